From an optimization exercise on the open Yosys and OpenROAD flow, aimed at small area and a short achievable clock period; shortcuts taken in it are not production practice. Where RTL was checked, it was by simulation tests only, not by an equivalence proof against the original. Order is by start time. A run may have started before the one above it ended, and the first run may already hold edits. Not every run is shown, and edits may drop behaviour that the tests do not exercise. Function not checked in run 5: the RTL went through the layout flow alone. Power is estimated from default activity; no workload was simulated.

==> design.v <==
module yuv_rgb (
    input  wire        clk,
    input  wire        rst,
    input  wire        in_valid,
    input  wire [1:0]  in_matrix,
    input  wire        in_full,
    input  wire        in_ten,
    input  wire [9:0]  in_c0,
    input  wire [9:0]  in_c1,
    input  wire [9:0]  in_c2,
    output reg         out_valid,
    output reg  [15:0] out_r,
    output reg  [15:0] out_g,
    output reg  [15:0] out_b
);
    reg        p_valid;
    reg [1:0]  p_matrix;
    reg        p_full, p_ten;
    reg [9:0]  p_c0, p_c1, p_c2;
    always @(posedge clk) begin
        if (rst)
            p_valid <= 1'b0;
        else
            p_valid <= in_valid;
        p_matrix <= in_matrix;
        p_full   <= in_full;
        p_ten    <= in_ten;
        p_c0     <= in_c0;
        p_c1     <= in_c1;
        p_c2     <= in_c2;
    end
    function [15:0] expand(input [9:0] c, input ten);
        expand = ten ? {c, c[9:4]} : {c[7:0], c[7:0]};
    endfunction
    wire [1:0]  mode = !p_full ? 2'd0 : (p_ten ? 2'd2 : 2'd1);
    wire [9:0]  y10  = p_ten ? p_c0 : {p_c0[7:0], 2'b00};
    wire [9:0]  cb10 = p_ten ? p_c1 : {p_c1[7:0], 2'b00};
    wire [9:0]  cr10 = p_ten ? p_c2 : {p_c2[7:0], 2'b00};
    reg  signed [10:0] yd, cbd, crd;
    always @(*) begin
        case (mode)
            2'd0: begin
                yd  = $signed({1'b0, y10})  - 11'sd64;
                cbd = $signed({1'b0, cb10}) - 11'sd512;
                crd = $signed({1'b0, cr10}) - 11'sd512;
            end
            2'd1: begin
                yd  = $signed({3'b000, p_c0[7:0]});
                cbd = $signed({3'b000, p_c1[7:0]}) - 11'sd128;
                crd = $signed({3'b000, p_c2[7:0]}) - 11'sd128;
            end
            default: begin
                yd  = $signed({1'b0, p_c0});
                cbd = $signed({1'b0, p_c1}) - 11'sd512;
                crd = $signed({1'b0, p_c2}) - 11'sd512;
            end
        endcase
    end
    reg [24:0] ky, krv, kbu, kgu, kgv;
    always @(*) begin
        case (mode)
            2'd0:    ky = 25'd4902856;
            2'd1:    ky = 25'd16842752;
            default: ky = 25'd4198340;
        endcase
        krv = 25'd0; kbu = 25'd0; kgu = 25'd0; kgv = 25'd0;
        case ({p_matrix, mode})
            {2'd1, 2'd0}: begin krv = 25'd6720371; kbu = 25'd8493935; kgu = 25'd1649589; kgv = 25'd3423153; end
            {2'd1, 2'd1}: begin krv = 25'd23613538; kbu = 25'd29845357; kgu = 25'd5796202; kgv = 25'd12028020; end
            {2'd1, 2'd2}: begin krv = 25'd5886073; kbu = 25'd7439458; kgu = 25'd1444801; kgv = 25'd2998187; end
            {2'd2, 2'd0}: begin krv = 25'd7548673; kbu = 25'd8894665; kgu = 25'd897923; kgv = 25'd2243915; end
            {2'd2, 2'd1}: begin krv = 25'd26523966; kbu = 25'd31253411; kgu = 25'd3155056; kgv = 25'd7884501; end
            {2'd2, 2'd2}: begin krv = 25'd6611546; kbu = 25'd7790440; kgu = 25'd786451; kgv = 25'd1965345; end
            {2'd3, 2'd0}: begin krv = 25'd7068373; kbu = 25'd9018335; kgu = 25'd788772; kgv = 25'd2738734; end
            {2'd3, 2'd1}: begin krv = 25'd24836322; kbu = 25'd31687954; kgu = 25'd2771528; kgv = 25'd9623159; end
            {2'd3, 2'd2}: begin krv = 25'd6190872; kbu = 25'd7898757; kgu = 25'd690850; kgv = 25'd2398735; end
            default: ;
        endcase
    end
    wire signed [37:0] ty  = yd  * $signed({1'b0, ky});
    wire signed [37:0] trv = crd * $signed({1'b0, krv});
    wire signed [37:0] tbu = cbd * $signed({1'b0, kbu});
    wire signed [37:0] tgu = cbd * $signed({1'b0, kgu});
    wire signed [37:0] tgv = crd * $signed({1'b0, kgv});
    wire signed [37:0] sr = ty + trv + 38'sd32768;
    wire signed [37:0] sg = ty - tgu - tgv + 38'sd32768;
    wire signed [37:0] sb = ty + tbu + 38'sd32768;
    function [15:0] clamp16(input signed [37:0] s);
        begin
            if (s[37])
                clamp16 = 16'd0;
            else if (s[36:32] != 5'd0)
                clamp16 = 16'hFFFF;
            else
                clamp16 = s[31:16];
        end
    endfunction
    always @(posedge clk) begin
        if (rst)
            out_valid <= 1'b0;
        else
            out_valid <= p_valid;
        if (p_matrix == 2'd0) begin
            out_r <= expand(p_c0, p_ten);
            out_g <= expand(p_c1, p_ten);
            out_b <= expand(p_c2, p_ten);
        end else begin
            out_r <= clamp16(sr);
            out_g <= clamp16(sg);
            out_b <= clamp16(sb);
        end
    end
endmodule
==> run.sh <==
#!/bin/bash
# synth_recipe.tcl (not shown) runs the flow's synth.tcl, then flattens the netlist and writes it again
# the make line also repeats each setting of config.mk as NAME=value (left out here)
make -C /OpenROAD-flow-scripts/flow DESIGN_CONFIG=/design/flow/config.mk WORK_HOME=/design/flow/orfs CLKGATE_MAP_FILE= SYNTH_SCRIPT=/design/flow/synth_recipe.tcl finish
==> config.mk <==
export PLATFORM = sky130hd
export DESIGN_NAME = yuv_rgb
export DESIGN_NICKNAME = yuv_rgb
export VERILOG_FILES = /design/flow/design.v
export SDC_FILE = /design/flow/constraint.sdc
export NUM_CORES = 4
export LEC_CHECK = 0
export CAP_MARGIN = 20
export CORE_MARGIN = 2
export CORE_UTILIZATION = 40
export SLEW_MARGIN = 20
==> constraint.sdc <==
create_clock -name core_clock -period 13.0 [get_ports {clk}]
set_input_delay 2.6000 -clock core_clock [delete_from_list [all_inputs] [get_ports {clk}]]
set_output_delay 2.6000 -clock core_clock [all_outputs]
set_load 0.01 [all_outputs]
==> results of run 1 <==
[layer usage]
layer,up-vias,track usage (%),wire (um)
met1,18400,36.9,62700
met4,6,12.8,8880
li1,15700,-,-
met2,1641,44.0,70100
met5,-,1.23,237
met3,290,6.98,15800
[sequential cells by signal, summed over array words and instances (netlist names), 2 cells and up]
| name | count |
|---|---|
| p_c2 | 10 |
| p_c1 | 10 |
| out_g | 16 |
| out_b | 16 |
| p_c0 | 10 |
| p_matrix | 2 |
| out_r | 16 |
[cell usage in the layout (no fill, tap or decap), drive strengths merged, types with 39 or more instances in the layout]
| cell type | instances |
|---|---|
| nor2 | 648 |
| a21oi | 152 |
| nand2 | 631 |
| clkdlybuf4s50 | 85 |
| o21ai | 116 |
| xnor2 | 57 |
| nor2b | 40 |
| xor2 | 42 |
| buf | 113 |
| nand3 | 39 |
| dfxtp | 84 |
| ha | 508 |
| fa | 1070 |
| inv | 1200 |
| a21o | 42 |
[stage by stage]
step	hold WS [ns]	setup slack, ns	cell area (um2)
after floorplan	0.414	1.62	45400
after global placement	0.418	0.308	48300
after detailed placement	0.427	0.308	48400
after CTS	0.445	0.248	48600
after global routing	0.461	0.00312	48700
final	0.447	0.647	48700
[area by class of cell]
cell class                 count  area share [%]
clock buffer                  11           0.542
tap                         1500            3.85
sequential                    84            3.47
clock inverter                 4          0.0616
timing repair buffer         198            3.51
multi-input combinational   3720            79.3
inverter                    1200            9.25
[worst max-delay path, delay by kind of cell, from the launching register on]
family / cells / cell delay (ns)
buf+inv: 7 / 0.88
flops: 1 / 0.39
xor+xnor: 3 / 0.72
mux: 2 / 1.00
compound gates: 8 / 2.04
simple gates: 7 / 1.60
fa+ha+maj: 12 / 5.57
[timing repair]
| action | CTS | global route |
|---|---|---|
| gates resized for setup | 0 | 4 |
| setup endpoints to repair | 0 | 48 |
| setup buffers | 0 | 3 |
[path summary, 6_finish.rpt]
check,from,cells past startpoint,to
setup / recovery,p_ten$_DFF_P_,39,out_b[10]$_DFF_P_
hold / removal,p_valid$_SDFF_PP0_,1,out_valid$_SDFF_PP0_
setup reg to reg,p_ten$_DFF_P_,39,out_b[10]$_DFF_P_
hold reg to reg,p_valid$_SDFF_PP0_,1,out_valid$_SDFF_PP0_
[cell families after synthesis]
kind of cell / after synthesis / synth area share [%]
AO/OA/AOI/OAI: 483 / 7.13
buffers and inverters: 1372 / 11.5
XOR/XNOR: 99 / 1.93
flip-flops: 84 / 3.71
multiplexers: 26 / 0.629
AND/OR/NAND/NOR: 1522 / 13.8
other: 2 / 0.0166
adder cells (fa/ha/maj): 1578 / 61.3
==> metrics.md, run 1 <==
| Metric | Value |
|---|---|
| Sequential-to-total area share from yosys stat | 3.71% |
| Global-route wire length before repair | 241000 um |
| Fin crit period | 12.35 ns |
| Largest net degree at the start of global routing | 52 |
| Mapped cell area | 45300 um2 |
| Hold crit path type | reg -> reg |
| Max-Cap Viols | 0 |
| DR iter-0 viols | 3213 |
| Final hold viol count | 0 |
| Largest stage delay, worst path | 0.57 ns |
| Share of layout cells above drive strength 1 | 4.33% |
| # hold bufs at CTS | 0 |
| Netlist cell types | 91 |
| Drt total wl | 158000 um |
| Htree depth | 3 |
| Worst skew pair latency | 0.44 ns |
| Reg2Reg Setup Slack | 0.65 ns |
| Port bufs | 85 |
| Syn avg cell area | 8.77 um2 |
| CP Launch Type | flop |
| Worst Setup Path Type | reg -> reg |
| Chip width | 341 um |
| Fin crit share | 95.0% |
| Cells taking the most area after synthesis | fa_1, ha_1, inv_1 |
| Starting Density | 40.3% |
| CP required | 13.29 ns |
| Layout Cells excl Fill | 6717 |
| Vias in the first global route | 38400 |
| Residual DRC | 0 |
| Avg Vias per Cell | 5.36 |
| Sequential cell area | 1690 um2 |
| Crit path capture type | flop |
| IO Pins | 86 |
| Fill cells | 11200 |
| Routed Antenna Nets | 0 |
| Critical Path AT | 12.65 ns |
| Number of flops mapped to enable cells by yosys | 0 |
| FP Rows | 123 |
| RSZ-0062 raised after global routing | false |
| Num CTS Buffers | 9 |
| CTS tree | done |
| Clock Skew | 0.0426 ns |
| Half-perimeter wire length after placement | 134000 um |
| Reg clk slew, reported paths | 0.08 ns |
| Slew HR | 18.8% |
| YS warnings | 1 |
| Mapped Cells | 5166 |
| Final core utilization | 43.3% |
| Fmax | 0.0809 GHz |
| Die ar. | 116000 um2 |
| Area Growth Syn to Fin | 7.47% |
| Vias post-DR | 36000 |
| Synthesis-stage register bit count | 84 |
| Fin. max-slew vios | 0 |
| Measured slew at the worst slew-check pin | 1.20 ns |
| Share of the synthesized area in the top cell type | 47.3% |
| Cells after DPL | 6698 |
| Cell taking the most area after synthesis | fa_1 |
| CTS max path bufs | 2 |
| Status | complete, no violations |
| Critical Path Most Common Cell | fa_1 |
| Gr usage total | 28.2% |
| Final setup viols | 0 |
| Core area | 112000 um2 |
| Sum Neg Setup Slack | 0 ns |
| Chip Height | 341 um |
| Final Wtd Congestion | 1.00 |
| Congestion Overflow GR | 0 |
| Initial antenna violation count | 3 |
| Area occupied by multi-input gates | 38600 um2 |
| Worst path slowest cell | fa_1 |
| Total clock sinks | 84 |
| Async SR Flop Fraction | 0% |
| Root buf cell | clkbuf_16 |
| DR WL/cell | 23.5 um |
| Pre-antenna DRT Iters | 8 |
| Critical path peak fanout | 29 |
| Post-layout nets | 6828 |
| Top post-synthesis cells by count | inv_1, fa_1, nor2_1 |
| Ant. Diodes | 0 |
| Top-count cell post-synth | inv_1 |
| Most used DFF post-synth | dfxtp_1 |
Power of run 1 is left out: the tool's default activity adds up to more than one toggle a clock period on the data nets, which glitch-free logic cannot reach.
==> run 2: too many edits to list; what changed since run 1 <==
design.v: 113 -> 2067 lines; modules unchanged: 0
  yuv_rgb: edited, 113 -> 2057 lines, shown in part
  yuv_rgb_fa: new, 10 lines
==> module yuv_rgb, changes in run 2, first 44 of 2100 lines <==
@@ -15,6 +15,7 @@
 );
-    reg        p_valid;
-    reg [1:0]  p_matrix;
-    reg        p_full, p_ten;
-    reg [9:0]  p_c0, p_c1, p_c2;
+    wire        in_lo = in_full & (in_matrix != 2'd0);
+    reg         p_valid;
+    reg [1:0]   p_matrix;
+    reg         p_full, p_ten;
+    reg [9:0]   p_sy, p_scb, p_scr;
     always @(posedge clk) begin
@@ -27,67 +28,2010 @@
         p_ten    <= in_ten;
-        p_c0     <= in_c0;
-        p_c1     <= in_c1;
-        p_c2     <= in_c2;
+        p_sy     <= in_ten ? in_c0 : (in_lo ? {2'b00, in_c0[7:0]} : {in_c0[7:0], 2'b00});
+        p_scb    <= in_ten ? in_c1 : (in_lo ? {2'b00, in_c1[7:0]} : {in_c1[7:0], 2'b00});
+        p_scr    <= in_ten ? in_c2 : (in_lo ? {2'b00, in_c2[7:0]} : {in_c2[7:0], 2'b00});
     end
-    function [15:0] expand(input [9:0] c, input ten);
-        expand = ten ? {c, c[9:4]} : {c[7:0], c[7:0]};
+    function [15:0] expand(input [9:0] s, input ten);
+        expand = ten ? {s, s[9:4]} : {s[9:2], s[9:2]};
     endfunction
-    wire [1:0]  mode = !p_full ? 2'd0 : (p_ten ? 2'd2 : 2'd1);
-    wire [9:0]  y10  = p_ten ? p_c0 : {p_c0[7:0], 2'b00};
-    wire [9:0]  cb10 = p_ten ? p_c1 : {p_c1[7:0], 2'b00};
-    wire [9:0]  cr10 = p_ten ? p_c2 : {p_c2[7:0], 2'b00};
-    reg  signed [10:0] yd, cbd, crd;
-    always @(*) begin
-        case (mode)
-            2'd0: begin
-                yd  = $signed({1'b0, y10})  - 11'sd64;
-                cbd = $signed({1'b0, cb10}) - 11'sd512;
-                crd = $signed({1'b0, cr10}) - 11'sd512;
-            end
-            2'd1: begin
-                yd  = $signed({3'b000, p_c0[7:0]});
-                cbd = $signed({3'b000, p_c1[7:0]}) - 11'sd128;
-                crd = $signed({3'b000, p_c2[7:0]}) - 11'sd128;
-            end
-            default: begin
==> module yuv_rgb_fa as of run 2 <==
module yuv_rgb_fa (
    input  wire a,
    input  wire b,
    input  wire c,
    output wire s,
    output wire co
);
    assign s  = a ^ b ^ c;
    assign co = (a & b) | (a & c) | (b & c);
endmodule
--- a/config.mk
+++ b/config.mk
@@ -7,2 +7,3 @@
 export LEC_CHECK = 0
+export ABC_AREA = 1
 export CAP_MARGIN = 20
@@ -11 +12,3 @@
 export SLEW_MARGIN = 20
+export SYNTH_HIERARCHICAL = 1
+export SYNTH_MINIMUM_KEEP_SIZE = 0
==> run 2 against run 1 <==
Net effect: maximum frequency grew 19%; sequential share of layout area up 1.7 points; cell count is 27% lower; non-clock buffer count is 14 lower; area after synthesis shrank 34%; highest routed layer unchanged; flip-flop and latch count is the same; still clean on timing, DRC and antenna; largest cell class unchanged; hold slack lost 0.038 ns.
==> metrics.md, run 2 <==
| Metric | Value |
|---|---|
| Status | complete, no violations |
| Fill cells | 7683 |
| Critical Path AT | 10.69 ns |
| Synthesis-stage register bit count | 84 |
| Final Wtd Congestion | 1.10 |
| XOR/XNOR share of the synthesized area | 0.378% |
| Reg clk slew, reported paths | 0.08 ns |
| Crit-path leading delay family | adder cells |
| Final hold viol count | 0 |
| Commonest cells after routing, fill and taps aside | nand2_1, fa_1, inv_1 |
| Die ar. | 77500 um2 |
| Mapped cell area | 30100 um2 |
| IO Pins | 86 |
| Global-route wire length before repair | 234000 um |
| Num CTS Buffers | 9 |
| Chip width | 278 um |
| Sum Neg Setup Slack | 0 ns |
| Pre-antenna DRT Iters | 7 |
| Vias post-DR | 32000 |
| Cell taking the most area after synthesis | fa_1 |
| Sequential-to-total area share from yosys stat | 5.58% |
| R2R depth | 33 |
| FP Rows | 100 |
| Crit path capture type | flop |
| Congestion Overflow GR | 0 |
| Avg Vias per Cell | 6.56 |
| Htree depth | 3 |
| Syn avg cell area | 7.72 um2 |
| Routed Antenna Nets | 0 |
| Post-synthesis simple-gate area fraction | 24.1% |
| Half-perimeter wire length after placement | 129000 um |
| Largest net degree at the start of global routing | 48 |
| Share of the synthesized area in the top cell type | 42.3% |
| Worst Path Buf+Inv | 7 |
| Clock Skew | 0.0183 ns |
| Reg-to-reg critical path endpoint | out_g[1]$_DFF_P_ |
| YS warnings | 7 |
| Gr usage total | 42.5% |
| Hold crit path type | reg -> reg |
| Fin crit period | 10.42 ns |
| Root buf cell | clkbuf_16 |
| Post-CTS resize count | 0 |
| Chip Height | 278 um |
| Slew HR | 26.5% |
| Max-Cap Viols | 0 |
| Cells taking the most area after synthesis | fa_1, nand2_1, o221ai_1 |
| Fin crit share | 80.1% |
| Number of flops mapped to enable cells by yosys | 0 |
| Worst Setup Path Type | reg -> reg |
| Initial antenna violation count | 8 |
| Post-layout nets | 4638 |
| CTS max path bufs | 2 |
| Most common cell after layout, fill and taps aside | nand2_1 |
| Main combinational cell family by area after synthesis | adder cells |
| CP required | 13.27 ns |
| Drt total wl | 165000 um |
| Final setup viols | 0 |
| Measured slew at the worst slew-check pin | 1.10 ns |
| RSZ-0062 raised after global routing | false |
| Post-synthesis mux area share | 0% |
| DR WL/cell | 33.9 um |
| Critical path endpoint | out_g[1]$_DFF_P_ |
| CTS tree | done |
| Vias in the first global route | 31600 |
| # hold bufs at CTS | 0 |
| Residual DRC | 0 |
| Total clock sinks | 84 |
| Port bufs | 85 |
| Fin. max-slew vios | 0 |
| Critical R2R Launch | p_full$_DFF_P_ |
| Reg2Reg Setup Slack | 2.58 ns |
| Compound-Gate Fraction of Synth Area | 16.5% |
| Worst hold margin | 0.409 ns |
| Netlist cell types | 43 |
| Critical path peak fanout | 47 |
| DR iter-0 viols | 5405 |
| Most used DFF post-synth | dfxtp_1 |
| Core area | 74400 um2 |
| Worst skew pair latency | 0.38 ns |
| Mapped Cells | 3899 |
| Area Growth Syn to Fin | 7.64% |
| Largest regs | out_b (16), out_g (16), out_r (16) |
| Fmax | 0.0960 GHz |
| Adder-Cell Fraction of Synth Area | 45.0% |
| Starting Density | 40.5% |
| Largest stage delay, worst path | 0.75 ns |
| Worst path depth | 33 |
| Share of layout cells above drive strength 1 | 5.69% |
| Top-count cell post-synth | nand2_1 |
| CP Launch Type | flop |
| CP Launch Point | p_full$_DFF_P_ |
| Worst path slowest cell | nand2_2 |
| Top post-synthesis cells by count | nand2_1, fa_1, inv_1 |
| Async SR Flop Fraction | 0% |
| Postcts setup bufs | 0 |
[run 2: cell type report]
cell class                      count  area [um2]  share of cell area, %
Tap cell                          969        1210                   3.74
Inverter                          452        1700                   5.25
Sequential cell                    84        1680                   5.20
Multi-Input combinational cell   3168       25900                   80.0
Antenna cell                        7        17.5                 0.0540
Clock buffer                        9         225                  0.695
Timing Repair Buffer              184        1590                   4.92
Clock inverter                      6        47.5                  0.147
[run 2: kinds of logic (layout without fill, tap and decap cells)]
kind of cell,count (synthesis),in the layout
xor+xnor,13,13
simple gates,1784,1784
buf+inv,651,651
compound gates,664,664
flops,84,84
other cells,1,12
fa+ha+maj,702,702
[run 2: per-layer routing]
metal | wire length, um | share of wire [%] | vias up | GRT usage (%)
li1 | - | - | 12900 | -
met1 | 60400 | 37 | 15500 | 53.4
met2 | 64600 | 39 | 2829 | 58.0
met3 | 24800 | 15 | 830 | 18.1
met4 | 15400 | 9.3 | 4 | 30.5
met5 | 140 | 0.085 | - | 1.06
[run 2: metrics by stage]
stage,cells,setup slack (ns),cell area (um2),util [%]
global placement,4856,3.09,32100,43.1
floorplan,3903,6.03,30100,-
finish,4879,2.58,32400,43.5
detailed placement,4856,2.94,32100,43.1
CTS,4871,2.93,32400,43.5
global route,4874,2.28,32400,43.5
[run 2: worst register-to-register path, delay by kind of cell, from the launching register on]
family | cells | cell delay [ns]
and+or+nand+nor | 14 | 3.41
DFF | 1 | 0.32
buffers and inverters | 7 | 2.00
AOI/OAI and AO/OA | 2 | 0.34
adders and majority gates | 10 | 4.25
[run 2: modules after synthesis, one instance, submodules excluded]
module	copies in the design	cells inside	flip-flops and latches
yuv_rgb_fa	636	1	0
yuv_rgb	1	3263	84
[run 2: worst min path at each step]
stage,startpoint,to,cells past startpoint
2_1_floorplan,p_valid$_SDFF_PP0_,out_valid$_SDFF_PP0_,2
3_3_place_gp,p_valid$_SDFF_PP0_,out_valid$_SDFF_PP0_,2
3_5_place_dp,p_valid$_SDFF_PP0_,out_valid$_SDFF_PP0_,2
4_1_cts,p_valid$_SDFF_PP0_,out_valid$_SDFF_PP0_,2
5_1_grt,p_valid$_SDFF_PP0_,out_valid$_SDFF_PP0_,2
6_report,p_valid$_SDFF_PP0_,out_valid$_SDFF_PP0_,2
Power of run 2 is left out for the same reason.
==> run 3: too many edits to list; what changed since run 2 <==
design.v: 2067 -> 2834 lines; modules unchanged: 1
  yuv_rgb: edited, 2057 -> 2824 lines, shown in part
==> module yuv_rgb, changes in run 3, first 35 of 4802 lines <==
@@ -16,6 +16,18 @@
     wire        in_lo = in_full & (in_matrix != 2'd0);
-    reg         p_valid;
-    reg [1:0]   p_matrix;
-    reg         p_full, p_ten;
-    reg [9:0]   p_sy, p_scb, p_scr;
+    wire [9:0]  in_sy  = in_ten ? in_c0 : (in_lo ? {2'b00, in_c0[7:0]} : {in_c0[7:0], 2'b00});
+    wire [9:0]  in_scb = in_ten ? in_c1 : (in_lo ? {2'b00, in_c1[7:0]} : {in_c1[7:0], 2'b00});
+    wire [9:0]  in_scr = in_ten ? in_c2 : (in_lo ? {2'b00, in_c2[7:0]} : {in_c2[7:0], 2'b00});
+    wire        in_m2 = (in_matrix == 2'd2), in_m3 = (in_matrix == 2'd3), in_m1 = ~in_m2 & ~in_m3;
+    wire        in_d0 = ~in_full, in_d1 = in_full & ~in_ten, in_d2 = in_full & in_ten;
+    function [4:0] dsel(input [9:0] s, input [1:0] v);
+        integer r;
+        for (r = 0; r < 5; r = r + 1)
+            dsel[r] = (s[2*r +: 2] == v);
+    endfunction
+    reg         p_valid, p_pk, p_ten;
+    reg         md0, md1, md2;
+    reg         cf10, cf11, cf12, cf20, cf21, cf22, cf30, cf31, cf32;
+    reg [4:0]   p_sy_z, p_sy_o, p_sy_t, p_sy_h;
+    reg [4:0]   p_scb_z, p_scb_o, p_scb_t, p_scb_h;
+    reg [4:0]   p_scr_z, p_scr_o, p_scr_t, p_scr_h;
     always @(posedge clk) begin
@@ -25,9 +37,25 @@
             p_valid <= in_valid;
-        p_matrix <= in_matrix;
-        p_full   <= in_full;
-        p_ten    <= in_ten;
-        p_sy     <= in_ten ? in_c0 : (in_lo ? {2'b00, in_c0[7:0]} : {in_c0[7:0], 2'b00});
-        p_scb    <= in_ten ? in_c1 : (in_lo ? {2'b00, in_c1[7:0]} : {in_c1[7:0], 2'b00});
-        p_scr    <= in_ten ? in_c2 : (in_lo ? {2'b00, in_c2[7:0]} : {in_c2[7:0], 2'b00});
+        p_pk <= (in_matrix == 2'd0);
+        p_ten <= in_ten;
+        md0 <= in_d0; md1 <= in_d1; md2 <= in_d2;
+        cf10 <= in_m1 & in_d0; cf11 <= in_m1 & in_d1; cf12 <= in_m1 & in_d2;
==> run 3 against run 2 <==
Net effect: still clean; flip-flop and latch count is 349 higher; first-iteration DRC count is 7.5% higher; hold slack worse by 0.082 ns; count of clock-buffer cells in the layout is 60 higher; wire length is 42% higher; final area is 30% higher; synthesized cell count is 17% higher; critical path depth is 19 lower; utilization is 1.5 points higher; maximum frequency is 71% higher; clock skew is 0.027 ns higher; register-to-register slack better by 4.3 ns; critical path type unchanged; highest routed layer unchanged.
==> metrics.md, run 3 <==
| Metric | Value |
|---|---|
| Status | complete, no violations |
| Chip width | 311 um |
| Worst skew pair latency | 0.71 ns |
| Vias post-DR | 37600 |
| Main combinational cell family by area after synthesis | adder cells |
| Max-Cap Viols | 0 |
| Root buf cell | clkbuf_16 |
| RSZ-0062 raised after global routing | false |
| Residual DRC | 0 |
| Gr usage total | 47.8% |
| Top post-synthesis cells by count | nand2_1, fa_1, inv_1 |
| Measured slew at the worst slew-check pin | 1.26 ns |
| Total clock sinks | 433 |
| Largest stage delay, worst path | 0.89 ns |
| Half-perimeter wire length after placement | 187000 um |
| Initial antenna violation count | 15 |
| YS warnings | 7 |
| Adder-Cell Fraction of Synth Area | 34.3% |
| Fin. max-slew vios | 0 |
| Post-CTS resize count | 0 |
| Crit path capture type | flop |
| Fin crit share | 46.8% |
| Worst Setup Path Type | reg -> reg |
| Final setup margin | 6.92 ns |
| Netlist cell types | 37 |
| Async SR Flop Fraction | 0% |
| Pre-antenna DRT Iters | 7 |
| Global-route wire length before repair | 315000 um |
| Syn avg cell area | 8.27 um2 |
| Critical Path AT | 6.66 ns |
| Sequential-to-total area share from yosys stat | 22.9% |
| Die ar. | 97000 um2 |
| IO Pins | 86 |
| Mapped Cells | 4573 |
| Clock Skew | 0.0450 ns |
| Final setup viols | 0 |
| Cells taking the most area after synthesis | fa_1, dfxtp_1, nand2_1 |
| Critical Path Most Common Cell | fa_1 |
| Area Growth Syn to Fin | 11.3% |
| Final hold viol count | 0 |
| Core area | 93500 um2 |
| Chip Height | 311 um |
| Worst slack at placement | 7.53 ns |
| Congestion Overflow GR | 0 |
| Sum Neg Setup Slack | 0 ns |
| Synthesis-stage register bit count | 433 |
| Share of the synthesized area in the top cell type | 29.8% |
| Htree depth | 2 |
| Avg Vias per Cell | 6.36 |
| Most common cell after layout, fill and taps aside | nand2_1 |
| Commonest cells after routing, fill and taps aside | nand2_1, fa_1, inv_1 |
| Hold crit path type | reg -> reg |
| # hold bufs at CTS | 0 |
| Fin crit period | 6.08 ns |
| Final Wtd Congestion | 1.11 |
| Slew HR | 15.8% |
| Largest regs | out_b (16), out_g (16), out_r (16) |
| Crit-path leading delay family | adder cells |
| Vias in the first global route | 36300 |
| Port bufs | 85 |
| Starting Density | 40.5% |
| FP Rows | 112 |
| Top-count cell post-synth | nand2_1 |
| Crit-path cells | buf_4, nor2_2, inv_2, nor2_4, inv_2, nor2_2, buf_4, inv_2, buf_4, o221ai_1, fa_1, fa_1, fa_1, fa_1 |
| Post-layout nets | 5346 |
| CP Launch Type | flop |
| DR iter-0 viols | 5812 |
| CP required | 13.58 ns |
| Share of layout cells above drive strength 1 | 6.75% |
| Routed Antenna Nets | 0 |
| Reg clk slew, reported paths | 0.07 ns |
| Postcts setup bufs | 0 |
| Mapped cell area | 37800 um2 |
| Number of flops mapped to enable cells by yosys | 0 |
| Critical path peak fanout | 25 |
| Post-synthesis mux area share | 0% |
| Num CTS Buffers | 51 |
| CTS max path bufs | 3 |
| Cell taking the most area after synthesis | fa_1 |
| Fill cells | 9396 |
| Post-synthesis simple-gate area fraction | 19.6% |
| CTS tree | done |
| Compound-Gate Fraction of Synth Area | 15.5% |
| Worst Path Buf+Inv | 6 |
| Fmax | 0.164 GHz |
| XOR/XNOR share of the synthesized area | 0.255% |
| Worst path slowest cell | nor2_2 |
| Drt total wl | 235000 um |
| Most used DFF post-synth | dfxtp_1 |
| Largest net degree at the start of global routing | 44 |
| DR WL/cell | 39.8 um |
[run 3: cell types whose count changed in the layout (fill, tap and decap cells not counted), sizes merged, moves of 29 or more]
cell	change
o21ai	+158
nor2	+83
nand2	-69
o221ai	-97
a22oi	+29
dfxtp	+349
fa	-73
ha	+70
inv	+63
a21oi	+64
o211ai	+30
clkbuf	+60
[run 3: Yosys stat by module, one instance, submodules excluded]
| module | flops+latches | cells | times used | cell area [um2] |
|---|---|---|---|---|
| yuv_rgb_fa | 0 | 1 | 563 | 20.0 |
| yuv_rgb | 433 | 4010 | 1 | 26500 |
[run 3: area by class of cell]
cell class | instances | area, um2 | share of cell area [%]
diodes | 10 | 25.0 | 0.0595
clock buffers | 69 | 1430 | 3.41
clock inverters | 26 | 380 | 0.904
inverters | 507 | 1910 | 4.53
multi-input cells | 3419 | 26400 | 62.7
flip-flops and latches | 433 | 8680 | 20.6
well taps | 1254 | 1570 | 3.73
repair buffers | 198 | 1700 | 4.05
[run 3: cells by family (layout without fill, tap and decap cells)]
logic type               Yosys count  in the layout
AO/OA/AOI/OAI                    875            875
other                              1             11
buffers and inverters            721            800
XOR/XNOR                          11             11
flip-flops                       433            433
AND/OR/NAND/NOR                 1833           1833
adder cells (fa/ha/maj)          699            699
[run 3: per-stage QoR]
stage / hold slack [ns] / std cells / utilization [%] / area, um2
global route: 0.333 / 5906 / 45.0 / 42000
global placement: 0.312 / 5810 / 43.0 / 40200
floorplan: 0.310 / 4573 / - / 37800
finish: 0.326 / 5916 / 45.0 / 42100
detailed placement: 0.314 / 5811 / 43.0 / 40200
CTS: 0.328 / 5906 / 45.0 / 42000
[run 3: worst paths after layout]
check / cells past startpoint / startpoint / endpoint / slack, ns
worst max-delay path: 14 / cf10$_DFF_P_ / qg_1426$_DFF_P_ / 6.92
worst min-delay path: 0 / p_ten$_DFF_P_ / q_ten$_DFF_P_ / 0.33
worst max register to register: 14 / cf10$_DFF_P_ / qg_1426$_DFF_P_ / 6.92
worst min register to register: 0 / p_ten$_DFF_P_ / q_ten$_DFF_P_ / 0.33
[run 3: layer usage]
layer	up-vias	global-route usage, %	share of wire [%]
met2	3141	66.9	40
met5	-	0	0.049
met1	18300	57.5	37
li1	15200	-	-
met4	18	39.4	10
met3	954	19.2	13
Power of run 3 is not shown: the default activity estimate is doubtful for this run.
==> run 4: changes to the inputs <==
==> flow/run.sh (new file) <==
#!/bin/bash
# The standard layout (standard.sh), with ORFS's setup repair aimed at
# TARGET_NS rather than at the clock period: the constraints are unchanged,
# only the repair works towards more slack. make's full output goes to
# make.log here; ORFS's own per-step logs are under orfs/logs.
set -euo pipefail
TARGET_NS=${TARGET_NS:-3.6}
M=$(python3 -c "print(round($FLOW_PERIOD_NS - $TARGET_NS, 3))")
bash standard.sh SETUP_SLACK_MARGIN=$M finish > make.log 2>&1
==> standard.sh (new file) <==
#!/bin/bash
# synth_recipe.tcl (not shown) runs the flow's synth.tcl, then flattens the netlist and writes it again
# the make line also repeats each setting of config.mk as NAME=value (left out here)
make -C /OpenROAD-flow-scripts/flow DESIGN_CONFIG=/design/flow/config.mk WORK_HOME=/design/flow/orfs CLKGATE_MAP_FILE= SYNTH_SCRIPT=/design/flow/synth_recipe.tcl "${@:-finish}"
removed: run.sh
==> run 4 against run 3 <==
Net effect: cell count rose by 6.3%; area after synthesis is the same; wire length up 3.6%; first-iteration DRC count up 5.2%; global-route usage up 1.2 points; utilization is 7.9 points higher; maximum frequency increased by 49%; critical path depth unchanged; via count rose by 5.8%; die area unchanged.
==> metrics.md, run 4 <==
| Metric | Value |
|---|---|
| Status | complete, no violations |
| Worst path slowest cell | fa_2 |
| Final setup viols | 0 |
| Netlist cell types | 37 |
| DR iter-0 viols | 6112 |
| Port bufs | 85 |
| Core area | 93500 um2 |
| Chip width | 311 um |
| Global-route wire length before repair | 322000 um |
| Top post-synthesis cells by count | nand2_1, fa_1, inv_1 |
| Half-perimeter wire length after placement | 183000 um |
| Cell taking the most area after synthesis | fa_1 |
| Fin crit share | 31.4% |
| Fmax | 0.245 GHz |
| Final Cell Area | 49500 um2 |
| Critical R2R Launch | cf32$_DFF_P_ |
| Avg Vias per Cell | 6.33 |
| Worst hold margin | 0.327 ns |
| Crit-path leading delay family | adder cells |
| CTS tree | done |
| Residual DRC | 0 |
| Measured slew at the worst slew-check pin | 1.29 ns |
| Top-count cell post-synth | nand2_1 |
| Initial antenna violation count | 10 |
| Chip Height | 311 um |
| # hold bufs at CTS | 0 |
| Share of the synthesized area in the top cell type | 29.8% |
| Mapped Cells | 4573 |
| Sequential-to-total area share from yosys stat | 22.9% |
| Worst skew pair latency | 0.70 ns |
| Synthesis-stage register bit count | 433 |
| Post-layout nets | 5718 |
| Cells after DPL | 5804 |
| CTS max path bufs | 3 |
| Final hold viol count | 0 |
| Fin. max-slew vios | 0 |
| FP Rows | 112 |
| Drt total wl | 244000 um |
| Gr usage total | 49.0% |
| Largest stage delay, worst path | 0.71 ns |
| Async SR Flop Fraction | 0% |
| Clock Skew | 0.0340 ns |
| Fin crit period | 4.08 ns |
| Hold path start | p_ten$_DFF_P_ |
| Worst Setup Path Type | reg -> reg |
| Most common cell after layout, fill and taps aside | nand2_1 |
| IO Pins | 86 |
| Most used DFF post-synth | dfxtp_1 |
| DR WL/cell | 38.7 um |
| Routed Antenna Nets | 0 |
| Crit-path cells | buf_12, nor2_4, inv_6, nor2_4, buf_12, clkinvlp_4, nor2_4, inv_4, nand2_2, nand4_1, fa_2, fa_1, fa_1, fa_1 |
| Critical path peak fanout | 4 |
| RSZ-0062 raised after global routing | true |
| Fill cells | 8758 |
| Cells taking the most area after synthesis | fa_1, dfxtp_1, nand2_1 |
| Starting Density | 40.5% |
| Largest regs | out_b (16), out_g (16), out_r (16) |
| Area Growth Syn to Fin | 30.8% |
| Vias post-DR | 39800 |
| Reg clk slew, reported paths | 0.06 ns |
| YS warnings | 7 |
| Total clock sinks | 433 |
| Pre-antenna DRT Iters | 10 |
| Largest net degree at the start of global routing | 44 |
| CP required | 13.56 ns |
| Syn avg cell area | 8.27 um2 |
| Htree depth | 2 |
| Slew HR | 12.8% |
| Hold crit path type | reg -> reg |
| Placed standard-cell area | 40200 um2 |
| CP Launch Point | cf32$_DFF_P_ |
| Final Wtd Congestion | 1.12 |
| Num CTS Buffers | 50 |
| CP Launch Type | flop |
| Share of layout cells above drive strength 1 | 26.4% |
| Mapped cell area | 37800 um2 |
| Congestion Overflow GR | 0 |
| Max-Cap Viols | 0 |
| Critical Path AT | 4.64 ns |
| Vias in the first global route | 37900 |
| Commonest cells after routing, fill and taps aside | nand2_1, fa_1, inv_1 |
| Die ar. | 97000 um2 |
| Worst Path Buf+Inv | 5 |
| Number of flops mapped to enable cells by yosys | 0 |
| Crit path capture type | flop |
| Sum Neg Setup Slack | 0 ns |
| Layout Cells excl Fill | 6289 |
| Root buf cell | clkbuf_16 |
[run 4: cell counts after synthesis]
No cell type changed its count.
[run 4: path summary, 6_finish.rpt]
kind	slack, ns	cells past startpoint	endpoint
hold / removal	0.33	0	q_ten$_DFF_P_
setup / recovery	8.92	14	qg_1441$_DFF_P_
hold reg to reg	0.33	0	q_ten$_DFF_P_
setup reg to reg	8.92	14	qg_1441$_DFF_P_
[run 4: area by class of cell]
type / instances / area, um2 / area share, %
Multi-Input combinational cell: 3421 / 29500 / 59.6
Sequential cell: 433 / 8800 / 17.8
Clock inverter: 29 / 407 / 0.822
Clock buffer: 65 / 1380 / 2.79
Timing Repair Buffer: 567 / 5560 / 11.2
Tap cell: 1254 / 1570 / 3.17
Antenna cell: 11 / 27.5 / 0.0557
Timing Repair inverter: 2 / 17.5 / 0.0354
Inverter: 507 / 2210 / 4.48
[run 4: layer usage]
layer	vias to the layer above	global-route usage (%)	wire, um
li1	16000	-	-
met1	19200	57.9	86900
met2	3425	67.6	95100
met3	1115	21.6	33900
met4	12	41.2	27400
met5	-	2.17	241
[run 4: modules after synthesis, one instance, submodules excluded]
| module | area, um2 | flops+latches | cells inside | copies in the design |
|---|---|---|---|---|
| yuv_rgb_fa | 20.0 | 0 | 1 | 563 |
| yuv_rgb | 26500 | 433 | 4010 | 1 |
[run 4: metrics by stage]
step / util (%) / worst slack (ns)
6_report: 52.9 / 8.92
2_1_floorplan: - / 9.42
3_3_place_gp: 43.0 / 7.56
5_1_grt: 52.9 / 8.98
3_5_place_dp: 43.0 / 7.57
4_1_cts: 50.5 / 9.07
[run 4: worst register-to-register path, cell delays in order (launching register included)]
cell and delay (ns):
dfxtp_4 0.35, buf_12 0.13, nor2_4 0.14, inv_6 0.08
nor2_4 0.14, buf_12 0.15, clkinvlp_4 0.19, nor2_4 0.21
inv_4 0.06, nand2_2 0.06, nand4_1 0.37, fa_2 0.71
fa_1 0.45, fa_1 0.54, fa_1 0.40
[run 4: kinds of logic after synthesis]
| family | synth area share [%] |
|---|---|
| XOR/XNOR | 0.255 |
| AO/OA/AOI/OAI | 15.5 |
| buffers and inverters | 7.39 |
| adder cells (fa/ha/maj) | 34.3 |
| flip-flops | 22.9 |
| other | 0.00992 |
| AND/OR/NAND/NOR | 19.6 |
[run 4: repair_timing]
item | in CTS | in global routing
endpoints found under the hold margin | 0 | 0
cloned | 12 | 1
pin swaps | 197 | 182
setup endpoints to repair | 385 | 244
setup buffers | 263 | 104
resized for setup | 1016 | 341
Power of run 4 is not shown: the default activity estimate is doubtful for this run.
==> run 5: too many edits to list; what changed since run 4 <==
design.v: 2834 -> 3160 lines; modules unchanged: 1
  yuv_rgb: edited, 2824 -> 3150 lines, shown in part
==> module yuv_rgb, changes in run 5, first 41 of 5651 lines <==
@@ -21,2 +21,5 @@
     wire        in_d0 = ~in_full, in_d1 = in_full & ~in_ten, in_d2 = in_full & in_ten;
+    wire        in_cf10 = in_m1 & in_d0, in_cf11 = in_m1 & in_d1, in_cf12 = in_m1 & in_d2;
+    wire        in_cf20 = in_m2 & in_d0, in_cf21 = in_m2 & in_d1, in_cf22 = in_m2 & in_d2;
+    wire        in_cf30 = in_m3 & in_d0, in_cf31 = in_m3 & in_d1, in_cf32 = in_m3 & in_d2;
     function [4:0] dsel(input [9:0] s, input [1:0] v);
@@ -27,5 +30,5 @@
     reg         p_valid, p_pk, p_ten;
-    reg         md0, md1, md2;
+    reg         md0, md1, md2, mx1, mx2, mx3;
     reg         cf10, cf11, cf12, cf20, cf21, cf22, cf30, cf31, cf32;
-    reg [4:0]   p_sy_z, p_sy_o, p_sy_t, p_sy_h;
+    reg [9:0]   p_sy;
     reg [4:0]   p_scb_z, p_scb_o, p_scb_t, p_scb_h;
@@ -40,2 +43,3 @@
         md0 <= in_d0; md1 <= in_d1; md2 <= in_d2;
+        mx1 <= in_m1; mx2 <= in_m2; mx3 <= in_m3;
         cf10 <= in_m1 & in_d0; cf11 <= in_m1 & in_d1; cf12 <= in_m1 & in_d2;
@@ -43,4 +47,3 @@
         cf30 <= in_m3 & in_d0; cf31 <= in_m3 & in_d1; cf32 <= in_m3 & in_d2;
-        p_sy_z  <= dsel(in_sy, 2'd0);  p_sy_o  <= dsel(in_sy, 2'd1);
-        p_sy_t  <= dsel(in_sy, 2'd2);  p_sy_h  <= dsel(in_sy, 2'd3);
+        p_sy    <= in_sy;
         p_scb_z <= dsel(in_scb, 2'd0); p_scb_o <= dsel(in_scb, 2'd1);
@@ -50,7 +53,5 @@
     end
-    wire [9:0]  p_sy, p_scb, p_scr;
+    wire [9:0]  p_scb, p_scr;
     genvar gi;
     generate for (gi = 0; gi < 5; gi = gi + 1) begin : g_op
-        assign p_sy[2*gi]    = p_sy_o[gi]  | p_sy_h[gi];
-        assign p_sy[2*gi+1]  = p_sy_t[gi]  | p_sy_h[gi];
         assign p_scb[2*gi]   = p_scb_o[gi] | p_scb_h[gi];
@@ -63,2 +64,29 @@
     endfunction
+    reg qy_219;
+    reg qy_220;
+    reg qy_221;
+    reg qy_222;
+    reg qy_223;
+    reg qy_224;
==> run 5 against run 4 <==
Net effect: critical path depth down 2; final area down 8.1%; utilization up 1.4 points; hold slack worse by 0.0021 ns; highest routed layer unchanged; count of clock-buffer cells in the layout down 5; sequential share of layout area about the same.
==> metrics.md, run 5 <==
| Metric | Value |
|---|---|
| CTS max path bufs | 3 |
| Most used DFF post-synth | dfxtp_1 |
| Share of layout cells above drive strength 1 | 28.9% |
| Clock Skew | 0.0352 ns |
| Final hold viol count | 0 |
| Worst Setup Path Type | reg -> reg |
| DR WL/cell | 39.6 um |
| Mapped Cells | 4017 |
| Vias in the first global route | 34500 |
| CP required | 13.52 ns |
| Starting Density | 40.4% |
| Cell taking the most area after synthesis | fa_1 |
| IO Pins | 86 |
| Final core utilization | 54.3% |
| Die ar. | 86900 um2 |
| Leak Pwr | 19.8 nW |
| Netlist cell types | 50 |
| RSZ-0062 raised after global routing | true |
| DR iter-0 viols | 5677 |
| FP Rows | 106 |
| Critical Path AT | 4.68 ns |
| Critical path peak fanout | 7 |
| CTS tree | done |
| Largest regs | out_b (16), out_g (16), out_r (16) |
| Largest net degree at the start of global routing | 44 |
| Fin crit period | 4.16 ns |
| Reg clk slew, reported paths | 0.06 ns |
| Global-route wire length before repair | 290000 um |
| Worst skew pair latency | 0.64 ns |
| Chip Height | 295 um |
| Final setup viols | 0 |
| Gr usage total | 49.7% |
| Sum Neg Setup Slack | 0 ns |
| Cells taking the most area after synthesis | fa_1, dfxtp_1, nand2_1 |
| Slew HR | 22.1% |
| Core area | 83700 um2 |
| Initial antenna violation count | 23 |
| Port bufs | 85 |
| Vias post-DR | 36900 |
| Routed Antenna Nets | 0 |
| Number of flops mapped to enable cells by yosys | 0 |
| Total clock sinks | 400 |
| Num CTS Buffers | 46 |
| Top-count cell post-synth | nand2_1 |
| Area Growth Syn to Fin | 34.4% |
| Fin. max-slew vios | 0 |
| Post-layout nets | 5052 |
| Async SR Flop Fraction | 0% |
| Hold crit path type | reg -> reg |
| Commonest cells after routing, fill and taps aside | nand2_1, fa_1, dfxtp_1 |
| Power Density | 281 nW/um2 |
| Synthesis-stage register bit count | 400 |
| Final setup margin | 8.84 ns |
| Congestion Overflow GR | 0 |
| Fin crit share | 32.0% |
| YS warnings | 7 |
| Sequential-to-total area share from yosys stat | 23.7% |
| Final Wtd Congestion | 1.18 |
| Residual DRC | 0 |
| Avg Vias per Cell | 6.59 |
| Half-perimeter wire length after placement | 159000 um |
| Syn avg cell area | 8.42 um2 |
| Max-Cap Viols | 0 |
| Most common cell after layout, fill and taps aside | nand2_1 |
| Pre-antenna DRT Iters | 8 |
| Crit path capture type | flop |
| Layout Cells excl Fill | 5601 |
| Mapped cell area | 33800 um2 |
| Status | complete, no violations |
| Drt total wl | 222000 um |
| Worst slack at placement | 7.44 ns |
| Share of the synthesized area in the top cell type | 28.3% |
| CP Launch Type | flop |
| Measured slew at the worst slew-check pin | 1.17 ns |
| VDD IR max | 380 uV |
| Fmax | 0.240 GHz |
| Root buf cell | clkbuf_16 |
| Worst hold margin | 0.325 ns |
| Top post-synthesis cells by count | nand2_1, fa_1, dfxtp_1 |
| Cells after DPL | 5139 |
| Chip width | 295 um |
| Htree depth | 2 |
[run 5: cell types whose count changed after synthesis, moves of 14 or more]
cell,before,now
nand2_1,1168,1012
a22oi_1,66,44
inv_1,456,327
o21ai_0,243,215
xor2_1,0,20
dfxtp_1,433,400
o211ai_1,80,94
or2_2,0,14
a21oi_1,149,107
nor2_1,405,279
fa_1,563,478
ha_1,136,119
a21o_1,0,17
[run 5: metal layers]
metal / track usage, % / vias to the layer above / share of wire, %
li1: - / 14400 / -
met1: 58.2 / 17900 / 36
met2: 65.5 / 3418 / 37
met3: 26.8 / 1237 / 16
met4: 42.0 / 14 / 11
met5: 0.510 / - / 0.087
[run 5: worst max-delay path, stage by stage, from the launching register on]
cell,delay [ns]
dfxtp_4,0.35
buf_12,0.15
nand2_4,0.07
buf_8,0.13
inv_12,0.05
nor2_4,0.21
inv_4,0.10
a22oi_2,0.45
o211ai_1,0.43
fa_2,0.67
fa_2,0.45
fa_1,0.54
fa_2,0.43
[run 5: modules after synthesis, one instance, submodules excluded]
module	cells inside	flip-flops and latches	cell area [um2]	copies in the design
yuv_rgb_fa	1	0	20.0	474
yuv_rgb	3543	400	24300	1
[run 5: per-stage QoR]
| stage | power, mW | instance area [um2] |
|---|---|---|
| final | 12.8 | 45400 |
| after global routing | 13.7 | 45400 |
| after CTS | 11.7 | 42200 |
| after detailed placement | 9.81 | 36200 |
| after global placement | 9.67 | 36100 |
| after floorplan | 7.24 | 33900 |
[run 5: cell families after synthesis]
kind of cell	Yosys count	synth area share [%]
and+or+nand+nor	1577	19.3
adders and majority gates	597	32.7
AOI/OAI and AO/OA	823	16.7
DFF	400	23.7
xor gates and xnor gates	32	0.829
buffers and inverters	588	6.77
[run 5: power by group]
| part | internal [mW] | switching, mW |
|---|---|---|
| sequential | 1.72 | 0.416 |
| combinational | 3.51 | 5.64 |
| clock | 0.909 | 0.565 |
| total | 6.14 | 6.63 |
[run 5: what timing repair did]
item,CTS,global route
endpoints found under the setup margin,338,244
pin swaps,170,245
hold buffers,0,0
resized for setup,912,426
gates cloned,7,4
setup buffers,200,154
[run 5: final timing paths]
path / cells past startpoint / to / slack (ns) / startpoint
max: 12 / qg_1525$_DFF_P_ / 8.84 / mx1$_DFF_P_
min: 0 / q_pk$_DFF_P_ / 0.33 / p_pk$_DFF_P_
max reg2reg: 12 / qg_1525$_DFF_P_ / 8.84 / mx1$_DFF_P_
min reg2reg: 0 / q_pk$_DFF_P_ / 0.33 / p_pk$_DFF_P_
[run 5: layout make-up]
cell class	count	area [um2]
Timing Repair Buffer	554	5720
Fill cell	7725	38200
Tap cell	1134	1420
Antenna cell	13	32.5
Clock inverter	24	438
Clock buffer	60	1260
Inverter	386	1870
Sequential cell	400	8080
Multi-Input combinational cell	3030	26600
==> run 6: changes to the inputs <==
--- a/design.v
+++ b/design.v
@@ -327,2 +327,216 @@
     reg qb_2244;
+    reg kc0;
+    reg kc1;
+    reg kc2;
+    reg kc3;
+    reg kc4;
+    reg kc5;
+    reg kc6;
+    reg kc7;
+    reg kc8;
+    reg kc9;
+    reg kc10;
+    reg kc11;
+    reg kc12;
+    reg kc13;
+    reg kc14;
+    reg kc15;
+    reg kc16;
+    reg kc17;
+    reg kc18;
+    reg kc19;
+    reg kc20;
+    reg kc21;
+    reg kc22;
+    reg kc23;
+    reg kc24;
+    reg kc25;
+    reg kc26;
+    reg kc27;
+    reg kc28;
+    reg kc29;
+    reg kc30;
+    reg kc31;
+    reg kc32;
+    reg kc33;
+    reg kc34;
+    reg kc35;
+    reg kc36;
+    reg kc37;
+    reg kc38;
+    reg kc39;
+    reg kc40;
+    reg kc41;
+    reg kc42;
+    reg kc43;
+    reg kc44;
+    reg kc45;
+    reg kc46;
+    reg kc47;
+    reg kc48;
+    reg kc49;
+    reg kc50;
+    reg kc51;
+    reg kc52;
+    reg kc53;
+    reg kc54;
+    reg kc55;
+    reg kc56;
+    reg kc57;
+    reg kc58;
+    reg kc59;
+    reg kc60;
+    reg kc61;
+    reg kc62;
+    reg kc63;
+    reg kc64;
+    reg kc65;
+    reg kc66;
+    reg kc67;
+    reg kc68;
+    reg kc69;
+    reg kc70;
+    reg kc71;
+    reg kc72;
+    reg kc73;
+    reg kc74;
+    reg kc75;
+    reg kc76;
+    reg kc77;
+    reg kc78;
+    reg kc79;
+    reg kc80;
+    reg kc81;
+    reg kc82;
+    reg kc83;
+    reg kc84;
+    reg kc85;
+    reg kc86;
+    reg kc87;
+    reg kc88;
+    reg kc89;
+    reg kc90;
+    reg kc91;
+    reg kc92;
+    reg kc93;
+    reg kc94;
+    reg kc95;
+    reg kc96;
+    reg kc97;
+    reg kc98;
+    reg kc99;
+    reg kc100;
+    reg kc101;
+    reg kc102;
+    reg kc103;
+    reg kc104;
+    reg kc105;
+    reg kc106;
+    reg kc107;
+    reg kc108;
+    reg kc109;
+    reg kc110;
+    reg kc111;
+    reg kc112;
+    reg kc113;
+    reg kc114;
+    reg kc115;
+    reg kc116;
+    reg kc117;
+    reg kc118;
+    reg kc119;
+    reg kc120;
+    reg kc121;
+    reg kc122;
+    reg kc123;
+    reg kc124;
+    reg kc125;
+    reg kc126;
+    reg kc127;
+    reg kc128;
+    reg kc129;
+    reg kc130;
+    reg kc131;
+    reg kc132;
+    reg kc133;
+    reg kc134;
+    reg kc135;
+    reg kc136;
+    reg kc137;
+    reg kc138;
+    reg kc139;
+    reg kc140;
+    reg kc141;
+    reg kc142;
+    reg kc143;
+    reg kc144;
+    reg kc145;
+    reg kc146;
+    reg kc147;
+    reg kc148;
+    reg kc149;
+    reg kc150;
+    reg kc151;
+    reg kc152;
+    reg kc153;
+    reg kc154;
+    reg kc155;
+    reg kc156;
+    reg kc157;
+    reg kc158;
+    reg kc159;
+    reg kc160;
+    reg kc161;
+    reg kc162;
+    reg kc163;
+    reg kc164;
+    reg kc165;
+    reg kc166;
+    reg kc167;
+    reg kc168;
+    reg kc169;
+    reg kc170;
+    reg kc171;
+    reg kc172;
+    reg kc173;
+    reg kc174;
+    reg kc175;
+    reg kc176;
+    reg kc177;
+    reg kc178;
+    reg kc179;
+    reg kc180;
+    reg kc181;
+    reg kc182;
+    reg kc183;
+    reg kc184;
+    reg kc185;
+    reg kc186;
+    reg kc187;
+    reg kc188;
+    reg kc189;
+    reg kc190;
+    reg kc191;
+    reg kc192;
+    reg kc193;
+    reg kc194;
+    reg kc195;
+    reg kc196;
+    reg kc197;
+    reg kc198;
+    reg kc199;
+    reg kc200;
+    reg kc201;
+    reg kc202;
+    reg kc203;
+    reg kc204;
+    reg kc205;
+    reg kc206;
+    reg kc207;
+    reg kc208;
+    reg kc209;
+    reg kc210;
+    reg kc211;
+    reg kc212;
+    reg kc213;
     reg yen_2;
@@ -332,2 +546,216 @@
     always @(posedge clk) begin
+        kc0 <= in_cf10 | in_cf12 | in_cf20 | in_cf30;
+        kc1 <= in_cf10 | in_cf11 | in_cf21 | in_cf22 | in_cf31;
+        kc2 <= in_cf11 | in_cf12 | in_cf20 | in_cf21 | in_cf22 | in_cf30 | in_cf31;
+        kc3 <= in_cf21 | in_cf30;
+        kc4 <= in_cf11 | in_cf22 | in_cf30 | in_cf31;
+        kc5 <= in_cf12 | in_cf21 | in_cf22 | in_cf32;
+        kc6 <= in_cf10 | in_cf12 | in_cf21 | in_cf22 | in_cf30 | in_cf32;
+        kc7 <= in_cf10 | in_cf21 | in_cf30;
+        kc8 <= in_cf10 | in_cf11 | in_cf12 | in_cf21 | in_cf31;
+        kc9 <= in_cf11 | in_cf12 | in_cf21 | in_cf30 | in_cf31;
+        kc10 <= in_cf10 | in_cf12 | in_cf20 | in_cf22 | in_cf30 | in_cf32;
+        kc11 <= in_cf11 | in_cf20 | in_cf31 | in_cf32;
+        kc12 <= in_cf11 | in_cf20 | in_cf21 | in_cf22 | in_cf30 | in_cf31 | in_cf32;
+        kc13 <= in_cf20 | in_cf22;
+        kc14 <= in_cf10 | in_cf12 | in_cf22 | in_cf31;
+        kc15 <= in_cf10 | in_cf12 | in_cf21 | in_cf30 | in_cf31 | in_cf32;
+        kc16 <= in_cf10 | in_cf11 | in_cf20 | in_cf30 | in_cf31 | in_cf32;
+        kc17 <= in_cf10 | in_cf11 | in_cf12 | in_cf21 | in_cf30;
+        kc18 <= in_cf12 | in_cf20 | in_cf22 | in_cf31 | in_cf32;
+        kc19 <= in_cf11 | in_cf12 | in_cf31;
+        kc20 <= in_cf10 | in_cf11 | in_cf12 | in_cf20 | in_cf21 | in_cf32;
+        kc21 <= in_cf10 | in_cf12 | in_cf22;
+        kc22 <= in_cf11 | in_cf12 | in_cf20 | in_cf22 | in_cf30 | in_cf31;
+        kc23 <= in_cf11 | in_cf12 | in_cf22 | in_cf30 | in_cf31 | in_cf32;
+        kc24 <= in_cf10 | in_cf11 | in_cf12 | in_cf32;
+        kc25 <= in_cf12 | in_cf21 | in_cf30 | in_cf32;
+        kc26 <= in_cf10 | in_cf11 | in_cf12 | in_cf20 | in_cf22 | in_cf31;
+        kc27 <= in_cf11 | in_cf12 | in_cf20 | in_cf21 | in_cf22 | in_cf30;
+        kc28 <= in_cf10 | in_cf11 | in_cf12 | in_cf20 | in_cf30 | in_cf32;
+        kc29 <= in_cf10 | in_cf12 | in_cf20 | in_cf21 | in_cf31;
+        kc30 <= in_cf32;
+        kc31 <= in_cf10 | in_cf11 | in_cf12 | in_cf20 | in_cf21 | in_cf30;
+        kc32 <= in_cf10 | in_cf21 | in_cf22 | in_cf30 | in_cf32;
+        kc33 <= in_cf12 | in_cf20 | in_cf22 | in_cf30 | in_cf31 | in_cf32;
+        kc34 <= in_cf10 | in_cf20 | in_cf22 | in_cf30;
+        kc35 <= in_cf10 | in_cf11 | in_cf12 | in_cf20 | in_cf32;
+        kc36 <= in_cf12 | in_cf22 | in_cf30 | in_cf31 | in_cf32;
+        kc37 <= in_cf10 | in_cf11 | in_cf20 | in_cf21 | in_cf22 | in_cf32;
+        kc38 <= in_cf10 | in_cf12 | in_cf20 | in_cf30 | in_cf32;
+        kc39 <= in_cf11 | in_cf12 | in_cf20 | in_cf22 | in_cf31;
+        kc40 <= in_cf10 | in_cf12 | in_cf20 | in_cf21 | in_cf22;
+        kc41 <= in_cf11 | in_cf20 | in_cf21 | in_cf22 | in_cf30 | in_cf32;
+        kc42 <= in_cf10 | in_cf11 | in_cf22 | in_cf30;
+        kc43 <= in_cf10 | in_cf12 | in_cf30 | in_cf31 | in_cf32;
+        kc44 <= in_cf20 | in_cf21;
+        kc45 <= in_cf10 | in_cf11 | in_cf12 | in_cf22;
+        kc46 <= in_cf12 | in_cf20 | in_cf21 | in_cf22 | in_cf30;
+        kc47 <= in_cf22 | in_cf30 | in_cf31 | in_cf32;
+        kc48 <= in_cf12 | in_cf21 | in_cf30;
+        kc49 <= in_cf12 | in_cf31;
+        kc50 <= in_cf20 | in_cf22 | in_cf30 | in_cf31 | in_cf32;
+        kc51 <= in_cf10 | in_cf21 | in_cf22 | in_cf32;
+        kc52 <= in_cf10 | in_cf20 | in_cf30 | in_cf31 | in_cf32;
+        kc53 <= in_cf10 | in_cf11 | in_cf12 | in_cf22 | in_cf30;
+        kc54 <= in_cf12 | in_cf21 | in_cf22 | in_cf31 | in_cf32;
+        kc55 <= in_cf11 | in_cf20 | in_cf21 | in_cf31 | in_cf32;
+        kc56 <= in_cf10 | in_cf11 | in_cf12 | in_cf20 | in_cf22 | in_cf30 | in_cf32;
+        kc57 <= in_cf12 | in_cf21 | in_cf22 | in_cf31;
+        kc58 <= in_cf12 | in_cf20 | in_cf30 | in_cf31;
+        kc59 <= in_cf11 | in_cf30 | in_cf31;
+        kc60 <= in_cf10 | in_cf20 | in_cf21 | in_cf22;
+        kc61 <= in_cf10 | in_cf12 | in_cf20 | in_cf21 | in_cf31 | in_cf32;
+        kc62 <= in_cf10 | in_cf12 | in_cf21 | in_cf22 | in_cf31 | in_cf32;
+        kc63 <= in_cf11 | in_cf12 | in_cf20;
+        kc64 <= in_cf10 | in_cf12 | in_cf20 | in_cf21 | in_cf22 | in_cf30 | in_cf31;
+        kc65 <= in_cf11 | in_cf20 | in_cf21 | in_cf30 | in_cf31;
+        kc66 <= in_cf11 | in_cf20 | in_cf21 | in_cf32;
+        kc67 <= in_cf30 | in_cf31;
+        kc68 <= in_cf10 | in_cf11 | in_cf20 | in_cf21 | in_cf32;
+        kc69 <= in_cf10 | in_cf11 | in_cf21 | in_cf30 | in_cf31 | in_cf32;
+        kc70 <= in_cf12 | in_cf20 | in_cf22 | in_cf30;
+        kc71 <= in_cf10 | in_cf11 | in_cf22 | in_cf31 | in_cf32;
+        kc72 <= in_cf10 | in_cf20 | in_cf21 | in_cf22 | in_cf31 | in_cf32;
+        kc73 <= in_cf11 | in_cf20 | in_cf22 | in_cf32;
+        kc74 <= in_cf20 | in_cf21 | in_cf22 | in_cf31;
+        kc75 <= in_cf10 | in_cf11 | in_cf12 | in_cf22 | in_cf31;
+        kc76 <= in_cf10 | in_cf12 | in_cf22 | in_cf31 | in_cf32;
+        kc77 <= in_cf10 | in_cf11 | in_cf12;
+        kc78 <= in_cf10 | in_cf12 | in_cf21;
+        kc79 <= in_cf20 | in_cf21 | in_cf22;
+        kc80 <= in_cf11 | in_cf12 | in_cf20 | in_cf31 | in_cf32;
+        kc81 <= in_cf20;
+        kc82 <= in_cf10 | in_cf11 | in_cf12 | in_cf22 | in_cf30 | in_cf31;
+        kc83 <= in_cf10 | in_cf12 | in_cf30 | in_cf32;
+        kc84 <= in_cf10 | in_cf20 | in_cf21 | in_cf32;
+        kc85 <= in_cf11 | in_cf12 | in_cf20 | in_cf21 | in_cf22 | in_cf32;
+        kc86 <= in_cf10 | in_cf20 | in_cf22 | in_cf30 | in_cf32;
+        kc87 <= in_cf10 | in_cf21 | in_cf22 | in_cf31;
+        kc88 <= in_cf20 | in_cf32;
+        kc89 <= in_cf20 | in_cf22 | in_cf32;
+        kc90 <= in_cf10 | in_cf20 | in_cf21 | in_cf30 | in_cf31;
+        kc91 <= in_cf20 | in_cf21 | in_cf31;
+        kc92 <= in_cf11 | in_cf12 | in_cf21 | in_cf30 | in_cf31 | in_cf32;
+        kc93 <= in_cf20 | in_cf21 | in_cf22 | in_cf31 | in_cf32;
+        kc94 <= in_cf10 | in_cf11 | in_cf12 | in_cf21 | in_cf22 | in_cf31 | in_cf32;
+        kc95 <= in_cf11 | in_cf12 | in_cf31 | in_cf32;
+        kc96 <= in_cf10 | in_cf12 | in_cf21 | in_cf22 | in_cf30 | in_cf31;
+        kc97 <= in_cf10 | in_cf11 | in_cf20 | in_cf22 | in_cf30 | in_cf31;
+        kc98 <= in_cf12 | in_cf20 | in_cf30;
+        kc99 <= in_cf10 | in_cf11 | in_cf20 | in_cf21 | in_cf31 | in_cf32;
+        kc100 <= in_cf10 | in_cf11 | in_cf12 | in_cf20 | in_cf22 | in_cf30 | in_cf31 | in_cf32;
+        kc101 <= in_cf20 | in_cf30 | in_cf31;
+        kc102 <= in_cf10 | in_cf12 | in_cf20 | in_cf21 | in_cf22 | in_cf31 | in_cf32;
+        kc103 <= in_cf21 | in_cf31 | in_cf32;
+        kc104 <= in_cf12 | in_cf20 | in_cf30 | in_cf31 | in_cf32;
+        kc105 <= in_cf10 | in_cf22 | in_cf30 | in_cf31 | in_cf32;
+        kc106 <= in_cf12 | in_cf21 | in_cf22 | in_cf30 | in_cf31;
+        kc107 <= in_cf10 | in_cf11 | in_cf12 | in_cf20 | in_cf21 | in_cf22 | in_cf31;
+        kc108 <= in_cf11 | in_cf12 | in_cf22 | in_cf30;
+        kc109 <= in_cf10 | in_cf11 | in_cf20 | in_cf22 | in_cf30 | in_cf32;
+        kc110 <= in_cf10 | in_cf20 | in_cf21 | in_cf30 | in_cf32;
+        kc111 <= in_cf11 | in_cf22 | in_cf30 | in_cf31 | in_cf32;
+        kc112 <= in_cf11 | in_cf12 | in_cf21 | in_cf32;
+        kc113 <= in_cf11 | in_cf21 | in_cf22 | in_cf32;
+        kc114 <= in_cf11 | in_cf21 | in_cf22 | in_cf30 | in_cf31;
+        kc115 <= in_cf10 | in_cf11 | in_cf12 | in_cf21 | in_cf30 | in_cf32;
+        kc116 <= in_cf10 | in_cf12 | in_cf20 | in_cf22 | in_cf30 | in_cf31;
+        kc117 <= in_cf11 | in_cf12 | in_cf20 | in_cf32;
+        kc118 <= in_cf10 | in_cf11 | in_cf12 | in_cf20 | in_cf21 | in_cf22;
+        kc119 <= in_cf10 | in_cf11 | in_cf12 | in_cf20 | in_cf21 | in_cf22 | in_cf30 | in_cf32;
+        kc120 <= in_cf22 | in_cf30;
+        kc121 <= in_cf10 | in_cf11 | in_cf20 | in_cf21 | in_cf30;
+        kc122 <= in_cf11 | in_cf12 | in_cf20 | in_cf21 | in_cf30 | in_cf32;
+        kc123 <= in_cf10 | in_cf11 | in_cf30;
+        kc124 <= in_cf21 | in_cf22 | in_cf31 | in_cf32;
+        kc125 <= in_cf12 | in_cf21 | in_cf22 | in_cf30;
+        kc126 <= in_cf11;
+        kc127 <= in_cf11 | in_cf12 | in_cf21;
+        kc128 <= in_cf10 | in_cf11 | in_cf32;
+        kc129 <= in_cf11 | in_cf12 | in_cf20 | in_cf21 | in_cf32;
+        kc130 <= in_cf10 | in_cf11 | in_cf12 | in_cf21 | in_cf32;
+        kc131 <= in_cf21 | in_cf22;
+        kc132 <= in_cf10 | in_cf11 | in_cf20 | in_cf21 | in_cf22 | in_cf30 | in_cf31 | in_cf32;
+        kc133 <= in_cf10 | in_cf12 | in_cf21 | in_cf22;
+        kc134 <= in_cf20 | in_cf21 | in_cf22 | in_cf32;
+        kc135 <= in_cf11 | in_cf12 | in_cf21 | in_cf22 | in_cf31 | in_cf32;
+        kc136 <= in_cf10 | in_cf11 | in_cf20 | in_cf21 | in_cf22 | in_cf30;
+        kc137 <= in_cf11 | in_cf21 | in_cf22;
+        kc138 <= in_cf10 | in_cf11 | in_cf12 | in_cf20 | in_cf21 | in_cf31;
+        kc139 <= in_cf12 | in_cf20 | in_cf21 | in_cf30 | in_cf32;
+        kc140 <= in_cf20 | in_cf30 | in_cf32;
+        kc141 <= in_cf12 | in_cf20 | in_cf21 | in_cf22;
+        kc142 <= in_cf11 | in_cf12 | in_cf21 | in_cf22 | in_cf30 | in_cf32;
+        kc143 <= in_cf12 | in_cf20 | in_cf21 | in_cf31;
+        kc144 <= in_cf11 | in_cf12 | in_cf20 | in_cf21 | in_cf30 | in_cf31 | in_cf32;
+        kc145 <= in_cf10 | in_cf12 | in_cf20 | in_cf21 | in_cf30 | in_cf32;
+        kc146 <= in_cf30;
+        kc147 <= in_cf10 | in_cf31;
+        kc148 <= in_cf10 | in_cf11 | in_cf12 | in_cf20 | in_cf21 | in_cf22 | in_cf30;
+        kc149 <= in_cf10 | in_cf11 | in_cf12 | in_cf20;
+        kc150 <= in_cf11 | in_cf12 | in_cf20 | in_cf30;
+        kc151 <= in_cf10 | in_cf12 | in_cf20 | in_cf22;
+        kc152 <= in_cf10 | in_cf11 | in_cf30 | in_cf32;
+        kc153 <= in_cf10 | in_cf30;
+        kc154 <= in_cf11 | in_cf31;
+        kc155 <= in_cf10 | in_cf21 | in_cf22;
+        kc156 <= in_cf10 | in_cf11 | in_cf21 | in_cf30 | in_cf32;
+        kc157 <= in_cf12 | in_cf21 | in_cf30 | in_cf31 | in_cf32;
+        kc158 <= in_cf20 | in_cf31 | in_cf32;
+        kc159 <= in_cf10 | in_cf12 | in_cf21 | in_cf30 | in_cf32;
+        kc160 <= in_cf10 | in_cf12 | in_cf20 | in_cf31 | in_cf32;
+        kc161 <= in_cf11 | in_cf21 | in_cf31 | in_cf32;
+        kc162 <= in_cf11 | in_cf20;
+        kc163 <= in_cf12 | in_cf21;
+        kc164 <= in_cf10 | in_cf20;
+        kc165 <= in_cf10 | in_cf12 | in_cf31 | in_cf32;
+        kc166 <= in_cf10 | in_cf12 | in_cf32;
+        kc167 <= in_cf10 | in_cf30 | in_cf32;
+        kc168 <= in_cf12 | in_cf30 | in_cf32;
+        kc169 <= in_cf10 | in_cf20 | in_cf32;
+        kc170 <= in_cf20 | in_cf22 | in_cf30;
+        kc171 <= in_cf11 | in_cf21 | in_cf30 | in_cf32;
+        kc172 <= in_cf10 | in_cf11 | in_cf21 | in_cf31;
+        kc173 <= in_cf11 | in_cf20 | in_cf21 | in_cf31;
+        kc174 <= in_cf10 | in_cf12 | in_cf20 | in_cf22 | in_cf30 | in_cf31 | in_cf32;
+        kc175 <= in_cf12 | in_cf20 | in_cf21 | in_cf22 | in_cf30 | in_cf32;
+        kc176 <= in_cf11 | in_cf12 | in_cf21 | in_cf30 | in_cf32;
+        kc177 <= in_cf10 | in_cf12 | in_cf20 | in_cf22 | in_cf31 | in_cf32;
+        kc178 <= in_cf21 | in_cf22 | in_cf30 | in_cf32;
+        kc179 <= in_cf10 | in_cf11 | in_cf20 | in_cf21 | in_cf22 | in_cf31 | in_cf32;
+        kc180 <= in_cf12 | in_cf22 | in_cf30 | in_cf32;
+        kc181 <= in_cf10 | in_cf11 | in_cf12 | in_cf22 | in_cf32;
+        kc182 <= in_cf10 | in_cf11 | in_cf12 | in_cf20 | in_cf21 | in_cf30 | in_cf32;
+        kc183 <= in_cf20 | in_cf21 | in_cf22 | in_cf30 | in_cf32;
+        kc184 <= in_cf10 | in_cf12 | in_cf20 | in_cf22 | in_cf32;
+        kc185 <= in_cf10 | in_cf22 | in_cf30;
+        kc186 <= in_cf10;
+        kc187 <= in_cf10 | in_cf20 | in_cf30 | in_cf32;
+        kc188 <= in_cf10 | in_cf11 | in_cf20 | in_cf21 | in_cf30 | in_cf32;
+        kc189 <= in_cf10 | in_cf11 | in_cf20 | in_cf22 | in_cf30;
+        kc190 <= in_cf10 | in_cf11 | in_cf12 | in_cf21 | in_cf22;
+        kc191 <= in_cf20 | in_cf21 | in_cf30;
+        kc192 <= in_cf10 | in_cf22 | in_cf30 | in_cf32;
+        kc193 <= in_cf10 | in_cf12 | in_cf20 | in_cf21 | in_cf22 | in_cf30;
+        kc194 <= in_cf11 | in_cf12 | in_cf21 | in_cf22 | in_cf32;
+        kc195 <= in_cf12 | in_cf20 | in_cf31 | in_cf32;
+        kc196 <= in_cf10 | in_cf11 | in_cf30 | in_cf31;
+        kc197 <= in_cf10 | in_cf11 | in_cf12 | in_cf31 | in_cf32;
+        kc198 <= in_cf12 | in_cf20 | in_cf21 | in_cf32;
+        kc199 <= in_cf10 | in_cf11 | in_cf20 | in_cf21 | in_cf30 | in_cf31;
+        kc200 <= in_cf10 | in_cf12 | in_cf21 | in_cf32;
+        kc201 <= in_cf10 | in_cf11 | in_cf22;
+        kc202 <= in_cf12 | in_cf20 | in_cf21 | in_cf22 | in_cf30 | in_cf31 | in_cf32;
+        kc203 <= in_cf11 | in_cf12 | in_cf20 | in_cf22 | in_cf32;
+        kc204 <= in_cf10 | in_cf11 | in_cf22 | in_cf30 | in_cf31 | in_cf32;
+        kc205 <= in_cf10 | in_cf12 | in_cf21 | in_cf30;
+        kc206 <= in_cf12 | in_cf20;
+        kc207 <= in_cf10 | in_cf11 | in_cf21 | in_cf22 | in_cf30 | in_cf31;
+        kc208 <= in_cf12 | in_cf30 | in_cf31 | in_cf32;
+        kc209 <= in_cf10 | in_cf11 | in_cf21 | in_cf22 | in_cf30 | in_cf32;
+        kc210 <= in_cf11 | in_cf12 | in_cf22 | in_cf31 | in_cf32;
+        kc211 <= in_cf11 | in_cf20 | in_cf21;
+        kc212 <= in_cf10 | in_cf11 | in_cf12 | in_cf20 | in_cf30 | in_cf31;
+        kc213 <= in_cf11 | in_cf12 | in_cf20 | in_cf21 | in_cf30;
         yen_2 <= in_d2;
@@ -578,113 +1006,31 @@
     wire [34:0] Ysum = Ya + Yb;
-    wire kc0 = (mx1 & ~md1) | (mx2 & md0) | (mx3 & md0);
     wire pp252 = (scr_o0 & kc0) | (scr_h0 & kc0);
-    wire kc1 = (mx1 & ~md2) | (mx2 & ~md0) | (mx3 & md1);
-    wire kc2 = (mx1 & ~md0) | mx2 | (mx3 & ~md2);
     wire pp253 = (scr_o0 & kc1) | (scr_t0 & kc0) | (scr_h0 & kc2);
-    wire kc3 = (mx2 & md1) | (mx3 & md0);
-    wire kc4 = (mx1 & md1) | (mx2 & md2) | (mx3 & ~md2);
     wire pp254 = (scr_o0 & kc3) | (scr_t0 & kc1) | (scr_h0 & kc4);
-    wire kc5 = (mx1 & md2) | (mx2 & ~md0) | (mx3 & md2);
-    wire kc6 = (mx1 & ~md1) | (mx2 & ~md0) | (mx3 & ~md1);
     wire pp255 = (scr_o0 & kc5) | (scr_t0 & kc3) | (scr_h0 & kc6);
-    wire kc7 = (mx1 & md0) | (mx2 & md1) | (mx3 & md0);
     wire pp256 = (scr_o0 & kc6) | (scr_t0 & kc5) | (scr_h0 & kc7);
-    wire kc8 = mx1 | (mx2 & md1) | (mx3 & md1);
-    wire kc9 = (mx1 & ~md0) | (mx2 & md1) | (mx3 & ~md2);
     wire pp257 = (scr_o0 & kc8) | (scr_t0 & kc6) | (scr_h0 & kc9);
-    wire kc10 = (mx1 & ~md1) | (mx2 & ~md1) | (mx3 & ~md1);
-    wire kc11 = (mx1 & md1) | (mx2 & md0) | (mx3 & ~md0);
-    wire kc12 = (mx1 & md1) | mx2 | mx3;
-    wire kc13 = (mx2 & ~md1);
     wire pp258 = (scr_z0 & kc10) | (scr_o0 & kc11) | (scr_t0 & kc12) | (scr_h0 & kc13);
-    wire kc14 = (mx1 & ~md1) | (mx2 & md2) | (mx3 & md1);
-    wire kc15 = (mx1 & ~md1) | (mx2 & md1) | mx3;
     wire pp259 = (scr_o0 & kc14) | (scr_t0 & kc4) | (scr_h0 & kc15);
-    wire kc16 = (mx1 & ~md2) | (mx2 & md0) | mx3;
-    wire kc17 = mx1 | (mx2 & md1) | (mx3 & md0);
-    wire kc18 = (mx1 & md2) | (mx2 & ~md1) | (mx3 & ~md0);
     wire pp260 = (scr_z0 & ~kc10) | (scr_o0 & kc16) | (scr_t0 & kc17) | (scr_h0 & kc18);
-    wire kc19 = (mx1 & ~md0) | (mx3 & md1);
-    wire kc20 = mx1 | (mx2 & ~md2) | (mx3 & md2);
-    wire kc21 = (mx1 & ~md1) | (mx2 & md2);
     wire pp261 = (scr_z0 & kc19) | scr_o0 | (scr_t0 & kc20) | (scr_h0 & kc21);
-    wire kc22 = (mx1 & ~md0) | (mx2 & ~md1) | (mx3 & ~md2);
-    wire kc23 = (mx1 & ~md0) | (mx2 & md2) | mx3;
-    wire kc24 = mx1 | (mx3 & md2);
-    wire kc25 = (mx1 & md2) | (mx2 & md1) | (mx3 & ~md1);
     wire pp262 = (scr_z0 & kc22) | (scr_o0 & kc23) | (scr_t0 & kc24) | (scr_h0 & kc25);
-    wire kc26 = mx1 | (mx2 & ~md1) | (mx3 & md1);
-    wire kc27 = (mx1 & ~md0) | mx2 | (mx3 & md0);
-    wire kc28 = mx1 | (mx2 & md0) | (mx3 & ~md1);
-    wire kc29 = (mx1 & ~md1) | (mx2 & ~md2) | (mx3 & md1);
     wire pp263 = (scr_z0 & kc26) | (scr_o0 & kc27) | (scr_t0 & kc28) | (scr_h0 & kc29);
-    wire kc30 = (mx3 & md2);
-    wire kc31 = mx1 | (mx2 & ~md2) | (mx3 & md0);
-    wire kc32 = (mx1 & md0) | (mx2 & ~md0) | (mx3 & ~md1);
-    wire kc33 = (mx1 & md2) | (mx2 & ~md1) | mx3;
     wire pp264 = (scr_z0 & kc30) | (scr_o0 & kc31) | (scr_t0 & kc32) | (scr_h0 & kc33);
-    wire kc34 = (mx1 & md0) | (mx2 & ~md1) | (mx3 & md0);
-    wire kc35 = mx1 | (mx2 & md0) | (mx3 & md2);
-    wire kc36 = (mx1 & md2) | (mx2 & md2) | mx3;
     wire pp265 = (scr_z0 & kc7) | (scr_o0 & kc34) | (scr_t0 & kc35) | (scr_h0 & kc36);
-    wire kc37 = (mx1 & ~md2) | mx2 | (mx3 & md2);
-    wire kc38 = (mx1 & ~md1) | (mx2 & md0) | (mx3 & ~md1);
-    wire kc39 = (mx1 & ~md0) | (mx2 & ~md1) | (mx3 & md1);
     wire pp266 = (scr_z0 & kc37) | (scr_o0 & kc38) | (scr_t0 & ~kc18) | (scr_h0 & kc39);
-    wire kc40 = (mx1 & ~md1) | mx2;
-    wire kc41 = (mx1 & md1) | mx2 | (mx3 & ~md1);
-    wire kc42 = (mx1 & ~md2) | (mx2 & md2) | (mx3 & md0);
-    wire kc43 = (mx1 & ~md1) | mx3;
     wire pp267 = (scr_z0 & kc40) | (scr_o0 & kc41) | (scr_t0 & kc42) | (scr_h0 & kc43);
-    wire kc44 = (mx2 & ~md2);
-    wire kc45 = mx1 | (mx2 & md2);
     wire pp268 = (scr_z0 & ~kc39) | (scr_o0 & ~kc17) | (scr_t0 & kc44) | (scr_h0 & kc45);
-    wire kc46 = (mx1 & md2) | mx2 | (mx3 & md0);
-    wire kc47 = (mx2 & md2) | mx3;
-    wire kc48 = (mx1 & md2) | (mx2 & md1) | (mx3 & md0);
     wire pp269 = (scr_z0 & kc46) | (scr_o0 & kc47) | (scr_t0 & kc43) | (scr_h0 & kc48);
-    wire kc49 = (mx1 & md2) | (mx3 & md1);
-    wire kc50 = (mx2 & ~md1) | mx3;
-    wire kc51 = (mx1 & md0) | (mx2 & ~md0) | (mx3 & md2);
-    wire kc52 = (mx1 & md0) | (mx2 & md0) | mx3;
     wire pp270 = (scr_z0 & kc49) | (scr_o0 & kc50) | (scr_t0 & kc51) | (scr_h0 & kc52);
-    wire kc53 = mx1 | (mx2 & md2) | (mx3 & md0);
-    wire kc54 = (mx1 & md2) | (mx2 & ~md0) | (mx3 & ~md0);
-    wire kc55 = (mx1 & md1) | (mx2 & ~md2) | (mx3 & ~md0);
     wire pp271 = (scr_z0 & kc53) | (scr_o0 & kc54) | (scr_t0 & kc55) | (scr_h0 & kc10);
-    wire kc56 = mx1 | (mx2 & ~md1) | (mx3 & ~md1);
-    wire kc57 = (mx1 & md2) | (mx2 & ~md0) | (mx3 & md1);
-    wire kc58 = (mx1 & md2) | (mx2 & md0) | (mx3 & ~md2);
-    wire kc59 = (mx1 & md1) | (mx3 & ~md2);
     wire pp272 = (scr_z0 & kc56) | (scr_o0 & kc57) | (scr_t0 & kc58) | (scr_h0 & kc59);
-    wire kc60 = (mx1 & md0) | mx2;
-    wire kc61 = (mx1 & ~md1) | (mx2 & ~md2) | (mx3 & ~md0);
-    wire kc62 = (mx1 & ~md1) | (mx2 & ~md0) | (mx3 & ~md0);
     wire pp273 = (scr_z0 & kc60) | (scr_o0 & kc61) | (scr_t0 & kc59) | (scr_h0 & kc62);
-    wire kc63 = (mx1 & ~md0) | (mx2 & md0);
-    wire kc64 = (mx1 & ~md1) | mx2 | (mx3 & ~md2);
     wire pp274 = (scr_z0 & kc63) | (scr_o0 & kc11) | (scr_t0 & ~kc45) | (scr_h0 & kc64);
-    wire kc65 = (mx1 & md1) | (mx2 & ~md2) | (mx3 & ~md2);
-    wire kc66 = (mx1 & md1) | (mx2 & ~md2) | (mx3 & md2);
-    wire kc67 = (mx3 & ~md2);
     wire pp275 = (scr_z0 & kc65) | (scr_o0 & kc14) | (scr_t0 & kc66) | (scr_h0 & kc67);
-    wire kc68 = (mx1 & ~md2) | (mx2 & ~md2) | (mx3 & md2);
-    wire kc69 = (mx1 & ~md2) | (mx2 & md1) | mx3;
-    wire kc70 = (mx1 & md2) | (mx2 & ~md1) | (mx3 & md0);
     wire pp276 = (scr_z0 & kc68) | (scr_o0 & kc69) | (scr_t0 & kc36) | (scr_h0 & kc70);
-    wire kc71 = (mx1 & ~md2) | (mx2 & md2) | (mx3 & ~md0);
-    wire kc72 = (mx1 & md0) | mx2 | (mx3 & ~md0);
-    wire kc73 = (mx1 & md1) | (mx2 & ~md1) | (mx3 & md2);
-    wire kc74 = mx2 | (mx3 & md1);
     wire pp277 = (scr_z0 & kc71) | (scr_o0 & kc72) | (scr_t0 & kc73) | (scr_h0 & kc74);
-    wire kc75 = mx1 | (mx2 & md2) | (mx3 & md1);
-    wire kc76 = (mx1 & ~md1) | (mx2 & md2) | (mx3 & ~md0);
     wire pp278 = (scr_z0 & ~kc16) | (scr_o0 & ~kc52) | (scr_t0 & kc75) | (scr_h0 & kc76);
-    wire kc77 = mx1;
-    wire kc78 = (mx1 & ~md1) | (mx2 & md1);
     wire pp279 = (scr_z0 & kc77) | (scr_o0 & kc77) | (scr_t0 & ~kc50) | (scr_h0 & kc78);
-    wire kc79 = mx2;
     wire pp280 = (scr_z0 & kc79) | (scr_o0 & kc79) | (scr_t0 & kc79) | (scr_h0 & ~kc43);
-    wire kc80 = (mx1 & ~md0) | (mx2 & md0) | (mx3 & ~md0);
-    wire kc81 = (mx2 & md0);
     wire pp281 = (scr_o1 & kc0) | (scr_h1 & kc0);
@@ -695,29 +1041,12 @@
     wire pp286 = (scr_o1 & kc8) | (scr_t1 & kc6) | (scr_h1 & kc9);
-    wire kc82 = mx1 | (mx2 & md2) | (mx3 & ~md2);
-    wire kc83 = (mx1 & ~md1) | (mx3 & ~md1);
     wire pp287 = (scr_o1 & kc82) | (scr_t1 & kc8) | (scr_h1 & kc83);
     wire pp288 = (scr_o1 & kc67) | (scr_t1 & kc82) | (scr_h1 & ~kc56);
-    wire kc84 = (mx1 & md0) | (mx2 & ~md2) | (mx3 & md2);
-    wire kc85 = (mx1 & ~md0) | mx2 | (mx3 & md2);
     wire pp289 = (scr_o1 & kc84) | (scr_t1 & kc67) | (scr_h1 & kc85);
-    wire kc86 = (mx1 & md0) | (mx2 & ~md1) | (mx3 & ~md1);
-    wire kc87 = (mx1 & md0) | (mx2 & ~md0) | (mx3 & md1);
     wire pp290 = (scr_o1 & kc86) | (scr_t1 & kc84) | (scr_h1 & kc87);
-    wire kc88 = (mx2 & md0) | (mx3 & md2);
-    wire kc89 = (mx2 & ~md1) | (mx3 & md2);
     wire pp291 = (scr_o1 & kc88) | (scr_t1 & kc86) | (scr_h1 & kc89);
-    wire kc90 = (mx1 & md0) | (mx2 & ~md2) | (mx3 & ~md2);
-    wire kc91 = (mx2 & ~md2) | (mx3 & md1);
     wire pp292 = (scr_o1 & kc90) | (scr_t1 & kc88) | (scr_h1 & kc91);
-    wire kc92 = (mx1 & ~md0) | (mx2 & md1) | mx3;
     wire pp293 = (scr_o1 & kc92) | (scr_t1 & kc90) | (scr_h1 & ~kc72);
-    wire kc93 = mx2 | (mx3 & ~md0);
-    wire kc94 = mx1 | (mx2 & ~md0) | (mx3 & ~md0);
     wire pp294 = (scr_o1 & kc93) | (scr_t1 & kc92) | (scr_h1 & kc94);
-    wire kc95 = (mx1 & ~md0) | (mx3 & ~md0);
     wire pp295 = (scr_o1 & kc23) | (scr_t1 & kc93) | (scr_h1 & kc95);
-    wire kc96 = (mx1 & ~md1) | (mx2 & ~md0) | (mx3 & ~md2);
-    wire kc97 = (mx1 & ~md2) | (mx2 & ~md1) | (mx3 & ~md2);
     wire pp296 = (scr_o1 & kc96) | (scr_t1 & kc23) | (scr_h1 & kc97);
-    wire kc98 = (mx1 & md2) | (mx2 & md0) | (mx3 & md0);
     wire pp297 = (scr_o1 & kc98) | (scr_t1 & kc96) | (scr_h1 & kc38);
@@ -726,7 +1055,4 @@
     wire pp300 = (scr_o1 & ~kc60) | (scr_t1 & kc51) | (scr_h1 & kc85);
-    wire kc99 = (mx1 & ~md2) | (mx2 & ~md2) | (mx3 & ~md0);
     wire pp301 = (scr_o1 & ~kc42) | (scr_t1 & ~kc60) | (scr_h1 & kc99);
     wire pp302 = (scr_o1 & kc97) | (scr_t1 & ~kc42) | (scr_h1 & kc1);
-    wire kc100 = mx1 | (mx2 & ~md1) | mx3;
-    wire kc101 = (mx2 & md0) | (mx3 & ~md2);
     wire pp303 = (scr_o1 & kc100) | (scr_t1 & kc97) | (scr_h1 & kc101);
@@ -1242,103 +1568,41 @@
     wire [34:0] SR = {ax870, ax869, ax868, ax867, ax866, ax865, ax864, ax863, ax862, ax861, ax860, ax859, ax858, ax857, ax856, ax855, ax854, ax853, ax852, 16'd0};
-    wire kc102 = (mx1 & ~md1) | mx2 | (mx3 & ~md0);
-    wire kc103 = (mx2 & md1) | (mx3 & ~md0);
     wire pp871 = (scb_z0 & kc102) | (scb_o0 & kc103) | (scb_t0 & kc102) | (scb_h0 & kc103);
-    wire kc104 = (mx1 & md2) | (mx2 & md0) | mx3;
-    wire kc105 = (mx1 & md0) | (mx2 & md2) | mx3;
     wire pp872 = (scb_z0 & kc104) | (scb_o0 & ~kc84) | (scb_t0 & kc105) | (scb_h0 & ~kc5);
-    wire kc106 = (mx1 & md2) | (mx2 & ~md0) | (mx3 & ~md2);
-    wire kc107 = mx1 | mx2 | (mx3 & md1);
     wire pp873 = scb_z0 | (scb_o0 & ~kc42) | (scb_t0 & kc106) | (scb_h0 & kc107);
-    wire kc108 = (mx1 & ~md0) | (mx2 & md2) | (mx3 & md0);
     wire pp874 = (scb_z0 & kc108) | (scb_o0 & ~kc68) | (scb_t0 & kc77) | (scb_h0 & ~kc32);
-    wire kc109 = (mx1 & ~md2) | (mx2 & ~md1) | (mx3 & ~md1);
-    wire kc110 = (mx1 & md0) | (mx2 & ~md2) | (mx3 & ~md1);
-    wire kc111 = (mx1 & md1) | (mx2 & md2) | mx3;
     wire pp875 = (scb_z0 & ~kc21) | (scb_o0 & kc109) | (scb_t0 & kc110) | (scb_h0 & kc111);
-    wire kc112 = (mx1 & ~md0) | (mx2 & md1) | (mx3 & md2);
     wire pp876 = (scb_z0 & ~kc99) | (scb_o0 & kc112) | (scb_t0 & kc48) | (scb_h0 & kc76);
-    wire kc113 = (mx1 & md1) | (mx2 & ~md0) | (mx3 & md2);
     wire pp877 = (scb_z0 & kc83) | (scb_o0 & kc67) | (scb_t0 & kc77) | (scb_h0 & kc113);
-    wire kc114 = (mx1 & md1) | (mx2 & ~md0) | (mx3 & ~md2);
-    wire kc115 = mx1 | (mx2 & md1) | (mx3 & ~md1);
     wire pp878 = (scb_z0 & kc10) | (scb_o0 & kc114) | (scb_t0 & kc50) | (scb_h0 & kc115);
-    wire kc116 = (mx1 & ~md1) | (mx2 & ~md1) | (mx3 & ~md2);
     wire pp879 = (scb_z0 & ~kc15) | (scb_o0 & ~kc88) | (scb_t0 & kc62) | (scb_h0 & kc116);
-    wire kc117 = (mx1 & ~md0) | (mx2 & md0) | (mx3 & md2);
     wire pp880 = (scb_z0 & kc112) | (scb_o0 & kc98) | (scb_t0 & kc58) | (scb_h0 & kc117);
-    wire kc118 = mx1 | mx2;
-    wire kc119 = mx1 | mx2 | (mx3 & ~md1);
-    wire kc120 = (mx2 & md2) | (mx3 & md0);
     wire pp881 = (scb_z0 & kc118) | (scb_o0 & kc4) | (scb_t0 & kc119) | (scb_h0 & kc120);
-    wire kc121 = (mx1 & ~md2) | (mx2 & ~md2) | (mx3 & md0);
-    wire kc122 = (mx1 & ~md0) | (mx2 & ~md2) | (mx3 & ~md1);
-    wire kc123 = (mx1 & ~md2) | (mx3 & md0);
     wire pp882 = (scb_z0 & kc121) | (scb_o0 & kc122) | (scb_t0 & kc95) | (scb_h0 & kc123);
-    wire kc124 = (mx2 & ~md0) | (mx3 & ~md0);
-    wire kc125 = (mx1 & md2) | (mx2 & ~md0) | (mx3 & md0);
     wire pp883 = (scb_z0 & kc27) | (scb_o0 & kc124) | (scb_t0 & kc118) | (scb_h0 & kc125);
-    wire kc126 = (mx1 & md1);
-    wire kc127 = (mx1 & ~md0) | (mx2 & md1);
     wire pp884 = (scb_z0 & ~kc108) | (scb_o0 & kc126) | (scb_t0 & kc127) | (scb_h0 & kc0);
-    wire kc128 = (mx1 & ~md2) | (mx3 & md2);
-    wire kc129 = (mx1 & ~md0) | (mx2 & ~md2) | (mx3 & md2);
     wire pp885 = (scb_z0 & kc128) | (scb_o0 & ~kc46) | (scb_t0 & kc129) | (scb_h0 & kc15);
-    wire kc130 = mx1 | (mx2 & md1) | (mx3 & md2);
     wire pp886 = (scb_z0 & kc130) | (scb_o0 & kc29) | (scb_t0 & ~kc125) | (scb_h0 & ~kc102);
-    wire kc131 = (mx2 & ~md0);
-    wire kc132 = (mx1 & ~md2) | mx2 | mx3;
     wire pp887 = (scb_z0 & kc131) | (scb_o0 & kc87) | (scb_t0 & ~kc0) | (scb_h0 & kc132);
-    wire kc133 = (mx1 & ~md1) | (mx2 & ~md0);
-    wire kc134 = mx2 | (mx3 & md2);
-    wire kc135 = (mx1 & ~md0) | (mx2 & ~md0) | (mx3 & ~md0);
-    wire kc136 = (mx1 & ~md2) | mx2 | (mx3 & md0);
     wire pp888 = (scb_z0 & kc133) | (scb_o0 & kc134) | (scb_t0 & kc135) | (scb_h0 & kc136);
-    wire kc137 = (mx1 & md1) | (mx2 & ~md0);
     wire pp889 = (scb_z0 & kc92) | (scb_o0 & kc137) | (scb_t0 & ~kc45) | (scb_h0 & ~kc126);
-    wire kc138 = mx1 | (mx2 & ~md2) | (mx3 & md1);
-    wire kc139 = (mx1 & md2) | (mx2 & ~md2) | (mx3 & ~md1);
     wire pp890 = (scb_z0 & kc138) | (scb_o0 & kc139) | (scb_t0 & ~kc49) | (scb_h0 & kc64);
     wire pp891 = (scb_z0 & ~kc104) | (scb_o0 & ~kc1) | (scb_t0 & ~kc28) | (scb_h0 & ~kc62);
-    wire kc140 = (mx2 & md0) | (mx3 & ~md1);
     wire pp892 = (scb_z0 & ~kc109) | (scb_o0 & kc140) | (scb_t0 & kc109) | (scb_h0 & kc54);
-    wire kc141 = (mx1 & md2) | mx2;
-    wire kc142 = (mx1 & ~md0) | (mx2 & ~md0) | (mx3 & ~md1);
     wire pp893 = (scb_z0 & kc141) | (scb_o0 & kc142) | (scb_t0 & ~kc79) | (scb_h0 & ~kc39);
-    wire kc143 = (mx1 & md2) | (mx2 & ~md2) | (mx3 & md1);
-    wire kc144 = (mx1 & ~md0) | (mx2 & ~md2) | mx3;
-    wire kc145 = (mx1 & ~md1) | (mx2 & ~md2) | (mx3 & ~md1);
     wire pp894 = (scb_z0 & kc143) | (scb_o0 & kc144) | (scb_t0 & kc145) | (scb_h0 & kc38);
-    wire kc146 = (mx3 & md0);
     wire pp895 = (scb_z0 & kc146) | (scb_o0 & ~kc64) | (scb_t0 & kc128) | (scb_h0 & kc128);
-    wire kc147 = (mx1 & md0) | (mx3 & md1);
     wire pp896 = (scb_z0 & ~kc46) | (scb_o0 & kc147) | (scb_t0 & ~kc119) | (scb_h0 & ~kc119);
-    wire kc148 = mx1 | mx2 | (mx3 & md0);
-    wire kc149 = mx1 | (mx2 & md0);
-    wire kc150 = (mx1 & ~md0) | (mx2 & md0) | (mx3 & md0);
-    wire kc151 = (mx1 & ~md1) | (mx2 & ~md1);
     wire pp897 = (scb_z1 & kc151) | (scb_t1 & kc151);
     wire pp898 = (scb_z1 & kc24) | (scb_o1 & kc151) | (scb_t1 & kc73);
-    wire kc152 = (mx1 & ~md2) | (mx3 & ~md1);
-    wire kc153 = (mx1 & md0) | (mx3 & md0);
     wire pp899 = (scb_z1 & kc152) | (scb_o1 & kc73) | (scb_t1 & kc153);
-    wire kc154 = (mx1 & md1) | (mx3 & md1);
     wire pp900 = (scb_z1 & kc97) | (scb_o1 & kc153) | (scb_t1 & kc154);
-    wire kc155 = (mx1 & md0) | (mx2 & ~md0);
     wire pp901 = (scb_z1 & kc1) | (scb_o1 & kc154) | (scb_t1 & kc155);
-    wire kc156 = (mx1 & ~md2) | (mx2 & md1) | (mx3 & ~md1);
     wire pp902 = (scb_z1 & ~kc29) | (scb_o1 & kc155) | (scb_t1 & kc156);
-    wire kc157 = (mx1 & md2) | (mx2 & md1) | mx3;
     wire pp903 = (scb_z1 & kc157) | (scb_o1 & kc156) | (scb_t1 & ~kc86);
-    wire kc158 = (mx2 & md0) | (mx3 & ~md0);
     wire pp904 = (scb_z1 & kc158) | (scb_o1 & ~kc86) | (scb_t1 & ~kc114);
-    wire kc159 = (mx1 & ~md1) | (mx2 & md1) | (mx3 & ~md1);
     wire pp905 = (scb_z1 & kc159) | (scb_o1 & ~kc114) | (scb_t1 & ~kc124);
-    wire kc160 = (mx1 & ~md1) | (mx2 & md0) | (mx3 & ~md0);
     wire pp906 = (scb_z1 & ~kc137) | (scb_o1 & ~kc124) | (scb_t1 & kc160);
-    wire kc161 = (mx1 & md1) | (mx2 & md1) | (mx3 & ~md0);
     wire pp907 = (scb_z1 & kc161) | (scb_o1 & kc160) | (scb_t1 & ~kc100);
     wire pp908 = (scb_z1 & ~kc45) | (scb_o1 & ~kc100) | (scb_t1 & kc43);
-    wire kc162 = (mx1 & md1) | (mx2 & md0);
     wire pp909 = (scb_z1 & ~kc133) | (scb_o1 & kc43) | (scb_t1 & kc162);
-    wire kc163 = (mx1 & md2) | (mx2 & md1);
     wire pp910 = (scb_z1 & kc163) | (scb_o1 & kc162) | (scb_t1 & ~kc36);
@@ -1346,5 +1610,3 @@
     wire pp912 = (scb_z1 & ~kc27) | (scb_o1 & kc154) | (scb_t1 & kc88);
-    wire kc164 = (mx1 & md0) | (mx2 & md0);
     wire pp913 = (scb_z1 & ~kc106) | (scb_o1 & kc88) | (scb_t1 & kc164);
-    wire kc165 = (mx1 & ~md1) | (mx3 & ~md0);
     wire pp914 = (scb_z1 & kc165) | (scb_o1 & kc164) | (scb_t1 & ~kc136);
@@ -1408,5 +1670,3 @@
     wire pp972 = (scb_z4 & kc151) | (scb_t4 & kc26);
-    wire kc166 = (mx1 & ~md1) | (mx3 & md2);
     wire pp973 = (scb_z4 & kc166) | (scb_o4 & kc26) | (scb_t4 & ~kc17);
-    wire kc167 = (mx1 & md0) | (mx3 & ~md1);
     wire pp974 = (scb_z4 & kc167) | (scb_o4 & ~kc17) | (scb_t4 & kc7);
@@ -1415,3 +1675,2 @@
     wire pp977 = (scb_z4 & ~kc138) | (scb_o4 & kc1) | (scb_t4 & ~kc39);
-    wire kc168 = (mx1 & md2) | (mx3 & ~md1);
     wire pp978 = (scb_z4 & kc168) | (scb_o4 & ~kc39) | (scb_t4 & kc19);
@@ -1426,3 +1685,2 @@
     wire pp987 = (scb_z4 & ~kc2) | (scb_t4 & kc11);
-    wire kc169 = (mx1 & md0) | (mx2 & md0) | (mx3 & md2);
     wire pp988 = (scb_z4 & kc169) | (scb_o4 & kc11) | (scb_t4 & ~kc23);
@@ -1432,3 +1690,2 @@
     wire pp992 = (scb_z4 & kc30) | (scb_o4 & ~kc19) | (scb_t4 & kc8);
-    wire kc170 = (mx2 & ~md1) | (mx3 & md0);
     wire pp993 = (scb_z4 & kc170) | (scb_o4 & kc8);
@@ -1438,8 +1695,5 @@
     wire pp997 = (scr_z0 & kc161) | (scr_o0 & kc104) | (scr_t0 & ~kc151);
-    wire kc171 = (mx1 & md1) | (mx2 & md1) | (mx3 & ~md1);
     wire pp998 = (scr_z0 & kc171) | (scr_o0 & ~kc151) | (scr_t0 & ~kc1);
-    wire kc172 = (mx1 & ~md2) | (mx2 & md1) | (mx3 & md1);
     wire pp999 = (scr_z0 & ~kc33) | (scr_o0 & ~kc1) | (scr_t0 & kc172);
     wire pp1000 = (scr_z0 & kc93) | (scr_o0 & kc172) | (scr_t0 & kc82);
-    wire kc173 = (mx1 & md1) | (mx2 & ~md2) | (mx3 & md1);
     wire pp1001 = (scr_z0 & ~kc83) | (scr_o0 & kc82) | (scr_t0 & kc173);
@@ -1447,19 +1701,11 @@
     wire pp1003 = (scr_z0 & kc26) | (scr_o0 & kc78) | (scr_t0 & kc151);
-    wire kc174 = (mx1 & ~md1) | (mx2 & ~md1) | mx3;
     wire pp1004 = (scr_z0 & kc174) | (scr_o0 & kc151) | (scr_t0 & kc15);
-    wire kc175 = (mx1 & md2) | mx2 | (mx3 & ~md1);
     wire pp1005 = (scr_z0 & kc175) | (scr_o0 & kc15) | (scr_t0 & ~kc152);
-    wire kc176 = (mx1 & ~md0) | (mx2 & md1) | (mx3 & ~md1);
     wire pp1006 = (scr_z0 & kc176) | (scr_o0 & ~kc152) | (scr_t0 & kc119);
-    wire kc177 = (mx1 & ~md1) | (mx2 & ~md1) | (mx3 & ~md0);
     wire pp1007 = (scr_z0 & ~kc103) | (scr_o0 & kc119) | (scr_t0 & kc177);
     wire pp1008 = (scr_z0 & kc40) | (scr_o0 & kc177) | (scr_t0 & kc151);
-    wire kc178 = (mx2 & ~md0) | (mx3 & ~md1);
     wire pp1009 = (scr_z0 & kc178) | (scr_o0 & kc151) | (scr_t0 & ~kc35);
-    wire kc179 = (mx1 & ~md2) | mx2 | (mx3 & ~md0);
     wire pp1010 = (scr_z0 & kc179) | (scr_o0 & ~kc35) | (scr_t0 & kc23);
-    wire kc180 = (mx1 & md2) | (mx2 & md2) | (mx3 & ~md1);
     wire pp1011 = (scr_z0 & kc180) | (scr_o0 & kc23) | (scr_t0 & kc108);
     wire pp1012 = (scr_z0 & kc162) | (scr_o0 & kc108) | (scr_t0 & ~kc6);
-    wire kc181 = mx1 | (mx2 & md2) | (mx3 & md2);
     wire pp1013 = (scr_z0 & ~kc57) | (scr_o0 & ~kc6) | (scr_t0 & kc181);
@@ -1467,5 +1713,3 @@
     wire pp1015 = (scr_z0 & ~kc129) | (scr_o0 & kc125) | (scr_t0 & kc1);
-    wire kc182 = mx1 | (mx2 & ~md2) | (mx3 & ~md1);
     wire pp1016 = (scr_z0 & ~kc21) | (scr_o0 & kc1) | (scr_t0 & kc182);
-    wire kc183 = mx2 | (mx3 & ~md1);
     wire pp1017 = (scr_z0 & kc183) | (scr_o0 & kc182) | (scr_t0 & ~kc100);
@@ -1552,5 +1796,3 @@
     wire pp1098 = (scr_z3 & kc126);
-    wire kc184 = (mx1 & ~md1) | (mx2 & ~md1) | (mx3 & md2);
     wire pp1099 = (scr_z4 & kc184) | (scr_t4 & ~kc3);
-    wire kc185 = (mx1 & md0) | (mx2 & md2) | (mx3 & md0);
     wire pp1100 = (scr_z4 & kc185) | (scr_o4 & ~kc3) | (scr_t4 & ~kc1);
@@ -1558,3 +1800,2 @@
     wire pp1102 = (scr_z4 & ~kc107) | (scr_o4 & ~kc26) | (scr_t4 & ~kc1);
-    wire kc186 = (mx1 & md0);
     wire pp1103 = (scr_z4 & kc186) | (scr_o4 & ~kc1) | (scr_t4 & ~kc33);
@@ -1573,3 +1814,2 @@
     wire pp1116 = (scr_z4 & kc81) | (scr_o4 & ~kc68) | (scr_t4 & ~kc6);
-    wire kc187 = (mx1 & md0) | (mx2 & md0) | (mx3 & ~md1);
     wire pp1117 = (scr_z4 & kc187) | (scr_o4 & ~kc6) | (scr_t4 & kc62);
@@ -2257,3 +2497,2 @@
     wire [34:0] SG = {ax1881, ax1880, ax1879, ax1878, ax1877, ax1876, ax1875, ax1874, ax1873, ax1872, ax1871, ax1870, ax1869, ax1868, ax1867, ax1866, ax1865, ax1864, ax1863, 16'd0};
-    wire kc188 = (mx1 & ~md2) | (mx2 & ~md2) | (mx3 & ~md1);
     wire pp1882 = (scb_o0 & kc188) | (scb_h0 & kc188);
@@ -2261,16 +2500,10 @@
     wire pp1884 = (scb_o0 & kc152) | (scb_t0 & ~kc73) | (scb_h0 & ~kc79);
-    wire kc189 = (mx1 & ~md2) | (mx2 & ~md1) | (mx3 & md0);
     wire pp1885 = (scb_o0 & kc189) | (scb_t0 & kc152) | (scb_h0 & ~kc19);
     wire pp1886 = (scb_o0 & kc67) | (scb_t0 & kc189) | (scb_h0 & ~kc130);
-    wire kc190 = mx1 | (mx2 & ~md0);
     wire pp1887 = (scb_o0 & kc190) | (scb_t0 & kc67) | (scb_h0 & kc57);
     wire pp1888 = (scb_z0 & kc10) | (scb_o0 & ~kc64) | (scb_t0 & ~kc14) | (scb_h0 & kc142);
-    wire kc191 = (mx2 & ~md2) | (mx3 & md0);
     wire pp1889 = (scb_z0 & ~kc174) | (scb_o0 & kc181) | (scb_t0 & kc191) | (scb_h0 & ~kc57);
     wire pp1890 = (scb_z0 & kc154) | (scb_o0 & ~kc92) | (scb_t0 & ~kc126) | (scb_h0 & kc176);
-    wire kc192 = (mx1 & md0) | (mx2 & md2) | (mx3 & ~md1);
     wire pp1891 = (scb_z0 & kc103) | (scb_o0 & kc155) | (scb_t0 & kc192) | (scb_h0 & kc97);
-    wire kc193 = (mx1 & ~md1) | mx2 | (mx3 & md0);
     wire pp1892 = (scb_z0 & ~kc42) | (scb_o0 & kc50) | (scb_t0 & kc193) | (scb_h0 & ~kc159);
-    wire kc194 = (mx1 & ~md0) | (mx2 & ~md0) | (mx3 & md2);
     wire pp1893 = (scb_z0 & ~kc105) | (scb_o0 & kc105) | (scb_t0 & ~kc15) | (scb_h0 & kc194);
@@ -2278,19 +2511,10 @@
     wire pp1895 = (scb_z0 & kc102) | (scb_o0 & ~kc133) | (scb_t0 & kc60) | (scb_h0 & ~kc62);
-    wire kc195 = (mx1 & md2) | (mx2 & md0) | (mx3 & ~md0);
     wire pp1896 = (scb_z0 & ~kc46) | (scb_o0 & kc195) | (scb_t0 & kc125) | (scb_h0 & kc148);
-    wire kc196 = (mx1 & ~md2) | (mx3 & ~md2);
     wire pp1897 = (scb_z0 & ~kc140) | (scb_o0 & ~kc19) | (scb_t0 & kc117) | (scb_h0 & kc196);
-    wire kc197 = mx1 | (mx3 & ~md0);
     wire pp1898 = (scb_z0 & ~kc194) | (scb_o0 & kc87) | (scb_t0 & kc197) | (scb_h0 & kc125);
-    wire kc198 = (mx1 & md2) | (mx2 & ~md2) | (mx3 & md2);
     wire pp1899 = (scb_z0 & kc198) | (scb_o0 & ~kc19) | (scb_t0 & kc73) | (scb_h0 & kc149);
     wire pp1900 = (scb_z0 & ~kc192) | (scb_o0 & ~kc15) | (scb_t0 & ~kc112) | (scb_h0 & ~kc19);
-    wire kc199 = (mx1 & ~md2) | (mx2 & ~md2) | (mx3 & ~md2);
-    wire kc200 = (mx1 & ~md1) | (mx2 & md1) | (mx3 & md2);
     wire pp1901 = (scb_z0 & kc199) | (scb_o0 & kc200) | (scb_t0 & kc148) | (scb_h0 & kc165);
-    wire kc201 = (mx1 & ~md2) | (mx2 & md2);
     wire pp1902 = (scb_z0 & ~kc137) | (scb_o0 & kc201) | (scb_t0 & kc77) | (scb_h0 & kc187);
-    wire kc202 = (mx1 & md2) | mx2 | mx3;
     wire pp1903 = (scb_z0 & ~kc136) | (scb_o0 & kc202) | (scb_t0 & ~kc8) | (scb_h0 & ~kc166);
-    wire kc203 = (mx1 & ~md0) | (mx2 & ~md1) | (mx3 & md2);
     wire pp1904 = (scb_z0 & kc203) | (scb_o0 & kc198) | (scb_t0 & kc129) | (scb_h0 & kc195);
@@ -2298,7 +2522,4 @@
     wire pp1906 = (scb_z0 & kc7) | (scb_o0 & kc145) | (scb_t0 & kc85) | (scb_h0 & ~kc38);
-    wire kc204 = (mx1 & ~md2) | (mx2 & md2) | mx3;
     wire pp1907 = (scb_z0 & ~kc31) | (scb_o0 & kc113) | (scb_t0 & kc204) | (scb_h0 & kc64);
-    wire kc205 = (mx1 & ~md1) | (mx2 & md1) | (mx3 & md0);
     wire pp1908 = (scb_z0 & ~kc79) | (scb_o0 & ~kc74) | (scb_t0 & kc115) | (scb_h0 & kc205);
-    wire kc206 = (mx1 & md2) | (mx2 & md0);
     wire pp1909 = (scb_z0 & kc80) | (scb_o0 & kc117) | (scb_t0 & kc117) | (scb_h0 & kc206);
@@ -2314,8 +2535,4 @@
     wire pp1919 = (scb_o1 & ~kc75) | (scb_t1 & ~kc103) | (scb_h1 & ~kc26);
-    wire kc207 = (mx1 & ~md2) | (mx2 & ~md0) | (mx3 & ~md2);
-    wire kc208 = (mx1 & md2) | mx3;
     wire pp1920 = (scb_o1 & kc207) | (scb_t1 & ~kc75) | (scb_h1 & kc208);
-    wire kc209 = (mx1 & ~md2) | (mx2 & ~md0) | (mx3 & ~md1);
     wire pp1921 = (scb_o1 & kc209) | (scb_t1 & kc207) | (scb_h1 & kc132);
-    wire kc210 = (mx1 & ~md0) | (mx2 & md2) | (mx3 & ~md0);
     wire pp1922 = (scb_o1 & kc210) | (scb_t1 & kc209) | (scb_h1 & ~kc110);
@@ -2323,3 +2540,2 @@
     wire pp1924 = (scb_o1 & kc34) | (scb_t1 & kc34) | (scb_h1 & ~kc143);
-    wire kc211 = (mx1 & md1) | (mx2 & ~md2);
     wire pp1925 = (scb_o1 & kc211) | (scb_t1 & kc34) | (scb_h1 & kc211);
@@ -2327,3 +2543,2 @@
     wire pp1927 = (scb_o1 & ~kc126) | (scb_t1 & kc137) | (scb_h1 & ~kc162);
-    wire kc212 = mx1 | (mx2 & md0) | (mx3 & ~md2);
     wire pp1928 = (scb_o1 & kc212) | (scb_t1 & ~kc126) | (scb_h1 & kc88);
@@ -2332,3 +2547,2 @@
     wire pp1931 = (scb_o1 & ~kc26) | (scb_t1 & ~kc43) | (scb_h1 & ~kc118);
-    wire kc213 = (mx1 & ~md0) | (mx2 & ~md2) | (mx3 & md0);
     wire pp1932 = (scb_o1 & kc5) | (scb_t1 & ~kc26) | (scb_h1 & kc213);
==> run 6 against run 5 <==
Net effect: total power grew 1.0%; clock skew grew 0.0072 ns; setup slack gained 0.38 ns; sequential share of layout area grew 9.9 points; hold slack gained 0.0013 ns; via count shrank 5.5%; maximum frequency grew 10%; highest routed layer unchanged; cell count grew 1.7%; wire length grew 1.2%; sequential power grew 37%.
==> metrics.md, run 6 <==
| Metric | Value |
|---|---|
| Status | complete, no violations |
| DR iter-0 viols | 4764 |
| Measured slew at the worst slew-check pin | 1.14 ns |
| Critical path peak fanout | 16 |
| Area occupied by multi-input gates | 24200 um2 |
| Synthesis-stage register bit count | 610 |
| Clock Power Share | 15.2% |
| NetSw | 6.36 mW |
| Congestion Overflow GR | 0 |
| Routed Antenna Nets | 0 |
| Switching share of power | 49.4% |
| Comb pwr share | 62.1% |
| VDD IR max | 279 uV |
| Total clock sinks | 610 |
| Final core utilization | 46.9% |
| Worst Setup Path Type | reg -> reg |
| Root buf cell | clkbuf_16 |
| Cell taking the most area after synthesis | dfxtp_1 |
| Num CTS Buffers | 70 |
| Mapped cell area | 38000 um2 |
| Crit path capture type | flop |
| Starting Density | 40.2% |
| Global-route wire length before repair | 300000 um |
| Sequential-to-total area share from yosys stat | 32.1% |
| Largest regs | out_b (16), out_g (16), out_r (16) |
| Residual DRC | 0 |
| Commonest cells after routing, fill and taps aside | nand2_1, dfxtp_1, fa_1 |
| Fin crit period | 3.78 ns |
| Drt total wl | 224000 um |
| Avg Vias per Cell | 6.12 |
| Chip Height | 312 um |
| Initial antenna violation count | 12 |
| CP required | 13.54 ns |
| Fill cells | 9025 |
| FP Rows | 113 |
| Clock Skew | 0.0424 ns |
| RSZ-0062 raised after global routing | true |
| Leak Pwr | 19.7 nW |
| Gr usage total | 45.6% |
| Area Growth Syn to Fin | 16.7% |
| Final Cell Area | 44400 um2 |
| Critical Path AT | 4.32 ns |
| CP Launch Type | flop |
| Most common cell after layout, fill and taps aside | nand2_1 |
| YS warnings | 7 |
| Worst slack at placement | 6.66 ns |
| Final hold viol count | 0 |
| Fmax | 0.264 GHz |
| Port bufs | 85 |
| Async SR Flop Fraction | 0% |
| Most used DFF post-synth | dfxtp_1 |
| Share of layout cells above drive strength 1 | 14.3% |
| Int Pwr | 6.53 mW |
| Final Wtd Congestion | 1.09 |
| CTS tree | done |
| Max-Cap Viols | 0 |
| Chip width | 312 um |
| Cells taking the most area after synthesis | dfxtp_1, fa_1, nand2_1 |
| Share of the synthesized area in the top cell type | 32.1% |
| Half-perimeter wire length after placement | 173000 um |
| Hold crit path type | reg -> reg |
| Fin. max-slew vios | 0 |
| Post-layout nets | 5011 |
| Syn avg cell area | 8.90 um2 |
| CTS max path bufs | 3 |
| Reg clk slew, reported paths | 0.06 ns |
| Vias in the first global route | 34600 |
| Fin crit share | 29.1% |
| Pre-antenna DRT Iters | 6 |
| Seq pwr share | 22.7% |
| Netlist cell types | 55 |
| Sequential cell area | 12300 um2 |
| Top post-synthesis cells by count | nand2_1, dfxtp_1, fa_1 |
| Slew HR | 24.1% |
| Worst skew pair latency | 0.69 ns |
| Largest net degree at the start of global routing | 44 |
| # hold bufs at CTS | 0 |
| Final setup margin | 9.22 ns |
| Core area | 94600 um2 |
| Top-count cell post-synth | nand2_1 |
| Final setup viols | 0 |
| Sum Neg Setup Slack | 0 ns |
| IO Pins | 86 |
| Htree depth | 3 |
| Vias post-DR | 34900 |
| Reg2Reg Setup Slack | 9.22 ns |
| Mapped Cells | 4271 |
| Pwr Total | 12.9 mW |
| Placed standard-cell area | 40300 um2 |
| Die ar. | 97600 um2 |
| Number of flops mapped to enable cells by yosys | 0 |
| Power Density | 290 nW/um2 |
| DR WL/cell | 39.4 um |
==> run 6: power groups by stage <==
| stage | logic, mW | registers (mW) | clock network (mW) |
|---|---|---|---|
| floorplan | 5.07 | 2.71 | 0 |
| global placement | 7.35 | 2.94 | 0 |
| detailed placement | 7.42 | 2.95 | 0 |
| CTS | 7.74 | 2.91 | 1.97 |
| global route | 8.83 | 2.95 | 2.05 |
| finish | 8.01 | 2.92 | 1.96 |
==> run 6: metrics by stage <==
step	instances	hold slack [ns]
after floorplan	4271	0.310
after global placement	5481	0.328
after detailed placement	5481	0.317
after CTS	5671	0.329
after global routing	5692	0.347
final	5697	0.327
==> run 6: routing by layer <==
layer,global-route usage (%),vias to the layer above,routed length (um)
met2,64.4,2479,90400
met3,18.0,814,26900
met4,36.6,10,23000
met5,0,-,68
li1,-,14400,-
met1,55.1,17100,84000
==> run 6: final cells by class <==
cell class	instances	area share [%]
Multi-Input combinational cell	3038	54.6
Sequential cell	610	27.7
Timing Repair Buffer	260	5.35
Clock buffer	91	4.28
Inverter	394	3.68
Tap cell	1265	3.57
Clock inverter	30	0.739
Timing Repair inverter	3	0.0395
Antenna cell	6	0.0338
==> run 6: what timing repair did <==
item,4_1_cts,5_1_grt
gates cloned,8,2
setup endpoints to repair,415,212
setup buffers,61,18
resized for setup,454,101
pin swaps,64,27
==> run 6: Yosys stat by module, one instance, submodules excluded <==
| module | flip-flops and latches | copies in the design | cells |
|---|---|---|---|
| yuv_rgb | 610 | 1 | 3797 |
| yuv_rgb_fa | 0 | 474 | 1 |
==> run 6: path summary, 6_finish.rpt <==
check                                        start               to  cells past startpoint
worst min register to register       p_ten$_DFF_P_    q_ten$_DFF_P_                      0
worst max-delay path            p_scr_z[1]$_DFF_P_  qg_1528$_DFF_P_                      6
worst min-delay path                 p_ten$_DFF_P_    q_ten$_DFF_P_                      0
worst max register to register  p_scr_z[1]$_DFF_P_  qg_1528$_DFF_P_                      6
==> run 6: worst max-delay path: stages (launching register included) <==
cell        delay [ns]
dfxtp_1           0.30
buf_4             0.35
clkinvlp_4        0.71
o211ai_1          0.71
fa_1              0.55
fa_1              0.52
fa_1              0.49
==> run 6: logic make-up (layout without fill, tap and decap cells) <==
group	count (synthesis)	after routing	share of synthesized area, %
AND/OR/NAND/NOR	1633	1633	17.4
adder cells (fa/ha/maj)	597	597	29.1
buffers and inverters	623	778	6.36
AO/OA/AOI/OAI	771	771	14.2
XOR/XNOR	37	37	0.852
flip-flops	610	610	32.1
other	0	6	0
==> run 7: changes to the inputs <==
==> flow/run.sh (replaced) <==
#!/bin/bash
# The standard layout (standard.sh), with ORFS's setup repair aimed at
# TARGET_NS rather than at the clock period, and allowed to change a cell's
# footprint (e.g. a stronger flip-flop): the constraints are unchanged, only
# the repair works towards more slack. make's full output goes to make.log
# here; ORFS's own per-step logs are under orfs/logs.
set -euo pipefail
TARGET_NS=${TARGET_NS:-3.6}
M=$(python3 -c "print(round($FLOW_PERIOD_NS - $TARGET_NS, 3))")
bash standard.sh SETUP_SLACK_MARGIN=$M MATCH_CELL_FOOTPRINT=0 finish > make.log 2>&1
==> run 7 against run 6 <==
Net effect: still clean; largest power group unchanged; critical path depth unchanged; critical endpoint is now qg_1492$_DFF_P_; clock skew is 0.0061 ns lower; hold slack worse by 0.010 ns; setup slack got worse by 0.020 ns; maximum frequency shrank 0.52%; first-iteration DRC count is 10% higher; synthesized cell count stayed put.
==> metrics.md, run 7 <==
| Metric | Value |
|---|---|
| # hold bufs at CTS | 0 |
| Max Used Layer | met5 |
| Chip Height | 312 um |
| DR iter-0 viols | 5260 |
| Critical Path AT | 4.33 ns |
| Async SR Flop Fraction | 0% |
| Area Growth Syn to Fin | 15.9% |
| Residual DRC | 0 |
| FP Rows | 113 |
| Status | complete, no violations |
| CTS tree | done |
| VDD IR max | 208 uV |
| Most used DFF post-synth | dfxtp_1 |
| CTS max path bufs | 3 |
| Final hold viol count | 0 |
| DR WL/cell | 37.7 um |
| Clock Skew | 0.0363 ns |
| Share of layout cells above drive strength 1 | 13.1% |
| YS warnings | 7 |
| Commonest cells after routing, fill and taps aside | nand2_1, dfxtp_1, fa_1 |
| Number of flops mapped to enable cells by yosys | 0 |
| Min-Delay Path Depth | 0 |
| Final Wtd Congestion | 1.13 |
| Fill cells | 9017 |
| Worst Setup Path Type | reg -> reg |
| Starting Density | 40.2% |
| Global-route wire length before repair | 290000 um |
| R2R depth | 6 |
| Sum Neg Setup Slack | 0 ns |
| Share of the synthesized area in the top cell type | 32.1% |
| Congestion Overflow GR | 0 |
| Avg Vias per Cell | 6.19 |
| Vias in the first global route | 34200 |
| Top-count cell post-synth | nand2_1 |
| Fin. max-slew vios | 0 |
| Largest regs | out_b (16), out_g (16), out_r (16) |
| RSZ-0062 raised after global routing | true |
| Crit path capture type | flop |
| Fmax | 0.263 GHz |
| Chip width | 312 um |
| Power Density | 294 nW/um2 |
| Largest net degree at the start of global routing | 44 |
| Mapped Cells | 4271 |
| Total clock sinks | 610 |
| Met1 wire length | 80600 um |
| Sequential-to-total area share from yosys stat | 32.1% |
| Fin crit period | 3.80 ns |
| Hold crit path type | reg -> reg |
| Num CTS Buffers | 70 |
| Syn avg cell area | 8.90 um2 |
| Reg clk slew, reported paths | 0.06 ns |
| Routed Antenna Nets | 0 |
| Slew HR | 15.4% |
| Met3 WL | 27800 um |
| Pre-antenna DRT Iters | 9 |
| Worst skew pair latency | 0.66 ns |
| Final setup viols | 0 |
| Most common cell after layout, fill and taps aside | nand2_1 |
| Metal2 WL | 85000 um |
| IO Pins | 86 |
| Htree depth | 3 |
| Vias post-DR | 35200 |
| CP required | 13.53 ns |
| Root buf cell | clkbuf_16 |
| Mapped cell area | 38000 um2 |
| Critical path peak fanout | 11 |
| Netlist cell types | 55 |
| Port bufs | 85 |
| Measured slew at the worst slew-check pin | 1.26 ns |
| Layout Cells excl Fill | 5693 |
| Half-perimeter wire length after placement | 166000 um |
| Synthesis-stage register bit count | 610 |
| Leak Pwr | 19.6 nW |
| Die ar. | 97600 um2 |
| Drt total wl | 215000 um |
| Cell taking the most area after synthesis | dfxtp_1 |
| Initial antenna violation count | 14 |
| Max-Cap Viols | 0 |
| Top post-synthesis cells by count | nand2_1, dfxtp_1, fa_1 |
| Post-layout nets | 5003 |
| Core area | 94600 um2 |
| Cells after DPL | 5476 |
| Cells taking the most area after synthesis | dfxtp_1, fa_1, nand2_1 |
| Gr usage total | 43.7% |
| Fin crit share | 29.2% |
| CP Launch Type | flop |
-- run 7: cell types whose count changed in the layout (fill, tap and decap cells not counted), moves of 10 or more --
| cell | delta |
|---|---|
| dfxtp_1 | +15 |
| dfxtp_2 | -14 |
| clkinvlp_4 | +11 |
| fa_1 | +10 |
| fa_2 | -10 |
-- run 7: cells by family after synthesis --
logic type | share of synthesized area (%)
buf+inv | 6.36
fa+ha+maj | 29.1
flops | 32.1
simple gates | 17.4
xor+xnor | 0.852
compound gates | 14.2
-- run 7: metal layers --
layer / vias to the layer above / global-route usage [%]
li1: 14400 / -
met1: 17100 / 53.5
met2: 2871 / 60.7
met3: 890 / 18.0
met4: 8 / 34.1
met5: - / 0.484
-- run 7: report_power, final --
group	total (mW)	internal [mW]	switching, mW
Clock	2.06	1.23	0.839
Combinational	7.99	3.00	4.99
Sequential	2.91	2.40	0.507
Total	13.0	6.62	6.34
-- run 7: worst paths after layout --
path                                          from         endpoint  slack, ns
worst max-delay path            p_scr_z[1]$_DFF_P_  qg_1492$_DFF_P_       9.20
worst min-delay path                  p_pk$_DFF_P_     q_pk$_DFF_P_       0.32
worst max register to register  p_scr_z[1]$_DFF_P_  qg_1492$_DFF_P_       9.20
worst min register to register        p_pk$_DFF_P_     q_pk$_DFF_P_       0.32
-- run 7: final cells by class --
type                    count  area [um2]  area share, %
repair inverters            1        7.51         0.0170
multi-input cells        3039       24000           54.5
clock buffers              93        2000           4.54
flip-flops and latches    610       12300           27.8
diodes                      8        20.0         0.0454
inverters                 394        1610           3.66
clock inverters            30         363          0.823
well taps                1265        1580           3.59
repair buffers            253        2180           4.94
-- run 7: repair_timing --
item                       in CTS  in global routing
cloned                          4                  0
setup endpoints to repair     400                194
setup buffers                  57                 25
hold endpoints to repair        0                  0
gates resized for setup       337                 83
pin swaps                      51                 29
-- run 7: critical path, stage by stage, from the launching register on --
cell and delay [ns]:
dfxtp_1 1.07, clkinvlp_4 0.27, buf_4 0.27, o221ai_1 0.49
fa_1 0.53, fa_1 0.55, fa_1 0.48
-- run 7: stage by stage --
step	cell area, um2	utilization [%]	setup slack (ns)	power (mW)	hold slack, ns
4_1_cts	43600	46.1	9.26	12.6	0.317
2_1_floorplan	38200	-	9.34	7.80	0.310
3_5_place_dp	40300	42.6	6.84	10.4	0.315
5_1_grt	44100	46.6	9.13	13.9	0.330
3_3_place_gp	40300	42.6	6.90	10.3	0.314
6_report	44100	46.6	9.20	13.0	0.316
-- run 7: per-module statistics from Yosys (local to each module, per instance) --
module | flip-flops and latches | cells inside
yuv_rgb | 610 | 3797
yuv_rgb_fa | 0 | 1
==> run 8: changes to the inputs <==
--- a/design.v
+++ b/design.v
@@ -329,27 +329,5 @@
     reg kc1;
-    reg kc2;
-    reg kc3;
     reg kc4;
-    reg kc5;
-    reg kc6;
-    reg kc7;
-    reg kc8;
-    reg kc9;
     reg kc10;
-    reg kc11;
-    reg kc12;
-    reg kc13;
-    reg kc14;
     reg kc15;
-    reg kc16;
-    reg kc17;
-    reg kc18;
-    reg kc19;
-    reg kc20;
-    reg kc21;
-    reg kc22;
-    reg kc23;
-    reg kc24;
-    reg kc25;
-    reg kc26;
     reg kc27;
@@ -357,17 +335,7 @@
     reg kc29;
-    reg kc30;
-    reg kc31;
-    reg kc32;
-    reg kc33;
-    reg kc34;
-    reg kc35;
     reg kc36;
-    reg kc37;
     reg kc38;
     reg kc39;
-    reg kc40;
     reg kc41;
-    reg kc42;
     reg kc43;
-    reg kc44;
     reg kc45;
@@ -375,40 +343,12 @@
     reg kc47;
-    reg kc48;
     reg kc49;
     reg kc50;
-    reg kc51;
-    reg kc52;
-    reg kc53;
     reg kc54;
-    reg kc55;
     reg kc56;
-    reg kc57;
     reg kc58;
-    reg kc59;
-    reg kc60;
-    reg kc61;
     reg kc62;
-    reg kc63;
     reg kc64;
-    reg kc65;
-    reg kc66;
-    reg kc67;
-    reg kc68;
-    reg kc69;
     reg kc70;
-    reg kc71;
-    reg kc72;
-    reg kc73;
-    reg kc74;
-    reg kc75;
-    reg kc76;
-    reg kc77;
-    reg kc78;
     reg kc79;
     reg kc80;
-    reg kc81;
-    reg kc82;
-    reg kc83;
-    reg kc84;
-    reg kc85;
     reg kc86;
@@ -416,15 +356,6 @@
     reg kc88;
-    reg kc89;
-    reg kc90;
-    reg kc91;
     reg kc92;
-    reg kc93;
-    reg kc94;
     reg kc95;
-    reg kc96;
-    reg kc97;
     reg kc98;
-    reg kc99;
     reg kc100;
-    reg kc101;
     reg kc102;
@@ -432,13 +363,7 @@
     reg kc104;
-    reg kc105;
     reg kc106;
-    reg kc107;
     reg kc108;
     reg kc109;
-    reg kc110;
-    reg kc111;
     reg kc112;
-    reg kc113;
     reg kc114;
-    reg kc115;
     reg kc116;
@@ -475,8 +400,2 @@
     reg kc147;
-    reg kc148;
-    reg kc149;
-    reg kc150;
-    reg kc151;
-    reg kc152;
-    reg kc153;
     reg kc154;
@@ -493,50 +412,2 @@
     reg kc165;
-    reg kc166;
-    reg kc167;
-    reg kc168;
-    reg kc169;
-    reg kc170;
-    reg kc171;
-    reg kc172;
-    reg kc173;
-    reg kc174;
-    reg kc175;
-    reg kc176;
-    reg kc177;
-    reg kc178;
-    reg kc179;
-    reg kc180;
-    reg kc181;
-    reg kc182;
-    reg kc183;
-    reg kc184;
-    reg kc185;
-    reg kc186;
-    reg kc187;
-    reg kc188;
-    reg kc189;
-    reg kc190;
-    reg kc191;
-    reg kc192;
-    reg kc193;
-    reg kc194;
-    reg kc195;
-    reg kc196;
-    reg kc197;
-    reg kc198;
-    reg kc199;
-    reg kc200;
-    reg kc201;
-    reg kc202;
-    reg kc203;
-    reg kc204;
-    reg kc205;
-    reg kc206;
-    reg kc207;
-    reg kc208;
-    reg kc209;
-    reg kc210;
-    reg kc211;
-    reg kc212;
-    reg kc213;
     reg yen_2;
@@ -545,2 +416,11 @@
     reg yen_1;
+    reg cp112;
+    reg cp301;
+    reg cp212;
+    reg cp102;
+    reg cp302;
+    reg cp312;
+    reg cp202;
+    reg cp101;
+    reg cp201;
     always @(posedge clk) begin
@@ -548,27 +428,5 @@
         kc1 <= in_cf10 | in_cf11 | in_cf21 | in_cf22 | in_cf31;
-        kc2 <= in_cf11 | in_cf12 | in_cf20 | in_cf21 | in_cf22 | in_cf30 | in_cf31;
-        kc3 <= in_cf21 | in_cf30;
         kc4 <= in_cf11 | in_cf22 | in_cf30 | in_cf31;
-        kc5 <= in_cf12 | in_cf21 | in_cf22 | in_cf32;
-        kc6 <= in_cf10 | in_cf12 | in_cf21 | in_cf22 | in_cf30 | in_cf32;
-        kc7 <= in_cf10 | in_cf21 | in_cf30;
-        kc8 <= in_cf10 | in_cf11 | in_cf12 | in_cf21 | in_cf31;
-        kc9 <= in_cf11 | in_cf12 | in_cf21 | in_cf30 | in_cf31;
         kc10 <= in_cf10 | in_cf12 | in_cf20 | in_cf22 | in_cf30 | in_cf32;
-        kc11 <= in_cf11 | in_cf20 | in_cf31 | in_cf32;
-        kc12 <= in_cf11 | in_cf20 | in_cf21 | in_cf22 | in_cf30 | in_cf31 | in_cf32;
-        kc13 <= in_cf20 | in_cf22;
-        kc14 <= in_cf10 | in_cf12 | in_cf22 | in_cf31;
         kc15 <= in_cf10 | in_cf12 | in_cf21 | in_cf30 | in_cf31 | in_cf32;
-        kc16 <= in_cf10 | in_cf11 | in_cf20 | in_cf30 | in_cf31 | in_cf32;
-        kc17 <= in_cf10 | in_cf11 | in_cf12 | in_cf21 | in_cf30;
-        kc18 <= in_cf12 | in_cf20 | in_cf22 | in_cf31 | in_cf32;
-        kc19 <= in_cf11 | in_cf12 | in_cf31;
-        kc20 <= in_cf10 | in_cf11 | in_cf12 | in_cf20 | in_cf21 | in_cf32;
-        kc21 <= in_cf10 | in_cf12 | in_cf22;
-        kc22 <= in_cf11 | in_cf12 | in_cf20 | in_cf22 | in_cf30 | in_cf31;
-        kc23 <= in_cf11 | in_cf12 | in_cf22 | in_cf30 | in_cf31 | in_cf32;
-        kc24 <= in_cf10 | in_cf11 | in_cf12 | in_cf32;
-        kc25 <= in_cf12 | in_cf21 | in_cf30 | in_cf32;
-        kc26 <= in_cf10 | in_cf11 | in_cf12 | in_cf20 | in_cf22 | in_cf31;
         kc27 <= in_cf11 | in_cf12 | in_cf20 | in_cf21 | in_cf22 | in_cf30;
@@ -576,17 +434,7 @@
         kc29 <= in_cf10 | in_cf12 | in_cf20 | in_cf21 | in_cf31;
-        kc30 <= in_cf32;
-        kc31 <= in_cf10 | in_cf11 | in_cf12 | in_cf20 | in_cf21 | in_cf30;
-        kc32 <= in_cf10 | in_cf21 | in_cf22 | in_cf30 | in_cf32;
-        kc33 <= in_cf12 | in_cf20 | in_cf22 | in_cf30 | in_cf31 | in_cf32;
-        kc34 <= in_cf10 | in_cf20 | in_cf22 | in_cf30;
-        kc35 <= in_cf10 | in_cf11 | in_cf12 | in_cf20 | in_cf32;
         kc36 <= in_cf12 | in_cf22 | in_cf30 | in_cf31 | in_cf32;
-        kc37 <= in_cf10 | in_cf11 | in_cf20 | in_cf21 | in_cf22 | in_cf32;
         kc38 <= in_cf10 | in_cf12 | in_cf20 | in_cf30 | in_cf32;
         kc39 <= in_cf11 | in_cf12 | in_cf20 | in_cf22 | in_cf31;
-        kc40 <= in_cf10 | in_cf12 | in_cf20 | in_cf21 | in_cf22;
         kc41 <= in_cf11 | in_cf20 | in_cf21 | in_cf22 | in_cf30 | in_cf32;
-        kc42 <= in_cf10 | in_cf11 | in_cf22 | in_cf30;
         kc43 <= in_cf10 | in_cf12 | in_cf30 | in_cf31 | in_cf32;
-        kc44 <= in_cf20 | in_cf21;
         kc45 <= in_cf10 | in_cf11 | in_cf12 | in_cf22;
@@ -594,40 +442,12 @@
         kc47 <= in_cf22 | in_cf30 | in_cf31 | in_cf32;
-        kc48 <= in_cf12 | in_cf21 | in_cf30;
         kc49 <= in_cf12 | in_cf31;
         kc50 <= in_cf20 | in_cf22 | in_cf30 | in_cf31 | in_cf32;
-        kc51 <= in_cf10 | in_cf21 | in_cf22 | in_cf32;
-        kc52 <= in_cf10 | in_cf20 | in_cf30 | in_cf31 | in_cf32;
-        kc53 <= in_cf10 | in_cf11 | in_cf12 | in_cf22 | in_cf30;
         kc54 <= in_cf12 | in_cf21 | in_cf22 | in_cf31 | in_cf32;
-        kc55 <= in_cf11 | in_cf20 | in_cf21 | in_cf31 | in_cf32;
         kc56 <= in_cf10 | in_cf11 | in_cf12 | in_cf20 | in_cf22 | in_cf30 | in_cf32;
-        kc57 <= in_cf12 | in_cf21 | in_cf22 | in_cf31;
         kc58 <= in_cf12 | in_cf20 | in_cf30 | in_cf31;
-        kc59 <= in_cf11 | in_cf30 | in_cf31;
-        kc60 <= in_cf10 | in_cf20 | in_cf21 | in_cf22;
-        kc61 <= in_cf10 | in_cf12 | in_cf20 | in_cf21 | in_cf31 | in_cf32;
         kc62 <= in_cf10 | in_cf12 | in_cf21 | in_cf22 | in_cf31 | in_cf32;
-        kc63 <= in_cf11 | in_cf12 | in_cf20;
         kc64 <= in_cf10 | in_cf12 | in_cf20 | in_cf21 | in_cf22 | in_cf30 | in_cf31;
-        kc65 <= in_cf11 | in_cf20 | in_cf21 | in_cf30 | in_cf31;
-        kc66 <= in_cf11 | in_cf20 | in_cf21 | in_cf32;
-        kc67 <= in_cf30 | in_cf31;
-        kc68 <= in_cf10 | in_cf11 | in_cf20 | in_cf21 | in_cf32;
-        kc69 <= in_cf10 | in_cf11 | in_cf21 | in_cf30 | in_cf31 | in_cf32;
         kc70 <= in_cf12 | in_cf20 | in_cf22 | in_cf30;
-        kc71 <= in_cf10 | in_cf11 | in_cf22 | in_cf31 | in_cf32;
-        kc72 <= in_cf10 | in_cf20 | in_cf21 | in_cf22 | in_cf31 | in_cf32;
-        kc73 <= in_cf11 | in_cf20 | in_cf22 | in_cf32;
-        kc74 <= in_cf20 | in_cf21 | in_cf22 | in_cf31;
-        kc75 <= in_cf10 | in_cf11 | in_cf12 | in_cf22 | in_cf31;
-        kc76 <= in_cf10 | in_cf12 | in_cf22 | in_cf31 | in_cf32;
-        kc77 <= in_cf10 | in_cf11 | in_cf12;
-        kc78 <= in_cf10 | in_cf12 | in_cf21;
         kc79 <= in_cf20 | in_cf21 | in_cf22;
         kc80 <= in_cf11 | in_cf12 | in_cf20 | in_cf31 | in_cf32;
-        kc81 <= in_cf20;
-        kc82 <= in_cf10 | in_cf11 | in_cf12 | in_cf22 | in_cf30 | in_cf31;
-        kc83 <= in_cf10 | in_cf12 | in_cf30 | in_cf32;
-        kc84 <= in_cf10 | in_cf20 | in_cf21 | in_cf32;
-        kc85 <= in_cf11 | in_cf12 | in_cf20 | in_cf21 | in_cf22 | in_cf32;
         kc86 <= in_cf10 | in_cf20 | in_cf22 | in_cf30 | in_cf32;
@@ -635,15 +455,6 @@
         kc88 <= in_cf20 | in_cf32;
-        kc89 <= in_cf20 | in_cf22 | in_cf32;
-        kc90 <= in_cf10 | in_cf20 | in_cf21 | in_cf30 | in_cf31;
-        kc91 <= in_cf20 | in_cf21 | in_cf31;
         kc92 <= in_cf11 | in_cf12 | in_cf21 | in_cf30 | in_cf31 | in_cf32;
-        kc93 <= in_cf20 | in_cf21 | in_cf22 | in_cf31 | in_cf32;
-        kc94 <= in_cf10 | in_cf11 | in_cf12 | in_cf21 | in_cf22 | in_cf31 | in_cf32;
         kc95 <= in_cf11 | in_cf12 | in_cf31 | in_cf32;
-        kc96 <= in_cf10 | in_cf12 | in_cf21 | in_cf22 | in_cf30 | in_cf31;
-        kc97 <= in_cf10 | in_cf11 | in_cf20 | in_cf22 | in_cf30 | in_cf31;
         kc98 <= in_cf12 | in_cf20 | in_cf30;
-        kc99 <= in_cf10 | in_cf11 | in_cf20 | in_cf21 | in_cf31 | in_cf32;
         kc100 <= in_cf10 | in_cf11 | in_cf12 | in_cf20 | in_cf22 | in_cf30 | in_cf31 | in_cf32;
-        kc101 <= in_cf20 | in_cf30 | in_cf31;
         kc102 <= in_cf10 | in_cf12 | in_cf20 | in_cf21 | in_cf22 | in_cf31 | in_cf32;
@@ -651,13 +462,7 @@
         kc104 <= in_cf12 | in_cf20 | in_cf30 | in_cf31 | in_cf32;
-        kc105 <= in_cf10 | in_cf22 | in_cf30 | in_cf31 | in_cf32;
         kc106 <= in_cf12 | in_cf21 | in_cf22 | in_cf30 | in_cf31;
-        kc107 <= in_cf10 | in_cf11 | in_cf12 | in_cf20 | in_cf21 | in_cf22 | in_cf31;
         kc108 <= in_cf11 | in_cf12 | in_cf22 | in_cf30;
         kc109 <= in_cf10 | in_cf11 | in_cf20 | in_cf22 | in_cf30 | in_cf32;
-        kc110 <= in_cf10 | in_cf20 | in_cf21 | in_cf30 | in_cf32;
-        kc111 <= in_cf11 | in_cf22 | in_cf30 | in_cf31 | in_cf32;
         kc112 <= in_cf11 | in_cf12 | in_cf21 | in_cf32;
-        kc113 <= in_cf11 | in_cf21 | in_cf22 | in_cf32;
         kc114 <= in_cf11 | in_cf21 | in_cf22 | in_cf30 | in_cf31;
-        kc115 <= in_cf10 | in_cf11 | in_cf12 | in_cf21 | in_cf30 | in_cf32;
         kc116 <= in_cf10 | in_cf12 | in_cf20 | in_cf22 | in_cf30 | in_cf31;
@@ -694,8 +499,2 @@
         kc147 <= in_cf10 | in_cf31;
-        kc148 <= in_cf10 | in_cf11 | in_cf12 | in_cf20 | in_cf21 | in_cf22 | in_cf30;
-        kc149 <= in_cf10 | in_cf11 | in_cf12 | in_cf20;
-        kc150 <= in_cf11 | in_cf12 | in_cf20 | in_cf30;
-        kc151 <= in_cf10 | in_cf12 | in_cf20 | in_cf22;
-        kc152 <= in_cf10 | in_cf11 | in_cf30 | in_cf32;
-        kc153 <= in_cf10 | in_cf30;
         kc154 <= in_cf11 | in_cf31;
@@ -712,50 +511,2 @@
         kc165 <= in_cf10 | in_cf12 | in_cf31 | in_cf32;
-        kc166 <= in_cf10 | in_cf12 | in_cf32;
-        kc167 <= in_cf10 | in_cf30 | in_cf32;
-        kc168 <= in_cf12 | in_cf30 | in_cf32;
-        kc169 <= in_cf10 | in_cf20 | in_cf32;
-        kc170 <= in_cf20 | in_cf22 | in_cf30;
-        kc171 <= in_cf11 | in_cf21 | in_cf30 | in_cf32;
-        kc172 <= in_cf10 | in_cf11 | in_cf21 | in_cf31;
-        kc173 <= in_cf11 | in_cf20 | in_cf21 | in_cf31;
-        kc174 <= in_cf10 | in_cf12 | in_cf20 | in_cf22 | in_cf30 | in_cf31 | in_cf32;
-        kc175 <= in_cf12 | in_cf20 | in_cf21 | in_cf22 | in_cf30 | in_cf32;
-        kc176 <= in_cf11 | in_cf12 | in_cf21 | in_cf30 | in_cf32;
-        kc177 <= in_cf10 | in_cf12 | in_cf20 | in_cf22 | in_cf31 | in_cf32;
-        kc178 <= in_cf21 | in_cf22 | in_cf30 | in_cf32;
-        kc179 <= in_cf10 | in_cf11 | in_cf20 | in_cf21 | in_cf22 | in_cf31 | in_cf32;
-        kc180 <= in_cf12 | in_cf22 | in_cf30 | in_cf32;
-        kc181 <= in_cf10 | in_cf11 | in_cf12 | in_cf22 | in_cf32;
-        kc182 <= in_cf10 | in_cf11 | in_cf12 | in_cf20 | in_cf21 | in_cf30 | in_cf32;
-        kc183 <= in_cf20 | in_cf21 | in_cf22 | in_cf30 | in_cf32;
-        kc184 <= in_cf10 | in_cf12 | in_cf20 | in_cf22 | in_cf32;
-        kc185 <= in_cf10 | in_cf22 | in_cf30;
-        kc186 <= in_cf10;
-        kc187 <= in_cf10 | in_cf20 | in_cf30 | in_cf32;
-        kc188 <= in_cf10 | in_cf11 | in_cf20 | in_cf21 | in_cf30 | in_cf32;
-        kc189 <= in_cf10 | in_cf11 | in_cf20 | in_cf22 | in_cf30;
-        kc190 <= in_cf10 | in_cf11 | in_cf12 | in_cf21 | in_cf22;
-        kc191 <= in_cf20 | in_cf21 | in_cf30;
-        kc192 <= in_cf10 | in_cf22 | in_cf30 | in_cf32;
-        kc193 <= in_cf10 | in_cf12 | in_cf20 | in_cf21 | in_cf22 | in_cf30;
-        kc194 <= in_cf11 | in_cf12 | in_cf21 | in_cf22 | in_cf32;
-        kc195 <= in_cf12 | in_cf20 | in_cf31 | in_cf32;
-        kc196 <= in_cf10 | in_cf11 | in_cf30 | in_cf31;
-        kc197 <= in_cf10 | in_cf11 | in_cf12 | in_cf31 | in_cf32;
-        kc198 <= in_cf12 | in_cf20 | in_cf21 | in_cf32;
-        kc199 <= in_cf10 | in_cf11 | in_cf20 | in_cf21 | in_cf30 | in_cf31;
-        kc200 <= in_cf10 | in_cf12 | in_cf21 | in_cf32;
-        kc201 <= in_cf10 | in_cf11 | in_cf22;
-        kc202 <= in_cf12 | in_cf20 | in_cf21 | in_cf22 | in_cf30 | in_cf31 | in_cf32;
-        kc203 <= in_cf11 | in_cf12 | in_cf20 | in_cf22 | in_cf32;
-        kc204 <= in_cf10 | in_cf11 | in_cf22 | in_cf30 | in_cf31 | in_cf32;
-        kc205 <= in_cf10 | in_cf12 | in_cf21 | in_cf30;
-        kc206 <= in_cf12 | in_cf20;
-        kc207 <= in_cf10 | in_cf11 | in_cf21 | in_cf22 | in_cf30 | in_cf31;
-        kc208 <= in_cf12 | in_cf30 | in_cf31 | in_cf32;
-        kc209 <= in_cf10 | in_cf11 | in_cf21 | in_cf22 | in_cf30 | in_cf32;
-        kc210 <= in_cf11 | in_cf12 | in_cf22 | in_cf31 | in_cf32;
-        kc211 <= in_cf11 | in_cf20 | in_cf21;
-        kc212 <= in_cf10 | in_cf11 | in_cf12 | in_cf20 | in_cf30 | in_cf31;
-        kc213 <= in_cf11 | in_cf12 | in_cf20 | in_cf21 | in_cf30;
         yen_2 <= in_d2;
@@ -764,3 +515,141 @@
         yen_1 <= in_d1;
+        cp112 <= in_cf11 | in_cf12;
+        cp301 <= in_cf30 | in_cf31;
+        cp212 <= in_cf21 | in_cf22;
+        cp102 <= in_cf10 | in_cf12;
+        cp302 <= in_cf30 | in_cf32;
+        cp312 <= in_cf31 | in_cf32;
+        cp202 <= in_cf20 | in_cf22;
+        cp101 <= in_cf10 | in_cf11;
+        cp201 <= in_cf20 | in_cf21;
     end
+    wire kc2 = cp112 | mx2 | cp301;
+    wire kc3 = cf21 | cf30;
+    wire kc5 = cf12 | cp212 | cf32;
+    wire kc6 = cp102 | cp212 | cp302;
+    wire kc7 = cf10 | cf21 | cf30;
+    wire kc8 = mx1 | cf21 | cf31;
+    wire kc9 = cp112 | cf21 | cp301;
+    wire kc11 = cf11 | cf20 | cp312;
+    wire kc12 = cf11 | mx2 | mx3;
+    wire kc13 = cp202;
+    wire kc14 = cp102 | cf22 | cf31;
+    wire kc16 = cp101 | cf20 | mx3;
+    wire kc17 = mx1 | cf21 | cf30;
+    wire kc18 = cf12 | cp202 | cp312;
+    wire kc19 = cp112 | cf31;
+    wire kc20 = mx1 | cp201 | cf32;
+    wire kc21 = cp102 | cf22;
+    wire kc22 = cp112 | cp202 | cp301;
+    wire kc23 = cp112 | cf22 | mx3;
+    wire kc24 = mx1 | cf32;
+    wire kc25 = cf12 | cf21 | cp302;
+    wire kc26 = mx1 | cp202 | cf31;
+    wire kc30 = cf32;
+    wire kc31 = mx1 | cp201 | cf30;
+    wire kc32 = cf10 | cp212 | cp302;
+    wire kc33 = cf12 | cp202 | mx3;
+    wire kc34 = cf10 | cp202 | cf30;
+    wire kc35 = mx1 | cf20 | cf32;
+    wire kc37 = cp101 | mx2 | cf32;
+    wire kc40 = cp102 | mx2;
+    wire kc42 = cp101 | cf22 | cf30;
+    wire kc44 = cp201;
+    wire kc48 = cf12 | cf21 | cf30;
+    wire kc51 = cf10 | cp212 | cf32;
+    wire kc52 = cf10 | cf20 | mx3;
+    wire kc53 = mx1 | cf22 | cf30;
+    wire kc55 = cf11 | cp201 | cp312;
+    wire kc57 = cf12 | cp212 | cf31;
+    wire kc59 = cf11 | cp301;
+    wire kc60 = cf10 | mx2;
+    wire kc61 = cp102 | cp201 | cp312;
+    wire kc63 = cp112 | cf20;
+    wire kc65 = cf11 | cp201 | cp301;
+    wire kc66 = cf11 | cp201 | cf32;
+    wire kc67 = cp301;
+    wire kc68 = cp101 | cp201 | cf32;
+    wire kc69 = cp101 | cf21 | mx3;
+    wire kc71 = cp101 | cf22 | cp312;
+    wire kc72 = cf10 | mx2 | cp312;
+    wire kc73 = cf11 | cp202 | cf32;
+    wire kc74 = mx2 | cf31;
+    wire kc75 = mx1 | cf22 | cf31;
+    wire kc76 = cp102 | cf22 | cp312;
+    wire kc77 = mx1;
+    wire kc78 = cp102 | cf21;
+    wire kc81 = cf20;
+    wire kc82 = mx1 | cf22 | cp301;
+    wire kc83 = cp102 | cp302;
+    wire kc84 = cf10 | cp201 | cf32;
+    wire kc85 = cp112 | mx2 | cf32;
+    wire kc89 = cp202 | cf32;
+    wire kc90 = cf10 | cp201 | cp301;
+    wire kc91 = cp201 | cf31;
+    wire kc93 = mx2 | cp312;
+    wire kc94 = mx1 | cp212 | cp312;
+    wire kc96 = cp102 | cp212 | cp301;
+    wire kc97 = cp101 | cp202 | cp301;
+    wire kc99 = cp101 | cp201 | cp312;
+    wire kc101 = cf20 | cp301;
+    wire kc105 = cf10 | cf22 | mx3;
+    wire kc107 = mx1 | mx2 | cf31;
+    wire kc110 = cf10 | cp201 | cp302;
+    wire kc111 = cf11 | cf22 | mx3;
+    wire kc113 = cf11 | cp212 | cf32;
+    wire kc115 = mx1 | cf21 | cp302;
+    wire kc148 = mx1 | mx2 | cf30;
+    wire kc149 = mx1 | cf20;
+    wire kc150 = cp112 | cf20 | cf30;
+    wire kc151 = cp102 | cp202;
+    wire kc152 = cp101 | cp302;
+    wire kc153 = cf10 | cf30;
+    wire kc166 = cp102 | cf32;
+    wire kc167 = cf10 | cp302;
+    wire kc168 = cf12 | cp302;
+    wire kc169 = cf10 | cf20 | cf32;
+    wire kc170 = cp202 | cf30;
+    wire kc171 = cf11 | cf21 | cp302;
+    wire kc172 = cp101 | cf21 | cf31;
+    wire kc173 = cf11 | cp201 | cf31;
+    wire kc174 = cp102 | cp202 | mx3;
+    wire kc175 = cf12 | mx2 | cp302;
+    wire kc176 = cp112 | cf21 | cp302;
+    wire kc177 = cp102 | cp202 | cp312;
+    wire kc178 = cp212 | cp302;
+    wire kc179 = cp101 | mx2 | cp312;
+    wire kc180 = cf12 | cf22 | cp302;
+    wire kc181 = mx1 | cf22 | cf32;
+    wire kc182 = mx1 | cp201 | cp302;
+    wire kc183 = mx2 | cp302;
+    wire kc184 = cp102 | cp202 | cf32;
+    wire kc185 = cf10 | cf22 | cf30;
+    wire kc186 = cf10;
+    wire kc187 = cf10 | cf20 | cp302;
+    wire kc188 = cp101 | cp201 | cp302;
+    wire kc189 = cp101 | cp202 | cf30;
+    wire kc190 = mx1 | cp212;
+    wire kc191 = cp201 | cf30;
+    wire kc192 = cf10 | cf22 | cp302;
+    wire kc193 = cp102 | mx2 | cf30;
+    wire kc194 = cp112 | cp212 | cf32;
+    wire kc195 = cf12 | cf20 | cp312;
+    wire kc196 = cp101 | cp301;
+    wire kc197 = mx1 | cp312;
+    wire kc198 = cf12 | cp201 | cf32;
+    wire kc199 = cp101 | cp201 | cp301;
+    wire kc200 = cp102 | cf21 | cf32;
+    wire kc201 = cp101 | cf22;
+    wire kc202 = cf12 | mx2 | mx3;
+    wire kc203 = cp112 | cp202 | cf32;
+    wire kc204 = cp101 | cf22 | mx3;
+    wire kc205 = cp102 | cf21 | cf30;
+    wire kc206 = cf12 | cf20;
+    wire kc207 = cp101 | cp212 | cp301;
+    wire kc208 = cf12 | mx3;
+    wire kc209 = cp101 | cp212 | cp302;
+    wire kc210 = cp112 | cf22 | cp312;
+    wire kc211 = cf11 | cp201;
+    wire kc212 = mx1 | cf20 | cp301;
+    wire kc213 = cp112 | cp201 | cf30;
     wire scb_z0 = p_scb_z[0], scb_o0 = p_scb_o[0], scb_t0 = p_scb_t[0], scb_h0 = p_scb_h[0];
==> flow/run.sh (replaced) <==
#!/bin/bash
# The standard layout (standard.sh), with ORFS's setup repair aimed at
# TARGET_NS rather than at the clock period: the constraints are unchanged,
# only the repair works towards more slack. make's full output goes to
# make.log here; ORFS's own per-step logs are under orfs/logs.
set -euo pipefail
TARGET_NS=${TARGET_NS:-3.6}
M=$(python3 -c "print(round($FLOW_PERIOD_NS - $TARGET_NS, 3))")
bash standard.sh SETUP_SLACK_MARGIN=$M finish > make.log 2>&1
==> run 8 against run 7 <==
Net effect: non-clock buffer count grew 44; sequential power shrank 13%; clock skew grew 0.0013 ns; cell count shrank 3.7%; critical path type unchanged.
==> metrics.md, run 8 <==
| Metric | Value |
|---|---|
| Status | complete, no violations |
| Share of the synthesized area in the top cell type | 27.8% |
| Largest stage delay, worst path | 0.59 ns |
| Worst path slowest cell | fa_2 |
| Largest net degree at the start of global routing | 44 |
| Critical path peak fanout | 4 |
| Async SR Flop Fraction | 0% |
| Critical R2R Launch | yen_0$_DFF_P_ |
| Worst Setup Path Type | reg -> reg |
| Area Growth Syn to Fin | 18.2% |
| Largest regs | out_b (16), out_g (16), out_r (16) |
| Critical Path Most Common Cell | fa_1 |
| Critical path endpoint | qy_246$_DFF_P_ |
| Max Used Layer | met5 |
| Max-Cap Viols | 0 |
| # hold bufs at CTS | 0 |
| Worst skew pair latency | 0.68 ns |
| Final Cell Area | 42300 um2 |
| Initial antenna violation count | 16 |
| Mapped Cells | 4123 |
| Drt total wl | 207000 um |
| Netlist cell types | 50 |
| Vias post-DR | 35100 |
| Half-perimeter wire length after placement | 157000 um |
| Fin. max-slew vios | 0 |
| Post-layout nets | 4900 |
| FP Rows | 109 |
| Metal2 WL | 81700 um |
| Post-synthesis mux area share | 0% |
| Critical Path AT | 4.29 ns |
| Leak Pwr | 18.7 nW |
| Crit-path cells | clkinv_8, buf_12, nor2_4, buf_4, fa_1, fa_2, fa_1, ha_4, a21oi_4, o21a_1, inv_1, a21oi_2, o211ai_1, xor2_1 |
| Adder-Cell Fraction of Synth Area | 30.9% |
| VDD IR max | 349 uV |
| Routed Antenna Nets | 0 |
| Vias in the first global route | 33900 |
| Final Wtd Congestion | 1.12 |
| Pre-antenna DRT Iters | 9 |
| Placed standard-cell area | 38100 um2 |
| Final setup viols | 0 |
| RSZ-0062 raised after global routing | true |
| Sequential-to-total area share from yosys stat | 27.8% |
| Num CTS Buffers | 55 |
| Compound-Gate Fraction of Synth Area | 16.1% |
| Top-count cell post-synth | nand2_1 |
| Hold crit path type | reg -> reg |
| Fin crit period | 3.77 ns |
| Fill cells | 8524 |
| Pwr Total | 12.3 mW |
| Power Density | 290 nW/um2 |
| Fmax | 0.265 GHz |
| Min-Delay Path Depth | 0 |
| Sequential cell area | 10100 um2 |
| Die ar. | 91900 um2 |
| Avg Vias per Cell | 6.40 |
| Residual DRC | 0 |
| DR WL/cell | 37.7 um |
| Most common cell after layout, fill and taps aside | nand2_1 |
| Met1 wire length | 77200 um |
| Synthesis-stage register bit count | 498 |
| Fin crit share | 29.0% |
| Post-synthesis simple-gate area fraction | 17.9% |
| Measured slew at the worst slew-check pin | 1.22 ns |
| Cell taking the most area after synthesis | dfxtp_1 |
| Reg clk slew, reported paths | 0.06 ns |
| Root buf cell | clkbuf_16 |
| CP required | 13.52 ns |
| Area occupied by multi-input gates | 24400 um2 |
| Chip width | 303 um |
| CTS tree | done |
| Slew HR | 18.3% |
| CP Launch Point | yen_0$_DFF_P_ |
| Global-route wire length before repair | 281000 um |
| Starting Density | 40.4% |
| Main combinational cell family by area after synthesis | adder cells |
| YS warnings | 7 |
| Layout Cells excl Fill | 5484 |
| Clock Skew | 0.0376 ns |
| Met3 WL | 27300 um |
| Crit path capture type | flop |
| Reg2Reg Setup Slack | 9.23 ns |
| Final hold viol count | 0 |
| CTS max path bufs | 3 |
| Most used DFF post-synth | dfxtp_1 |
| Commonest cells after routing, fill and taps aside | nand2_1, fa_1, dfxtp_1 |
| Worst Path Buf+Inv | 4 |
| CP Launch Type | flop |
| Crit-path leading delay family | adder cells |
| Chip Height | 303 um |
| Mapped cell area | 35800 um2 |
| XOR/XNOR share of the synthesized area | 0.709% |
| Reg-to-reg critical path endpoint | qy_246$_DFF_P_ |
| Final core utilization | 47.8% |
| R2R depth | 14 |
| Sum Neg Setup Slack | 0 ns |
| Top post-synthesis cells by count | nand2_1, dfxtp_1, fa_1 |
| Total clock sinks | 498 |
| Congestion Overflow GR | 0 |
| Number of flops mapped to enable cells by yosys | 0 |
| Worst path depth | 14 |
| Syn avg cell area | 8.68 um2 |
| Htree depth | 2 |
| Gr usage total | 45.1% |
| DR iter-0 viols | 5009 |
| Port bufs | 85 |
| Cells after DPL | 5259 |
| Cells taking the most area after synthesis | dfxtp_1, fa_1, nand2_1 |
| Core area | 88500 um2 |
| IO Pins | 86 |
| Share of layout cells above drive strength 1 | 16.7% |
run 8: changes by cell type in the layout (fill, tap and decap cells not counted), sizes merged, moves of 9 or more:
cell	delta
dfxtp	-112
clkbuf	-22
buf	+47
nand2	-147
inv	-11
o22ai	-15
xor2	-9
nand3	+32
o21ai	+80
o211ai	-35
a22oi	+44
nor2	+25
run 8: metal layers:
layer	global-route usage, %	vias to the layer above
li1	-	14200
met1	55.2	17100
met2	62.7	2854
met3	19.1	987
met4	34.4	12
met5	0	-
run 8: layout make-up:
class / instances / area share, %
Clock buffer: 75 / 3.76
Timing Repair inverter: 1 / 0.0207
Antenna cell: 10 / 0.0591
Multi-Input combinational cell: 3021 / 57.8
Sequential cell: 498 / 23.8
Clock inverter: 25 / 0.952
Inverter: 392 / 3.86
Timing Repair Buffer: 297 / 6.34
Tap cell: 1165 / 3.44
run 8: kinds of logic after synthesis:
family                   Yosys count
XOR/XNOR                          29
buffers and inverters            604
flip-flops                       498
adder cells (fa/ha/maj)          597
AND/OR/NAND/NOR                 1551
AO/OA/AOI/OAI                    844
run 8: report_power, final:
group | switching, mW | internal (mW)
Clock | 0.687 | 1.04
Combinational | 5.01 | 3.01
Sequential | 0.498 | 2.03
run 8: per-module statistics from Yosys (local to each module, per instance):
module	times used	cell area (um2)	cells inside
yuv_rgb	1	26300	3649
yuv_rgb_fa	474	20.0	1
run 8: how the worst min path moves through the flow:
stage | endpoint | from
after floorplan | q_pk$_DFF_P_ | p_pk$_DFF_P_
after global placement | q_pk$_DFF_P_ | p_pk$_DFF_P_
after detailed placement | q_ten$_DFF_P_ | p_ten$_DFF_P_
after CTS | q_ten$_DFF_P_ | p_ten$_DFF_P_
after global routing | q_ten$_DFF_P_ | p_ten$_DFF_P_
final | q_ten$_DFF_P_ | p_ten$_DFF_P_
run 8: stage by stage:
| stage | setup WS, ns | hold slack (ns) |
|---|---|---|
| 5_1_grt | 9.10 | 0.334 |
| 2_1_floorplan | 9.36 | 0.310 |
| 3_5_place_dp | 7.91 | 0.312 |
| 4_1_cts | 9.23 | 0.327 |
| 3_3_place_gp | 7.94 | 0.313 |
| 6_report | 9.23 | 0.328 |
run 8: what timing repair did:
| item | in CTS | in global routing |
|---|---|---|
| resized for setup | 431 | 159 |
| setup endpoints to repair | 353 | 217 |
| gates cloned | 2 | 0 |
| setup buffers | 67 | 46 |
| pin swaps | 40 | 37 |
==> run 9: changes to the inputs <==
--- a/design.v
+++ b/design.v
@@ -327,87 +327,2 @@
     reg qb_2244;
-    reg kc0;
-    reg kc1;
-    reg kc4;
-    reg kc10;
-    reg kc15;
-    reg kc27;
-    reg kc28;
-    reg kc29;
-    reg kc36;
-    reg kc38;
-    reg kc39;
-    reg kc41;
-    reg kc43;
-    reg kc45;
-    reg kc46;
-    reg kc47;
-    reg kc49;
-    reg kc50;
-    reg kc54;
-    reg kc56;
-    reg kc58;
-    reg kc62;
-    reg kc64;
-    reg kc70;
-    reg kc79;
-    reg kc80;
-    reg kc86;
-    reg kc87;
-    reg kc88;
-    reg kc92;
-    reg kc95;
-    reg kc98;
-    reg kc100;
-    reg kc102;
-    reg kc103;
-    reg kc104;
-    reg kc106;
-    reg kc108;
-    reg kc109;
-    reg kc112;
-    reg kc114;
-    reg kc116;
-    reg kc117;
-    reg kc118;
-    reg kc119;
-    reg kc120;
-    reg kc121;
-    reg kc122;
-    reg kc123;
-    reg kc124;
-    reg kc125;
-    reg kc126;
-    reg kc127;
-    reg kc128;
-    reg kc129;
-    reg kc130;
-    reg kc131;
-    reg kc132;
-    reg kc133;
-    reg kc134;
-    reg kc135;
-    reg kc136;
-    reg kc137;
-    reg kc138;
-    reg kc139;
-    reg kc140;
-    reg kc141;
-    reg kc142;
-    reg kc143;
-    reg kc144;
-    reg kc145;
-    reg kc146;
-    reg kc147;
-    reg kc154;
-    reg kc155;
-    reg kc156;
-    reg kc157;
-    reg kc158;
-    reg kc159;
-    reg kc160;
-    reg kc161;
-    reg kc162;
-    reg kc163;
-    reg kc164;
-    reg kc165;
     reg yen_2;
@@ -416,97 +331,12 @@
     reg yen_1;
+    reg cp102;
+    reg cp101;
+    reg cp212;
     reg cp112;
     reg cp301;
-    reg cp212;
-    reg cp102;
     reg cp302;
-    reg cp312;
     reg cp202;
-    reg cp101;
+    reg cp312;
     reg cp201;
     always @(posedge clk) begin
-        kc0 <= in_cf10 | in_cf12 | in_cf20 | in_cf30;
-        kc1 <= in_cf10 | in_cf11 | in_cf21 | in_cf22 | in_cf31;
-        kc4 <= in_cf11 | in_cf22 | in_cf30 | in_cf31;
-        kc10 <= in_cf10 | in_cf12 | in_cf20 | in_cf22 | in_cf30 | in_cf32;
-        kc15 <= in_cf10 | in_cf12 | in_cf21 | in_cf30 | in_cf31 | in_cf32;
-        kc27 <= in_cf11 | in_cf12 | in_cf20 | in_cf21 | in_cf22 | in_cf30;
-        kc28 <= in_cf10 | in_cf11 | in_cf12 | in_cf20 | in_cf30 | in_cf32;
-        kc29 <= in_cf10 | in_cf12 | in_cf20 | in_cf21 | in_cf31;
-        kc36 <= in_cf12 | in_cf22 | in_cf30 | in_cf31 | in_cf32;
-        kc38 <= in_cf10 | in_cf12 | in_cf20 | in_cf30 | in_cf32;
-        kc39 <= in_cf11 | in_cf12 | in_cf20 | in_cf22 | in_cf31;
-        kc41 <= in_cf11 | in_cf20 | in_cf21 | in_cf22 | in_cf30 | in_cf32;
-        kc43 <= in_cf10 | in_cf12 | in_cf30 | in_cf31 | in_cf32;
-        kc45 <= in_cf10 | in_cf11 | in_cf12 | in_cf22;
-        kc46 <= in_cf12 | in_cf20 | in_cf21 | in_cf22 | in_cf30;
-        kc47 <= in_cf22 | in_cf30 | in_cf31 | in_cf32;
-        kc49 <= in_cf12 | in_cf31;
-        kc50 <= in_cf20 | in_cf22 | in_cf30 | in_cf31 | in_cf32;
-        kc54 <= in_cf12 | in_cf21 | in_cf22 | in_cf31 | in_cf32;
-        kc56 <= in_cf10 | in_cf11 | in_cf12 | in_cf20 | in_cf22 | in_cf30 | in_cf32;
-        kc58 <= in_cf12 | in_cf20 | in_cf30 | in_cf31;
-        kc62 <= in_cf10 | in_cf12 | in_cf21 | in_cf22 | in_cf31 | in_cf32;
-        kc64 <= in_cf10 | in_cf12 | in_cf20 | in_cf21 | in_cf22 | in_cf30 | in_cf31;
-        kc70 <= in_cf12 | in_cf20 | in_cf22 | in_cf30;
-        kc79 <= in_cf20 | in_cf21 | in_cf22;
-        kc80 <= in_cf11 | in_cf12 | in_cf20 | in_cf31 | in_cf32;
-        kc86 <= in_cf10 | in_cf20 | in_cf22 | in_cf30 | in_cf32;
-        kc87 <= in_cf10 | in_cf21 | in_cf22 | in_cf31;
-        kc88 <= in_cf20 | in_cf32;
-        kc92 <= in_cf11 | in_cf12 | in_cf21 | in_cf30 | in_cf31 | in_cf32;
-        kc95 <= in_cf11 | in_cf12 | in_cf31 | in_cf32;
-        kc98 <= in_cf12 | in_cf20 | in_cf30;
-        kc100 <= in_cf10 | in_cf11 | in_cf12 | in_cf20 | in_cf22 | in_cf30 | in_cf31 | in_cf32;
-        kc102 <= in_cf10 | in_cf12 | in_cf20 | in_cf21 | in_cf22 | in_cf31 | in_cf32;
-        kc103 <= in_cf21 | in_cf31 | in_cf32;
-        kc104 <= in_cf12 | in_cf20 | in_cf30 | in_cf31 | in_cf32;
-        kc106 <= in_cf12 | in_cf21 | in_cf22 | in_cf30 | in_cf31;
-        kc108 <= in_cf11 | in_cf12 | in_cf22 | in_cf30;
-        kc109 <= in_cf10 | in_cf11 | in_cf20 | in_cf22 | in_cf30 | in_cf32;
-        kc112 <= in_cf11 | in_cf12 | in_cf21 | in_cf32;
-        kc114 <= in_cf11 | in_cf21 | in_cf22 | in_cf30 | in_cf31;
-        kc116 <= in_cf10 | in_cf12 | in_cf20 | in_cf22 | in_cf30 | in_cf31;
-        kc117 <= in_cf11 | in_cf12 | in_cf20 | in_cf32;
-        kc118 <= in_cf10 | in_cf11 | in_cf12 | in_cf20 | in_cf21 | in_cf22;
-        kc119 <= in_cf10 | in_cf11 | in_cf12 | in_cf20 | in_cf21 | in_cf22 | in_cf30 | in_cf32;
-        kc120 <= in_cf22 | in_cf30;
-        kc121 <= in_cf10 | in_cf11 | in_cf20 | in_cf21 | in_cf30;
-        kc122 <= in_cf11 | in_cf12 | in_cf20 | in_cf21 | in_cf30 | in_cf32;
-        kc123 <= in_cf10 | in_cf11 | in_cf30;
-        kc124 <= in_cf21 | in_cf22 | in_cf31 | in_cf32;
-        kc125 <= in_cf12 | in_cf21 | in_cf22 | in_cf30;
-        kc126 <= in_cf11;
-        kc127 <= in_cf11 | in_cf12 | in_cf21;
-        kc128 <= in_cf10 | in_cf11 | in_cf32;
-        kc129 <= in_cf11 | in_cf12 | in_cf20 | in_cf21 | in_cf32;
-        kc130 <= in_cf10 | in_cf11 | in_cf12 | in_cf21 | in_cf32;
-        kc131 <= in_cf21 | in_cf22;
-        kc132 <= in_cf10 | in_cf11 | in_cf20 | in_cf21 | in_cf22 | in_cf30 | in_cf31 | in_cf32;
-        kc133 <= in_cf10 | in_cf12 | in_cf21 | in_cf22;
-        kc134 <= in_cf20 | in_cf21 | in_cf22 | in_cf32;
-        kc135 <= in_cf11 | in_cf12 | in_cf21 | in_cf22 | in_cf31 | in_cf32;
-        kc136 <= in_cf10 | in_cf11 | in_cf20 | in_cf21 | in_cf22 | in_cf30;
-        kc137 <= in_cf11 | in_cf21 | in_cf22;
-        kc138 <= in_cf10 | in_cf11 | in_cf12 | in_cf20 | in_cf21 | in_cf31;
-        kc139 <= in_cf12 | in_cf20 | in_cf21 | in_cf30 | in_cf32;
-        kc140 <= in_cf20 | in_cf30 | in_cf32;
-        kc141 <= in_cf12 | in_cf20 | in_cf21 | in_cf22;
-        kc142 <= in_cf11 | in_cf12 | in_cf21 | in_cf22 | in_cf30 | in_cf32;
-        kc143 <= in_cf12 | in_cf20 | in_cf21 | in_cf31;
-        kc144 <= in_cf11 | in_cf12 | in_cf20 | in_cf21 | in_cf30 | in_cf31 | in_cf32;
-        kc145 <= in_cf10 | in_cf12 | in_cf20 | in_cf21 | in_cf30 | in_cf32;
-        kc146 <= in_cf30;
-        kc147 <= in_cf10 | in_cf31;
-        kc154 <= in_cf11 | in_cf31;
-        kc155 <= in_cf10 | in_cf21 | in_cf22;
-        kc156 <= in_cf10 | in_cf11 | in_cf21 | in_cf30 | in_cf32;
-        kc157 <= in_cf12 | in_cf21 | in_cf30 | in_cf31 | in_cf32;
-        kc158 <= in_cf20 | in_cf31 | in_cf32;
-        kc159 <= in_cf10 | in_cf12 | in_cf21 | in_cf30 | in_cf32;
-        kc160 <= in_cf10 | in_cf12 | in_cf20 | in_cf31 | in_cf32;
-        kc161 <= in_cf11 | in_cf21 | in_cf31 | in_cf32;
-        kc162 <= in_cf11 | in_cf20;
-        kc163 <= in_cf12 | in_cf21;
-        kc164 <= in_cf10 | in_cf20;
-        kc165 <= in_cf10 | in_cf12 | in_cf31 | in_cf32;
         yen_2 <= in_d2;
@@ -515,141 +345,12 @@
         yen_1 <= in_d1;
+        cp102 <= in_cf10 | in_cf12;
+        cp101 <= in_cf10 | in_cf11;
+        cp212 <= in_cf21 | in_cf22;
         cp112 <= in_cf11 | in_cf12;
         cp301 <= in_cf30 | in_cf31;
-        cp212 <= in_cf21 | in_cf22;
-        cp102 <= in_cf10 | in_cf12;
         cp302 <= in_cf30 | in_cf32;
-        cp312 <= in_cf31 | in_cf32;
         cp202 <= in_cf20 | in_cf22;
-        cp101 <= in_cf10 | in_cf11;
+        cp312 <= in_cf31 | in_cf32;
         cp201 <= in_cf20 | in_cf21;
     end
-    wire kc2 = cp112 | mx2 | cp301;
-    wire kc3 = cf21 | cf30;
-    wire kc5 = cf12 | cp212 | cf32;
-    wire kc6 = cp102 | cp212 | cp302;
-    wire kc7 = cf10 | cf21 | cf30;
-    wire kc8 = mx1 | cf21 | cf31;
-    wire kc9 = cp112 | cf21 | cp301;
-    wire kc11 = cf11 | cf20 | cp312;
-    wire kc12 = cf11 | mx2 | mx3;
-    wire kc13 = cp202;
-    wire kc14 = cp102 | cf22 | cf31;
-    wire kc16 = cp101 | cf20 | mx3;
-    wire kc17 = mx1 | cf21 | cf30;
-    wire kc18 = cf12 | cp202 | cp312;
-    wire kc19 = cp112 | cf31;
-    wire kc20 = mx1 | cp201 | cf32;
-    wire kc21 = cp102 | cf22;
-    wire kc22 = cp112 | cp202 | cp301;
-    wire kc23 = cp112 | cf22 | mx3;
-    wire kc24 = mx1 | cf32;
-    wire kc25 = cf12 | cf21 | cp302;
-    wire kc26 = mx1 | cp202 | cf31;
-    wire kc30 = cf32;
-    wire kc31 = mx1 | cp201 | cf30;
-    wire kc32 = cf10 | cp212 | cp302;
-    wire kc33 = cf12 | cp202 | mx3;
-    wire kc34 = cf10 | cp202 | cf30;
-    wire kc35 = mx1 | cf20 | cf32;
-    wire kc37 = cp101 | mx2 | cf32;
-    wire kc40 = cp102 | mx2;
-    wire kc42 = cp101 | cf22 | cf30;
-    wire kc44 = cp201;
-    wire kc48 = cf12 | cf21 | cf30;
-    wire kc51 = cf10 | cp212 | cf32;
-    wire kc52 = cf10 | cf20 | mx3;
-    wire kc53 = mx1 | cf22 | cf30;
-    wire kc55 = cf11 | cp201 | cp312;
-    wire kc57 = cf12 | cp212 | cf31;
-    wire kc59 = cf11 | cp301;
-    wire kc60 = cf10 | mx2;
-    wire kc61 = cp102 | cp201 | cp312;
-    wire kc63 = cp112 | cf20;
-    wire kc65 = cf11 | cp201 | cp301;
-    wire kc66 = cf11 | cp201 | cf32;
-    wire kc67 = cp301;
-    wire kc68 = cp101 | cp201 | cf32;
-    wire kc69 = cp101 | cf21 | mx3;
-    wire kc71 = cp101 | cf22 | cp312;
-    wire kc72 = cf10 | mx2 | cp312;
-    wire kc73 = cf11 | cp202 | cf32;
-    wire kc74 = mx2 | cf31;
-    wire kc75 = mx1 | cf22 | cf31;
-    wire kc76 = cp102 | cf22 | cp312;
-    wire kc77 = mx1;
-    wire kc78 = cp102 | cf21;
-    wire kc81 = cf20;
-    wire kc82 = mx1 | cf22 | cp301;
-    wire kc83 = cp102 | cp302;
-    wire kc84 = cf10 | cp201 | cf32;
-    wire kc85 = cp112 | mx2 | cf32;
-    wire kc89 = cp202 | cf32;
-    wire kc90 = cf10 | cp201 | cp301;
-    wire kc91 = cp201 | cf31;
-    wire kc93 = mx2 | cp312;
-    wire kc94 = mx1 | cp212 | cp312;
-    wire kc96 = cp102 | cp212 | cp301;
-    wire kc97 = cp101 | cp202 | cp301;
-    wire kc99 = cp101 | cp201 | cp312;
-    wire kc101 = cf20 | cp301;
-    wire kc105 = cf10 | cf22 | mx3;
-    wire kc107 = mx1 | mx2 | cf31;
-    wire kc110 = cf10 | cp201 | cp302;
-    wire kc111 = cf11 | cf22 | mx3;
-    wire kc113 = cf11 | cp212 | cf32;
-    wire kc115 = mx1 | cf21 | cp302;
-    wire kc148 = mx1 | mx2 | cf30;
-    wire kc149 = mx1 | cf20;
-    wire kc150 = cp112 | cf20 | cf30;
-    wire kc151 = cp102 | cp202;
-    wire kc152 = cp101 | cp302;
-    wire kc153 = cf10 | cf30;
-    wire kc166 = cp102 | cf32;
-    wire kc167 = cf10 | cp302;
-    wire kc168 = cf12 | cp302;
-    wire kc169 = cf10 | cf20 | cf32;
-    wire kc170 = cp202 | cf30;
-    wire kc171 = cf11 | cf21 | cp302;
-    wire kc172 = cp101 | cf21 | cf31;
-    wire kc173 = cf11 | cp201 | cf31;
-    wire kc174 = cp102 | cp202 | mx3;
-    wire kc175 = cf12 | mx2 | cp302;
-    wire kc176 = cp112 | cf21 | cp302;
-    wire kc177 = cp102 | cp202 | cp312;
-    wire kc178 = cp212 | cp302;
-    wire kc179 = cp101 | mx2 | cp312;
-    wire kc180 = cf12 | cf22 | cp302;
-    wire kc181 = mx1 | cf22 | cf32;
-    wire kc182 = mx1 | cp201 | cp302;
-    wire kc183 = mx2 | cp302;
-    wire kc184 = cp102 | cp202 | cf32;
-    wire kc185 = cf10 | cf22 | cf30;
-    wire kc186 = cf10;
-    wire kc187 = cf10 | cf20 | cp302;
-    wire kc188 = cp101 | cp201 | cp302;
-    wire kc189 = cp101 | cp202 | cf30;
-    wire kc190 = mx1 | cp212;
-    wire kc191 = cp201 | cf30;
-    wire kc192 = cf10 | cf22 | cp302;
-    wire kc193 = cp102 | mx2 | cf30;
-    wire kc194 = cp112 | cp212 | cf32;
-    wire kc195 = cf12 | cf20 | cp312;
-    wire kc196 = cp101 | cp301;
-    wire kc197 = mx1 | cp312;
-    wire kc198 = cf12 | cp201 | cf32;
-    wire kc199 = cp101 | cp201 | cp301;
-    wire kc200 = cp102 | cf21 | cf32;
-    wire kc201 = cp101 | cf22;
-    wire kc202 = cf12 | mx2 | mx3;
-    wire kc203 = cp112 | cp202 | cf32;
-    wire kc204 = cp101 | cf22 | mx3;
-    wire kc205 = cp102 | cf21 | cf30;
-    wire kc206 = cf12 | cf20;
-    wire kc207 = cp101 | cp212 | cp301;
-    wire kc208 = cf12 | mx3;
-    wire kc209 = cp101 | cp212 | cp302;
-    wire kc210 = cp112 | cf22 | cp312;
-    wire kc211 = cf11 | cp201;
-    wire kc212 = mx1 | cf20 | cp301;
-    wire kc213 = cp112 | cp201 | cf30;
     wire scb_z0 = p_scb_z[0], scb_o0 = p_scb_o[0], scb_t0 = p_scb_t[0], scb_h0 = p_scb_h[0];
@@ -895,31 +596,113 @@
     wire [34:0] Ysum = Ya + Yb;
+    wire kc0 = cp102 | cf20 | cf30;
     wire pp252 = (scr_o0 & kc0) | (scr_h0 & kc0);
+    wire kc1 = cp101 | cp212 | cf31;
+    wire kc2 = cp112 | mx2 | cp301;
     wire pp253 = (scr_o0 & kc1) | (scr_t0 & kc0) | (scr_h0 & kc2);
+    wire kc3 = cf21 | cf30;
+    wire kc4 = cf11 | cf22 | cp301;
     wire pp254 = (scr_o0 & kc3) | (scr_t0 & kc1) | (scr_h0 & kc4);
+    wire kc5 = cf12 | cp212 | cf32;
+    wire kc6 = cp102 | cp212 | cp302;
     wire pp255 = (scr_o0 & kc5) | (scr_t0 & kc3) | (scr_h0 & kc6);
+    wire kc7 = cf10 | cf21 | cf30;
     wire pp256 = (scr_o0 & kc6) | (scr_t0 & kc5) | (scr_h0 & kc7);
+    wire kc8 = mx1 | cf21 | cf31;
+    wire kc9 = cp112 | cf21 | cp301;
     wire pp257 = (scr_o0 & kc8) | (scr_t0 & kc6) | (scr_h0 & kc9);
+    wire kc10 = cp102 | cp202 | cp302;
+    wire kc11 = cf11 | cf20 | cp312;
+    wire kc12 = cf11 | mx2 | mx3;
+    wire kc13 = cp202;
     wire pp258 = (scr_z0 & kc10) | (scr_o0 & kc11) | (scr_t0 & kc12) | (scr_h0 & kc13);
+    wire kc14 = cp102 | cf22 | cf31;
+    wire kc15 = cp102 | cf21 | mx3;
     wire pp259 = (scr_o0 & kc14) | (scr_t0 & kc4) | (scr_h0 & kc15);
+    wire kc16 = cp101 | cf20 | mx3;
+    wire kc17 = mx1 | cf21 | cf30;
+    wire kc18 = cf12 | cp202 | cp312;
     wire pp260 = (scr_z0 & ~kc10) | (scr_o0 & kc16) | (scr_t0 & kc17) | (scr_h0 & kc18);
+    wire kc19 = cp112 | cf31;
+    wire kc20 = mx1 | cp201 | cf32;
+    wire kc21 = cp102 | cf22;
     wire pp261 = (scr_z0 & kc19) | scr_o0 | (scr_t0 & kc20) | (scr_h0 & kc21);
+    wire kc22 = cp112 | cp202 | cp301;
+    wire kc23 = cp112 | cf22 | mx3;
+    wire kc24 = mx1 | cf32;
+    wire kc25 = cf12 | cf21 | cp302;
     wire pp262 = (scr_z0 & kc22) | (scr_o0 & kc23) | (scr_t0 & kc24) | (scr_h0 & kc25);
+    wire kc26 = mx1 | cp202 | cf31;
+    wire kc27 = cp112 | mx2 | cf30;
+    wire kc28 = mx1 | cf20 | cp302;
+    wire kc29 = cp102 | cp201 | cf31;
     wire pp263 = (scr_z0 & kc26) | (scr_o0 & kc27) | (scr_t0 & kc28) | (scr_h0 & kc29);
+    wire kc30 = cf32;
+    wire kc31 = mx1 | cp201 | cf30;
+    wire kc32 = cf10 | cp212 | cp302;
+    wire kc33 = cf12 | cp202 | mx3;
     wire pp264 = (scr_z0 & kc30) | (scr_o0 & kc31) | (scr_t0 & kc32) | (scr_h0 & kc33);
+    wire kc34 = cf10 | cp202 | cf30;
+    wire kc35 = mx1 | cf20 | cf32;
+    wire kc36 = cf12 | cf22 | mx3;
     wire pp265 = (scr_z0 & kc7) | (scr_o0 & kc34) | (scr_t0 & kc35) | (scr_h0 & kc36);
+    wire kc37 = cp101 | mx2 | cf32;
+    wire kc38 = cp102 | cf20 | cp302;
+    wire kc39 = cp112 | cp202 | cf31;
     wire pp266 = (scr_z0 & kc37) | (scr_o0 & kc38) | (scr_t0 & ~kc18) | (scr_h0 & kc39);
+    wire kc40 = cp102 | mx2;
+    wire kc41 = cf11 | mx2 | cp302;
+    wire kc42 = cp101 | cf22 | cf30;
+    wire kc43 = cp102 | mx3;
     wire pp267 = (scr_z0 & kc40) | (scr_o0 & kc41) | (scr_t0 & kc42) | (scr_h0 & kc43);
+    wire kc44 = cp201;
+    wire kc45 = mx1 | cf22;
     wire pp268 = (scr_z0 & ~kc39) | (scr_o0 & ~kc17) | (scr_t0 & kc44) | (scr_h0 & kc45);
+    wire kc46 = cf12 | mx2 | cf30;
+    wire kc47 = cf22 | mx3;
+    wire kc48 = cf12 | cf21 | cf30;
     wire pp269 = (scr_z0 & kc46) | (scr_o0 & kc47) | (scr_t0 & kc43) | (scr_h0 & kc48);
+    wire kc49 = cf12 | cf31;
+    wire kc50 = cp202 | mx3;
+    wire kc51 = cf10 | cp212 | cf32;
+    wire kc52 = cf10 | cf20 | mx3;
     wire pp270 = (scr_z0 & kc49) | (scr_o0 & kc50) | (scr_t0 & kc51) | (scr_h0 & kc52);
+    wire kc53 = mx1 | cf22 | cf30;
+    wire kc54 = cf12 | cp212 | cp312;
+    wire kc55 = cf11 | cp201 | cp312;
     wire pp271 = (scr_z0 & kc53) | (scr_o0 & kc54) | (scr_t0 & kc55) | (scr_h0 & kc10);
+    wire kc56 = mx1 | cp202 | cp302;
+    wire kc57 = cf12 | cp212 | cf31;
+    wire kc58 = cf12 | cf20 | cp301;
+    wire kc59 = cf11 | cp301;
     wire pp272 = (scr_z0 & kc56) | (scr_o0 & kc57) | (scr_t0 & kc58) | (scr_h0 & kc59);
+    wire kc60 = cf10 | mx2;
+    wire kc61 = cp102 | cp201 | cp312;
+    wire kc62 = cp102 | cp212 | cp312;
     wire pp273 = (scr_z0 & kc60) | (scr_o0 & kc61) | (scr_t0 & kc59) | (scr_h0 & kc62);
+    wire kc63 = cp112 | cf20;
+    wire kc64 = cp102 | mx2 | cp301;
     wire pp274 = (scr_z0 & kc63) | (scr_o0 & kc11) | (scr_t0 & ~kc45) | (scr_h0 & kc64);
+    wire kc65 = cf11 | cp201 | cp301;
+    wire kc66 = cf11 | cp201 | cf32;
+    wire kc67 = cp301;
     wire pp275 = (scr_z0 & kc65) | (scr_o0 & kc14) | (scr_t0 & kc66) | (scr_h0 & kc67);
+    wire kc68 = cp101 | cp201 | cf32;
+    wire kc69 = cp101 | cf21 | mx3;
+    wire kc70 = cf12 | cp202 | cf30;
     wire pp276 = (scr_z0 & kc68) | (scr_o0 & kc69) | (scr_t0 & kc36) | (scr_h0 & kc70);
+    wire kc71 = cp101 | cf22 | cp312;
+    wire kc72 = cf10 | mx2 | cp312;
+    wire kc73 = cf11 | cp202 | cf32;
+    wire kc74 = mx2 | cf31;
     wire pp277 = (scr_z0 & kc71) | (scr_o0 & kc72) | (scr_t0 & kc73) | (scr_h0 & kc74);
+    wire kc75 = mx1 | cf22 | cf31;
+    wire kc76 = cp102 | cf22 | cp312;
     wire pp278 = (scr_z0 & ~kc16) | (scr_o0 & ~kc52) | (scr_t0 & kc75) | (scr_h0 & kc76);
+    wire kc77 = mx1;
+    wire kc78 = cp102 | cf21;
     wire pp279 = (scr_z0 & kc77) | (scr_o0 & kc77) | (scr_t0 & ~kc50) | (scr_h0 & kc78);
+    wire kc79 = mx2;
     wire pp280 = (scr_z0 & kc79) | (scr_o0 & kc79) | (scr_t0 & kc79) | (scr_h0 & ~kc43);
+    wire kc80 = cp112 | cf20 | cp312;
+    wire kc81 = cf20;
     wire pp281 = (scr_o1 & kc0) | (scr_h1 & kc0);
@@ -930,12 +713,29 @@
     wire pp286 = (scr_o1 & kc8) | (scr_t1 & kc6) | (scr_h1 & kc9);
+    wire kc82 = mx1 | cf22 | cp301;
+    wire kc83 = cp102 | cp302;
     wire pp287 = (scr_o1 & kc82) | (scr_t1 & kc8) | (scr_h1 & kc83);
     wire pp288 = (scr_o1 & kc67) | (scr_t1 & kc82) | (scr_h1 & ~kc56);
+    wire kc84 = cf10 | cp201 | cf32;
+    wire kc85 = cp112 | mx2 | cf32;
     wire pp289 = (scr_o1 & kc84) | (scr_t1 & kc67) | (scr_h1 & kc85);
+    wire kc86 = cf10 | cp202 | cp302;
+    wire kc87 = cf10 | cp212 | cf31;
     wire pp290 = (scr_o1 & kc86) | (scr_t1 & kc84) | (scr_h1 & kc87);
+    wire kc88 = cf20 | cf32;
+    wire kc89 = cp202 | cf32;
     wire pp291 = (scr_o1 & kc88) | (scr_t1 & kc86) | (scr_h1 & kc89);
+    wire kc90 = cf10 | cp201 | cp301;
+    wire kc91 = cp201 | cf31;
     wire pp292 = (scr_o1 & kc90) | (scr_t1 & kc88) | (scr_h1 & kc91);
+    wire kc92 = cp112 | cf21 | mx3;
     wire pp293 = (scr_o1 & kc92) | (scr_t1 & kc90) | (scr_h1 & ~kc72);
+    wire kc93 = mx2 | cp312;
+    wire kc94 = mx1 | cp212 | cp312;
     wire pp294 = (scr_o1 & kc93) | (scr_t1 & kc92) | (scr_h1 & kc94);
+    wire kc95 = cp112 | cp312;
     wire pp295 = (scr_o1 & kc23) | (scr_t1 & kc93) | (scr_h1 & kc95);
+    wire kc96 = cp102 | cp212 | cp301;
+    wire kc97 = cp101 | cp202 | cp301;
     wire pp296 = (scr_o1 & kc96) | (scr_t1 & kc23) | (scr_h1 & kc97);
+    wire kc98 = cf12 | cf20 | cf30;
     wire pp297 = (scr_o1 & kc98) | (scr_t1 & kc96) | (scr_h1 & kc38);
@@ -944,4 +744,7 @@
     wire pp300 = (scr_o1 & ~kc60) | (scr_t1 & kc51) | (scr_h1 & kc85);
+    wire kc99 = cp101 | cp201 | cp312;
     wire pp301 = (scr_o1 & ~kc42) | (scr_t1 & ~kc60) | (scr_h1 & kc99);
     wire pp302 = (scr_o1 & kc97) | (scr_t1 & ~kc42) | (scr_h1 & kc1);
+    wire kc100 = mx1 | cp202 | mx3;
+    wire kc101 = cf20 | cp301;
     wire pp303 = (scr_o1 & kc100) | (scr_t1 & kc97) | (scr_h1 & kc101);
@@ -1457,41 +1260,103 @@
     wire [34:0] SR = {ax870, ax869, ax868, ax867, ax866, ax865, ax864, ax863, ax862, ax861, ax860, ax859, ax858, ax857, ax856, ax855, ax854, ax853, ax852, 16'd0};
+    wire kc102 = cp102 | mx2 | cp312;
+    wire kc103 = cf21 | cp312;
     wire pp871 = (scb_z0 & kc102) | (scb_o0 & kc103) | (scb_t0 & kc102) | (scb_h0 & kc103);
+    wire kc104 = cf12 | cf20 | mx3;
+    wire kc105 = cf10 | cf22 | mx3;
     wire pp872 = (scb_z0 & kc104) | (scb_o0 & ~kc84) | (scb_t0 & kc105) | (scb_h0 & ~kc5);
+    wire kc106 = cf12 | cp212 | cp301;
+    wire kc107 = mx1 | mx2 | cf31;
     wire pp873 = scb_z0 | (scb_o0 & ~kc42) | (scb_t0 & kc106) | (scb_h0 & kc107);
+    wire kc108 = cp112 | cf22 | cf30;
     wire pp874 = (scb_z0 & kc108) | (scb_o0 & ~kc68) | (scb_t0 & kc77) | (scb_h0 & ~kc32);
+    wire kc109 = cp101 | cp202 | cp302;
+    wire kc110 = cf10 | cp201 | cp302;
+    wire kc111 = cf11 | cf22 | mx3;
     wire pp875 = (scb_z0 & ~kc21) | (scb_o0 & kc109) | (scb_t0 & kc110) | (scb_h0 & kc111);
+    wire kc112 = cp112 | cf21 | cf32;
     wire pp876 = (scb_z0 & ~kc99) | (scb_o0 & kc112) | (scb_t0 & kc48) | (scb_h0 & kc76);
+    wire kc113 = cf11 | cp212 | cf32;
     wire pp877 = (scb_z0 & kc83) | (scb_o0 & kc67) | (scb_t0 & kc77) | (scb_h0 & kc113);
+    wire kc114 = cf11 | cp212 | cp301;
+    wire kc115 = mx1 | cf21 | cp302;
     wire pp878 = (scb_z0 & kc10) | (scb_o0 & kc114) | (scb_t0 & kc50) | (scb_h0 & kc115);
+    wire kc116 = cp102 | cp202 | cp301;
     wire pp879 = (scb_z0 & ~kc15) | (scb_o0 & ~kc88) | (scb_t0 & kc62) | (scb_h0 & kc116);
+    wire kc117 = cp112 | cf20 | cf32;
     wire pp880 = (scb_z0 & kc112) | (scb_o0 & kc98) | (scb_t0 & kc58) | (scb_h0 & kc117);
+    wire kc118 = mx1 | mx2;
+    wire kc119 = mx1 | mx2 | cp302;
+    wire kc120 = cf22 | cf30;
     wire pp881 = (scb_z0 & kc118) | (scb_o0 & kc4) | (scb_t0 & kc119) | (scb_h0 & kc120);
+    wire kc121 = cp101 | cp201 | cf30;
+    wire kc122 = cp112 | cp201 | cp302;
+    wire kc123 = cp101 | cf30;
     wire pp882 = (scb_z0 & kc121) | (scb_o0 & kc122) | (scb_t0 & kc95) | (scb_h0 & kc123);
+    wire kc124 = cp212 | cp312;
+    wire kc125 = cf12 | cp212 | cf30;
     wire pp883 = (scb_z0 & kc27) | (scb_o0 & kc124) | (scb_t0 & kc118) | (scb_h0 & kc125);
+    wire kc126 = cf11;
+    wire kc127 = cp112 | cf21;
     wire pp884 = (scb_z0 & ~kc108) | (scb_o0 & kc126) | (scb_t0 & kc127) | (scb_h0 & kc0);
+    wire kc128 = cp101 | cf32;
+    wire kc129 = cp112 | cp201 | cf32;
     wire pp885 = (scb_z0 & kc128) | (scb_o0 & ~kc46) | (scb_t0 & kc129) | (scb_h0 & kc15);
+    wire kc130 = mx1 | cf21 | cf32;
     wire pp886 = (scb_z0 & kc130) | (scb_o0 & kc29) | (scb_t0 & ~kc125) | (scb_h0 & ~kc102);
+    wire kc131 = cp212;
+    wire kc132 = cp101 | mx2 | mx3;
     wire pp887 = (scb_z0 & kc131) | (scb_o0 & kc87) | (scb_t0 & ~kc0) | (scb_h0 & kc132);
+    wire kc133 = cp102 | cp212;
+    wire kc134 = mx2 | cf32;
+    wire kc135 = cp112 | cp212 | cp312;
+    wire kc136 = cp101 | mx2 | cf30;
     wire pp888 = (scb_z0 & kc133) | (scb_o0 & kc134) | (scb_t0 & kc135) | (scb_h0 & kc136);
+    wire kc137 = cf11 | cp212;
     wire pp889 = (scb_z0 & kc92) | (scb_o0 & kc137) | (scb_t0 & ~kc45) | (scb_h0 & ~kc126);
+    wire kc138 = mx1 | cp201 | cf31;
+    wire kc139 = cf12 | cp201 | cp302;
     wire pp890 = (scb_z0 & kc138) | (scb_o0 & kc139) | (scb_t0 & ~kc49) | (scb_h0 & kc64);
     wire pp891 = (scb_z0 & ~kc104) | (scb_o0 & ~kc1) | (scb_t0 & ~kc28) | (scb_h0 & ~kc62);
+    wire kc140 = cf20 | cp302;
     wire pp892 = (scb_z0 & ~kc109) | (scb_o0 & kc140) | (scb_t0 & kc109) | (scb_h0 & kc54);
+    wire kc141 = cf12 | mx2;
+    wire kc142 = cp112 | cp212 | cp302;
     wire pp893 = (scb_z0 & kc141) | (scb_o0 & kc142) | (scb_t0 & ~kc79) | (scb_h0 & ~kc39);
+    wire kc143 = cf12 | cp201 | cf31;
+    wire kc144 = cp112 | cp201 | mx3;
+    wire kc145 = cp102 | cp201 | cp302;
     wire pp894 = (scb_z0 & kc143) | (scb_o0 & kc144) | (scb_t0 & kc145) | (scb_h0 & kc38);
+    wire kc146 = cf30;
     wire pp895 = (scb_z0 & kc146) | (scb_o0 & ~kc64) | (scb_t0 & kc128) | (scb_h0 & kc128);
+    wire kc147 = cf10 | cf31;
     wire pp896 = (scb_z0 & ~kc46) | (scb_o0 & kc147) | (scb_t0 & ~kc119) | (scb_h0 & ~kc119);
+    wire kc148 = mx1 | mx2 | cf30;
+    wire kc149 = mx1 | cf20;
+    wire kc150 = cp112 | cf20 | cf30;
+    wire kc151 = cp102 | cp202;
     wire pp897 = (scb_z1 & kc151) | (scb_t1 & kc151);
     wire pp898 = (scb_z1 & kc24) | (scb_o1 & kc151) | (scb_t1 & kc73);
+    wire kc152 = cp101 | cp302;
+    wire kc153 = cf10 | cf30;
     wire pp899 = (scb_z1 & kc152) | (scb_o1 & kc73) | (scb_t1 & kc153);
+    wire kc154 = cf11 | cf31;
     wire pp900 = (scb_z1 & kc97) | (scb_o1 & kc153) | (scb_t1 & kc154);
+    wire kc155 = cf10 | cp212;
     wire pp901 = (scb_z1 & kc1) | (scb_o1 & kc154) | (scb_t1 & kc155);
+    wire kc156 = cp101 | cf21 | cp302;
     wire pp902 = (scb_z1 & ~kc29) | (scb_o1 & kc155) | (scb_t1 & kc156);
+    wire kc157 = cf12 | cf21 | mx3;
     wire pp903 = (scb_z1 & kc157) | (scb_o1 & kc156) | (scb_t1 & ~kc86);
+    wire kc158 = cf20 | cp312;
     wire pp904 = (scb_z1 & kc158) | (scb_o1 & ~kc86) | (scb_t1 & ~kc114);
+    wire kc159 = cp102 | cf21 | cp302;
     wire pp905 = (scb_z1 & kc159) | (scb_o1 & ~kc114) | (scb_t1 & ~kc124);
+    wire kc160 = cp102 | cf20 | cp312;
     wire pp906 = (scb_z1 & ~kc137) | (scb_o1 & ~kc124) | (scb_t1 & kc160);
+    wire kc161 = cf11 | cf21 | cp312;
     wire pp907 = (scb_z1 & kc161) | (scb_o1 & kc160) | (scb_t1 & ~kc100);
     wire pp908 = (scb_z1 & ~kc45) | (scb_o1 & ~kc100) | (scb_t1 & kc43);
+    wire kc162 = cf11 | cf20;
     wire pp909 = (scb_z1 & ~kc133) | (scb_o1 & kc43) | (scb_t1 & kc162);
+    wire kc163 = cf12 | cf21;
     wire pp910 = (scb_z1 & kc163) | (scb_o1 & kc162) | (scb_t1 & ~kc36);
@@ -1499,3 +1364,5 @@
     wire pp912 = (scb_z1 & ~kc27) | (scb_o1 & kc154) | (scb_t1 & kc88);
+    wire kc164 = cf10 | cf20;
     wire pp913 = (scb_z1 & ~kc106) | (scb_o1 & kc88) | (scb_t1 & kc164);
+    wire kc165 = cp102 | cp312;
     wire pp914 = (scb_z1 & kc165) | (scb_o1 & kc164) | (scb_t1 & ~kc136);
@@ -1559,3 +1426,5 @@
     wire pp972 = (scb_z4 & kc151) | (scb_t4 & kc26);
+    wire kc166 = cp102 | cf32;
     wire pp973 = (scb_z4 & kc166) | (scb_o4 & kc26) | (scb_t4 & ~kc17);
+    wire kc167 = cf10 | cp302;
     wire pp974 = (scb_z4 & kc167) | (scb_o4 & ~kc17) | (scb_t4 & kc7);
@@ -1564,2 +1433,3 @@
     wire pp977 = (scb_z4 & ~kc138) | (scb_o4 & kc1) | (scb_t4 & ~kc39);
+    wire kc168 = cf12 | cp302;
     wire pp978 = (scb_z4 & kc168) | (scb_o4 & ~kc39) | (scb_t4 & kc19);
@@ -1574,2 +1444,3 @@
     wire pp987 = (scb_z4 & ~kc2) | (scb_t4 & kc11);
+    wire kc169 = cf10 | cf20 | cf32;
     wire pp988 = (scb_z4 & kc169) | (scb_o4 & kc11) | (scb_t4 & ~kc23);
@@ -1579,2 +1450,3 @@
     wire pp992 = (scb_z4 & kc30) | (scb_o4 & ~kc19) | (scb_t4 & kc8);
+    wire kc170 = cp202 | cf30;
     wire pp993 = (scb_z4 & kc170) | (scb_o4 & kc8);
@@ -1584,5 +1456,8 @@
     wire pp997 = (scr_z0 & kc161) | (scr_o0 & kc104) | (scr_t0 & ~kc151);
+    wire kc171 = cf11 | cf21 | cp302;
     wire pp998 = (scr_z0 & kc171) | (scr_o0 & ~kc151) | (scr_t0 & ~kc1);
+    wire kc172 = cp101 | cf21 | cf31;
     wire pp999 = (scr_z0 & ~kc33) | (scr_o0 & ~kc1) | (scr_t0 & kc172);
     wire pp1000 = (scr_z0 & kc93) | (scr_o0 & kc172) | (scr_t0 & kc82);
+    wire kc173 = cf11 | cp201 | cf31;
     wire pp1001 = (scr_z0 & ~kc83) | (scr_o0 & kc82) | (scr_t0 & kc173);
@@ -1590,11 +1465,19 @@
     wire pp1003 = (scr_z0 & kc26) | (scr_o0 & kc78) | (scr_t0 & kc151);
+    wire kc174 = cp102 | cp202 | mx3;
     wire pp1004 = (scr_z0 & kc174) | (scr_o0 & kc151) | (scr_t0 & kc15);
+    wire kc175 = cf12 | mx2 | cp302;
     wire pp1005 = (scr_z0 & kc175) | (scr_o0 & kc15) | (scr_t0 & ~kc152);
+    wire kc176 = cp112 | cf21 | cp302;
     wire pp1006 = (scr_z0 & kc176) | (scr_o0 & ~kc152) | (scr_t0 & kc119);
+    wire kc177 = cp102 | cp202 | cp312;
     wire pp1007 = (scr_z0 & ~kc103) | (scr_o0 & kc119) | (scr_t0 & kc177);
     wire pp1008 = (scr_z0 & kc40) | (scr_o0 & kc177) | (scr_t0 & kc151);
+    wire kc178 = cp212 | cp302;
     wire pp1009 = (scr_z0 & kc178) | (scr_o0 & kc151) | (scr_t0 & ~kc35);
+    wire kc179 = cp101 | mx2 | cp312;
     wire pp1010 = (scr_z0 & kc179) | (scr_o0 & ~kc35) | (scr_t0 & kc23);
+    wire kc180 = cf12 | cf22 | cp302;
     wire pp1011 = (scr_z0 & kc180) | (scr_o0 & kc23) | (scr_t0 & kc108);
     wire pp1012 = (scr_z0 & kc162) | (scr_o0 & kc108) | (scr_t0 & ~kc6);
+    wire kc181 = mx1 | cf22 | cf32;
     wire pp1013 = (scr_z0 & ~kc57) | (scr_o0 & ~kc6) | (scr_t0 & kc181);
@@ -1602,3 +1485,5 @@
     wire pp1015 = (scr_z0 & ~kc129) | (scr_o0 & kc125) | (scr_t0 & kc1);
+    wire kc182 = mx1 | cp201 | cp302;
     wire pp1016 = (scr_z0 & ~kc21) | (scr_o0 & kc1) | (scr_t0 & kc182);
+    wire kc183 = mx2 | cp302;
     wire pp1017 = (scr_z0 & kc183) | (scr_o0 & kc182) | (scr_t0 & ~kc100);
@@ -1685,3 +1570,5 @@
     wire pp1098 = (scr_z3 & kc126);
+    wire kc184 = cp102 | cp202 | cf32;
     wire pp1099 = (scr_z4 & kc184) | (scr_t4 & ~kc3);
+    wire kc185 = cf10 | cf22 | cf30;
     wire pp1100 = (scr_z4 & kc185) | (scr_o4 & ~kc3) | (scr_t4 & ~kc1);
@@ -1689,2 +1576,3 @@
     wire pp1102 = (scr_z4 & ~kc107) | (scr_o4 & ~kc26) | (scr_t4 & ~kc1);
+    wire kc186 = cf10;
     wire pp1103 = (scr_z4 & kc186) | (scr_o4 & ~kc1) | (scr_t4 & ~kc33);
@@ -1703,2 +1591,3 @@
     wire pp1116 = (scr_z4 & kc81) | (scr_o4 & ~kc68) | (scr_t4 & ~kc6);
+    wire kc187 = cf10 | cf20 | cp302;
     wire pp1117 = (scr_z4 & kc187) | (scr_o4 & ~kc6) | (scr_t4 & kc62);
@@ -2386,2 +2275,3 @@
     wire [34:0] SG = {ax1881, ax1880, ax1879, ax1878, ax1877, ax1876, ax1875, ax1874, ax1873, ax1872, ax1871, ax1870, ax1869, ax1868, ax1867, ax1866, ax1865, ax1864, ax1863, 16'd0};
+    wire kc188 = cp101 | cp201 | cp302;
     wire pp1882 = (scb_o0 & kc188) | (scb_h0 & kc188);
@@ -2389,10 +2279,16 @@
     wire pp1884 = (scb_o0 & kc152) | (scb_t0 & ~kc73) | (scb_h0 & ~kc79);
+    wire kc189 = cp101 | cp202 | cf30;
     wire pp1885 = (scb_o0 & kc189) | (scb_t0 & kc152) | (scb_h0 & ~kc19);
     wire pp1886 = (scb_o0 & kc67) | (scb_t0 & kc189) | (scb_h0 & ~kc130);
+    wire kc190 = mx1 | cp212;
     wire pp1887 = (scb_o0 & kc190) | (scb_t0 & kc67) | (scb_h0 & kc57);
     wire pp1888 = (scb_z0 & kc10) | (scb_o0 & ~kc64) | (scb_t0 & ~kc14) | (scb_h0 & kc142);
+    wire kc191 = cp201 | cf30;
     wire pp1889 = (scb_z0 & ~kc174) | (scb_o0 & kc181) | (scb_t0 & kc191) | (scb_h0 & ~kc57);
     wire pp1890 = (scb_z0 & kc154) | (scb_o0 & ~kc92) | (scb_t0 & ~kc126) | (scb_h0 & kc176);
+    wire kc192 = cf10 | cf22 | cp302;
     wire pp1891 = (scb_z0 & kc103) | (scb_o0 & kc155) | (scb_t0 & kc192) | (scb_h0 & kc97);
+    wire kc193 = cp102 | mx2 | cf30;
     wire pp1892 = (scb_z0 & ~kc42) | (scb_o0 & kc50) | (scb_t0 & kc193) | (scb_h0 & ~kc159);
+    wire kc194 = cp112 | cp212 | cf32;
     wire pp1893 = (scb_z0 & ~kc105) | (scb_o0 & kc105) | (scb_t0 & ~kc15) | (scb_h0 & kc194);
@@ -2400,10 +2296,19 @@
     wire pp1895 = (scb_z0 & kc102) | (scb_o0 & ~kc133) | (scb_t0 & kc60) | (scb_h0 & ~kc62);
+    wire kc195 = cf12 | cf20 | cp312;
     wire pp1896 = (scb_z0 & ~kc46) | (scb_o0 & kc195) | (scb_t0 & kc125) | (scb_h0 & kc148);
+    wire kc196 = cp101 | cp301;
     wire pp1897 = (scb_z0 & ~kc140) | (scb_o0 & ~kc19) | (scb_t0 & kc117) | (scb_h0 & kc196);
+    wire kc197 = mx1 | cp312;
     wire pp1898 = (scb_z0 & ~kc194) | (scb_o0 & kc87) | (scb_t0 & kc197) | (scb_h0 & kc125);
+    wire kc198 = cf12 | cp201 | cf32;
     wire pp1899 = (scb_z0 & kc198) | (scb_o0 & ~kc19) | (scb_t0 & kc73) | (scb_h0 & kc149);
     wire pp1900 = (scb_z0 & ~kc192) | (scb_o0 & ~kc15) | (scb_t0 & ~kc112) | (scb_h0 & ~kc19);
+    wire kc199 = cp101 | cp201 | cp301;
+    wire kc200 = cp102 | cf21 | cf32;
     wire pp1901 = (scb_z0 & kc199) | (scb_o0 & kc200) | (scb_t0 & kc148) | (scb_h0 & kc165);
+    wire kc201 = cp101 | cf22;
     wire pp1902 = (scb_z0 & ~kc137) | (scb_o0 & kc201) | (scb_t0 & kc77) | (scb_h0 & kc187);
+    wire kc202 = cf12 | mx2 | mx3;
     wire pp1903 = (scb_z0 & ~kc136) | (scb_o0 & kc202) | (scb_t0 & ~kc8) | (scb_h0 & ~kc166);
+    wire kc203 = cp112 | cp202 | cf32;
     wire pp1904 = (scb_z0 & kc203) | (scb_o0 & kc198) | (scb_t0 & kc129) | (scb_h0 & kc195);
@@ -2411,4 +2316,7 @@
     wire pp1906 = (scb_z0 & kc7) | (scb_o0 & kc145) | (scb_t0 & kc85) | (scb_h0 & ~kc38);
+    wire kc204 = cp101 | cf22 | mx3;
     wire pp1907 = (scb_z0 & ~kc31) | (scb_o0 & kc113) | (scb_t0 & kc204) | (scb_h0 & kc64);
+    wire kc205 = cp102 | cf21 | cf30;
     wire pp1908 = (scb_z0 & ~kc79) | (scb_o0 & ~kc74) | (scb_t0 & kc115) | (scb_h0 & kc205);
+    wire kc206 = cf12 | cf20;
     wire pp1909 = (scb_z0 & kc80) | (scb_o0 & kc117) | (scb_t0 & kc117) | (scb_h0 & kc206);
@@ -2424,4 +2332,8 @@
     wire pp1919 = (scb_o1 & ~kc75) | (scb_t1 & ~kc103) | (scb_h1 & ~kc26);
+    wire kc207 = cp101 | cp212 | cp301;
+    wire kc208 = cf12 | mx3;
     wire pp1920 = (scb_o1 & kc207) | (scb_t1 & ~kc75) | (scb_h1 & kc208);
+    wire kc209 = cp101 | cp212 | cp302;
     wire pp1921 = (scb_o1 & kc209) | (scb_t1 & kc207) | (scb_h1 & kc132);
+    wire kc210 = cp112 | cf22 | cp312;
     wire pp1922 = (scb_o1 & kc210) | (scb_t1 & kc209) | (scb_h1 & ~kc110);
@@ -2429,2 +2341,3 @@
     wire pp1924 = (scb_o1 & kc34) | (scb_t1 & kc34) | (scb_h1 & ~kc143);
+    wire kc211 = cf11 | cp201;
     wire pp1925 = (scb_o1 & kc211) | (scb_t1 & kc34) | (scb_h1 & kc211);
@@ -2432,2 +2345,3 @@
     wire pp1927 = (scb_o1 & ~kc126) | (scb_t1 & kc137) | (scb_h1 & ~kc162);
+    wire kc212 = mx1 | cf20 | cp301;
     wire pp1928 = (scb_o1 & kc212) | (scb_t1 & ~kc126) | (scb_h1 & kc88);
@@ -2436,2 +2350,3 @@
     wire pp1931 = (scb_o1 & ~kc26) | (scb_t1 & ~kc43) | (scb_h1 & ~kc118);
+    wire kc213 = cp112 | cp201 | cf30;
     wire pp1932 = (scb_o1 & kc5) | (scb_t1 & ~kc26) | (scb_h1 & kc213);
==> flow/run.sh (replaced) <==
#!/bin/bash
# The standard layout (standard.sh), with ORFS's setup repair aimed at
# TARGET_NS rather than at the clock period, and allowed to change a cell's
# footprint (e.g. a stronger flip-flop): the constraints are unchanged, only
# the repair works towards more slack. make's full output goes to make.log
# here; ORFS's own per-step logs are under orfs/logs.
set -euo pipefail
TARGET_NS=${TARGET_NS:-3.7}
M=$(python3 -c "print(round($FLOW_PERIOD_NS - $TARGET_NS, 3))")
bash standard.sh SETUP_SLACK_MARGIN=$M MATCH_CELL_FOOTPRINT=0 finish > make.log 2>&1
==> run 9 against run 8 <==
Net effect: synthesized cell count shrank 2.9%; via count grew 0.45%; count of clock-buffer cells in the layout shrank 9; area after synthesis shrank 5.4%; critical path type unchanged; highest routed layer unchanged.
==> metrics.md, run 9 <==
| Metric | Value |
|---|---|
| Crit-path leading delay family | adder cells |
| DR iter-0 viols | 5654 |
| Leak Pwr | 18.3 nW |
| Fill cells | 8182 |
| Num CTS Buffers | 49 |
| Layout Cells excl Fill | 5449 |
| Half-perimeter wire length after placement | 157000 um |
| FP Rows | 106 |
| Measured slew at the worst slew-check pin | 1.15 ns |
| Largest stage delay, worst path | 0.67 ns |
| Residual DRC | 0 |
| Most common cell after layout, fill and taps aside | nand2_1 |
| Die ar. | 87000 um2 |
| Routed Antenna Nets | 0 |
| Power Density | 282 nW/um2 |
| RSZ-0062 raised after global routing | true |
| Share of the synthesized area in the top cell type | 28.2% |
| Worst path slowest cell | fa_2 |
| Pre-antenna DRT Iters | 7 |
| Root buf cell | clkbuf_16 |
| Fin. max-slew vios | 0 |
| Largest net degree at the start of global routing | 44 |
| Final Wtd Congestion | 1.10 |
| Share of layout cells above drive strength 1 | 19.0% |
| CP Launch Type | flop |
| Htree depth | 2 |
| Starting Density | 40.4% |
| Global-route wire length before repair | 285000 um |
| Mapped Cells | 4005 |
| Top post-synthesis cells by count | nand2_1, fa_1, dfxtp_1 |
| Top-count cell post-synth | nand2_1 |
| Vias post-DR | 35200 |
| Chip Height | 295 um |
| Reg2Reg Setup Slack | 9.15 ns |
| YS warnings | 7 |
| Number of flops mapped to enable cells by yosys | 0 |
| VDD IR max | 249 uV |
| Final hold viol count | 0 |
| Port bufs | 85 |
| Gr usage total | 48.7% |
| Avg Vias per Cell | 6.47 |
| Post-layout nets | 4899 |
| Fmax | 0.260 GHz |
| Reg clk slew, reported paths | 0.06 ns |
| Sequential-to-total area share from yosys stat | 24.7% |
| Clock Skew | 0.0442 ns |
| Chip width | 295 um |
| Final setup viols | 0 |
| Fin crit share | 29.6% |
| Critical Path AT | 4.35 ns |
| Cells taking the most area after synthesis | fa_1, dfxtp_1, nand2_1 |
| Cells after DPL | 5131 |
| Synthesis-stage register bit count | 418 |
| Hold crit path type | reg -> reg |
| Worst Path Buf+Inv | 5 |
| Core area | 83800 um2 |
| Drt total wl | 214000 um |
| Syn avg cell area | 8.46 um2 |
| DR WL/cell | 39.2 um |
| Cell taking the most area after synthesis | fa_1 |
| Async SR Flop Fraction | 0% |
| Status | complete, no violations |
| Largest regs | out_b (16), out_g (16), out_r (16) |
| Total clock sinks | 418 |
| Commonest cells after routing, fill and taps aside | nand2_1, fa_1, dfxtp_1 |
| Congestion Overflow GR | 0 |
| Initial antenna violation count | 21 |
| Netlist cell types | 49 |
| Worst hold margin | 0.324 ns |
| Max-Cap Viols | 0 |
| Worst Setup Path Type | reg -> reg |
| Mapped cell area | 33900 um2 |
| CP required | 13.50 ns |
| Critical path peak fanout | 10 |
| CTS max path bufs | 3 |
| # hold bufs at CTS | 0 |
| Crit path capture type | flop |
| Vias in the first global route | 33800 |
| Most used DFF post-synth | dfxtp_1 |
| Fin crit period | 3.85 ns |
| IO Pins | 86 |
| Crit-path cells | buf_12, nor2_4, inv_4, nor2_4, buf_6, clkinvlp_4, buf_6, nand2_4, o2111ai_4, fa_1, fa_1, fa_2, fa_2 |
| Worst skew pair latency | 0.65 ns |
| CTS tree | done |
| Slew HR | 23.4% |
| Area Growth Syn to Fin | 22.2% |
| Sum Neg Setup Slack | 0 ns |
[run 9: report_power, final]
part	leakage [nW]	switching, mW	internal [mW]
clock network	0.823	0.591	0.891
logic	14.0	5.05	2.97
registers	3.51	0.397	1.76
total	18.3	6.04	5.62
[run 9: stage by stage]
stage                     utilization [%]  worst slack (ns)  total power, mW  cell area [um2]
final                                49.4              9.15             11.7            41400
after global routing                 49.4              9.18             12.6            41400
after CTS                            48.1              9.22             11.3            40300
after detailed placement             43.2              7.13             9.58            36200
after global placement               43.2              7.36             9.46            36200
after floorplan                         -              9.28             7.13            33900
[run 9: worst paths after layout]
| path | start | end | cells past startpoint |
|---|---|---|---|
| max | cp212$_DFF_P_ | qg_1495$_DFF_P_ | 13 |
| max reg2reg | cp212$_DFF_P_ | qg_1495$_DFF_P_ | 13 |
| min | p_ten$_DFF_P_ | q_ten$_DFF_P_ | 0 |
| min reg2reg | p_ten$_DFF_P_ | q_ten$_DFF_P_ | 0 |
[run 9: area by class of cell]
| class | instances | area, um2 | area share [%] |
|---|---|---|---|
| Multi-Input combinational cell | 3006 | 24500 | 59.2 |
| Tap cell | 1134 | 1420 | 3.43 |
| Sequential cell | 418 | 8450 | 20.4 |
| Inverter | 375 | 1610 | 3.88 |
| Clock buffer | 66 | 1390 | 3.36 |
| Antenna cell | 12 | 30.0 | 0.0725 |
| Timing Repair inverter | 1 | 6.26 | 0.0151 |
| Timing Repair Buffer | 414 | 3650 | 8.81 |
| Clock inverter | 23 | 330 | 0.798 |
[run 9: repair_timing]
action,in CTS,in global routing
pin swaps,61,76
setup endpoints to repair,312,157
setup buffers,140,72
resized for setup,385,219
cloned,3,1
[run 9: layer usage]
metal  global-route usage [%]  share of wire [%]  vias up
met3                     22.8                 14     1112
met4                     40.8                 11       14
met5                     1.61               0.20        -
met1                     57.7                 36    17000
li1                         -                  -    14000
met2                     66.3                 38     3055
[run 9: cell families (layout without fill, tap and decap cells)]
logic type                 after synthesis  in the layout  synth area share (%)
and+or+nand+nor                       1529           1529                  18.2
AOI/OAI and AO/OA                      844            844                  17.0
adders and majority gates              597            597                  32.6
other                                    0             12                     0
buffers and inverters                  581            879                  6.57
xor gates and xnor gates                36             36                 0.931
DFF                                    418            418                  24.7
[run 9: Yosys stat by module, one instance, submodules excluded]
module	cell area, um2	cells inside	copies in the design
yuv_rgb	24400	3531	1
yuv_rgb_fa	20.0	1	474

## static timing again, ports no longer ideal
How much do the figures lean on ideal ports? The routed layouts below were timed once more, with nothing changed but the port constraints.
Step 1, drivers: a clkbuf_16 drives clk and a buf_2 each remaining input, both assumed.
Step 2 times the ports against the registers' clock, not the clock port: input delays grow and output delays shrink by t, the midpoint of the rising clock arrivals with the driver on.
Three values: ideal, step 1, step 2; two values: the first two.
| run | shift t [ns] | setup slack, ns | hold slack, ns | slew at the worst register clock pin (ns) | worst slew at a driven data input, ns |
|---|---|---|---|---|---|
| run 1 | 0.480 | 0.647 / 0.647 / 0.647 | 0.447 / 0.447 / 0.447 | 0.11 / 0.11 | 0.08 |
| run 2 | 0.429 | 2.585 / 2.585 / 2.585 | 0.409 / 0.409 / 0.409 | 0.08 / 0.08 | 0.13 |
| run 3 | 0.760 | 6.921 / 6.921 / 6.921 | 0.326 / 0.326 / 0.326 | 0.07 / 0.07 | 0.07 |
| run 4 | 0.760 | 8.921 / 8.921 / 8.771 | 0.327 / 0.327 / 0.327 | 0.07 / 0.07 | 0.08 |
| run 5 | 0.698 | 8.841 / 8.841 / 8.841 | 0.325 / 0.325 / 0.325 | 0.07 / 0.07 | 0.06 |
| run 6 | 0.733 | 9.218 / 9.218 / 8.753 | 0.327 / 0.327 / 0.327 | 0.07 / 0.07 | 0.08 |
| run 7 | 0.712 | 9.198 / 9.198 / 8.740 | 0.316 / 0.316 / 0.316 | 0.07 / 0.07 | 0.08 |
| run 8 | 0.732 | 9.231 / 9.224 / 8.833 | 0.328 / 0.328 / 0.328 | 0.07 / 0.07 | 0.12 |
| run 9 | 0.703 | 9.148 / 9.148 / 8.776 | 0.324 / 0.324 / 0.324 | 0.07 / 0.07 | 0.11 |
After both steps setup and hold are still met in every run listed. The setup slack of run 6, which loses most, moves by 0.000 ns with the drivers and by -0.465 ns with both steps.
